Background: an optimization exercise with open tools, aiming at small area, a short achievable clock period and few clock cycles per item. Do not read the settings as production practice.
Where RTL was checked, it was by simulation tests only, not by an equivalence proof against the original.
Runs are listed by start time; runs that overlapped did not see each other's results, and the first one shown may already differ from the original design.
Some runs may be left out. An edit can pass the tests and still lose a function that they never use.
Only the layout flow was run in runs 3 to 6, 8 and 9; the RTL was not checked for function there.

[flow/run.sh]
#!/bin/bash
# synth_recipe.tcl (not shown) runs the flow's synth.tcl, then flattens the netlist and writes it again
# the make line also repeats each setting of config.mk as NAME=value (left out here)
make -C /OpenROAD-flow-scripts/flow DESIGN_CONFIG=/design/flow/config.mk WORK_HOME=/design/flow/orfs CLKGATE_MAP_FILE= SYNTH_SCRIPT=/design/flow/synth_recipe.tcl finish
[flow/config.mk]
export PLATFORM = sky130hd
export DESIGN_NAME = sector_check
export DESIGN_NICKNAME = sector_check
export VERILOG_FILES = /design/flow/design.v
export SDC_FILE = /design/flow/constraint.sdc
export NUM_CORES = 4
export LEC_CHECK = 0
export CAP_MARGIN = 20
export CORE_MARGIN = 2
export CORE_UTILIZATION = 40
export SLEW_MARGIN = 20
[flow/constraint.sdc]
create_clock -name core_clock -period 10.0 [get_ports {clk}]
set_input_delay 2.0000 -clock core_clock [delete_from_list [all_inputs] [get_ports {clk}]]
set_output_delay 2.0000 -clock core_clock [all_outputs]
set_load 0.01 [all_outputs]
[flow/design.v]
module sc_gf_mul (
    input  wire [15:0] a,
    input  wire [15:0] b,
    output reg  [15:0] y
);
    integer i;
    reg [15:0] acc;
    reg [15:0] sh;
    always @* begin
        acc = 16'h0000;
        sh  = a;
        for (i = 0; i < 16; i = i + 1) begin
            if (b[i])
                acc = acc ^ sh;
            sh = {sh[14:0], 1'b0} ^ (sh[15] ? 16'h100B : 16'h0000);
        end
        y = acc;
    end
endmodule
module sc_encoder (
    input  wire         clk,
    input  wire         rst,
    input  wire         clear,     
    input  wire         step,      
    input  wire [15:0]  sym,
    output wire [127:0] rem        
);
    localparam [127:0] GEN = {16'h00FF, 16'h3366, 16'hC162, 16'h2D33,
                              16'hD29A, 16'h74E8, 16'hD200, 16'hABBB};
    reg  [15:0] r [0:7];
    wire [15:0] fb = sym ^ r[7];
    wire [15:0] prod [0:7];
    genvar k;
    generate
        for (k = 0; k < 8; k = k + 1) begin : g_mul
            sc_gf_mul u_mul (.a(fb), .b(GEN[16*k +: 16]), .y(prod[k]));
            assign rem[16*k +: 16] = r[k];
        end
    endgenerate
    integer i;
    always @(posedge clk) begin
        if (rst || clear) begin
            for (i = 0; i < 8; i = i + 1)
                r[i] <= 16'h0000;
        end else if (step) begin
            r[0] <= prod[0];
            for (i = 1; i < 8; i = i + 1)
                r[i] <= r[i-1] ^ prod[i];
        end
    end
endmodule
module sc_syndrome (
    input  wire         clk,
    input  wire         rst,
    input  wire         clear,     
    input  wire         step,      
    input  wire [15:0]  sym,
    output wire [127:0] syn        
);
    localparam [127:0] ROOT = {16'h0080, 16'h0040, 16'h0020, 16'h0010,
                               16'h0008, 16'h0004, 16'h0002, 16'h0001};
    reg  [15:0] s [0:7];
    wire [15:0] prod [0:7];
    genvar k;
    generate
        for (k = 0; k < 8; k = k + 1) begin : g_mul
            sc_gf_mul u_mul (.a(s[k]), .b(ROOT[16*k +: 16]), .y(prod[k]));
            assign syn[16*k +: 16] = s[k];
        end
    endgenerate
    integer i;
    always @(posedge clk) begin
        if (rst || clear) begin
            for (i = 0; i < 8; i = i + 1)
                s[i] <= 16'h0000;
        end else if (step) begin
            for (i = 0; i < 8; i = i + 1)
                s[i] <= prod[i] ^ sym;
        end
    end
endmodule
module sector_check (
    input  wire         clk,
    input  wire         rst,
    input  wire         in_valid,
    output wire         in_ready,
    input  wire [63:0]  in_data,
    input  wire         in_mode,
    output reg          out_valid,
    input  wire         out_ready,
    output reg  [127:0] out_data,
    output reg          out_zero
);
    localparam MSG_BEATS = 33;      
    localparam MSG_SYMS  = 132;     
    reg         mode;               
    reg  [5:0]  beats;              
    reg  [63:0] buf_data;           
    reg         buf_full;
    reg  [1:0]  buf_idx;            
    reg  [7:0]  msg_cnt;            
    reg  [127:0] chk;               
    reg  [3:0]  chk_cnt;            
    wire [5:0]  total_beats = mode ? 6'd35 : 6'd33;
    wire        first_beat  = (beats == 6'd0);
    wire        want_beat   = first_beat || (beats < total_beats);
    wire        msg_beat    = (beats < MSG_BEATS);
    wire        buf_last    = buf_full && (buf_idx == 2'd3);
    assign in_ready = want_beat && (msg_beat ? (!buf_full || buf_last) : 1'b1);
    wire in_fire = in_valid && in_ready;
    wire        msg_step = buf_full;
    wire [15:0] msg_sym  = buf_data[16*buf_idx +: 16];
    wire        msg_done = (msg_cnt == MSG_SYMS);
    wire        chk_step = mode && msg_done && (beats == 6'd35) && (chk_cnt != 4'd8);
    wire [15:0] chk_sym  = chk[16*(7 - chk_cnt[2:0]) +: 16];
    wire        finished = !first_beat && msg_done &&
                           (mode ? (chk_cnt == 4'd8) : 1'b1);
    wire        out_free = !out_valid || out_ready;
    wire        finish   = finished && out_free;
    wire [127:0] rem;
    wire [127:0] syn;
    sc_encoder u_enc (
        .clk(clk), .rst(rst), .clear(finish),
        .step(msg_step), .sym(msg_sym), .rem(rem)
    );
    sc_syndrome u_syn (
        .clk(clk), .rst(rst), .clear(finish),
        .step(msg_step || chk_step), .sym(msg_step ? msg_sym : chk_sym),
        .syn(syn)
    );
    always @(posedge clk) begin
        if (rst) begin
            mode     <= 1'b0;
            beats    <= 6'd0;
            buf_full <= 1'b0;
            buf_idx  <= 2'd0;
            msg_cnt  <= 8'd0;
            chk_cnt  <= 4'd0;
        end else begin
            if (msg_step) begin
                msg_cnt <= msg_cnt + 8'd1;
                buf_idx <= buf_idx + 2'd1;
                if (buf_idx == 2'd3)
                    buf_full <= 1'b0;
            end
            if (chk_step)
                chk_cnt <= chk_cnt + 4'd1;
            if (in_fire) begin
                beats <= beats + 6'd1;
                if (first_beat)
                    mode <= in_mode;
                if (msg_beat) begin
                    buf_data <= in_data;
                    buf_full <= 1'b1;
                    buf_idx  <= 2'd0;
                end else if (beats == 6'd33) begin
                    chk[63:0] <= in_data;
                end else begin
                    chk[127:64] <= in_data;
                end
            end
            if (finish) begin
                beats   <= 6'd0;
                msg_cnt <= 8'd0;
                chk_cnt <= 4'd0;
            end
        end
    end
    wire [127:0] result = mode ? syn : rem;
    always @(posedge clk) begin
        if (rst) begin
            out_valid <= 1'b0;
        end else if (finish) begin
            out_valid <= 1'b1;
        end else if (out_ready) begin
            out_valid <= 1'b0;
        end
    end
    always @(posedge clk) begin
        if (finish) begin
            out_data <= result;
            out_zero <= (result == 128'd0);
        end
    end
endmodule
==> metrics.cfg, run 1 <==
[outcome]
status=complete, no violations

[sta]
rsz0062_at_grt=no
setup-tns-final_ns=0
setup_viol=0
post-route-period-util_pct=53.2
fmax_mhz=188
hold_viol_final=0
period_needed_ns=5.32
slew_viol_final=0
worst_pin_slew_ns=1.18
relSlewSlack_pct=21.0
clock_skew_ns=0.0353

[global_route]
grt_remaining_overflow=0
grt_pass1_wl_um=147000
track_usage_pct=26.2
grt_max_degree=187
grt_antenna_before_repair=5
grt_pass1_vias=19900

[hold_path]
whs_path_depth=2
hp-class=reg -> reg

[worst_setup_path]
cp_slowest_stage_delay_ns=0.81
worst_path_max_delay_cell=dfxtp_4
crit_chain=inv_1 -> ha_1 -> a21oi_1 -> nand2_1 -> a21oi_1 -> clkdlybuf4s50_1
worst-path-buf-inv=2
worstPathMaxFanout=53
critPathTopFamily=buffers and inverters
crit_top_cell=a21oi_1
reg2reg_slack_ns=5.04
setup.worst_path.class=reg -> out
cp.arrival_ns=3.32
critPathRequiredTime_ns=8.00
path_depth=6
endpoint_kind=primary output
start_kind=flop
rr_worst_depth=12

[cts]
clk_path_buf_depth=3
cts-buffers-inserted=67
postCtsSetupBuffers=0
cts_tree=built
cts_hold_buffers=0
clkSinkCount=600
cts_resized=0
path_clk_slew_ns=0.06
cts_root_buf=clkbuf_16
htreeDepth=3
clock_latency_ns=0.64

[die]
core_mm2=0.0756
die_width_um=280
dieArea_mm2=0.0781
die_h_um=280
rows=101
initial_core_util_pct=40.2
ios=200

[synthesis]
synth_ff_type=edfxtp_1
synth-seq-cells=600
ys_types=50
syn-num-nets=2577
async_reset_ff_share_pct=0
yosys_warnings=8
synth_edf_count=321
netlist_area_mm2=0.0304
synth-seq-area-share_pct=50.1
syn_inst=2499
avgSynthCellArea_um2=12.2

[routing]
first_pass_iters=7
wire_per_inst_um=27.6
routed_wirelength_um=103000
routed_via_density=5.49
dr_total_vias=20400
drtIter0Drc=2388
ant_nets=0
drcViolationCount=0

[final_layout]
mostFrequentLayoutCells=xnor2_1 (512), edfxtp_1 (321), dfxtp_1 (276)
nFillCells=6765
final_nets=2763
area_delta_synth_final_pct=18.5
final_common_cell=xnor2_1
drive_gt1_share_pct=14.3
diodes=0

[placed_design]
io_buffers=199
place_congestion=0.983
dp_hpwl_um=73400

[run]
cap_violations=0

[synthesized netlist by cell type, drive strengths merged, types with 37 or more instances]
cell    number  area [um^2]
xnor2      542         4940
edfxtp     321         9640
dfxtp      279         5590
nor2       231          867
xor2       179         1620
nand2      130          488
mux2       128         1440
clkbuf     110          413
a211oi     107          803
mux2i       86          861
a21oi       80          400
nor4        54          338
mux4        48         1080
buf         37          168
[sequential cells by signal (all words and copies together), names as in the netlist]
register,cells
out_data,128
chk_cnt,4
chk,128
out_zero,1
out_valid,1
mode,1
buf_full,1
beats,6
u_enc.r,128
buf_idx,2
u_syn.s,128
msg_cnt,8
buf_data,64
[kinds of logic (layout without fill, tap and decap cells)]
group	count (synthesis)	after routing	share of synthesized area, %
AOI/OAI and AO/OA	235	235	4.85
xor gates and xnor gates	762	762	24.7
adders and majority gates	9	9	0.371
buffers and inverters	157	398	2.04
DFF	600	600	50.1
muxes	262	262	11.1
and+or+nand+nor	474	474	6.78
[final timing paths]
check	start	endpoint
max	mode	in_ready
min	u_syn.s[5][2]	u_syn.s[5][2]
max reg2reg	msg_cnt[0]	u_enc.r[1][14]
min reg2reg	u_syn.s[5][2]	u_syn.s[5][2]
[tightest hold or removal path: stages, from the launching register on]
cell     delay, ns
dfxtp_1       0.33
nand2_1       0.06
a21oi_1       0.05
[cell type report]
| type | instances | area, um^2 | area share, % |
|---|---|---|---|
| repair buffers | 264 | 2500 | 6.96 |
| inverters | 10 | 37.5 | 0.104 |
| multi-input cells | 1742 | 14600 | 40.7 |
| clock inverters | 42 | 557 | 1.55 |
| flip-flops and latches | 600 | 15200 | 42.3 |
| clock buffers | 82 | 1770 | 4.93 |
| well taps | 978 | 1220 | 3.40 |
[per-stage QoR]
step | std cells | area (um^2) | utilization [%] | setup slack (ns) | hold slack [ns]
3_3_place_gp | 3594 | 33600 | 44.5 | 4.38 | 0.461
4_1_cts | 3718 | 36000 | 47.6 | 4.68 | 0.488
3_5_place_dp | 3594 | 33600 | 44.5 | 4.38 | 0.476
5_1_grt | 3718 | 36000 | 47.6 | 4.54 | 0.508
6_report | 3718 | 36000 | 47.6 | 4.68 | 0.489
2_1_floorplan | 2499 | 30400 | - | 0.183 | 0.444
[routing by layer]
metal	vias up	track usage [%]	wire length (um)
li1	9149	-	-
met5	-	0	49
met4	8	9.47	4110
met1	10200	35.4	42600
met2	867	42.9	48800
met3	190	3.89	7110
Testbench counts, summed over its fixed seeds: cycles 44,112, items 320.
Power of run 1 is not shown: the default activity estimate is doubtful for this run.
==> run 2: changes to the inputs <==
==> flow/design.v (replaced) <==
module sc_mulx #(parameter integer K = 1) (
    input  wire [15:0] a,
    output reg  [15:0] y
);
    integer i;
    always @* begin
        y = a;
        if (K >= 0) begin
            for (i = 0; i < K; i = i + 1)
                y = {y[14:0], 1'b0} ^ (y[15] ? 16'h100B : 16'h0000);
        end else begin
            for (i = 0; i < -K; i = i + 1)
                y = {1'b0, y[15:1]} ^ (y[0] ? 16'h8805 : 16'h0000);
        end
    end
endmodule
module sc_nstep (
    input  wire [127:0] c,
    input  wire [15:0]  f,
    input  wire         nb,
    output wire [127:0] n
);
    assign n[15:0] = c[15:0] ^ f;
    genvar k;
    generate
        for (k = 1; k < 7; k = k + 1) begin : g_k
            wire [15:0] m;
            sc_mulx #(.K(k)) u_m (.a(c[16*k +: 16]), .y(m));
            assign n[16*k +: 16] = m ^ (nb ? c[16*(k-1) +: 16] : 16'h0000);
        end
    endgenerate
    sc_mulx #(.K(7)) u_m7 (.a(c[127:112] ^ (nb ? c[111:96] : 16'h0000)), .y(n[127:112]));
endmodule
module sc_encoder (
    input  wire         clk,
    input  wire         step,      
    input  wire         first,     
    input  wire [63:0]  sym4,
    output reg  [127:0] state
);
    wire [127:0] a0 = first ? 128'd0 : state;
    wire [127:0] a1, a2, a3, a4;
    wire [127:0] b1, b2, b3, b4;
    sc_nstep u_a1 (.c(a0), .f(16'h0000), .nb(1'b1), .n(a1));
    sc_nstep u_a2 (.c(a1), .f(16'h0000), .nb(1'b1), .n(a2));
    sc_nstep u_a3 (.c(a2), .f(16'h0000), .nb(1'b1), .n(a3));
    sc_nstep u_a4 (.c(a3), .f(16'h0000), .nb(1'b1), .n(a4));
    sc_nstep u_b1 (.c(128'd0), .f(sym4[15:0]),  .nb(1'b1), .n(b1));
    sc_nstep u_b2 (.c(b1),     .f(sym4[31:16]), .nb(1'b1), .n(b2));
    sc_nstep u_b3 (.c(b2),     .f(sym4[47:32]), .nb(1'b1), .n(b3));
    sc_nstep u_b4 (.c(b3),     .f(sym4[63:48]), .nb(1'b1), .n(b4));
    always @(posedge clk)
        if (step)
            state <= a4 ^ b4;
endmodule
module sc_syndrome (
    input  wire         clk,
    input  wire         load,       
    input  wire [127:0] din,
    input  wire         pad,        
    input  wire [15:0]  sym,
    input  wire         conv,       
    input  wire [5:0]   act,
    input  wire         eval,       
    output reg  [127:0] p,
    output wire [15:0]  sum         
);
    wire [127:0] ps;
    sc_nstep u_ps (.c(p), .f(pad ? sym : 16'h0000), .nb(pad), .n(ps));
    wire [127:0] pc;
    genvar i;
    generate
        for (i = 0; i < 8; i = i + 1) begin : g_c
            wire [15:0] up = (i < 7) ? p[16*(i+1) +: 16] : 16'h0000;
            wire [15:0] xa, za, ya;
            sc_mulx #(.K(1))     u_x (.a(p[16*i +: 16]), .y(xa));
            assign za = xa ^ up;
            sc_mulx #(.K(5 - i)) u_y (.a(za), .y(ya));
            if (i < 6) begin : g_in
                wire [15:0] yi;
                sc_mulx #(.K(-(i + 1))) u_i (.a(p[16*i +: 16]), .y(yi));
                assign pc[16*i +: 16] = act[i] ? ya : yi;
            end else begin : g_act
                assign pc[16*i +: 16] = ya;
            end
        end
    endgenerate
    assign sum = p[15:0] ^ p[31:16] ^ p[47:32] ^ p[63:48] ^
                 p[79:64] ^ p[95:80] ^ p[111:96] ^ p[127:112];
    always @(posedge clk) begin
        if (load)
            p <= din;
        else if (pad || eval)
            p <= ps;
        else if (conv)
            p <= pc;
    end
endmodule
module sector_check (
    input  wire         clk,
    input  wire         rst,
    input  wire         in_valid,
    output wire         in_ready,
    input  wire [63:0]  in_data,
    input  wire         in_mode,
    output reg          out_valid,
    input  wire         out_ready,
    output reg  [127:0] out_data,
    output reg          out_zero
);
    reg  [5:0] bc;         
    reg        tmode;      
    reg        efull;      
    reg        irdy;
    reg  [4:0] fc;         
    reg        fmode;      
    reg        rok;        
    assign in_ready = irdy;
    wire in_fire  = in_valid && irdy && !rst;
    wire msg_beat = (bc < 6'd33);
    wire first    = (bc == 6'd0);
    wire cur_mode = first ? in_mode : tmode;
    wire last     = (bc == 6'd34) || ((bc == 6'd32) && !cur_mode);
    wire handoff  = efull && (fc == 5'd0) && !out_valid;
    wire pad_st   = (fc != 5'd0) && (fc <= 5'd8) && rok;
    wire conv_st  = (fc >= 5'd9) && (fc <= 5'd15);
    wire eval_st  = fmode && (fc >= 5'd16);
    wire copy_st  = !fmode && (fc == 5'd16);
    wire finish   = copy_st || (fc == 5'd23);
    wire [127:0] est;
    sc_encoder u_eng (
        .clk(clk), .step(in_fire && msg_beat), .first(first),
        .sym4(in_data), .state(est)
    );
    wire [5:0] act;
    genvar gi;
    generate
        for (gi = 0; gi < 6; gi = gi + 1) begin : g_act
            assign act[gi] = (fc >= 5'd15 - gi);
        end
    endgenerate
    wire [127:0] p;
    wire [15:0]  s;
    sc_syndrome u_fin (
        .clk(clk), .load(handoff), .din(est),
        .pad(pad_st), .sym(fmode ? out_data[15:0] : 16'h0000),
        .conv(conv_st), .act(act), .eval(eval_st),
        .p(p), .sum(s)
    );
    wire [63:0] rev_in = {in_data[15:0], in_data[31:16], in_data[47:32], in_data[63:48]};
    wire [5:0] bc_n    = in_fire ? (last ? 6'd0 : bc + 6'd1) : bc;
    wire       efull_n = (efull && !handoff) || (in_fire && bc == 6'd32);
    reg  [4:0] fc_n;
    always @* begin
        if (handoff)
            fc_n = 5'd1;
        else if (fc == 5'd0 || finish)
            fc_n = 5'd0;
        else if (fc <= 5'd8 && !rok)
            fc_n = fc;
        else
            fc_n = fc + 5'd1;
    end
    wire ov_n = finish || (out_valid && !out_ready);
    always @(posedge clk) begin
        if (rst) begin
            bc        <= 6'd0;
            efull     <= 1'b0;
            irdy      <= 1'b1;
            fc        <= 5'd0;
            out_valid <= 1'b0;
        end else begin
            bc        <= bc_n;
            efull     <= efull_n;
            irdy      <= !efull_n || (fc_n == 5'd0 && !ov_n);
            fc        <= fc_n;
            out_valid <= ov_n;
        end
    end
    always @(posedge clk) begin
        if (in_fire && first)
            tmode <= in_mode;
        if (handoff) begin
            fmode <= tmode;
            rok   <= !tmode;
        end else if (in_fire && bc == 6'd34) begin
            rok   <= 1'b1;
        end
    end
    always @(posedge clk) begin
        if (in_fire && bc == 6'd33)
            out_data[127:64] <= rev_in;
        else if (in_fire && bc == 6'd34)
            out_data[63:0] <= rev_in;
        else if (copy_st)
            out_data <= p;
        else if ((pad_st && fmode) || eval_st)
            out_data <= {s, out_data[127:16]};
    end
    always @(posedge clk) begin
        if (copy_st)
            out_zero <= (p == 128'd0);
        else if (eval_st)
            out_zero <= (fc == 5'd16 || out_zero) && (s == 16'h0000);
    end
endmodule
==> run 2 against run 1 <==
Worst hold slack improved by 0.028 ns. Routed wire length grew 42%. Critical path depth increased by 5. Fmax up 4.8%. Area after synthesis up 11%. Non-clock buffer count unchanged. Core utilization is 2.1 points lower. Clock-buffer cell count down 25. Register-to-register slack got worse by 0.12 ns. Global-route usage rose by 6.6 points.
==> metrics.cfg, run 2 <==
[synthesis]
synth_common_cells=xnor2_1 (936), nand2_1 (533), edfxtp_1 (388), xor2_1 (321), nor2_1 (311)  ; was xnor2_1 (519), edfxtp_1 (321), dfxtp_1 (279), nor2_1 (231), xor2_1 (175)
synth-seq-area-share_pct=35.4  ; was 50.1%
synth_top_area_cell=edfxtp_1  ; unchanged
netlist_area_mm2=0.0337  ; was 0.0304 mm^2
yosys_warnings=17  ; was 8
async_reset_ff_share_pct=0  ; unchanged
syn-num-nets=3736  ; was 2577
synth_most_common_cell=xnor2_1  ; unchanged
netlist_top_cells_area=edfxtp_1 (35%), xnor2_1 (24%), xor2_1 (8.3%)  ; was edfxtp_1 (32%), dfxtp_1 (18%), xnor2_1 (15%)
synth_ff_type=edfxtp_1  ; unchanged
synth-seq-cells=402  ; was 600
avgSynthCellArea_um2=9.24  ; was 12.2 um^2
synth_edf_count=388  ; was 321
synth_top_area_share_pct=34.6  ; was 31.7%
syn_inst=3644  ; was 2499
ys_types=61  ; was 50

[worst_setup_path]
cp.arrival_ns=5.30  ; was 3.32 ns
endpoint_kind=flop  ; was primary output
critPathRequiredTime_ns=10.23  ; was 8.00 ns
rr_worst_depth=11  ; was 12
setup.worst_path.class=reg -> reg  ; was reg -> out
worstPathMaxFanout=144  ; was 53
reg2reg_from=fc[0]  ; was msg_cnt[0]
start_kind=flop  ; unchanged
r2r_end=u_fin.p[72]  ; was u_enc.r[1][14]
reg2reg_slack_ns=4.92  ; was 5.04 ns

[global_route]
track_usage_pct=32.8  ; was 26.2%
grt_max_degree=145  ; was 187
grt_pass1_wl_um=200000  ; was 147000 um
grt_remaining_overflow=0  ; unchanged
grt_pass1_vias=25800  ; was 19900
grt_antenna_before_repair=11  ; was 5

[cts]
clk_path_buf_depth=3  ; unchanged
clock_latency_ns=0.65  ; was 0.64 ns
cts_resized=0  ; unchanged
clkSinkCount=402  ; was 600
postCtsSetupBuffers=0  ; unchanged
cts_hold_buffers=0  ; unchanged
cts_root_buf=clkbuf_16  ; unchanged
htreeDepth=2  ; was 3
cts_tree=built  ; unchanged
cts-buffers-inserted=49  ; was 67
path_clk_slew_ns=0.06  ; about the same

[placed_design]
dp_hpwl_um=111000  ; was 73400 um
io_buffers=199  ; unchanged
place_congestion=1.05  ; was 0.983

[die]
die_width_um=294  ; was 280 um
die_h_um=294  ; was 280 um
ios=200  ; unchanged
dieArea_mm2=0.0865  ; was 0.0781 mm^2
initial_core_util_pct=40.3  ; was 40.2%
core_mm2=0.0836  ; was 0.0756 mm^2
rows=106  ; was 101

[sta]
fmax_mhz=197  ; was 188 MHz
period_needed_ns=5.08  ; was 5.32 ns
hold_viol_final=0  ; unchanged
clock_skew_ns=0.0518  ; was 0.0353 ns
post-route-period-util_pct=50.8  ; was 53.2%
rsz0062_at_grt=no  ; unchanged
setup_viol=0  ; unchanged
slew_viol_final=0  ; unchanged
relSlewSlack_pct=28.3  ; was 21.0%
setup-tns-final_ns=0  ; unchanged
worst_pin_slew_ns=1.07  ; was 1.18 ns

[outcome]
status=complete, no violations  ; unchanged

[final_layout]
nFillCells=8097  ; was 6765
diodes=0  ; unchanged
drive_gt1_share_pct=4.71  ; was 14.3%
mostFrequentLayoutCells=xnor2_1 (936), nand2_1 (529), edfxtp_1 (388)  ; was xnor2_1 (512), edfxtp_1 (321), dfxtp_1 (276)
final_common_cell=xnor2_1  ; unchanged
final_nets=3731  ; was 2763
top_regs=out_data: 128 flops, u_eng.state: 128 flops, u_fin.p: 128 flops
area_delta_synth_final_pct=12.8  ; was 18.5%

[hold_path]
whs_path_depth=2  ; unchanged
hp-class=reg -> reg  ; unchanged
hp-start=bc[1]  ; was u_syn.s[5][2]
min_to=bc[1]  ; was u_syn.s[5][2]

[routing]
first_pass_iters=6  ; was 7
drtIter0Drc=4209  ; was 2388
routed_via_density=5.91  ; was 5.49
routed_wirelength_um=146000  ; was 103000 um
ant_nets=0  ; unchanged
drcViolationCount=0  ; unchanged
dr_total_vias=28100  ; was 20400
wire_per_inst_um=30.7  ; was 27.6 um

[run]
cap_violations=0  ; unchanged

## run 2: worst max-delay path, stage by stage, from the launching register on
cell and delay (ns):
dfxtp_1 0.47, inv_1 0.13, ha_1 0.21, nand2b_1 0.11
nor2_1 0.13, nor4bb_4 0.35, buf_12 0.53, a21o_4 0.71
nor2_1 0.08, buf_4 0.25, nand2_4 0.73, buf_4 0.86
## run 2: layout make-up
class	count	area [um^2]	share of cell area (%)
Clock buffer	57	1260	3.31
Clock inverter	27	323	0.850
Inverter	41	156	0.412
Multi-Input combinational cell	2881	20500	53.9
Sequential cell	402	11900	31.4
Tap cell	1080	1350	3.56
Timing Repair Buffer	264	2490	6.56
## run 2: layer usage
metal	part of all wire [%]	GRT usage, %
met1	38	43.5
met2	43	49.2
met3	13	9.56
met4	5.7	15.3
met5	0.070	0
## run 2: how the worst max path moves through the flow
stage                      from        endpoint  slack [ns]
after floorplan             rst  u_eng.state[0]        2.11
after global placement      rst    out_data[55]        4.74
after detailed placement    rst    out_data[53]        4.70
after CTS                 fc[0]     u_fin.p[83]        4.91
after global routing      fc[0]     u_fin.p[85]        4.61
final                     fc[0]     u_fin.p[72]        4.92
## run 2: through the flow
stage / setup WS, ns / utilization (%) / cell area (um^2) / cells / hold slack [ns]
final: 4.92 / 45.5 / 38000 / 4752 / 0.518
after global routing: 4.61 / 45.5 / 38000 / 4752 / 0.566
after CTS: 4.91 / 45.5 / 38000 / 4752 / 0.519
after detailed placement: 4.70 / 43.6 / 36400 / 4668 / 0.512
after global placement: 4.74 / 43.6 / 36400 / 4668 / 0.505
after floorplan: 2.11 / - / 33700 / 3644 / 0.450
## run 2: kinds of logic (layout without fill, tap and decap cells)
group	Yosys count	count (layout)	share of synthesized area, %
xor+xnor	1334	1334	37.9
simple gates	946	946	11.4
compound gates	570	570	10.1
flops	402	402	35.4
buf+inv	361	389	4.14
fa+ha+maj	23	23	0.855
mux	8	8	0.238
Testbench counts for the RTL of run 2, summed over its fixed seeds: cycles 11,034, items 320.
Power of run 2 is not shown: the default activity estimate is doubtful for this run.
==> run 3: changes to the inputs <==
--- a/flow/design.v
+++ b/flow/design.v
@@ -90,10 +90,10 @@
     always @(posedge clk) begin
         if (load)
             p <= din;
-        else if (pad || eval)
-            p <= ps;
         else if (conv)
             p <= pc;
+        else
+            p <= ps;
     end
 endmodule
 module sector_check (
@@ -112,56 +112,40 @@
     reg        tmode;      
     reg        efull;      
     reg        irdy;
+    reg        first_r;    
+    reg        msg_r;      
+    reg        b32_r, b33_r, b34_r;
     reg  [4:0] fc;         
     reg        fmode;      
-    reg        rok;        
+    reg        free_r;     
+    reg        pad_r, conv_r, eval_r, copy_r, fin_r;
+    reg  [5:0] act_r;
     assign in_ready = irdy;
-    wire in_fire  = in_valid && irdy && !rst;
-    wire msg_beat = (bc < 6'd33);
-    wire first    = (bc == 6'd0);
-    wire cur_mode = first ? in_mode : tmode;
-    wire last     = (bc == 6'd34) || ((bc == 6'd32) && !cur_mode);
-    wire handoff  = efull && (fc == 5'd0) && !out_valid;
-    wire pad_st   = (fc != 5'd0) && (fc <= 5'd8) && rok;
-    wire conv_st  = (fc >= 5'd9) && (fc <= 5'd15);
-    wire eval_st  = fmode && (fc >= 5'd16);
-    wire copy_st  = !fmode && (fc == 5'd16);
-    wire finish   = copy_st || (fc == 5'd23);
+    wire in_fire  = in_valid && irdy;
+    wire cur_mode = first_r ? in_mode : tmode;
+    wire last     = b34_r || (b32_r && !cur_mode);
+    wire handoff  = efull && free_r && (!tmode || (in_fire && b34_r));
     wire [127:0] est;
     sc_encoder u_eng (
-        .clk(clk), .step(in_fire && msg_beat), .first(first),
+        .clk(clk), .step(in_fire && msg_r), .first(first_r),
         .sym4(in_data), .state(est)
     );
-    wire [5:0] act;
-    genvar gi;
-    generate
-        for (gi = 0; gi < 6; gi = gi + 1) begin : g_act
-            assign act[gi] = (fc >= 5'd15 - gi);
-        end
-    endgenerate
     wire [127:0] p;
     wire [15:0]  s;
     sc_syndrome u_fin (
         .clk(clk), .load(handoff), .din(est),
-        .pad(pad_st), .sym(fmode ? out_data[15:0] : 16'h0000),
-        .conv(conv_st), .act(act), .eval(eval_st),
+        .pad(pad_r), .sym(fmode ? out_data[15:0] : 16'h0000),
+        .conv(conv_r), .act(act_r), .eval(eval_r),
         .p(p), .sum(s)
     );
     wire [63:0] rev_in = {in_data[15:0], in_data[31:16], in_data[47:32], in_data[63:48]};
     wire [5:0] bc_n    = in_fire ? (last ? 6'd0 : bc + 6'd1) : bc;
-    wire       efull_n = (efull && !handoff) || (in_fire && bc == 6'd32);
-    reg  [4:0] fc_n;
-    always @* begin
-        if (handoff)
-            fc_n = 5'd1;
-        else if (fc == 5'd0 || finish)
-            fc_n = 5'd0;
-        else if (fc <= 5'd8 && !rok)
-            fc_n = fc;
-        else
-            fc_n = fc + 5'd1;
-    end
-    wire ov_n = finish || (out_valid && !out_ready);
+    wire       efull_n = (efull && !handoff) || (in_fire && b32_r);
+    wire [4:0] fc_n    = handoff ? 5'd1 :
+                         (fc == 5'd0 || fin_r) ? 5'd0 : fc + 5'd1;
+    wire       fmode_n = handoff ? tmode : fmode;
+    wire       ov_n    = fin_r || (out_valid && !out_ready);
+    wire       free_n  = (fc_n == 5'd0) && !ov_n;
     always @(posedge clk) begin
         if (rst) begin
             bc        <= 6'd0;
@@ -169,38 +153,58 @@
             irdy      <= 1'b1;
             fc        <= 5'd0;
             out_valid <= 1'b0;
+            free_r    <= 1'b1;
+            first_r   <= 1'b1;
+            msg_r     <= 1'b1;
+            b32_r     <= 1'b0;
+            b33_r     <= 1'b0;
+            b34_r     <= 1'b0;
+            pad_r     <= 1'b0;
+            conv_r    <= 1'b0;
+            eval_r    <= 1'b0;
+            copy_r    <= 1'b0;
+            fin_r     <= 1'b0;
         end else begin
             bc        <= bc_n;
             efull     <= efull_n;
-            irdy      <= !efull_n || (fc_n == 5'd0 && !ov_n);
+            irdy      <= !efull_n || free_n;
             fc        <= fc_n;
             out_valid <= ov_n;
-        end
-    end
-    always @(posedge clk) begin
-        if (in_fire && first)
+            free_r    <= free_n;
+            first_r   <= (bc_n == 6'd0);
+            msg_r     <= (bc_n < 6'd33);
+            b32_r     <= (bc_n == 6'd32);
+            b33_r     <= (bc_n == 6'd33);
+            b34_r     <= (bc_n == 6'd34);
+            pad_r     <= (fc_n != 5'd0) && (fc_n <= 5'd8);
+            conv_r    <= (fc_n >= 5'd9) && (fc_n <= 5'd15);
+            eval_r    <= fmode_n && (fc_n >= 5'd16);
+            copy_r    <= !fmode_n && (fc_n == 5'd16);
+            fin_r     <= (!fmode_n && fc_n == 5'd16) || (fc_n == 5'd23);
+        end
+    end
+    integer i;
+    always @(posedge clk) begin
+        if (in_fire && first_r)
             tmode <= in_mode;
-        if (handoff) begin
-            fmode <= tmode;
-            rok   <= !tmode;
-        end else if (in_fire && bc == 6'd34) begin
-            rok   <= 1'b1;
-        end
-    end
-    always @(posedge clk) begin
-        if (in_fire && bc == 6'd33)
+        fmode <= fmode_n;
+        for (i = 0; i < 6; i = i + 1)
+            act_r[i] <= (fc_n >= 5'd15 - i);
+    end
+    always @(posedge clk) begin
+        if (in_fire && b33_r)
             out_data[127:64] <= rev_in;
-        else if (in_fire && bc == 6'd34)
+        else if (in_fire && b34_r)
             out_data[63:0] <= rev_in;
-        else if (copy_st)
+        else if (copy_r)
             out_data <= p;
-        else if ((pad_st && fmode) || eval_st)
+        else if ((pad_r && fmode) || eval_r)
             out_data <= {s, out_data[127:16]};
     end
     always @(posedge clk) begin
-        if (copy_st)
+        if (copy_r)
             out_zero <= (p == 128'd0);
-        else if (eval_st)
+        else if (eval_r)
             out_zero <= (fc == 5'd16 || out_zero) && (s == 16'h0000);
     end
 endmodule
--- a/flow/config.mk
+++ b/flow/config.mk
@@ -8,4 +8,5 @@
 export CAP_MARGIN = 20
 export CORE_MARGIN = 2
 export CORE_UTILIZATION = 40
+export SETUP_SLACK_MARGIN = 5
 export SLEW_MARGIN = 20
==> run 3 against run 2 <==
Still clean. Fmax grew 9.2%. Global-route usage fell by 1.8 points. Clock skew is 0.023 ns higher.
==> metrics.cfg, run 3 <==
[sta]
fmax_mhz=215  ; was 197 MHz
worst_pin_slew_ns=1.10  ; was 1.07 ns
post-route-period-util_pct=46.5  ; was 50.8%
hold_slack_ns=0.545  ; was 0.518 ns
clock_skew_ns=0.0746  ; was 0.0518 ns
rsz0062_at_grt=no  ; unchanged
setup-tns-final_ns=0  ; unchanged
setup_viol=0  ; unchanged
slew_viol_final=0  ; unchanged
hold_viol_final=0  ; unchanged
period_needed_ns=4.65  ; was 5.08 ns
relSlewSlack_pct=26.6  ; was 28.3%

[hold_path]
hp-class=reg -> reg  ; unchanged

[routing]
routed_wirelength_um=137000  ; was 146000 um
ant_nets=0  ; unchanged
drtIter0Drc=3487  ; was 4209
wire_per_inst_um=28.8  ; was 30.7 um
routed_via_density=5.66  ; was 5.91
first_pass_iters=5  ; was 6
dr_total_vias=26800  ; was 28100
drcViolationCount=0  ; unchanged

[cts]
cts_hold_buffers=0  ; unchanged
cts_resized=0  ; unchanged
cts_tree=built  ; unchanged
clock_latency_ns=0.66  ; was 0.65 ns
path_clk_slew_ns=0.07  ; was 0.06 ns
htreeDepth=2  ; unchanged
clk_path_buf_depth=3  ; unchanged
clkSinkCount=418  ; was 402
cts-buffers-inserted=51  ; was 49
cts_root_buf=clkbuf_16  ; unchanged
postCtsSetupBuffers=0  ; unchanged

[die]
initial_core_util_pct=40.2  ; was 40.3%
core_mm2=0.0833  ; was 0.0836 mm^2
rows=106  ; unchanged
ios=200  ; unchanged
dieArea_mm2=0.0860  ; was 0.0865 mm^2
die_h_um=293  ; was 294 um
die_width_um=293  ; was 294 um

[placed_design]
place_area_mm2=0.0358  ; was 0.0364 mm^2
io_buffers=199  ; unchanged
dp_hpwl_um=104000  ; was 111000 um
place_congestion=0.970  ; was 1.05

[synthesis]
async_reset_ff_share_pct=0  ; unchanged
synth_ff_type=edfxtp_1  ; unchanged
synth-seq-area-share_pct=32.7  ; was 35.4%
synth_common_cells=xnor2_1 (921), nand2_1 (434), xor2_1 (366), o21ai_0 (295), nor2_1 (283)  ; was xnor2_1 (936), nand2_1 (533), edfxtp_1 (388), xor2_1 (321), nor2_1 (311)
synth_most_common_cell=xnor2_1  ; unchanged
synth_top_area_cell=xnor2_1  ; was edfxtp_1
avgSynthCellArea_um2=9.19  ; was 9.24 um^2
syn_inst=3641  ; was 3644
netlist_area_mm2=0.0335  ; was 0.0337 mm^2
ys_types=57  ; was 61
synth_edf_count=258  ; was 388
synth-seq-cells=418  ; was 402
syn-num-nets=3728  ; was 3736
synth_top_area_share_pct=24.1  ; was 34.6%
netlist_top_cells_area=xnor2_1 (24%), edfxtp_1 (23%), xor2_1 (9.6%)  ; was edfxtp_1 (35%), xnor2_1 (24%), xor2_1 (8.3%)
yosys_warnings=17  ; unchanged

[final_layout]
stdcell_area_mm2=0.0375  ; was 0.0380 mm^2
final_nets=3701  ; was 3731
final_common_cell=xnor2_1  ; unchanged
mostFrequentLayoutCells=xnor2_1 (921), nand2_1 (434), xor2_1 (366)  ; was xnor2_1 (936), nand2_1 (529), edfxtp_1 (388)
top_regs=out_data: 128 flops, u_eng.state: 128 flops, u_fin.p: 128 flops  ; unchanged
area_delta_synth_final_pct=12.2  ; was 12.8%
drive_gt1_share_pct=4.70  ; was 4.71%
final_util_pct=45.1  ; was 45.5%

[global_route]
grt_pass1_wl_um=190000  ; was 200000 um
grt_remaining_overflow=0  ; unchanged
grt_max_degree=120  ; was 145
grt_pass1_vias=25200  ; was 25800
grt_antenna_before_repair=8  ; was 11
track_usage_pct=31.1  ; was 32.8%

[worst_setup_path]
start_kind=input pin  ; was flop
cp.arrival_ns=5.13  ; was 5.30 ns
worstPathMaxFanout=97  ; was 144
endpoint_kind=flop  ; unchanged
critPathRequiredTime_ns=10.48  ; was 10.23 ns
setup.worst_path.class=in -> reg  ; was reg -> reg

[outcome]
status=complete, no violations  ; unchanged

[run]
cap_violations=0  ; unchanged

==> run 3: changes by cell type in the layout (fill, tap and decap cells not counted), sizes merged, moves of 38 or more <==
cell,before,now
mux2i,8,150
nand2,534,434
dfxtp,14,160
a211oi,62,1
buf,65,27
o21ai,156,295
xor2,324,367
edfxtp,388,258
a31oi,159,4
==> run 3: logic make-up after synthesis <==
family	share of synthesized area, %
xor gates and xnor gates	39.6
and+or+nand+nor	10.6
AOI/OAI and AO/OA	7.74
DFF	32.7
buffers and inverters	4.10
muxes	4.55
adders and majority gates	0.673
==> run 3: routing by layer <==
layer	GRT usage, %	wire, um	vias to the layer above
met1	42.6	55500	13100
met3	8.76	17000	264
met4	12.3	5960	10
met2	46.0	58200	1620
li1	-	-	11900
met5	0	62	-
==> run 3: final timing paths <==
path	end	cells after the start	slack [ns]	startpoint
setup / recovery	u_fin.p[123]	8	5.35	in_valid
hold / removal	out_zero	1	0.55	eval_r
setup reg to reg	u_eng.state[115]	9	5.42	first_r
hold reg to reg	out_zero	1	0.55	eval_r
==> run 3: area by class of cell <==
type,count,area [um^2]
fill,8103,45700
multi-input combinational,2883,21200
sequential,418,11000
timing repair buffer,226,2200
clock buffer,68,1400
tap,1080,1350
clock inverter,28,282
inverter,34,128
antenna,5,12.5
==> run 3: critical path: stages <==
cell,delay [ns]
clkdlybuf4s50_1,0.70
and2_1,0.26
nand2_1,0.18
a21oi_4,0.28
buf_4,0.51
buf_4,0.82
a211oi_1,0.08
a21o_1,0.20
==> run 3: stage by stage <==
step / cells / setup WS (ns)
global placement: 4641 / 4.89
finish: 4742 / 5.35
floorplan: 3641 / 5.21
CTS: 4737 / 5.48
detailed placement: 4641 / 4.85
global route: 4737 / 5.20
Power of run 3 is not shown: default switching activity piles up to over one toggle a cycle in this logic, so the estimate is an artifact.
==> run 4: changes to the inputs <==
--- a/flow/config.mk
+++ b/flow/config.mk
@@ -5,6 +5,7 @@
 export SDC_FILE = /design/flow/constraint.sdc
 export NUM_CORES = 4
 export LEC_CHECK = 0
+export ABC_CLOCK_PERIOD_IN_PS = 2500
 export CAP_MARGIN = 20
 export CORE_MARGIN = 2
 export CORE_UTILIZATION = 40
==> run 4 against run 3 <==
Non-clock buffer count is the same. Cell count is the same. Flip-flop and latch count is the same. Via count is the same. Core utilization is the same. Global-route usage is the same. Worst setup slack is the same. Die area is the same. Worst hold slack is the same. Synthesized cell count is the same. Critical endpoint unchanged. Area after synthesis is the same. Highest routed layer unchanged.
==> metrics.cfg, run 4 <==
[die]
ios=200  ; unchanged
initial_core_util_pct=40.2  ; unchanged
die_width_um=293  ; unchanged
core_mm2=0.0833  ; unchanged
rows=106  ; unchanged
dieArea_mm2=0.0860  ; unchanged
die_h_um=293  ; unchanged

[sta]
relSlewSlack_pct=26.6  ; unchanged
hold_viol_final=0  ; unchanged
clock_skew_ns=0.0746  ; unchanged
period_needed_ns=4.65  ; unchanged
fmax_mhz=215  ; unchanged
rsz0062_at_grt=no  ; unchanged
slew_viol_final=0  ; unchanged
setup_viol=0  ; unchanged
setup-tns-final_ns=0  ; unchanged
post-route-period-util_pct=46.5  ; unchanged
worst_pin_slew_ns=1.10  ; unchanged

[global_route]
grt_antenna_before_repair=8  ; unchanged
grt_pass1_vias=25200  ; unchanged
track_usage_pct=31.1  ; unchanged
grt_util_met3_pct=8.76  ; unchanged
gr-usage-met2_pct=46.0  ; unchanged
top_usage_layer=met2  ; unchanged
use_met1_pct=42.6  ; unchanged
grt_remaining_overflow=0  ; unchanged
grt_max_degree=120  ; unchanged
grt_pass1_wl_um=190000  ; unchanged

[worst_setup_path]
r2r_end=u_eng.state[115]  ; unchanged
critPathRequiredTime_ns=10.48  ; about the same
rr_worst_depth=9  ; unchanged
cp.arrival_ns=5.13  ; about the same
endpoint_kind=flop  ; unchanged
cp_slowest_stage_delay_ns=0.82  ; about the same
worstPathMaxFanout=97  ; unchanged
critPathTopFamily=buffers and inverters  ; unchanged
reg2reg_from=first_r  ; unchanged
worst_path_max_delay_cell=buf_4  ; unchanged
crit_chain=clkdlybuf4s50_1 -> and2_1 -> nand2_1 -> a21oi_4 -> buf_4 -> buf_4 -> a211oi_1 -> a21o_1  ; unchanged
crit_top_cell=buf_4  ; unchanged
reg2reg_slack_ns=5.42  ; about the same
setup.worst_path.class=in -> reg  ; unchanged
start_kind=input pin  ; unchanged
worst-path-buf-inv=3  ; unchanged

[final_layout]
mostFrequentLayoutCells=xnor2_1 (921), nand2_1 (434), xor2_1 (366)  ; unchanged
final_nets=3701  ; unchanged
area_delta_synth_final_pct=12.2  ; unchanged
final_common_cell=xnor2_1  ; unchanged
top_regs=out_data: 128 flops, u_eng.state: 128 flops, u_fin.p: 128 flops  ; unchanged
final_util_pct=45.1  ; unchanged
drive_gt1_share_pct=4.70  ; unchanged

[cts]
clock_latency_ns=0.66  ; about the same
postCtsSetupBuffers=0  ; unchanged
cts_resized=0  ; unchanged
clkSinkCount=418  ; unchanged
path_clk_slew_ns=0.07  ; about the same
cts_tree=built  ; unchanged
htreeDepth=2  ; unchanged
cts_hold_buffers=0  ; unchanged
clk_path_buf_depth=3  ; unchanged
cts_root_buf=clkbuf_16  ; unchanged
cts-buffers-inserted=51  ; unchanged

[routing]
first_pass_iters=5  ; unchanged
ant_nets=0  ; unchanged
wire_per_inst_um=28.8  ; unchanged
routed_wirelength_um=137000  ; unchanged
drcViolationCount=0  ; unchanged
drtIter0Drc=3487  ; unchanged
routed_via_density=5.66  ; unchanged
dr_total_vias=26800  ; unchanged

[outcome]
status=complete, no violations  ; unchanged

[synthesis]
synth_top_area_share_pct=24.1  ; unchanged
synth_ff_type=edfxtp_1  ; unchanged
yosys_warnings=17  ; unchanged
synth-seq-area-share_pct=32.7  ; unchanged
syn-num-nets=3728  ; unchanged
syn_inst=3641  ; unchanged
avgSynthCellArea_um2=9.19  ; unchanged
ys_types=57  ; unchanged
netlist_area_mm2=0.0335  ; unchanged
synth_top_area_cell=xnor2_1  ; unchanged
synth_common_cells=xnor2_1 (921), nand2_1 (434), xor2_1 (366), o21ai_0 (295), nor2_1 (283)  ; unchanged
synth_edf_count=258  ; unchanged
netlist_top_cells_area=xnor2_1 (24%), edfxtp_1 (23%), xor2_1 (9.6%)  ; unchanged
synth_most_common_cell=xnor2_1  ; unchanged
synth-seq-cells=418  ; unchanged
async_reset_ff_share_pct=0  ; unchanged

[placed_design]
io_buffers=199  ; unchanged
dp_hpwl_um=104000  ; unchanged
place_congestion=0.970  ; unchanged

[hold_path]
hp-start=eval_r  ; unchanged
hp-class=reg -> reg  ; unchanged
whs_path_depth=1  ; unchanged
min_to=out_zero  ; unchanged

[run]
cap_violations=0  ; unchanged

==> run 4: cell counts after synthesis <==
Identical to the previous run, type by type.
==> run 4: worst max path at each step <==
stage,cells past startpoint,to,startpoint
2_1_floorplan,4,out_data[0],in_valid
3_3_place_gp,8,u_fin.p[123],in_valid
3_5_place_dp,7,u_fin.p[116],in_valid
4_1_cts,8,u_fin.p[123],in_valid
5_1_grt,7,u_fin.p[71],in_valid
6_report,8,u_fin.p[123],in_valid
==> run 4: final cells by class <==
type	count	area (um^2)
Tap cell	1080	1350
Inverter	34	128
Clock buffer	68	1400
Fill cell	8103	45700
Timing Repair Buffer	226	2200
Sequential cell	418	11000
Clock inverter	28	282
Antenna cell	5	12.5
Multi-Input combinational cell	2883	21200
==> run 4: logic make-up after synthesis <==
kind of cell / count (synthesis) / share of synthesized area (%)
adders and majority gates: 18 / 0.673
muxes: 152 / 4.55
AOI/OAI and AO/OA: 491 / 7.74
DFF: 418 / 32.7
xor gates and xnor gates: 1378 / 39.6
and+or+nand+nor: 844 / 10.6
buffers and inverters: 340 / 4.10
==> run 4: through the flow <==
| stage | hold slack [ns] | setup WS (ns) | instance area (um^2) | std cells |
|---|---|---|---|---|
| 2_1_floorplan | 0.445 | 5.21 | 33500 | 3641 |
| 3_3_place_gp | 0.498 | 4.89 | 35800 | 4641 |
| 3_5_place_dp | 0.508 | 4.85 | 35800 | 4641 |
| 4_1_cts | 0.545 | 5.48 | 37500 | 4737 |
| 5_1_grt | 0.566 | 5.20 | 37500 | 4737 |
| 6_report | 0.545 | 5.35 | 37500 | 4742 |
==> run 4: per-layer routing <==
| metal | share of wire, % | routed length, um |
|---|---|---|
| met1 | 41 | 55500 |
| met2 | 43 | 58200 |
| met3 | 12 | 17000 |
| met4 | 4.4 | 5960 |
| met5 | 0.045 | 62 |
Power of run 4 is left out for the same reason.
==> run 5: changes to the inputs <==
--- a/flow/design.v
+++ b/flow/design.v
@@ -38,7 +38,7 @@
     input  wire [63:0]  sym4,
     output reg  [127:0] state
 );
-    wire [127:0] a0 = first ? 128'd0 : state;
+    wire [127:0] a0 = state;
     wire [127:0] a1, a2, a3, a4;
     wire [127:0] b1, b2, b3, b4;
     sc_nstep u_a1 (.c(a0), .f(16'h0000), .nb(1'b1), .n(a1));
@@ -51,7 +51,7 @@
     sc_nstep u_b4 (.c(b3),     .f(sym4[63:48]), .nb(1'b1), .n(b4));
     always @(posedge clk)
         if (step)
-            state <= a4 ^ b4;
+            state <= (first ? 128'd0 : a4) ^ b4;
 endmodule
 module sc_syndrome (
     input  wire         clk,
@@ -119,12 +119,13 @@
     reg        fmode;      
     reg        free_r;     
     reg        pad_r, conv_r, eval_r, copy_r, fin_r;
+    reg        hand_r;     
     reg  [5:0] act_r;
     assign in_ready = irdy;
     wire in_fire  = in_valid && irdy;
     wire cur_mode = first_r ? in_mode : tmode;
     wire last     = b34_r || (b32_r && !cur_mode);
-    wire handoff  = efull && free_r && (!tmode || (in_fire && b34_r));
+    wire handoff  = hand_r;
     wire [127:0] est;
     sc_encoder u_eng (
         .clk(clk), .step(in_fire && msg_r), .first(first_r),
@@ -146,6 +147,8 @@
     wire       fmode_n = handoff ? tmode : fmode;
     wire       ov_n    = fin_r || (out_valid && !out_ready);
     wire       free_n  = (fc_n == 5'd0) && !ov_n;
+    wire       hand_n  = efull_n && !handoff &&
+                         (tmode ? (in_fire && b34_r) : free_n);
     always @(posedge clk) begin
         if (rst) begin
             bc        <= 6'd0;
@@ -154,6 +157,7 @@
             fc        <= 5'd0;
             out_valid <= 1'b0;
             free_r    <= 1'b1;
+            hand_r    <= 1'b0;
             first_r   <= 1'b1;
             msg_r     <= 1'b1;
             b32_r     <= 1'b0;
@@ -171,6 +175,7 @@
             fc        <= fc_n;
             out_valid <= ov_n;
             free_r    <= free_n;
+            hand_r    <= hand_n;
             first_r   <= (bc_n == 6'd0);
             msg_r     <= (bc_n < 6'd33);
             b32_r     <= (bc_n == 6'd32);
--- a/flow/config.mk
+++ b/flow/config.mk
@@ -5,7 +5,6 @@
 export SDC_FILE = /design/flow/constraint.sdc
 export NUM_CORES = 4
 export LEC_CHECK = 0
-export ABC_CLOCK_PERIOD_IN_PS = 2500
 export CAP_MARGIN = 20
 export CORE_MARGIN = 2
 export CORE_UTILIZATION = 40
==> run 5 against run 4 <==
Global-route usage is 1.2 points lower. Largest cell class unchanged. First-iteration DRC count is 0.46% lower. Final area is 2.7% higher. Fmax is 8.5% higher. Still clean on timing, DRC and antenna. Routed wire length is 0.49% lower. Die area is 2.5% higher. Flip-flop and latch count stayed put. Synthesized cell count is 0.91% lower. Area after synthesis is 2.5% higher. Cell count is 0.89% higher. Core utilization is 0.22 points higher.
==> metrics.cfg, run 5 <==
[outcome]
status=complete, no violations  ; unchanged

[sta]
fmax_mhz=233  ; was 215 MHz
slew_viol_final=0  ; unchanged
clock_skew_ns=0.0558  ; was 0.0746 ns
setup_viol=0  ; unchanged
setup-tns-final_ns=0  ; unchanged
relSlewSlack_pct=12.7  ; was 26.6%
rsz0062_at_grt=no  ; unchanged
hold_slack_ns=0.516  ; was 0.545 ns
period_needed_ns=4.28  ; was 4.65 ns
worst_pin_slew_ns=1.30  ; was 1.10 ns
post-route-period-util_pct=42.8  ; was 46.5%
hold_viol_final=0  ; unchanged

[final_layout]
drive_gt1_share_pct=5.88  ; was 4.70%
top_regs=out_data: 128 flops, u_eng.state: 128 flops, u_fin.p: 128 flops  ; unchanged
final_util_pct=45.3  ; was 45.1%
area_delta_synth_final_pct=12.4  ; was 12.2%
final_common_cell=xnor2_1  ; unchanged
mostFrequentLayoutCells=xnor2_1 (981), nand2_1 (452), xor2_1 (334)  ; was xnor2_1 (921), nand2_1 (434), xor2_1 (366)
multi_input_area_mm2=0.0220  ; was 0.0212 mm^2
nFillCells=8362  ; was 8103
regArea_mm2=0.0110  ; about the same
final_nets=3683  ; was 3701

[cts]
cts_root_buf=clkbuf_16  ; unchanged
cts_resized=0  ; unchanged
clk_path_buf_depth=3  ; unchanged
postCtsSetupBuffers=0  ; unchanged
cts_hold_buffers=0  ; unchanged
clkSinkCount=418  ; unchanged
htreeDepth=2  ; unchanged
path_clk_slew_ns=0.06  ; was 0.07 ns
cts-buffers-inserted=50  ; was 51
cts_tree=built  ; unchanged
clock_latency_ns=0.65  ; was 0.66 ns

[synthesis]
netlist_area_mm2=0.0343  ; was 0.0335 mm^2
netlist_top_cells_area=xnor2_1 (25%), edfxtp_1 (23%), dfxtp_1 (9.3%)  ; was xnor2_1 (24%), edfxtp_1 (23%), xor2_1 (9.6%)
synth_xor_area_share_pct=41.8  ; was 39.6%
avgSynthCellArea_um2=9.51  ; was 9.19 um^2
synth_common_cells=xnor2_1 (982), nand2_1 (452), xor2_1 (334), o21ai_0 (309), clkbuf_1 (273)  ; was xnor2_1 (921), nand2_1 (434), xor2_1 (366), o21ai_0 (295), nor2_1 (283)
synth_compound_area_share_pct=7.15  ; was 7.74%
syn_inst=3608  ; was 3641
synthSimpleGateAreaFrac_pct=8.86  ; was 10.6%
synth_edf_count=258  ; unchanged
synth_most_common_cell=xnor2_1  ; unchanged
syn-num-nets=3695  ; was 3728
yosys_warnings=17  ; unchanged
ys_types=54  ; was 57
synth_comb_area_leader=XOR/XNOR gates  ; unchanged
synthMuxAreaShare_pct=5.56  ; was 4.55%
synth-seq-area-share_pct=31.9  ; was 32.7%
synth_ff_type=edfxtp_1  ; unchanged
synth_top_area_cell=xnor2_1  ; unchanged
synthAdderAreaFrac_pct=0.656  ; was 0.673%
synth-seq-cells=418  ; unchanged
synth_top_area_share_pct=25.1  ; was 24.1%
async_reset_ff_share_pct=0  ; unchanged

[die]
die_h_um=297  ; was 293 um
die_width_um=297  ; was 293 um
initial_core_util_pct=40.3  ; was 40.2%
dieArea_mm2=0.0881  ; was 0.0860 mm^2
core_mm2=0.0851  ; was 0.0833 mm^2
rows=107  ; was 106
ios=200  ; unchanged

[placed_design]
io_buffers=199  ; unchanged
place_congestion=0.985  ; was 0.970
dp_hpwl_um=104000  ; about the same

[global_route]
grt_antenna_before_repair=2  ; was 8
grt_remaining_overflow=0  ; unchanged
grt_max_degree=106  ; was 120
track_usage_pct=29.8  ; was 31.1%
grt_pass1_wl_um=190000  ; about the same
grt_pass1_vias=24900  ; was 25200

[routing]
routed_wirelength_um=136000  ; was 137000 um
routed_via_density=5.54  ; was 5.66
drcViolationCount=0  ; unchanged
drtIter0Drc=3471  ; was 3487
first_pass_iters=6  ; was 5
ant_nets=0  ; unchanged
dr_total_vias=26500  ; was 26800
wire_per_inst_um=28.4  ; was 28.8 um

[worst_setup_path]
endpoint_kind=flop  ; unchanged
setup.worst_path.class=reg -> reg  ; was in -> reg
cp.arrival_ns=4.65  ; was 5.13 ns
worstSetupStartpoint=u_eng.state[95]  ; was in_valid
start_kind=flop  ; was input pin
reg2reg_from=u_eng.state[95]  ; was first_r
critPathRequiredTime_ns=10.37  ; was 10.48 ns
worstPathMaxFanout=6  ; was 97

[hold_path]
hp-start=out_valid  ; was eval_r
hp-class=reg -> reg  ; unchanged

[run]
cap_violations=0  ; unchanged

## run 5: changes by cell type in the layout (fill, tap and decap cells not counted), sizes merged, moves of 9 or more
cell    before  now
nor2       293  175
xor2       367  338
a21oi      143   60
mux2         2   37
xnor3       55   94
xnor2      943  996
nor3        15    6
nand2      434  452
o21ai      295  309
buf         27   59
and2        14    3
o211ai      34   60
## run 5: path summary, 6_finish.rpt
kind / end / slack, ns / cells after the start
setup / recovery: u_eng.state[115] / 5.72 / 8
hold / removal: out_valid / 0.52 / 2
setup reg to reg: u_eng.state[115] / 5.72 / 8
hold reg to reg: out_valid / 0.52 / 2
## run 5: metal layers
metal / wire (um) / GRT usage, %
met4: 5600 / 11.1
met3: 16000 / 7.98
met1: 55700 / 41.1
met2: 58700 / 44.6
met5: 8 / 0
## run 5: logic make-up after synthesis
| group | after synthesis |
|---|---|
| XOR/XNOR | 1442 |
| flip-flops | 418 |
| AO/OA/AOI/OAI | 449 |
| multiplexers | 186 |
| buffers and inverters | 361 |
| AND/OR/NAND/NOR | 734 |
| adder cells (fa/ha/maj) | 18 |
## run 5: area by class of cell
class | instances | area share [%]
well taps | 1144 | 3.71
flip-flops and latches | 418 | 28.4
diodes | 2 | 0.0130
clock inverters | 26 | 0.590
repair buffers | 258 | 6.31
clock buffers | 68 | 3.47
multi-input cells | 2829 | 57.1
inverters | 39 | 0.380
## run 5: worst max-delay path, cell delays in order, from the launching register on
cell and delay, ns:
edfxtp_1 0.56, xnor2_2 0.60, xor3_1 0.50, xnor2_4 0.37
xnor3_2 0.48, xor2_2 0.25, xnor3_1 0.54, xnor3_1 0.41
mux2_2 0.32
## run 5: per-stage QoR
step | setup WS, ns | cell area (um^2) | cells
floorplan | 5.03 | 34300 | 3608
global placement | 5.24 | 37000 | 4688
detailed placement | 5.11 | 37000 | 4688
CTS | 5.74 | 38600 | 4782
global route | 5.58 | 38600 | 4782
finish | 5.72 | 38600 | 4784
Power of run 5 is left out for the same reason.
==> run 6: changes to the inputs <==
==> flow/flow/run.sh (new file) <==
#!/bin/bash
set -euo pipefail
bash standard.sh finish SETUP_SLACK_MARGIN=7 > orfs_flow.log 2>&1
==> flow/standard.sh (new file) <==
#!/bin/bash
# synth_recipe.tcl (not shown) runs the flow's synth.tcl, then flattens the netlist and writes it again
# the make line also repeats each setting of config.mk as NAME=value (left out here)
make -C /OpenROAD-flow-scripts/flow DESIGN_CONFIG=/design/flow/config.mk WORK_HOME=/design/flow/orfs CLKGATE_MAP_FILE= SYNTH_SCRIPT=/design/flow/synth_recipe.tcl "${@:-finish}"
removed: flow/run.sh
==> run 6 against run 5 <==
Global-route usage grew 2.3 points. Synthesized cell count is the same. Worst hold slack gained 0.013 ns. Routed wire length grew 10%. Clock-buffer cell count shrank 8. Register-to-register slack gained 0.73 ns. Critical endpoint unchanged.
==> metrics.cfg, run 6 <==
[routing]
dr_total_vias=28700  ; was 26500
ant_nets=0  ; unchanged
first_pass_iters=7  ; was 6
wl_met1_um=59000  ; was 55700 um
route.met2.wl_um=65200  ; was 58700 um
dr_wl_met3_um=18100  ; was 16000 um
drcViolationCount=0  ; unchanged
routed_wirelength_um=150000  ; was 136000 um
maxUsedRoutingLayer=met5  ; unchanged
drtIter0Drc=3774  ; was 3471
wire_per_inst_um=29.3  ; was 28.4 um
routed_via_density=5.60  ; was 5.54

[worst_setup_path]
worst_path_max_delay_cell=edfxtp_1  ; was xnor2_2
worstPathMaxFanout=4  ; was 6
critPathRequiredTime_ns=10.36  ; was 10.37 ns
crit_chain=buf_6 -> xnor2_4 -> xnor3_2 -> xnor2_2 -> xnor3_2 -> xnor3_2 -> xnor3_2 -> nor2b_1 -> mux2_2  ; was xnor2_2 -> xor3_1 -> xnor2_4 -> xnor3_2 -> xor2_2 -> xnor3_1 -> xnor3_1 -> mux2_2
reg2reg_slack_ns=6.44  ; was 5.72 ns
endpoint_kind=flop  ; unchanged
critPathTopFamily=XOR/XNOR gates  ; unchanged
crit_top_cell=xnor3_2  ; was xnor3_1
setup.worst_path.class=reg -> reg  ; unchanged
start_kind=flop  ; unchanged
cp.arrival_ns=3.92  ; was 4.65 ns
worst-path-buf-inv=1  ; was 0
cp_slowest_stage_delay_ns=0.51  ; was 0.60 ns

[synthesis]
synth_most_common_cell=xnor2_1  ; unchanged
ys_types=54  ; unchanged
synth-seq-cells=418  ; unchanged
syn_inst=3608  ; unchanged
synth_comb_area_leader=XOR/XNOR gates  ; unchanged
synth_compound_area_share_pct=7.15  ; unchanged
synth_edf_count=258  ; unchanged
synth_ff_type=edfxtp_1  ; unchanged
yosys_warnings=17  ; unchanged
syn-num-nets=3695  ; unchanged
netlist_area_mm2=0.0343  ; unchanged
synthMuxAreaShare_pct=5.56  ; unchanged
avgSynthCellArea_um2=9.51  ; unchanged
synth_common_cells=xnor2_1 (982), nand2_1 (452), xor2_1 (334), o21ai_0 (309), clkbuf_1 (273)  ; unchanged
synth_top_area_share_pct=25.1  ; unchanged
synthSimpleGateAreaFrac_pct=8.86  ; unchanged
synth_top_area_cell=xnor2_1  ; unchanged
synth-seq-area-share_pct=31.9  ; unchanged
async_reset_ff_share_pct=0  ; unchanged
synthAdderAreaFrac_pct=0.656  ; unchanged
netlist_top_cells_area=xnor2_1 (25%), edfxtp_1 (23%), dfxtp_1 (9.3%)  ; unchanged
synth_xor_area_share_pct=41.8  ; unchanged

[sta]
rsz0062_at_grt=yes  ; was no
clock_skew_ns=0.0564  ; was 0.0558 ns
relSlewSlack_pct=19.1  ; was 12.7%
worst_pin_slew_ns=1.20  ; was 1.30 ns
slew_viol_final=0  ; unchanged
fmax_mhz=281  ; was 233 MHz
setup_viol=0  ; unchanged
hold_viol_final=0  ; unchanged
period_needed_ns=3.56  ; was 4.28 ns
setup-tns-final_ns=0  ; unchanged
post-route-period-util_pct=35.6  ; was 42.8%

[cts]
cts_hold_buffers=0  ; unchanged
path_clk_slew_ns=0.07  ; was 0.06 ns
clk_path_buf_depth=3  ; unchanged
cts-buffers-inserted=49  ; was 50
cts_root_buf=clkbuf_16  ; unchanged
cts_tree=built  ; unchanged
clock_latency_ns=0.64  ; was 0.65 ns
clkSinkCount=418  ; unchanged
htreeDepth=2  ; unchanged

[global_route]
grt_max_degree=196  ; was 106
grt_pass1_vias=26400  ; was 24900
grt_antenna_before_repair=8  ; was 2
track_usage_pct=32.1  ; was 29.8%
grt_remaining_overflow=0  ; unchanged
grt_pass1_wl_um=203000  ; was 190000 um

[die]
dieArea_mm2=0.0881  ; unchanged
initial_core_util_pct=40.3  ; unchanged
die_h_um=297  ; unchanged
core_mm2=0.0851  ; unchanged
rows=107  ; unchanged
die_width_um=297  ; unchanged
ios=200  ; unchanged

[final_layout]
final_common_cell=xnor2_1  ; unchanged
area_delta_synth_final_pct=27.7  ; was 12.4%
top_regs=out_data: 128 flops, u_eng.state: 128 flops, u_fin.p: 128 flops  ; unchanged
final_nets=4022  ; was 3683
nFillCells=7701  ; was 8362
drive_gt1_share_pct=25.1  ; was 5.88%
mostFrequentLayoutCells=xnor2_1 (814), nand2_1 (451), buf_4 (319)  ; was xnor2_1 (981), nand2_1 (452), xor2_1 (334)

[run]
cap_violations=0  ; unchanged

[outcome]
status=complete, no violations  ; unchanged

[hold_path]
hp-class=reg -> reg  ; unchanged

[placed_design]
dp_hpwl_um=106000  ; was 104000 um
place_congestion=0.979  ; was 0.985
io_buffers=199  ; unchanged

run 6: path summary, 6_finish.rpt:
kind	startpoint	end	cells after the start
max	u_eng.state[108]	u_eng.state[115]	9
min	out_valid	out_valid	2
max reg2reg	u_eng.state[108]	u_eng.state[115]	9
min reg2reg	out_valid	out_valid	2
run 6: cell type report:
class	instances	area [um^2]	share of cell area (%)
clock inverters	31	329	0.751
inverters	39	146	0.334
well taps	1144	1430	3.27
repair buffers	593	4890	11.2
multi-input cells	2834	24700	56.4
diodes	8	20.0	0.0457
clock buffers	60	1310	2.98
flip-flops and latches	418	11000	25.0
run 6: through the flow:
stage | hold slack [ns] | std cells | util, % | worst slack [ns] | cell area [um^2]
detailed placement | 0.516 | 4689 | 44.3 | 4.93 | 37700
floorplan | 0.468 | 3608 | - | 6.01 | 35300
global route | 0.563 | 5119 | 51.4 | 6.35 | 43800
CTS | 0.541 | 5002 | 49.2 | 6.52 | 41900
global placement | 0.511 | 4689 | 44.3 | 4.96 | 37700
finish | 0.529 | 5127 | 51.5 | 6.44 | 43800
run 6: logic make-up (layout without fill, tap and decap cells):
logic type                 Yosys count  after routing
xor gates and xnor gates          1442           1442
and+or+nand+nor                    734            739
AOI/OAI and AO/OA                  449            449
DFF                                418            418
buffers and inverters              361            723
muxes                              186            186
adders and majority gates           18             18
other                                0              8
run 6: repair_timing:
action | CTS | global route
setup endpoints to repair | 643 | 372
setup buffers | 217 | 116
gates resized for setup | 852 | 175
cloned | 5 | 1
pin swaps | 95 | 69
run 6: tightest hold or removal path, cell delays in order (launching register included):
cell and delay (ns):
dfxtp_2 0.34, a21oi_1 0.08, nor2_1 0.08
run 6: metal layers:
layer | up-vias | track usage (%)
met1 | 14100 | 43.2
li1 | 12500 | -
met4 | 3 | 13.2
met2 | 1775 | 47.5
met5 | - | 1.24
met3 | 331 | 10.2
Power of run 6 is left out for the same reason.
==> run 7: changes to the inputs <==
--- a/flow/design.v
+++ b/flow/design.v
@@ -14,7 +14,7 @@
         end
     end
 endmodule
-module sc_nstep (
+module sc_nstep #(parameter SCALED7 = 1) (
     input  wire [127:0] c,
     input  wire [15:0]  f,
     input  wire         nb,
@@ -29,7 +29,15 @@
             assign n[16*k +: 16] = m ^ (nb ? c[16*(k-1) +: 16] : 16'h0000);
         end
     endgenerate
-    sc_mulx #(.K(7)) u_m7 (.a(c[127:112] ^ (nb ? c[111:96] : 16'h0000)), .y(n[127:112]));
+    generate
+        if (SCALED7) begin : g_s7
+            sc_mulx #(.K(7)) u_m7 (.a(c[127:112] ^ (nb ? c[111:96] : 16'h0000)), .y(n[127:112]));
+        end else begin : g_p7
+            wire [15:0] m7;
+            sc_mulx #(.K(7)) u_m7 (.a(c[127:112]), .y(m7));
+            assign n[127:112] = m7 ^ (nb ? c[111:96] : 16'h0000);
+        end
+    endgenerate
 endmodule
 module sc_encoder (
     input  wire         clk,
@@ -41,14 +49,14 @@
     wire [127:0] a0 = state;
     wire [127:0] a1, a2, a3, a4;
     wire [127:0] b1, b2, b3, b4;
-    sc_nstep u_a1 (.c(a0), .f(16'h0000), .nb(1'b1), .n(a1));
-    sc_nstep u_a2 (.c(a1), .f(16'h0000), .nb(1'b1), .n(a2));
-    sc_nstep u_a3 (.c(a2), .f(16'h0000), .nb(1'b1), .n(a3));
-    sc_nstep u_a4 (.c(a3), .f(16'h0000), .nb(1'b1), .n(a4));
-    sc_nstep u_b1 (.c(128'd0), .f(sym4[15:0]),  .nb(1'b1), .n(b1));
-    sc_nstep u_b2 (.c(b1),     .f(sym4[31:16]), .nb(1'b1), .n(b2));
-    sc_nstep u_b3 (.c(b2),     .f(sym4[47:32]), .nb(1'b1), .n(b3));
-    sc_nstep u_b4 (.c(b3),     .f(sym4[63:48]), .nb(1'b1), .n(b4));
+    sc_nstep #(.SCALED7(0)) u_a1 (.c(a0), .f(16'h0000), .nb(1'b1), .n(a1));
+    sc_nstep #(.SCALED7(0)) u_a2 (.c(a1), .f(16'h0000), .nb(1'b1), .n(a2));
+    sc_nstep #(.SCALED7(0)) u_a3 (.c(a2), .f(16'h0000), .nb(1'b1), .n(a3));
+    sc_nstep #(.SCALED7(0)) u_a4 (.c(a3), .f(16'h0000), .nb(1'b1), .n(a4));
+    sc_nstep #(.SCALED7(0)) u_b1 (.c(128'd0), .f(sym4[15:0]),  .nb(1'b1), .n(b1));
+    sc_nstep #(.SCALED7(0)) u_b2 (.c(b1),     .f(sym4[31:16]), .nb(1'b1), .n(b2));
+    sc_nstep #(.SCALED7(0)) u_b3 (.c(b2),     .f(sym4[47:32]), .nb(1'b1), .n(b3));
+    sc_nstep #(.SCALED7(0)) u_b4 (.c(b3),     .f(sym4[63:48]), .nb(1'b1), .n(b4));
     always @(posedge clk)
         if (step)
             state <= (first ? 128'd0 : a4) ^ b4;
@@ -131,10 +139,12 @@
         .clk(clk), .step(in_fire && msg_r), .first(first_r),
         .sym4(in_data), .state(est)
     );
+    wire [15:0] e7;
+    sc_mulx #(.K(7)) u_e7 (.a(est[127:112]), .y(e7));
     wire [127:0] p;
     wire [15:0]  s;
     sc_syndrome u_fin (
-        .clk(clk), .load(handoff), .din(est),
+        .clk(clk), .load(handoff), .din({e7, est[111:0]}),
         .pad(pad_r), .sym(fmode ? out_data[15:0] : 16'h0000),
         .conv(conv_r), .act(act_r), .eval(eval_r),
         .p(p), .sum(s)
==> run 7 against run 6 <==
Worst setup slack improved by 0.19 ns. Via count increased by 0.61%. Critical path depth decreased by 8. Worst hold slack got worse by 0.0053 ns. Synthesized cell count decreased by 0.69%. Register-to-register slack improved by 0.22 ns. Flip-flop and latch count unchanged. Non-clock buffer count decreased by 26. Sequential share of layout area about the same. Fmax increased by 5.5%.
==> metrics.cfg, run 7 <==
[outcome]
status=complete, no violations  ; unchanged

[synthesis]
synth_common_cells=xnor2_1 (918), nand2_1 (439), o21ai_0 (302), xor2_1 (288), clkbuf_1 (266)  ; was xnor2_1 (982), nand2_1 (452), xor2_1 (334), o21ai_0 (309), clkbuf_1 (273)
avgSynthCellArea_um2=9.75  ; was 9.51 um^2
synth-seq-cells=418  ; unchanged
synth_top_area_cell=xnor2_1  ; unchanged
netlist_area_mm2=0.0349  ; was 0.0343 mm^2
ys_types=56  ; was 54
synth_ff_type=edfxtp_1  ; unchanged
synth_top_area_share_pct=23.0  ; was 25.1%
async_reset_ff_share_pct=0  ; unchanged
synth_most_common_cell=xnor2_1  ; unchanged
syn_inst=3583  ; was 3608
synth-seq-area-share_pct=31.4  ; was 31.9%
netlist_top_cells_area=xnor2_1 (23%), edfxtp_1 (22%), dfxtp_1 (9.2%)  ; was xnor2_1 (25%), edfxtp_1 (23%), dfxtp_1 (9.3%)
syn-num-nets=3670  ; was 3695
yosys_warnings=17  ; unchanged
synth_edf_count=258  ; unchanged

[worst_setup_path]
rr_worst_depth=9  ; unchanged
cp-endpoint=out_data[72]  ; was u_eng.state[115]
r2r_end=u_eng.state[115]  ; unchanged
path_depth=1  ; was 9
cp_slowest_stage_delay_ns=0.53  ; was 0.51 ns
endpoint_kind=primary output  ; was flop
worst_path_max_delay_cell=edfxtp_1  ; unchanged
worst-path-buf-inv=1  ; unchanged
crit_chain=buf_2  ; was buf_6 -> xnor2_4 -> xnor3_2 -> xnor2_2 -> xnor3_2 -> xnor3_2 -> xnor3_2 -> nor2b_1 -> mux2_2
critPathRequiredTime_ns=8.00  ; was 10.36 ns
worstPathMaxFanout=2  ; was 4
start_kind=flop  ; unchanged
reg2reg_from=u_eng.state[109]  ; was u_eng.state[108]
worstSetupStartpoint=out_data[72]  ; was u_eng.state[108]
reg2reg_slack_ns=6.66  ; was 6.44 ns
critPathTopFamily=flip-flops  ; was XOR/XNOR gates
setup.worst_path.class=reg -> out  ; was reg -> reg
cp.arrival_ns=1.37  ; was 3.92 ns

[sta]
rsz0062_at_grt=yes  ; unchanged
setup_viol=0  ; unchanged
relSlewSlack_pct=25.3  ; was 19.1%
clock_skew_ns=0.0611  ; was 0.0564 ns
period_needed_ns=3.37  ; was 3.56 ns
hold_viol_final=0  ; unchanged
setup-tns-final_ns=0  ; unchanged
worst_pin_slew_ns=1.12  ; was 1.20 ns
slew_viol_final=0  ; unchanged
fmax_mhz=297  ; was 281 MHz
post-route-period-util_pct=33.7  ; was 35.6%

[die]
initial_core_util_pct=40.3  ; about the same
die_h_um=299  ; was 297 um
dieArea_mm2=0.0897  ; was 0.0881 mm^2
ios=200  ; unchanged
die_width_um=299  ; was 297 um
rows=108  ; was 107
core_mm2=0.0866  ; was 0.0851 mm^2

[cts]
cts_root_buf=clkbuf_16  ; unchanged
cts_hold_buffers=0  ; unchanged
cts-buffers-inserted=51  ; was 49
path_clk_slew_ns=0.07  ; about the same
htreeDepth=2  ; unchanged
cts_tree=built  ; unchanged
clk_path_buf_depth=3  ; unchanged
clock_latency_ns=0.65  ; was 0.64 ns
clkSinkCount=418  ; unchanged

[global_route]
track_usage_pct=32.9  ; was 32.1%
grt_remaining_overflow=0  ; unchanged
use_met1_pct=44.5  ; was 43.2%
gr-usage-met2_pct=49.5  ; was 47.5%
grt_antenna_before_repair=11  ; was 8
grt_pass1_vias=26700  ; was 26400
grt_util_met3_pct=10.1  ; was 10.2%
grt_max_degree=105  ; was 196
top_usage_layer=met2  ; unchanged
grt_pass1_wl_um=209000  ; was 203000 um

[routing]
dr_total_vias=28900  ; was 28700
drtIter0Drc=4174  ; was 3774
routed_wirelength_um=153000  ; was 150000 um
first_pass_iters=6  ; was 7
ant_nets=0  ; unchanged
drcViolationCount=0  ; unchanged
wire_per_inst_um=30.2  ; was 29.3 um
routed_via_density=5.68  ; was 5.60

[final_layout]
nFillCells=7750  ; was 7701
top_regs=out_data: 128 flops, u_eng.state: 128 flops, u_fin.p: 128 flops  ; unchanged
area_delta_synth_final_pct=25.7  ; was 27.7%
final_nets=3967  ; was 4022
drive_gt1_share_pct=24.5  ; was 25.1%
final_common_cell=xnor2_1  ; unchanged
regArea_mm2=0.0110  ; about the same
mostFrequentLayoutCells=xnor2_1 (792), nand2_1 (437), buf_4 (302)  ; was xnor2_1 (814), nand2_1 (451), buf_4 (319)
multi_input_area_mm2=0.0248  ; was 0.0247 mm^2

[run]
cap_violations=0  ; unchanged

[placed_design]
io_buffers=199  ; unchanged
place_congestion=0.974  ; was 0.979
dp_hpwl_um=108000  ; was 106000 um

[hold_path]
hp-class=reg -> reg  ; unchanged

run 7: layout make-up:
class                           instances  share of cell area [%]
Tap cell                             1155                    3.29
Clock inverter                         30                   0.741
Sequential cell                       418                    25.0
Multi-Input combinational cell       2804                    56.6
Inverter                               38                   0.325
Antenna cell                            4                  0.0228
Clock buffer                           66                    3.25
Timing Repair Buffer                  567                    10.7
run 7: logic make-up (layout without fill, tap and decap cells):
family                   after synthesis  after routing  share of synthesized area, %
flip-flops                           418            418                          31.4
AO/OA/AOI/OAI                        448            448                          6.93
buffers and inverters                366            701                          4.12
multiplexers                         193            193                          5.68
XOR/XNOR                            1395           1395                          42.5
other                                  0              4                             0
AND/OR/NAND/NOR                      745            750                          8.80
adder cells (fa/ha/maj)               18             18                         0.645
run 7: worst min-delay path by stage:
stage                                start      endpoint  slack [ns]  depth (start not counted)
after global placement               fmode         fmode        0.50                          2
final                                fmode         fmode        0.52                          2
after CTS                            fmode         fmode        0.52                          2
after global routing                 fmode         fmode        0.57                          2
after detailed placement             fmode         fmode        0.50                          2
after floorplan           u_eng.state[115]  u_fin.p[122]        0.45                          2
run 7: repair_timing:
action	4_1_cts	5_1_grt
gates resized for setup	860	137
pin swaps	94	91
setup endpoints to repair	605	356
cloned	6	2
setup buffers	207	102
run 7: per-stage QoR:
step	utilization (%)	std cells	setup slack [ns]	hold WS [ns]	area, um^2
floorplan	-	3583	6.01	0.448	35900
global placement	44.1	4665	4.75	0.500	38200
detailed placement	44.1	4665	4.71	0.503	38200
CTS	48.9	4974	6.64	0.521	42400
global route	50.6	5078	6.63	0.571	43900
finish	50.7	5082	6.63	0.524	43900
run 7: per-layer routing:
metal | vias up | part of all wire (%)
met5 | - | 0.018
met4 | 4 | 4.3
li1 | 12400 | -
met2 | 1910 | 44
met1 | 14200 | 39
met3 | 375 | 13
Testbench counts for the RTL of run 7, summed over its fixed seeds: cycles 11,038, items 320.
Power of run 7 is left out for the same reason.
==> run 8: changes to the inputs <==
--- a/flow/design.v
+++ b/flow/design.v
@@ -50,7 +50,8 @@
     wire [127:0] a1, a2, a3, a4;
     wire [127:0] b1, b2, b3, b4;
     sc_nstep #(.SCALED7(0)) u_a1 (.c(a0), .f(16'h0000), .nb(1'b1), .n(a1));
-    sc_nstep #(.SCALED7(0)) u_a2 (.c(a1), .f(16'h0000), .nb(1'b1), .n(a2));
+    wire [127:0] a1g = first ? 128'd0 : a1;
+    sc_nstep #(.SCALED7(0)) u_a2 (.c(a1g), .f(16'h0000), .nb(1'b1), .n(a2));
     sc_nstep #(.SCALED7(0)) u_a3 (.c(a2), .f(16'h0000), .nb(1'b1), .n(a3));
     sc_nstep #(.SCALED7(0)) u_a4 (.c(a3), .f(16'h0000), .nb(1'b1), .n(a4));
     sc_nstep #(.SCALED7(0)) u_b1 (.c(128'd0), .f(sym4[15:0]),  .nb(1'b1), .n(b1));
@@ -58,8 +59,7 @@
     sc_nstep #(.SCALED7(0)) u_b3 (.c(b2),     .f(sym4[47:32]), .nb(1'b1), .n(b3));
     sc_nstep #(.SCALED7(0)) u_b4 (.c(b3),     .f(sym4[63:48]), .nb(1'b1), .n(b4));
     always @(posedge clk)
-        if (step)
-            state <= (first ? 128'd0 : a4) ^ b4;
+        state <= state ^ ({128{step}} & (a4 ^ b4 ^ state));
 endmodule
 module sc_syndrome (
     input  wire         clk,
@@ -206,16 +206,26 @@
         for (i = 0; i < 6; i = i + 1)
             act_r[i] <= (fc_n >= 5'd15 - i);
     end
-    always @(posedge clk) begin
-        if (in_fire && b33_r)
-            out_data[127:64] <= rev_in;
-        else if (in_fire && b34_r)
-            out_data[63:0] <= rev_in;
-        else if (copy_r)
-            out_data <= p;
-        else if ((pad_r && fmode) || eval_r)
-            out_data <= {s, out_data[127:16]};
-    end
+    reg  [127:0] o_src;
+    reg  [127:0] o_upd;
+    always @* begin
+        o_upd = 128'd0;
+        o_src = {s, out_data[127:16]};
+        if (in_fire && b33_r) begin
+            o_upd[127:64] = {64{1'b1}};
+            o_src[127:64] = rev_in;
+        end else if (in_fire && b34_r) begin
+            o_upd[63:0] = {64{1'b1}};
+            o_src[63:0] = rev_in;
+        end else if (copy_r) begin
+            o_upd = {128{1'b1}};
+            o_src = p;
+        end else if ((pad_r && fmode) || eval_r) begin
+            o_upd = {128{1'b1}};
+        end
+    end
+    always @(posedge clk)
+        out_data <= out_data ^ (o_upd & (o_src ^ out_data));
     always @(posedge clk) begin
         if (copy_r)
             out_zero <= (p == 128'd0);
==> run 8 against run 7 <==
Now fails the layout checks on max-capacitance violations, max-slew violations. Synthesized cell count is 2.4% higher. Cell count is 2.2% higher. Register-to-register slack improved by 0.10 ns. Critical path depth unchanged. Critical path type unchanged.
==> metrics.cfg, run 8 <==
[outcome]
status=failed layout checks  ; was complete, no violations
so_faults=max-capacitance violations, max-slew violations

[cts]
cts_hold_buffers=0  ; unchanged
clkSinkCount=418  ; unchanged
htreeDepth=2  ; unchanged
cts_tree=built  ; unchanged
clk_path_buf_depth=3  ; unchanged
path_clk_slew_ns=0.06  ; was 0.07 ns
cts-buffers-inserted=52  ; was 51
cts_root_buf=clkbuf_16  ; unchanged
clock_latency_ns=0.64  ; was 0.65 ns

[worst_setup_path]
cp_slowest_stage_delay_ns=0.51  ; was 0.53 ns
endpoint_kind=primary output  ; unchanged
start_kind=flop  ; unchanged
crit_chain=buf_2  ; unchanged
rr_worst_depth=11  ; was 9
reg2reg_slack_ns=6.76  ; was 6.66 ns
setup.worst_path.class=reg -> out  ; unchanged
worst-path-buf-inv=1  ; unchanged
critPathRequiredTime_ns=8.00  ; about the same
worstPathMaxFanout=2  ; unchanged
critPathTopFamily=flip-flops  ; unchanged
worst_path_max_delay_cell=edfxtp_1  ; unchanged
cp.arrival_ns=1.34  ; was 1.37 ns

[routing]
wire_per_inst_um=29.9  ; was 30.2 um
first_pass_iters=10  ; was 6
routed_wirelength_um=155000  ; was 153000 um
routed_via_density=5.82  ; was 5.68
drcViolationCount=0  ; unchanged
ant_nets=0  ; unchanged
dr_total_vias=30200  ; was 28900
drtIter0Drc=4751  ; was 4174

[synthesis]
yosys_warnings=17  ; unchanged
synth_top_area_cell=xnor2_1  ; unchanged
synth_top_area_share_pct=24.4  ; was 23.0%
synth_ff_type=edfxtp_1  ; unchanged
async_reset_ff_share_pct=0  ; unchanged
netlist_area_mm2=0.0335  ; was 0.0349 mm^2
netlist_top_cells_area=xnor2_1 (24%), edfxtp_1 (23%), dfxtp_1 (9.6%)  ; was xnor2_1 (23%), edfxtp_1 (22%), dfxtp_1 (9.2%)
syn_inst=3670  ; was 3583
avgSynthCellArea_um2=9.14  ; was 9.75 um^2
synth_most_common_cell=xnor2_1  ; unchanged
synth-seq-cells=418  ; unchanged
synth-seq-area-share_pct=32.7  ; was 31.4%
ys_types=59  ; was 56
synth_common_cells=xnor2_1 (935), nand2_1 (425), nor2_1 (343), xor2_1 (338), edfxtp_1 (258)  ; was xnor2_1 (918), nand2_1 (439), o21ai_0 (302), xor2_1 (288), clkbuf_1 (266)
syn-num-nets=3757  ; was 3670
synth_edf_count=258  ; unchanged

[sta]
hold_slack_ns=0.524  ; about the same
hold_viol_final=0  ; unchanged
post-route-period-util_pct=33.4  ; was 33.7%
relSlewSlack_pct=-12.8  ; was 25.3%
setup_viol=0  ; unchanged
fmax_mhz=299  ; was 297 MHz
rsz0062_at_grt=yes  ; unchanged
worst_pin_slew_ns=1.69  ; was 1.12 ns
slew_viol_final=12  ; was 0
setup-tns-final_ns=0  ; unchanged
clock_skew_ns=0.0359  ; was 0.0611 ns
period_needed_ns=3.34  ; was 3.37 ns

[hold_path]
min_to=out_valid  ; was fmode
whs_path_depth=2  ; unchanged
hp-class=reg -> reg  ; unchanged
hp-start=out_valid  ; was fmode

[placed_design]
place_congestion=0.994  ; was 0.974
dp_hpwl_um=108000  ; about the same
io_buffers=199  ; unchanged

[die]
rows=106  ; was 108
core_mm2=0.0833  ; was 0.0866 mm^2
die_h_um=294  ; was 299 um
initial_core_util_pct=40.3  ; about the same
ios=200  ; unchanged
die_width_um=294  ; was 299 um
dieArea_mm2=0.0862  ; was 0.0897 mm^2

[final_layout]
drive_gt1_share_pct=26.1  ; was 24.5%
final_common_cell=xnor2_1  ; unchanged
area_delta_synth_final_pct=29.7  ; was 25.7%
final_nets=4153  ; was 3967
mostFrequentLayoutCells=xnor2_1 (791), nand2_1 (419), buf_4 (373)  ; was xnor2_1 (792), nand2_1 (437), buf_4 (302)

[run]
cap_violations=1  ; was 0

[global_route]
grt_max_degree=204  ; was 105
track_usage_pct=34.1  ; was 32.9%
grt_pass1_wl_um=209000  ; about the same
grt_remaining_overflow=0  ; unchanged
grt_pass1_vias=27700  ; was 26700
grt_antenna_before_repair=3  ; was 11

==> run 8: cells by family after synthesis <==
family / count (synthesis) / synth area share [%]
xor+xnor: 1382 / 40.3
simple gates: 899 / 11.1
compound gates: 533 / 8.95
flops: 418 / 32.7
buf+inv: 356 / 4.14
mux: 64 / 2.10
fa+ha+maj: 18 / 0.672
==> run 8: layout make-up <==
| type | instances | area, um^2 |
|---|---|---|
| diodes | 4 | 10.0 |
| clock buffers | 79 | 1540 |
| clock inverters | 18 | 239 |
| fillers | 7530 | 39800 |
| inverters | 41 | 154 |
| multi-input cells | 2905 | 23700 |
| flip-flops and latches | 418 | 11000 |
| well taps | 1080 | 1350 |
| repair buffers | 648 | 5490 |
==> run 8: how the worst max path moves through the flow <==
stage | startpoint | to | cells after the start
2_1_floorplan | in_valid | flop | 6
3_3_place_gp | in_valid | flop | 8
3_5_place_dp | in_valid | flop | 8
4_1_cts | flop | out_data[45] | 1
5_1_grt | flop | out_data[76] | 1
6_report | flop | out_data[76] | 1
==> run 8: repair_timing <==
| item | CTS | global route |
|---|---|---|
| cloned | 14 | 11 |
| pin swaps | 101 | 94 |
| gates resized for setup | 870 | 210 |
| setup buffers | 238 | 117 |
| setup endpoints to repair | 649 | 514 |
==> run 8: layer usage <==
metal | track usage (%) | vias to the layer above | routed length [um]
met3 | 12.0 | 521 | 22800
met5 | 0 | - | 27
met1 | 45.7 | 14700 | 58600
met2 | 49.6 | 2136 | 65000
li1 | - | 12800 | -
met4 | 14.1 | 4 | 8740
==> run 8: through the flow <==
| step | cells | setup WS [ns] | area, um^2 | util, % |
|---|---|---|---|---|
| finish | 5193 | 6.66 | 43500 | 52.2 |
| global route | 5189 | 6.67 | 43500 | 52.2 |
| CTS | 5061 | 6.70 | 41300 | 49.6 |
| detailed placement | 4712 | 5.12 | 36700 | 44.1 |
| global placement | 4712 | 5.12 | 36700 | 44.1 |
| floorplan | 3670 | 5.90 | 34300 | - |
Power of run 8 is left out for the same reason.
==> run 9: changes to the inputs <==
--- a/flow/design.v
+++ b/flow/design.v
@@ -59,7 +59,8 @@
     sc_nstep #(.SCALED7(0)) u_b3 (.c(b2),     .f(sym4[47:32]), .nb(1'b1), .n(b3));
     sc_nstep #(.SCALED7(0)) u_b4 (.c(b3),     .f(sym4[63:48]), .nb(1'b1), .n(b4));
     always @(posedge clk)
-        state <= state ^ ({128{step}} & (a4 ^ b4 ^ state));
+        if (step)
+            state <= a4 ^ b4;
 endmodule
 module sc_syndrome (
     input  wire         clk,
==> run 9 against run 8 <==
Now clean on timing, DRC and antenna. Sequential share of layout area down 0.095 points. Non-clock buffer count decreased by 19. Register-to-register slack gained 0.04 ns. Area after synthesis up 1.1%. Die area increased by 1.1%. Final area up 0.30%. Critical path depth unchanged. Clock-buffer cell count decreased by 10. Highest routed layer unchanged.
==> metrics.cfg, run 9 <==
[placed_design]
dp_hpwl_um=106000  ; was 108000 um
io_buffers=199  ; unchanged
place_congestion=1.02  ; was 0.994

[cts]
cts_hold_buffers=0  ; unchanged
clock_latency_ns=0.64  ; about the same
path_clk_slew_ns=0.07  ; was 0.06 ns
cts_root_buf=clkbuf_16  ; unchanged
htreeDepth=2  ; unchanged
cts_tree=built  ; unchanged
cts-buffers-inserted=50  ; was 52
clk_path_buf_depth=3  ; unchanged
clkSinkCount=418  ; unchanged

[synthesis]
ys_types=56  ; was 59
syn-num-nets=3753  ; was 3757
synth_top_area_cell=xnor2_1  ; unchanged
synth_top_area_share_pct=23.8  ; was 24.4%
synth-seq-cells=418  ; unchanged
synth_common_cells=xnor2_1 (922), nand2_1 (426), xor2_1 (326), nor2_1 (325), edfxtp_1 (258)  ; was xnor2_1 (935), nand2_1 (425), nor2_1 (343), xor2_1 (338), edfxtp_1 (258)
avgSynthCellArea_um2=9.25  ; was 9.14 um^2
yosys_warnings=17  ; unchanged
async_reset_ff_share_pct=0  ; unchanged
synth_edf_count=258  ; unchanged
netlist_area_mm2=0.0339  ; was 0.0335 mm^2
netlist_top_cells_area=xnor2_1 (24%), edfxtp_1 (23%), dfxtp_1 (9.4%)  ; was xnor2_1 (24%), edfxtp_1 (23%), dfxtp_1 (9.6%)
synth-seq-area-share_pct=32.3  ; was 32.7%
syn_inst=3666  ; was 3670
synth_most_common_cell=xnor2_1  ; unchanged
synth_ff_type=edfxtp_1  ; unchanged

[routing]
wire_per_inst_um=29.6  ; was 29.9 um
drcViolationCount=0  ; unchanged
first_pass_iters=6  ; was 10
dr_total_vias=30400  ; was 30200
routed_wirelength_um=154000  ; was 155000 um
drtIter0Drc=4296  ; was 4751
ant_nets=0  ; unchanged
routed_via_density=5.82  ; about the same

[final_layout]
final_nets=4121  ; was 4153
area_delta_synth_final_pct=28.7  ; was 29.7%
drive_gt1_share_pct=25.4  ; was 26.1%
nFillCells=7648  ; was 7530
final_common_cell=xnor2_1  ; unchanged
mostFrequentLayoutCells=xnor2_1 (797), nand2_1 (423), buf_4 (371)  ; was xnor2_1 (791), nand2_1 (419), buf_4 (373)

[sta]
slew_viol_final=0  ; was 12
hold_viol_final=0  ; unchanged
setup_viol=0  ; unchanged
relSlewSlack_pct=22.7  ; was -12.8%
rsz0062_at_grt=yes  ; unchanged
post-route-period-util_pct=34.6  ; was 33.4%
worst_pin_slew_ns=1.15  ; was 1.69 ns
period_needed_ns=3.46  ; was 3.34 ns
fmax_mhz=289  ; was 299 MHz
clock_skew_ns=0.0441  ; was 0.0359 ns
setup-tns-final_ns=0  ; unchanged

[worst_setup_path]
endpoint_kind=primary output  ; unchanged
cp_slowest_stage_delay_ns=0.61  ; was 0.51 ns
critPathRequiredTime_ns=8.00  ; about the same
setup.worst_path.class=reg -> out  ; unchanged
worst_path_max_delay_cell=edfxtp_1  ; unchanged
start_kind=flop  ; unchanged
reg2reg_slack_ns=6.80  ; was 6.76 ns
cp.arrival_ns=1.46  ; was 1.34 ns
worst-path-buf-inv=1  ; unchanged
worstPathMaxFanout=2  ; unchanged
crit_chain=buf_2  ; unchanged
critPathTopFamily=flip-flops  ; unchanged

[die]
dieArea_mm2=0.0871  ; was 0.0862 mm^2
core_mm2=0.0838  ; was 0.0833 mm^2
ios=200  ; unchanged
initial_core_util_pct=40.5  ; was 40.3%
die_h_um=295  ; was 294 um
die_width_um=295  ; was 294 um
rows=106  ; unchanged

[global_route]
grt_antenna_before_repair=11  ; was 3
grt_pass1_vias=27900  ; was 27700
grt_remaining_overflow=0  ; unchanged
grt_pass1_wl_um=209000  ; about the same
track_usage_pct=33.9  ; was 34.1%
grt_max_degree=97  ; was 204

[hold_path]
hp-class=reg -> reg  ; unchanged

[outcome]
status=complete, no violations  ; was failed layout checks

[run]
cap_violations=0  ; was 1

-- run 9: cell count changes after synthesis, moves of 5 or more --
cell / previous run / this run
xnor2_1: 935 / 922
buf_2: 15 / 22
xor2_1: 338 / 326
buf_1: 48 / 53
xnor2_2: 13 / 20
o21ai_0: 196 / 204
clkbuf_1: 244 / 238
nor2_1: 343 / 325
nor2b_1: 31 / 36
and2_1: 14 / 5
xor3_1: 6 / 13
-- run 9: area by class of cell --
type,count,area (um^2),area share (%)
Multi-Input combinational cell,2898,24100,55.1
Timing Repair Buffer,629,5340,12.2
Tap cell,1134,1420,3.25
Clock inverter,24,218,0.499
Antenna cell,9,22.5,0.0516
Clock buffer,69,1460,3.35
Sequential cell,418,11000,25.1
Inverter,37,139,0.318
-- run 9: repair_timing --
action | 4_1_cts | 5_1_grt
cloned | 17 | 2
endpoints found under the hold margin | 0 | 0
setup buffers | 243 | 118
pin swaps | 103 | 95
setup endpoints to repair | 686 | 348
gates resized for setup | 906 | 157
-- run 9: worst register-to-register path: cells and delay by family (launching register included) --
kind,cells,cell delay [ns]
flops,1,0.40
simple gates,1,0.09
buf+inv,2,0.86
xor+xnor,5,1.56
-- run 9: path summary, 6_finish.rpt --
| kind | depth (start not counted) | endpoint | from |
|---|---|---|---|
| min | 1 | copy_r | fmode |
| min reg2reg | 1 | copy_r | fmode |
| max reg2reg | 8 | u_eng.state[101] | first_r |
| max | 1 | out_data[58] | flop |
-- run 9: layer usage --
metal  track usage, %  part of all wire (%)  vias up
met1             43.5                    37    14700
li1                 -                     -    12800
met5            0.998                  0.17        -
met3             12.7                    13      599
met2             50.1                    43     2219
met4             16.2                   6.4       12
-- run 9: metrics by stage --
step | utilization [%] | std cells | instance area (um^2) | worst slack [ns] | hold WS (ns)
global route | 52.0 | 5209 | 43600 | 6.61 | 0.520
global placement | 44.2 | 4735 | 37000 | 4.48 | 0.469
detailed placement | 44.2 | 4736 | 37000 | 4.46 | 0.484
CTS | 50.0 | 5089 | 41900 | 6.62 | 0.492
finish | 52.0 | 5218 | 43600 | 6.54 | 0.491
floorplan | - | 3666 | 34700 | 5.87 | 0.415
-- run 9: cell families after synthesis --
logic type      synth area share [%]
mux                             1.92
buf+inv                         4.23
flops                           32.3
xor+xnor                        40.9
compound gates                  8.89
simple gates                    11.1
fa+ha+maj                      0.664
Power of run 9 is left out for the same reason.
==> run 10: changes to the inputs <==
--- a/flow/design.v
+++ b/flow/design.v
@@ -207,26 +207,16 @@
         for (i = 0; i < 6; i = i + 1)
             act_r[i] <= (fc_n >= 5'd15 - i);
     end
-    reg  [127:0] o_src;
-    reg  [127:0] o_upd;
-    always @* begin
-        o_upd = 128'd0;
-        o_src = {s, out_data[127:16]};
-        if (in_fire && b33_r) begin
-            o_upd[127:64] = {64{1'b1}};
-            o_src[127:64] = rev_in;
-        end else if (in_fire && b34_r) begin
-            o_upd[63:0] = {64{1'b1}};
-            o_src[63:0] = rev_in;
-        end else if (copy_r) begin
-            o_upd = {128{1'b1}};
-            o_src = p;
-        end else if ((pad_r && fmode) || eval_r) begin
-            o_upd = {128{1'b1}};
-        end
-    end
-    always @(posedge clk)
-        out_data <= out_data ^ (o_upd & (o_src ^ out_data));
+    always @(posedge clk) begin
+        if (in_fire && b33_r)
+            out_data[127:64] <= rev_in;
+        else if (in_fire && b34_r)
+            out_data[63:0] <= rev_in;
+        else if (copy_r)
+            out_data <= p;
+        else if ((pad_r && fmode) || eval_r)
+            out_data <= {s, out_data[127:16]};
+    end
     always @(posedge clk) begin
         if (copy_r)
             out_zero <= (p == 128'd0);
==> run 10 against run 9 <==
Via count down 6.4%. Fmax down 0.15%. Die area up 0.44%. Still clean. Non-clock buffer count down 85. Final area down 1.7%. Cell count down 2.8%.
==> metrics.cfg, run 10 <==
[die]
die_width_um=296  ; was 295 um
die_h_um=296  ; was 295 um
rows=107  ; was 106
initial_core_util_pct=40.2  ; was 40.5%
core_mm2=0.0847  ; was 0.0838 mm^2
ios=200  ; unchanged
dieArea_mm2=0.0875  ; was 0.0871 mm^2

[sta]
rsz0062_at_grt=yes  ; unchanged
setup_viol=0  ; unchanged
worst_pin_slew_ns=1.21  ; was 1.15 ns
fmax_mhz=288  ; was 289 MHz
slew_viol_final=0  ; unchanged
post-route-period-util_pct=34.7  ; was 34.6%
relSlewSlack_pct=18.6  ; was 22.7%
setup-tns-final_ns=0  ; unchanged
hold_viol_final=0  ; unchanged
period_needed_ns=3.47  ; was 3.46 ns
clock_skew_ns=0.0529  ; was 0.0441 ns

[synthesis]
netlist_top_cells_area=xnor2_1 (23%), edfxtp_1 (23%), dfxtp_1 (9.4%)  ; was xnor2_1 (24%), edfxtp_1 (23%), dfxtp_1 (9.4%)
synth_common_cells=xnor2_1 (901), nand2_1 (439), xor2_1 (344), o21ai_0 (305), edfxtp_1 (258)  ; was xnor2_1 (922), nand2_1 (426), xor2_1 (326), nor2_1 (325), edfxtp_1 (258)
synth_top_area_cell=xnor2_1  ; unchanged
synth_ff_type=edfxtp_1  ; unchanged
yosys_warnings=17  ; unchanged
avgSynthCellArea_um2=9.50  ; was 9.25 um^2
synth_edf_count=258  ; unchanged
async_reset_ff_share_pct=0  ; unchanged
syn-num-nets=3672  ; was 3753
synth_top_area_share_pct=23.2  ; was 23.8%
synth_most_common_cell=xnor2_1  ; unchanged
synth-seq-area-share_pct=32.1  ; was 32.3%
ys_types=56  ; unchanged
syn_inst=3585  ; was 3666
netlist_area_mm2=0.0341  ; was 0.0339 mm^2
synth-seq-cells=418  ; unchanged

[worst_setup_path]
start_kind=flop  ; unchanged
worstPathMaxFanout=2  ; unchanged
crit_chain=buf_2  ; unchanged
worst-path-buf-inv=1  ; unchanged
worst_path_max_delay_cell=edfxtp_1  ; unchanged
critPathTopFamily=flip-flops  ; unchanged
cp_slowest_stage_delay_ns=0.60  ; was 0.61 ns
critPathRequiredTime_ns=8.00  ; about the same
cp.arrival_ns=1.47  ; was 1.46 ns
setup.worst_path.class=reg -> out  ; unchanged
endpoint_kind=primary output  ; unchanged

[global_route]
grt_antenna_before_repair=15  ; was 11
grt_remaining_overflow=0  ; unchanged
track_usage_pct=32.2  ; was 33.9%
grt_pass1_wl_um=199000  ; was 209000 um
grt_pass1_vias=26400  ; was 27900
grt_max_degree=89  ; was 97

[routing]
drtIter0Drc=4046  ; was 4296
first_pass_iters=8  ; was 6
routed_wirelength_um=145000  ; was 154000 um
dr_total_vias=28400  ; was 30400
drcViolationCount=0  ; unchanged
wire_per_inst_um=28.6  ; was 29.6 um
ant_nets=0  ; unchanged
routed_via_density=5.60  ; was 5.82

[final_layout]
mostFrequentLayoutCells=xnor2_1 (774), nand2_1 (438), xor2_1 (304), o21ai_0 (304), buf_4 (286)  ; was xnor2_1 (797), nand2_1 (423), buf_4 (371)
final_nets=3964  ; was 4121
drive_gt1_share_pct=23.4  ; was 25.4%
top_regs=out_data: 128 flops, u_eng.state: 128 flops, u_fin.p: 128 flops
final_common_cell=xnor2_1  ; unchanged
area_delta_synth_final_pct=25.9  ; was 28.7%

[cts]
cts_tree=built  ; unchanged
clock_latency_ns=0.65  ; was 0.64 ns
cts-buffers-inserted=52  ; was 50
cts_hold_buffers=0  ; unchanged
clkSinkCount=418  ; unchanged
path_clk_slew_ns=0.07  ; about the same
clk_path_buf_depth=3  ; unchanged
cts_root_buf=clkbuf_16  ; unchanged
htreeDepth=2  ; unchanged

[placed_design]
io_buffers=199  ; unchanged
place_congestion=0.949  ; was 1.02
dp_hpwl_um=103000  ; was 106000 um

[outcome]
status=complete, no violations  ; unchanged

[run]
cap_violations=0  ; unchanged

[hold_path]
hp-class=reg -> reg  ; unchanged

-- run 10: cell count changes after synthesis, moves of 18 or more --
cell	delta
xnor2_1	-21
a21oi_1	-73
a31oi_1	-48
nor2_1	-108
mux2i_1	+129
o21ai_0	+101
xor2_1	+18
o22ai_1	-63
-- run 10: per-stage QoR --
step                      cells  utilization (%)  hold slack [ns]  setup slack, ns  instance area, um^2
after floorplan            3585                -            0.409             6.01                34800
after global placement     4661             43.8            0.448             5.07                37100
after detailed placement   4661             43.8            0.441             5.03                37100
after CTS                  4965             48.7            0.449             6.58                41200
after global routing       5065             50.6            0.471             6.56                42900
final                      5074             50.6            0.454             6.53                42900
-- run 10: worst paths after layout --
kind / startpoint / end / slack, ns / cells after the start
hold / removal: fmode / copy_r / 0.45 / 1
hold reg to reg: fmode / copy_r / 0.45 / 1
setup reg to reg: u_eng.state[111] / u_eng.state[124] / 6.74 / 11
setup / recovery: out_data[58] / out_data[58] / 6.53 / 1
-- run 10: logic make-up (layout without fill, tap and decap cells) --
kind of cell | after synthesis | in the layout | share of synthesized area (%)
xor gates and xnor gates | 1376 | 1376 | 40.5
other | 0 | 10 | 0
AOI/OAI and AO/OA | 451 | 451 | 7.14
muxes | 192 | 192 | 5.82
and+or+nand+nor | 784 | 787 | 9.66
DFF | 418 | 418 | 32.1
adders and majority gates | 18 | 18 | 0.661
buffers and inverters | 346 | 678 | 4.06
-- run 10: final cells by class --
cell class | instances | area [um^2]
fillers | 7695 | 41900
multi-input cells | 2824 | 24000
flip-flops and latches | 418 | 11000
repair buffers | 544 | 4530
clock buffers | 75 | 1470
well taps | 1144 | 1430
clock inverters | 22 | 328
inverters | 37 | 139
diodes | 10 | 25.0
-- run 10: per-layer routing --
layer	share of wire (%)	GRT usage [%]	vias to the layer above
li1	-	-	12300
met3	13	9.81	377
met2	42	47.1	1870
met5	0.063	0	-
met1	40	44.5	13800
met4	4.7	12.2	6
-- run 10: timing repair --
item	4_1_cts	5_1_grt
setup endpoints to repair	610	383
gates cloned	7	0
gates resized for setup	844	163
pin swaps	81	62
setup buffers	200	98
Testbench counts for the RTL of run 10, summed over its fixed seeds: cycles 11,038, items 320.
Power of run 10 is left out for the same reason.
==> run 11: changes to the inputs <==
==> flow/flow/run.sh (replaced) <==
#!/bin/bash
set -euo pipefail
bash standard.sh finish SETUP_SLACK_MARGIN=5.9 > orfs_flow.log 2>&1
==> run 11 against run 10 <==
Still clean. Worst hold slack worse by 0.025 ns. Critical path depth rose by 5. Worst setup slack worse by 0.61 ns. Sequential share of layout area increased by 3.0 points. Die area unchanged. Critical path type is now in -> reg. Critical endpoint is now u_eng.state[19]. Largest cell class unchanged.
==> metrics.cfg, run 11 <==
[cts]
cts_tree=built  ; unchanged
cts_hold_buffers=0  ; unchanged
clock_latency_ns=0.63  ; was 0.65 ns
cts_root_buf=clkbuf_16  ; unchanged
cts-buffers-inserted=51  ; was 52
htreeDepth=2  ; unchanged
path_clk_slew_ns=0.06  ; was 0.07 ns
clk_path_buf_depth=3  ; unchanged
clkSinkCount=418  ; unchanged

[die]
initial_core_util_pct=40.2  ; unchanged
ios=200  ; unchanged
die_width_um=296  ; unchanged
core_mm2=0.0847  ; unchanged
rows=107  ; unchanged
dieArea_mm2=0.0875  ; unchanged
die_h_um=296  ; unchanged

[global_route]
grt_max_degree=209  ; was 89
grt_pass1_vias=25000  ; was 26400
grt_antenna_before_repair=14  ; was 15
track_usage_pct=30.5  ; was 32.2%
grt_pass1_wl_um=189000  ; was 199000 um
grt_remaining_overflow=0  ; unchanged

[synthesis]
synth-seq-cells=418  ; unchanged
synth_most_common_cell=xnor2_1  ; unchanged
ys_types=56  ; unchanged
netlist_area_mm2=0.0341  ; unchanged
netlist_top_cells_area=xnor2_1 (23%), edfxtp_1 (23%), dfxtp_1 (9.4%)  ; unchanged
syn_inst=3585  ; unchanged
async_reset_ff_share_pct=0  ; unchanged
synth_common_cells=xnor2_1 (901), nand2_1 (439), xor2_1 (344), o21ai_0 (305), edfxtp_1 (258)  ; unchanged
synth-seq-area-share_pct=32.1  ; unchanged
synth_top_area_cell=xnor2_1  ; unchanged
synth_ff_type=edfxtp_1  ; unchanged
synth_edf_count=258  ; unchanged
syn-num-nets=3672  ; unchanged
avgSynthCellArea_um2=9.50  ; unchanged
synth_top_area_share_pct=23.2  ; unchanged
yosys_warnings=17  ; unchanged

[routing]
routed_wirelength_um=137000  ; was 145000 um
wire_per_inst_um=28.7  ; was 28.6 um
first_pass_iters=5  ; was 8
drcViolationCount=0  ; unchanged
drtIter0Drc=3587  ; was 4046
dr_total_vias=26400  ; was 28400
ant_nets=0  ; unchanged
routed_via_density=5.54  ; was 5.60

[placed_design]
io_buffers=199  ; unchanged
dp_hpwl_um=104000  ; was 103000 um
place_congestion=1.04  ; was 0.949

[run]
cap_violations=0  ; unchanged

[sta]
slew_viol_final=0  ; unchanged
clock_skew_ns=0.0426  ; was 0.0529 ns
worst_pin_slew_ns=1.11  ; was 1.21 ns
rsz0062_at_grt=no  ; was yes
relSlewSlack_pct=26.2  ; was 18.6%
post-route-period-util_pct=40.8  ; was 34.7%
period_needed_ns=4.08  ; was 3.47 ns
setup_viol=0  ; unchanged
fmax_mhz=245  ; was 288 MHz
setup-tns-final_ns=0  ; unchanged
hold_viol_final=0  ; unchanged

[hold_path]
hp-class=reg -> reg  ; unchanged

[worst_setup_path]
endpoint_kind=flop  ; was primary output
critPathRequiredTime_ns=10.33  ; was 8.00 ns
worstPathMaxFanout=5  ; was 2
cp.arrival_ns=4.41  ; was 1.47 ns
setup.worst_path.class=in -> reg  ; was reg -> out
start_kind=input pin  ; was flop

[final_layout]
final_common_cell=xnor2_1  ; unchanged
mostFrequentLayoutCells=xnor2_1 (900), nand2_1 (439), xor2_1 (343)  ; was xnor2_1 (774), nand2_1 (438), xor2_1 (304), o21ai_0 (304), buf_4 (286)
drive_gt1_share_pct=6.32  ; was 23.4%
final_nets=3665  ; was 3964
area_delta_synth_final_pct=12.7  ; was 25.9%
top_regs=out_data: 128 flops, u_eng.state: 128 flops, u_fin.p: 128 flops  ; unchanged

[outcome]
status=complete, no violations  ; unchanged

==> run 11: through the flow <==
step | cells | cell area [um^2] | utilization, % | hold slack, ns | setup slack, ns
6_report | 4769 | 38400 | 45.3 | 0.429 | 5.92
3_5_place_dp | 4665 | 36700 | 43.3 | 0.424 | 5.08
5_1_grt | 4765 | 38400 | 45.3 | 0.471 | 5.93
3_3_place_gp | 4665 | 36700 | 43.3 | 0.422 | 5.11
4_1_cts | 4761 | 38300 | 45.2 | 0.433 | 5.90
2_1_floorplan | 3585 | 34100 | - | 0.409 | 5.94
==> run 11: worst paths after layout <==
path,cells after the start,slack (ns),startpoint,end
hold / removal,1,0.43,fmode,copy_r
setup reg to reg,8,6.00,u_eng.state[110],u_eng.state[124]
hold reg to reg,1,0.43,fmode,copy_r
setup / recovery,6,5.92,in_data[15],u_eng.state[19]
==> run 11: final cells by class <==
| class | instances | area (um^2) |
|---|---|---|
| diodes | 4 | 10.0 |
| flip-flops and latches | 418 | 11000 |
| multi-input cells | 2821 | 21800 |
| fillers | 8199 | 46300 |
| clock buffers | 80 | 1530 |
| repair buffers | 249 | 2430 |
| inverters | 37 | 139 |
| well taps | 1144 | 1430 |
| clock inverters | 16 | 119 |
==> run 11: timing repair <==
action                     in CTS  in global routing
cloned                          0                  0
setup endpoints to repair      55                 58
pin swaps                       0                  0
setup buffers                   0                  3
resized for setup               3                  2
==> run 11: per-layer routing <==
layer | up-vias | GRT usage [%] | wire length (um)
met4 | 18 | 13.0 | 6110
li1 | 11800 | - | -
met3 | 332 | 9.35 | 16900
met1 | 12800 | 41.1 | 54800
met2 | 1540 | 45.2 | 58900
met5 | - | 0 | 163
==> run 11: kinds of logic after synthesis <==
family	after synthesis	synth area share (%)
adders and majority gates	18	0.661
buffers and inverters	346	4.06
AOI/OAI and AO/OA	451	7.14
xor gates and xnor gates	1376	40.5
muxes	192	5.82
and+or+nand+nor	784	9.66
DFF	418	32.1
==> run 11: critical path, stage by stage <==
cell,delay [ns]
clkdlybuf4s50_1,0.79
xor2_1,0.37
xor2_1,0.14
xnor2_1,0.74
xnor2_1,0.20
xnor2_1,0.16
Power of run 11 is left out for the same reason.
==> run 12: changes to the inputs <==
==> flow/flow/run.sh (replaced) <==
#!/bin/bash
set -euo pipefail
bash standard.sh finish SETUP_SLACK_MARGIN=6.3 > orfs_flow.log 2>&1
==> run 12 against run 11 <==
Still clean. Core utilization grew 0.45 points. Worst hold slack gained 0.011 ns. Die area is the same. First-iteration DRC count is 5.4% lower. Area after synthesis did not move. Routed wire length up 2.0%. Clock skew grew 0.0058 ns. Clock-buffer cell count down 15. Fmax rose by 9.3%. Register-to-register slack better by 0.31 ns. Critical endpoint is now out_data[101]. Largest cell class unchanged. Highest routed layer unchanged.
==> metrics.cfg, run 12 <==
[worst_setup_path]
rr_worst_depth=8  ; unchanged
reg2reg_slack_ns=6.31  ; was 6.00 ns
reg2reg_from=u_eng.state[86]  ; was u_eng.state[110]
start_kind=input pin  ; unchanged
setup.worst_path.class=in -> reg  ; unchanged
endpoint_kind=flop  ; unchanged
critPathRequiredTime_ns=10.26  ; was 10.33 ns
r2r_end=u_eng.state[116]  ; was u_eng.state[124]
worstPathMaxFanout=64  ; was 5
cp.arrival_ns=3.99  ; was 4.41 ns

[global_route]
grt_antenna_before_repair=8  ; was 14
track_usage_pct=31.1  ; was 30.5%
grt_pass1_wl_um=192000  ; was 189000 um
grt_pass1_vias=24700  ; was 25000
grt_max_degree=105  ; was 209
grt_remaining_overflow=0  ; unchanged

[final_layout]
final_common_cell=xnor2_1  ; unchanged
final_nets=3686  ; was 3665
nFillCells=8240  ; was 8199
drive_gt1_share_pct=7.42  ; was 6.32%
mostFrequentLayoutCells=xnor2_1 (890), nand2_1 (439), xor2_1 (341)  ; was xnor2_1 (900), nand2_1 (439), xor2_1 (343)
top_regs=out_data: 128 flops, u_eng.state: 128 flops, u_fin.p: 128 flops  ; unchanged
area_delta_synth_final_pct=13.9  ; was 12.7%

[routing]
dr_total_vias=26700  ; was 26400
wl_met1_um=57300  ; was 54800 um
ant_nets=0  ; unchanged
drtIter0Drc=3394  ; was 3587
maxUsedRoutingLayer=met5  ; unchanged
route.met2.wl_um=60500  ; was 58900 um
drcViolationCount=0  ; unchanged
dr_wl_met3_um=15600  ; was 16900 um
first_pass_iters=6  ; was 5
routed_wirelength_um=140000  ; was 137000 um
routed_via_density=5.57  ; was 5.54
wire_per_inst_um=29.2  ; was 28.7 um

[sta]
clock_skew_ns=0.0484  ; was 0.0426 ns
post-route-period-util_pct=37.3  ; was 40.8%
setup-tns-final_ns=0  ; unchanged
slew_viol_final=0  ; unchanged
rsz0062_at_grt=yes  ; was no
hold_slack_ns=0.440  ; was 0.429 ns
period_needed_ns=3.73  ; was 4.08 ns
setup_slack_ns=6.27  ; was 5.92 ns
relSlewSlack_pct=29.2  ; was 26.2%
worst_pin_slew_ns=1.06  ; was 1.11 ns
fmax_mhz=268  ; was 245 MHz
hold_viol_final=0  ; unchanged
setup_viol=0  ; unchanged

[placed_design]
place_congestion=0.995  ; was 1.04
dp_hpwl_um=106000  ; was 104000 um
place_ws_ns=5.08  ; about the same
io_buffers=199  ; unchanged

[cts]
cts-buffers-inserted=49  ; was 51
cts_tree=built  ; unchanged
path_clk_slew_ns=0.06  ; about the same
clk_path_buf_depth=3  ; unchanged
clkSinkCount=418  ; unchanged
htreeDepth=2  ; unchanged
clock_latency_ns=0.65  ; was 0.63 ns
cts_hold_buffers=0  ; unchanged
cts_root_buf=clkbuf_16  ; unchanged

[die]
die_width_um=296  ; unchanged
initial_core_util_pct=40.2  ; unchanged
die_h_um=296  ; unchanged
ios=200  ; unchanged
rows=107  ; unchanged
dieArea_mm2=0.0875  ; unchanged
core_mm2=0.0847  ; unchanged

[synthesis]
yosys_warnings=17  ; unchanged
synth_edf_count=258  ; unchanged
ys_types=56  ; unchanged
synth_ff_type=edfxtp_1  ; unchanged
synth-seq-cells=418  ; unchanged
avgSynthCellArea_um2=9.50  ; unchanged
synth-seq-area-share_pct=32.1  ; unchanged
synth_top_area_share_pct=23.2  ; unchanged
netlist_area_mm2=0.0341  ; unchanged
async_reset_ff_share_pct=0  ; unchanged
synth_top_area_cell=xnor2_1  ; unchanged
netlist_top_cells_area=xnor2_1 (23%), edfxtp_1 (23%), dfxtp_1 (9.4%)  ; unchanged
syn_inst=3585  ; unchanged
syn-num-nets=3672  ; unchanged
synth_common_cells=xnor2_1 (901), nand2_1 (439), xor2_1 (344), o21ai_0 (305), edfxtp_1 (258)  ; unchanged
synth_most_common_cell=xnor2_1  ; unchanged

[outcome]
status=complete, no violations  ; unchanged

[hold_path]
hp-class=reg -> reg  ; unchanged
hp-start=fmode  ; unchanged
min_to=copy_r  ; unchanged
whs_path_depth=1  ; unchanged

[run]
cap_violations=0  ; unchanged

==> run 12: cell counts after synthesis <==
Identical to the previous run, type by type.
==> run 12: worst max-delay path, cell delays in order <==
cell and delay, ns:
clkdlybuf4s50_1 0.55, and3_4 0.59, o21bai_4 0.23, clkbuf_8 0.49
==> run 12: worst max-delay path by stage <==
stage                                start               end  slack, ns  cells after the start
after floorplan                   in_valid     out_data[100]       6.00                      5
after global routing              in_valid     out_data[122]       6.22                      4
final                             in_valid     out_data[101]       6.27                      4
after detailed placement          in_valid   u_eng.state[72]       5.08                      4
after CTS                 u_eng.state[110]  u_eng.state[124]       6.30                      9
after global placement            in_valid   u_eng.state[58]       5.09                      4
==> run 12: timing repair <==
item                                    in CTS  in global routing
pin swaps                                    1                  4
setup buffers                               16                  9
gates resized for setup                     33                 23
hold endpoints to repair                     0                  0
endpoints found under the setup margin     191                221
==> run 12: layer usage <==
metal / track usage [%] / vias up
met5: 0 / -
met3: 8.86 / 321
met1: 42.1 / 13000
met2: 46.8 / 1517
li1: - / 11800
met4: 12.1 / 2
==> run 12: through the flow <==
stage	cells	area [um^2]	utilization [%]
global route	4784	38800	45.8
floorplan	3585	34100	-
global placement	4667	36700	43.3
CTS	4775	38600	45.6
finish	4790	38800	45.8
detailed placement	4667	36700	43.3
==> run 12: area by class of cell <==
cell class	instances	area (um^2)	share of cell area (%)
clock buffers	65	1400	3.61
inverters	37	139	0.358
flip-flops and latches	418	11000	28.3
diodes	6	15.0	0.0387
repair buffers	272	2630	6.77
clock inverters	27	279	0.719
well taps	1144	1430	3.69
multi-input cells	2821	21900	56.5
==> run 12: cell families after synthesis <==
kind of cell / Yosys count / share of synthesized area (%)
xor+xnor: 1376 / 40.5
simple gates: 784 / 9.66
compound gates: 451 / 7.14
flops: 418 / 32.1
buf+inv: 346 / 4.06
mux: 192 / 5.82
fa+ha+maj: 18 / 0.661
Power of run 12 is left out for the same reason.
==> run 13: changes to the inputs <==
==> flow/flow/run.sh (replaced) <==
#!/bin/bash
set -euo pipefail
bash standard.sh finish SETUP_SLACK_MARGIN=6.6 > orfs_flow.log 2>&1
==> run 13 against run 12 <==
Flip-flop and latch count stayed put. Sequential share of layout area is 0.53 points lower. Synthesized cell count stayed put. Die area stayed put. Non-clock buffer count is 77 higher. Area after synthesis stayed put. Worst hold slack better by 0.0097 ns. First-iteration DRC count is 1.9% higher. Largest cell class unchanged.
==> metrics.cfg, run 13 <==
[synthesis]
netlist_top_cells_area=xnor2_1 (23%), edfxtp_1 (23%), dfxtp_1 (9.4%)  ; unchanged
yosys_warnings=17  ; unchanged
synth_top_area_share_pct=23.2  ; unchanged
synth-seq-cells=418  ; unchanged
async_reset_ff_share_pct=0  ; unchanged
ys_types=56  ; unchanged
synth_ff_type=edfxtp_1  ; unchanged
synth_top_area_cell=xnor2_1  ; unchanged
avgSynthCellArea_um2=9.50  ; unchanged
synth_common_cells=xnor2_1 (901), nand2_1 (439), xor2_1 (344), o21ai_0 (305), edfxtp_1 (258)  ; unchanged
netlist_area_mm2=0.0341  ; unchanged
synth_most_common_cell=xnor2_1  ; unchanged
synth-seq-area-share_pct=32.1  ; unchanged
syn_inst=3585  ; unchanged
syn-num-nets=3672  ; unchanged
synth_edf_count=258  ; unchanged

[run]
cap_violations=0  ; unchanged

[cts]
cts-buffers-inserted=47  ; was 49
clkSinkCount=418  ; unchanged
cts_tree=built  ; unchanged
cts_hold_buffers=0  ; unchanged
clk_path_buf_depth=3  ; unchanged
htreeDepth=2  ; unchanged
cts_root_buf=clkbuf_16  ; unchanged
clock_latency_ns=0.63  ; was 0.65 ns
path_clk_slew_ns=0.07  ; was 0.06 ns

[die]
dieArea_mm2=0.0875  ; unchanged
initial_core_util_pct=40.2  ; unchanged
ios=200  ; unchanged
die_h_um=296  ; unchanged
rows=107  ; unchanged
core_mm2=0.0847  ; unchanged
die_width_um=296  ; unchanged

[sta]
rsz0062_at_grt=yes  ; unchanged
hold_viol_final=0  ; unchanged
period_needed_ns=3.41  ; was 3.73 ns
relSlewSlack_pct=13.9  ; was 29.2%
setup-tns-final_ns=0  ; unchanged
fmax_mhz=293  ; was 268 MHz
post-route-period-util_pct=34.1  ; was 37.3%
setup_viol=0  ; unchanged
slew_viol_final=0  ; unchanged
worst_pin_slew_ns=1.29  ; was 1.06 ns
clock_skew_ns=0.0363  ; was 0.0484 ns

[worst_setup_path]
reg2reg_slack_ns=6.60  ; was 6.31 ns
cp_slowest_stage_delay_ns=0.65  ; was 0.59 ns
crit_top_cell=xnor2_1
endpoint_kind=flop  ; unchanged
setup.worst_path.class=in -> reg  ; unchanged
worstPathMaxFanout=5  ; was 64
worstSetupStartpoint=in_data[5]  ; was in_valid
crit_chain=dlygate4sd2_1 -> xnor2_1 -> xnor2_2 -> xnor2_1 -> xnor2_1  ; was clkdlybuf4s50_1 -> and3_4 -> o21bai_4 -> clkbuf_8
cp.arrival_ns=3.74  ; was 3.99 ns
critPathRequiredTime_ns=10.33  ; was 10.26 ns
worst_path_max_delay_cell=dlygate4sd2_1  ; was and3_4
worst-path-buf-inv=1  ; was 2
critPathTopFamily=XOR/XNOR gates  ; was buffers and inverters
reg2reg_from=u_eng.state[106]  ; was u_eng.state[86]
start_kind=input pin  ; unchanged

[global_route]
grt_antenna_before_repair=9  ; was 8
track_usage_pct=31.1  ; about the same
grt_pass1_vias=25200  ; was 24700
grt_remaining_overflow=0  ; unchanged
grt_pass1_wl_um=192000  ; about the same
grt_max_degree=232  ; was 105

[final_layout]
mostFrequentLayoutCells=xnor2_1 (866), nand2_1 (439), xor2_1 (331)  ; was xnor2_1 (890), nand2_1 (439), xor2_1 (341)
drive_gt1_share_pct=10.9  ; was 7.42%
top_regs=out_data: 128 flops, u_eng.state: 128 flops, u_fin.p: 128 flops  ; unchanged
diodes=0  ; was 6
area_delta_synth_final_pct=16.1  ; was 13.9%
nFillCells=8155  ; was 8240
final_common_cell=xnor2_1  ; unchanged
final_nets=3764  ; was 3686

[routing]
first_pass_iters=5  ; was 6
dr_total_vias=27200  ; was 26700
wire_per_inst_um=28.7  ; was 29.2 um
routed_wirelength_um=140000  ; about the same
drcViolationCount=0  ; unchanged
routed_via_density=5.59  ; was 5.57
drtIter0Drc=3459  ; was 3394
ant_nets=0  ; unchanged

[placed_design]
dp_hpwl_um=104000  ; was 106000 um
place_congestion=1.04  ; was 0.995
io_buffers=199  ; unchanged

[hold_path]
hp-class=reg -> reg  ; unchanged
hp-start=fmode  ; unchanged

[outcome]
status=complete, no violations  ; unchanged

run 13: final cells by class:
type / count / area, um^2 / share of cell area (%)
sequential: 418 / 11000 / 27.8
multi-input combinational: 2824 / 22300 / 56.5
timing repair buffer: 349 / 3070 / 7.78
inverter: 37 / 139 / 0.351
clock buffer: 72 / 1410 / 3.56
clock inverter: 16 / 164 / 0.415
tap: 1144 / 1430 / 3.62
run 13: timing repair:
action                                  in CTS  in global routing
cloned                                       3                  0
setup buffers                               61                 42
pin swaps                                   16                 16
resized for setup                          241                 54
endpoints found under the setup margin     527                210
run 13: per-layer routing:
metal | wire (um) | track usage (%)
met1 | 55300 | 41.2
met2 | 60200 | 46.1
met3 | 16700 | 9.48
met4 | 7360 | 14.5
met5 | 109 | 0
run 13: worst paths after layout:
kind,to,depth (start not counted)
worst max-delay path,u_eng.state[37],5
worst max register to register,u_eng.state[119],10
worst min-delay path,copy_r,1
worst min register to register,copy_r,1
run 13: metrics by stage:
stage / hold WS [ns] / area, um^2 / utilization [%] / setup slack, ns / std cells
2_1_floorplan: 0.409 / 34200 / - / 6.01 / 3585
3_3_place_gp: 0.427 / 36700 / 43.3 / 5.06 / 4666
3_5_place_dp: 0.440 / 36700 / 43.3 / 5.03 / 4666
4_1_cts: 0.454 / 39000 / 46.0 / 6.59 / 4818
5_1_grt: 0.466 / 39500 / 46.7 / 6.54 / 4860
6_report: 0.450 / 39500 / 46.7 / 6.59 / 4860
run 13: cell families after synthesis:
logic type / Yosys count / synth area share [%]
xor+xnor: 1376 / 40.5
simple gates: 784 / 9.66
compound gates: 451 / 7.14
flops: 418 / 32.1
buf+inv: 346 / 4.06
mux: 192 / 5.82
fa+ha+maj: 18 / 0.661
Power of run 13 is left out for the same reason.
==> run 14: changes to the inputs <==
--- a/flow/config.mk
+++ b/flow/config.mk
@@ -7,6 +7,6 @@
 export LEC_CHECK = 0
 export CAP_MARGIN = 20
 export CORE_MARGIN = 2
-export CORE_UTILIZATION = 40
+export CORE_UTILIZATION = 55
 export SETUP_SLACK_MARGIN = 5
 export SLEW_MARGIN = 20
==> run 14 against run 13 <==
Area after synthesis unchanged. Routed wire length increased by 1.8%. Core utilization increased by 17 points. Synthesized cell count stayed put. Via count increased by 1.6%. Largest cell class unchanged.
==> metrics.cfg, run 14 <==
[sta]
setup-tns-final_ns=0  ; unchanged
period_needed_ns=3.47  ; was 3.41 ns
hold_slack_ns=0.432  ; was 0.450 ns
worst_pin_slew_ns=1.08  ; was 1.29 ns
fmax_mhz=289  ; was 293 MHz
relSlewSlack_pct=27.9  ; was 13.9%
rsz0062_at_grt=yes  ; unchanged
post-route-period-util_pct=34.7  ; was 34.1%
slew_viol_final=0  ; unchanged
setup_viol=0  ; unchanged
clock_skew_ns=0.0247  ; was 0.0363 ns
hold_viol_final=0  ; unchanged

[cts]
clock_latency_ns=0.62  ; was 0.63 ns
clk_path_buf_depth=3  ; unchanged
path_clk_slew_ns=0.06  ; was 0.07 ns
cts_hold_buffers=0  ; unchanged
cts_root_buf=clkbuf_16  ; unchanged
cts_tree=built  ; unchanged
clkSinkCount=418  ; unchanged
cts-buffers-inserted=51  ; was 47
htreeDepth=2  ; unchanged

[synthesis]
syn_inst=3585  ; unchanged
async_reset_ff_share_pct=0  ; unchanged
synth_common_cells=xnor2_1 (901), nand2_1 (439), xor2_1 (344), o21ai_0 (305), edfxtp_1 (258)  ; unchanged
synth-seq-area-share_pct=32.1  ; unchanged
synth-seq-cells=418  ; unchanged
syn-num-nets=3672  ; unchanged
netlist_area_mm2=0.0341  ; unchanged
netlist_top_cells_area=xnor2_1 (23%), edfxtp_1 (23%), dfxtp_1 (9.4%)  ; unchanged
ys_types=56  ; unchanged
synth_most_common_cell=xnor2_1  ; unchanged
synth_top_area_cell=xnor2_1  ; unchanged
yosys_warnings=17  ; unchanged
synth_edf_count=258  ; unchanged
avgSynthCellArea_um2=9.50  ; unchanged
synth_top_area_share_pct=23.2  ; unchanged
synth_ff_type=edfxtp_1  ; unchanged

[final_layout]
instances_no_fill=4533  ; was 4860
final_nets=3786  ; was 3764
final_common_cell=xnor2_1  ; unchanged
mostFrequentLayoutCells=xnor2_1 (863), nand2_1 (439), xor2_1 (329)  ; was xnor2_1 (866), nand2_1 (439), xor2_1 (331)
top_regs=out_data: 128 flops, u_eng.state: 128 flops, u_fin.p: 128 flops  ; unchanged
multi_input_area_mm2=0.0224  ; was 0.0223 mm^2
nFillCells=5164  ; was 8155
area_delta_synth_final_pct=15.6  ; was 16.1%
drive_gt1_share_pct=11.4  ; was 10.9%
regArea_mm2=0.0110  ; about the same
stdcell_area_mm2=0.0394  ; was 0.0395 mm^2

[global_route]
grt_antenna_before_repair=5  ; was 9
grt_pass1_vias=26800  ; was 25200
grt_pass1_wl_um=196000  ; was 192000 um
track_usage_pct=43.7  ; was 31.1%
grt_remaining_overflow=0  ; unchanged
grt_max_degree=122  ; was 232

[worst_setup_path]
worstPathMaxFanout=4  ; was 5
critPathRequiredTime_ns=10.36  ; was 10.33 ns
start_kind=input pin  ; unchanged
cp.arrival_ns=3.83  ; was 3.74 ns
setup.worst_path.class=in -> reg  ; unchanged
endpoint_kind=flop  ; unchanged

[die]
ios=200  ; unchanged
dieArea_mm2=0.0639  ; was 0.0875 mm^2
die_h_um=253  ; was 296 um
core_mm2=0.0615  ; was 0.0847 mm^2
initial_core_util_pct=55.4  ; was 40.2%
rows=91  ; was 107
die_width_um=253  ; was 296 um

[run]
cap_violations=0  ; unchanged

[hold_path]
hp-class=reg -> reg  ; unchanged

[routing]
drtIter0Drc=3612  ; was 3459
dr_total_vias=27600  ; was 27200
ant_nets=0  ; unchanged
drcViolationCount=0  ; unchanged
routed_via_density=6.09  ; was 5.59
wire_per_inst_um=31.3  ; was 28.7 um
first_pass_iters=6  ; was 5
routed_wirelength_um=142000  ; was 140000 um

[placed_design]
dp_cells=4326  ; was 4666
io_buffers=199  ; unchanged
place_congestion=1.03  ; was 1.04
place_area_mm2=0.0363  ; was 0.0367 mm^2
dp_hpwl_um=105000  ; was 104000 um

[outcome]
status=complete, no violations  ; unchanged

run 14: final timing paths:
check / start / end / slack [ns] / depth (start not counted)
worst max register to register: u_eng.state[110] / u_eng.state[113] / 6.62 / 9
worst min-delay path: fmode / copy_r / 0.43 / 1
worst max-delay path: in_data[9] / u_eng.state[26] / 6.53 / 5
worst min register to register: fmode / copy_r / 0.43 / 1
run 14: worst max-delay path: stages:
cell and delay [ns]:
clkdlybuf4s50_1 0.67, xor2_1 0.53, xor2_1 0.18, xnor2_1 0.33, xnor2_1 0.11
run 14: cells by family after synthesis:
logic type	synth area share (%)
AO/OA/AOI/OAI	7.14
XOR/XNOR	40.5
multiplexers	5.82
AND/OR/NAND/NOR	9.66
flip-flops	32.1
adder cells (fa/ha/maj)	0.661
buffers and inverters	4.06
run 14: final cells by class:
| cell class | instances | area share [%] |
|---|---|---|
| antenna | 2 | 0.0127 |
| clock buffer | 66 | 3.49 |
| clock inverter | 29 | 0.693 |
| inverter | 37 | 0.353 |
| multi-input combinational | 2827 | 57.0 |
| sequential | 418 | 27.9 |
| tap | 790 | 2.51 |
| timing repair buffer | 364 | 8.12 |
run 14: per-layer routing:
metal	global-route usage, %	part of all wire, %	vias to the layer above
li1	-	-	12000
met4	36.2	10	4
met1	52.1	35	13400
met3	9.62	10	487
met5	0	0.034	-
met2	67.8	45	1767
run 14: repair_timing:
action                                  4_1_cts  5_1_grt
setup buffers                                90       14
cloned                                        6        0
endpoints found under the setup margin      472      168
pin swaps                                    19       12
resized for setup                           251       47
run 14: stage by stage:
step / util (%) / setup slack, ns
after floorplan: - / 6.01
after global placement: 59.1 / 5.28
after detailed placement: 59.1 / 5.20
after CTS: 63.5 / 6.56
after global routing: 64.0 / 6.53
final: 64.0 / 6.53
Power of run 14 is left out for the same reason.
==> run 15: changes to the inputs <==
==> flow/flow/run.sh (replaced) <==
#!/bin/bash
set -euo pipefail
bash standard.sh finish SETUP_SLACK_MARGIN=6.6 'BUFFER_PORTS_ARGS=-buffer_cell sky130_fd_sc_hd__buf_2' > orfs_flow.log 2>&1
--- a/flow/config.mk
+++ b/flow/config.mk
@@ -7,6 +7,7 @@
 export LEC_CHECK = 0
 export CAP_MARGIN = 20
 export CORE_MARGIN = 2
-export CORE_UTILIZATION = 55
+export CORE_UTILIZATION = 40
+export GPL_TIMING_DRIVEN = 1
 export SETUP_SLACK_MARGIN = 5
 export SLEW_MARGIN = 20
==> run 15 against run 14 <==
Worst setup slack better by 0.034 ns. Worst hold slack better by 0.035 ns. Synthesized cell count unchanged. Sequential share of layout area up 0.71 points. Non-clock buffer count down 52. Core utilization down 19 points. Fmax up 1.0%. Via count down 2.5%. Critical path depth down 4. First-iteration DRC count down 5.6%. Register-to-register slack better by 0.03 ns. Critical endpoint is now in_ready. Highest routed layer unchanged.
==> metrics.cfg, run 15 <==
[routing]
dr_total_vias=26900  ; was 27600
routed_wirelength_um=138000  ; was 142000 um
ant_nets=0  ; unchanged
drcViolationCount=0  ; unchanged
first_pass_iters=6  ; unchanged
drtIter0Drc=3411  ; was 3612
wire_per_inst_um=28.5  ; was 31.3 um
routed_via_density=5.57  ; was 6.09

[synthesis]
netlist_top_cells_area=xnor2_1 (23%), edfxtp_1 (23%), dfxtp_1 (9.4%)  ; unchanged
syn_inst=3585  ; unchanged
synth_top_area_share_pct=23.2  ; unchanged
synth_edf_count=258  ; unchanged
yosys_warnings=17  ; unchanged
synth-seq-cells=418  ; unchanged
synth-seq-area-share_pct=32.1  ; unchanged
synth_ff_type=edfxtp_1  ; unchanged
synth_top_area_cell=xnor2_1  ; unchanged
avgSynthCellArea_um2=9.50  ; unchanged
netlist_area_mm2=0.0341  ; unchanged
ys_types=56  ; unchanged
synth_common_cells=xnor2_1 (901), nand2_1 (439), xor2_1 (344), o21ai_0 (305), edfxtp_1 (258)  ; unchanged
syn-num-nets=3672  ; unchanged
synth_most_common_cell=xnor2_1  ; unchanged
async_reset_ff_share_pct=0  ; unchanged

[placed_design]
io_buffers=199  ; unchanged
place_congestion=0.989  ; was 1.03
place_area_mm2=0.0357  ; was 0.0363 mm^2
dp_cells=4663  ; was 4326
dp_hpwl_um=102000  ; was 105000 um

[final_layout]
final_common_cell=xnor2_1  ; unchanged
stdcell_area_mm2=0.0384  ; was 0.0394 mm^2
mostFrequentLayoutCells=xnor2_1 (885), nand2_1 (439), xor2_1 (337)  ; was xnor2_1 (863), nand2_1 (439), xor2_1 (329)
final_nets=3729  ; was 3786
instances_no_fill=4833  ; was 4533
multi_input_area_mm2=0.0221  ; was 0.0224 mm^2
regArea_mm2=0.0110  ; about the same
nFillCells=8204  ; was 5164
top_regs=out_data: 128 flops, u_eng.state: 128 flops, u_fin.p: 128 flops  ; unchanged
area_delta_synth_final_pct=12.7  ; was 15.6%
drive_gt1_share_pct=14.5  ; was 11.4%

[worst_setup_path]
endpoint_kind=primary output  ; was flop
start_kind=flop  ; was input pin
cp_slowest_stage_delay_ns=0.61  ; was 0.67 ns
rr_worst_depth=9  ; unchanged
path_depth=1  ; was 5
cp.arrival_ns=1.43  ; was 3.83 ns
critPathRequiredTime_ns=8.00  ; was 10.36 ns
crit_chain=buf_2  ; was clkdlybuf4s50_1 -> xor2_1 -> xor2_1 -> xnor2_1 -> xnor2_1
worst-path-buf-inv=1  ; unchanged
worst_path_max_delay_cell=dfxtp_1  ; was clkdlybuf4s50_1
critPathTopFamily=flip-flops  ; was XOR/XNOR gates
setup.worst_path.class=reg -> out  ; was in -> reg
worstPathMaxFanout=9  ; was 4

[die]
rows=107  ; was 91
die_h_um=296  ; was 253 um
die_width_um=296  ; was 253 um
initial_core_util_pct=40.2  ; was 55.4%
dieArea_mm2=0.0875  ; was 0.0639 mm^2
core_mm2=0.0847  ; was 0.0615 mm^2
ios=200  ; unchanged

[outcome]
status=complete, no violations  ; unchanged

[sta]
rsz0062_at_grt=yes  ; unchanged
fmax_mhz=291  ; was 289 MHz
worst_pin_slew_ns=1.14  ; was 1.08 ns
period_needed_ns=3.43  ; was 3.47 ns
post-route-period-util_pct=34.3  ; was 34.7%
clock_skew_ns=0.0426  ; was 0.0247 ns
hold_slack_ns=0.467  ; was 0.432 ns
hold_viol_final=0  ; unchanged
setup-tns-final_ns=0  ; unchanged
setup_viol=0  ; unchanged
relSlewSlack_pct=23.8  ; was 27.9%
slew_viol_final=0  ; unchanged

[cts]
cts-buffers-inserted=50  ; was 51
cts_tree=built  ; unchanged
cts_hold_buffers=0  ; unchanged
clkSinkCount=418  ; unchanged
htreeDepth=2  ; unchanged
clock_latency_ns=0.64  ; was 0.62 ns
path_clk_slew_ns=0.06  ; about the same
clk_path_buf_depth=3  ; unchanged
cts_root_buf=clkbuf_16  ; unchanged

[global_route]
grt_pass1_wl_um=189000  ; was 196000 um
grt_remaining_overflow=0  ; unchanged
grt_antenna_before_repair=10  ; was 5
track_usage_pct=30.6  ; was 43.7%
grt_max_degree=163  ; was 122
grt_pass1_vias=24900  ; was 26800

[run]
cap_violations=0  ; unchanged

[hold_path]
hp-class=reg -> reg  ; unchanged
whs_path_depth=1  ; unchanged

[run 15: cell counts after synthesis]
Identical to the previous run, type by type.
[run 15: logic make-up after synthesis]
family                     synth area share, %
AOI/OAI and AO/OA                         7.14
xor gates and xnor gates                  40.5
adders and majority gates                0.661
buffers and inverters                     4.06
DFF                                       32.1
muxes                                     5.82
and+or+nand+nor                           9.66
[run 15: final timing paths]
path / end / from / slack [ns]
worst min register to register: copy_r / fmode / 0.47
worst max-delay path: in_ready / irdy / 6.57
worst max register to register: u_eng.state[115] / u_eng.state[126] / 6.65
worst min-delay path: copy_r / fmode / 0.47
[run 15: metrics by stage]
stage               setup WS [ns]  util, %
finish                       6.57     45.3
global route                 6.54     45.3
CTS                          6.55     44.9
detailed placement           5.27     42.1
global placement             5.29     42.1
floorplan                    6.01        -
[run 15: per-layer routing]
metal / global-route usage [%] / vias up / part of all wire (%)
met5: 1.50 / - / 0.17
met1: 41.6 / 13100 / 40
met3: 7.16 / 338 / 11
li1: - / 11900 / -
met4: 14.3 / 10 / 5.3
met2: 45.8 / 1632 / 43
[run 15: worst reg2reg max path: stages (launching register included)]
cell,delay [ns]
edfxtp_1,0.47
buf_4,0.19
xnor3_2,0.44
xor2_1,0.27
xnor2_1,0.20
mux2_4,0.38
xnor2_4,0.24
xnor3_2,0.36
xnor3_1,0.39
xor2_1,0.15
[run 15: what timing repair did]
item                                    4_1_cts  5_1_grt
cloned                                        2        1
pin swaps                                    13       16
setup buffers                                48       20
endpoints found under the setup margin      255      172
resized for setup                            38       26
[run 15: cell type report]
| cell class | count | share of cell area [%] |
|---|---|---|
| Multi-Input combinational cell | 2823 | 57.6 |
| Tap cell | 1144 | 3.73 |
| Inverter | 37 | 0.362 |
| Clock buffer | 62 | 3.48 |
| Sequential cell | 418 | 28.6 |
| Clock inverter | 32 | 0.968 |
| Timing Repair Buffer | 312 | 5.24 |
| Antenna cell | 5 | 0.0326 |
Power of run 15 is left out for the same reason.
==> run 16: changes to the inputs <==
--- a/flow/config.mk
+++ b/flow/config.mk
@@ -5,9 +5,9 @@
 export SDC_FILE = /design/flow/constraint.sdc
 export NUM_CORES = 4
 export LEC_CHECK = 0
+export ABC_AREA = 1
 export CAP_MARGIN = 20
 export CORE_MARGIN = 2
 export CORE_UTILIZATION = 40
-export GPL_TIMING_DRIVEN = 1
 export SETUP_SLACK_MARGIN = 5
 export SLEW_MARGIN = 20
==> run 16 against run 15 <==
Highest routed layer unchanged. Clock skew down 0.010 ns. Critical endpoint is now out_data[4]. Cell count up 33%. Routed wire length up 33%. Register-to-register slack better by 0.03 ns.
==> metrics.cfg, run 16 <==
[synthesis]
netlist_top_cells_area=edfxtp_1 (21%), nand2_1 (15%), xor2_1 (13%)  ; was xnor2_1 (23%), edfxtp_1 (23%), dfxtp_1 (9.4%)
yosys_warnings=17  ; unchanged
synth-seq-area-share_pct=30.1  ; was 32.1%
syn_inst=5143  ; was 3585
netlist_area_mm2=0.0364  ; was 0.0341 mm^2
synth_ff_type=edfxtp_1  ; unchanged
syn-num-nets=5230  ; was 3672
avgSynthCellArea_um2=7.09  ; was 9.50 um^2
synth_most_common_cell=nand2_1  ; was xnor2_1
ys_types=52  ; was 56
synth_edf_count=258  ; unchanged
synth_top_area_cell=edfxtp_1  ; was xnor2_1
synth-seq-cells=418  ; unchanged
synth_common_cells=nand2_1 (1422), xor2_1 (540), inv_1 (519), xnor2_1 (360), nand3_1 (323)  ; was xnor2_1 (901), nand2_1 (439), xor2_1 (344), o21ai_0 (305), edfxtp_1 (258)
async_reset_ff_share_pct=0  ; unchanged
synth_top_area_share_pct=21.3  ; was 23.2%

[worst_setup_path]
worstPathMaxFanout=2  ; was 9
critPathTopFamily=flip-flops  ; unchanged
r2r_end=u_eng.state[92]  ; was u_eng.state[115]
start_kind=flop  ; unchanged
worst_path_max_delay_cell=edfxtp_1  ; was dfxtp_1
path_depth=1  ; unchanged
critPathRequiredTime_ns=8.00  ; about the same
worst-path-buf-inv=1  ; unchanged
cp_slowest_stage_delay_ns=0.58  ; was 0.61 ns
reg2reg_from=u_eng.state[93]  ; was u_eng.state[126]
setup.worst_path.class=reg -> out  ; unchanged
rr_worst_depth=14  ; was 9
cp.arrival_ns=1.44  ; was 1.43 ns
reg2reg_slack_ns=6.68  ; was 6.65 ns
endpoint_kind=primary output  ; unchanged
crit_chain=buf_2  ; unchanged

[routing]
ant_nets=0  ; unchanged
wire_per_inst_um=28.5  ; about the same
first_pass_iters=6  ; unchanged
drtIter0Drc=5897  ; was 3411
drcViolationCount=0  ; unchanged
routed_via_density=5.91  ; was 5.57
routed_wirelength_um=183000  ; was 138000 um
dr_total_vias=38000  ; was 26900

[global_route]
grt_remaining_overflow=0  ; unchanged
track_usage_pct=37.7  ; was 30.6%
grt_pass1_wl_um=253000  ; was 189000 um
grt_pass1_vias=34300  ; was 24900
grt_max_degree=99  ; was 163
grt_antenna_before_repair=10  ; unchanged

[final_layout]
mostFrequentLayoutCells=nand2_1 (1398), xor2_1 (531), inv_1 (509)  ; was xnor2_1 (885), nand2_1 (439), xor2_1 (337)
final_common_cell=nand2_1  ; was xnor2_1
instances_no_fill=6427  ; was 4833
final_nets=5291  ; was 3729
top_regs=out_data: 128 flops, u_eng.state: 128 flops, u_fin.p: 128 flops  ; unchanged
area_delta_synth_final_pct=11.8  ; was 12.7%
drive_gt1_share_pct=10.1  ; was 14.5%

[sta]
relSlewSlack_pct=27.5  ; was 23.8%
setup_viol=0  ; unchanged
setup-tns-final_ns=0  ; unchanged
rsz0062_at_grt=yes  ; unchanged
period_needed_ns=3.44  ; was 3.43 ns
hold_viol_final=0  ; unchanged
clock_skew_ns=0.0326  ; was 0.0426 ns
worst_pin_slew_ns=1.09  ; was 1.14 ns
slew_viol_final=0  ; unchanged
fmax_mhz=291  ; about the same
post-route-period-util_pct=34.4  ; was 34.3%

[placed_design]
dp_hpwl_um=143000  ; was 102000 um
dp_cells=6278  ; was 4663
io_buffers=199  ; unchanged
place_congestion=1.05  ; was 0.989

[hold_path]
whs_path_depth=2  ; was 1
min_to=fmode  ; was copy_r
hp-class=reg -> reg  ; unchanged
hp-start=fmode  ; unchanged

[outcome]
status=complete, no violations  ; unchanged

[die]
core_mm2=0.0901  ; was 0.0847 mm^2
dieArea_mm2=0.0935  ; was 0.0875 mm^2
rows=110  ; was 107
initial_core_util_pct=40.4  ; was 40.2%
die_h_um=306  ; was 296 um
die_width_um=306  ; was 296 um
ios=200  ; unchanged

[cts]
cts_tree=built  ; unchanged
path_clk_slew_ns=0.06  ; about the same
clock_latency_ns=0.66  ; was 0.64 ns
clkSinkCount=418  ; unchanged
cts_root_buf=clkbuf_16  ; unchanged
htreeDepth=2  ; unchanged
clk_path_buf_depth=3  ; unchanged
cts-buffers-inserted=51  ; was 50
cts_hold_buffers=0  ; unchanged

[run]
cap_violations=0  ; unchanged

## run 16: cell types whose count changed after synthesis, sizes merged, moves of 39 or more
cell and delta:
a21oi +73, a31oi +94, inv +504, mux2 -40, mux2i -152, nand2 +1008
nand3 +329, nand4 +40, nor2 +39, o211ai +96, xnor2 -560, xnor3 -87
xor2 +212
## run 16: logic make-up after synthesis
group                      count (synthesis)  share of synthesized area (%)
AOI/OAI and AO/OA                        813                           13.3
buffers and inverters                    802                           8.58
DFF                                      418                           30.1
adders and majority gates                 18                          0.618
and+or+nand+nor                         2170                           24.8
xor gates and xnor gates                 922                           22.7
## run 16: cell type report
class                           instances  area, um^2
Fill cell                            9218       49400
Multi-Input combinational cell       3923       22800
Sequential cell                       418       11000
Inverter                              543        2090
Timing Repair Buffer                  266        1650
Tap cell                             1176        1470
Clock buffer                           73        1430
Clock inverter                         23         309
Antenna cell                            4        10.0
Timing Repair inverter                  1        8.76
## run 16: worst max-delay path by stage
stage | start | endpoint | slack, ns
after global placement | in_valid | u_eng.state[11] | 5.10
after floorplan | in_valid | u_eng.state[0] | 5.61
after detailed placement | in_valid | u_eng.state[12] | 5.10
after CTS | u_eng.state[111] | u_eng.state[100] | 6.60
after global routing | u_eng.state[102] | u_eng.state[100] | 6.51
final | out_data[4] | out_data[4] | 6.56
## run 16: routing by layer
layer  vias up  global-route usage [%]  share of wire, %
met2      2501                    54.8                41
met5         -                       0             0.027
met3       455                    11.9                14
li1      16800                       -                 -
met4         8                    15.7               5.0
met1     18200                    51.5                40
## run 16: timing repair
action / 4_1_cts / 5_1_grt
cloned: 2 / 1
pin swaps: 1 / 3
gates resized for setup: 25 / 68
setup buffers: 21 / 25
setup endpoints to repair: 307 / 191
## run 16: per-stage QoR
| stage | hold slack, ns | util [%] | instance area [um^2] | setup slack (ns) |
|---|---|---|---|---|
| after floorplan | 0.439 | - | 36600 | 5.61 |
| after global placement | 0.459 | 42.3 | 38100 | 5.10 |
| after detailed placement | 0.465 | 42.3 | 38100 | 5.10 |
| after CTS | 0.475 | 44.6 | 40200 | 6.60 |
| after global routing | 0.505 | 45.2 | 40700 | 6.51 |
| final | 0.478 | 45.2 | 40700 | 6.56 |
Power of run 16 is left out for the same reason.
==> run 17: changes to the inputs <==
==> flow/flow/run.sh (replaced) <==
#!/bin/bash
set -euo pipefail
bash standard.sh finish SETUP_SLACK_MARGIN=6.8 'BUFFER_PORTS_ARGS=-buffer_cell sky130_fd_sc_hd__buf_2' > orfs_flow.log 2>&1
--- a/flow/config.mk
+++ b/flow/config.mk
@@ -5,7 +5,6 @@
 export SDC_FILE = /design/flow/constraint.sdc
 export NUM_CORES = 4
 export LEC_CHECK = 0
-export ABC_AREA = 1
 export CAP_MARGIN = 20
 export CORE_MARGIN = 2
 export CORE_UTILIZATION = 40
==> run 17 against run 16 <==
Sequential share of layout area grew 0.60 points. Register-to-register slack better by 0.10 ns. Fmax rose by 3.9%. Via count decreased by 28%. Cell count shrank 23%. Clock skew up 0.027 ns. Largest cell class unchanged. Highest routed layer unchanged.
==> metrics.cfg, run 17 <==
[outcome]
status=complete, no violations  ; unchanged

[routing]
routed_wirelength_um=136000  ; was 183000 um
first_pass_iters=6  ; unchanged
wire_per_inst_um=27.6  ; was 28.5 um
drtIter0Drc=3420  ; was 5897
dr_total_vias=27300  ; was 38000
drcViolationCount=0  ; unchanged
ant_nets=0  ; unchanged
routed_via_density=5.52  ; was 5.91

[cts]
path_clk_slew_ns=0.07  ; was 0.06 ns
clock_latency_ns=0.66  ; about the same
cts_tree=built  ; unchanged
cts-buffers-inserted=50  ; was 51
clk_path_buf_depth=3  ; unchanged
cts_root_buf=clkbuf_16  ; unchanged
htreeDepth=2  ; unchanged
cts_hold_buffers=0  ; unchanged
clkSinkCount=418  ; unchanged

[sta]
slew_viol_final=0  ; unchanged
relSlewSlack_pct=29.2  ; was 27.5%
hold_slack_ns=0.446  ; was 0.478 ns
worst_pin_slew_ns=1.06  ; was 1.09 ns
fmax_mhz=302  ; was 291 MHz
rsz0062_at_grt=yes  ; unchanged
period_needed_ns=3.31  ; was 3.44 ns
setup_viol=0  ; unchanged
clock_skew_ns=0.0594  ; was 0.0326 ns
hold_viol_final=0  ; unchanged
setup-tns-final_ns=0  ; unchanged
post-route-period-util_pct=33.1  ; was 34.4%

[global_route]
grt_pass1_vias=25300  ; was 34300
grt_remaining_overflow=0  ; unchanged
grt_max_degree=130  ; was 99
grt_pass1_wl_um=188000  ; was 253000 um
grt_antenna_before_repair=7  ; was 10
track_usage_pct=30.2  ; was 37.7%

[worst_setup_path]
worstPathMaxFanout=2  ; unchanged
cp.arrival_ns=1.31  ; was 1.44 ns
cp_slowest_stage_delay_ns=0.47  ; was 0.58 ns
setup.worst_path.class=reg -> out  ; unchanged
critPathRequiredTime_ns=8.00  ; about the same
endpoint_kind=primary output  ; unchanged
start_kind=flop  ; unchanged
worst-path-buf-inv=1  ; unchanged
critPathTopFamily=flip-flops  ; unchanged
worst_path_max_delay_cell=edfxtp_1  ; unchanged
crit_chain=buf_2  ; unchanged

[placed_design]
io_buffers=199  ; unchanged
place_congestion=1.00  ; was 1.05
dp_hpwl_um=101000  ; was 143000 um

[synthesis]
netlist_top_cells_area=xnor2_1 (23%), edfxtp_1 (23%), dfxtp_1 (9.4%)  ; was edfxtp_1 (21%), nand2_1 (15%), xor2_1 (13%)
synth_top_area_cell=xnor2_1  ; was edfxtp_1
syn_inst=3585  ; was 5143
synth_common_cells=xnor2_1 (901), nand2_1 (439), xor2_1 (344), o21ai_0 (305), edfxtp_1 (258)  ; was nand2_1 (1422), xor2_1 (540), inv_1 (519), xnor2_1 (360), nand3_1 (323)
ys_types=56  ; was 52
synth_top_area_share_pct=23.2  ; was 21.3%
syn-num-nets=3672  ; was 5230
synth_ff_type=edfxtp_1  ; unchanged
netlist_area_mm2=0.0341  ; was 0.0364 mm^2
synth-seq-area-share_pct=32.1  ; was 30.1%
synth_most_common_cell=xnor2_1  ; was nand2_1
async_reset_ff_share_pct=0  ; unchanged
synth-seq-cells=418  ; unchanged
synth_edf_count=258  ; unchanged
yosys_warnings=17  ; unchanged
avgSynthCellArea_um2=9.50  ; was 7.09 um^2

[die]
rows=107  ; was 110
initial_core_util_pct=40.2  ; was 40.4%
core_mm2=0.0847  ; was 0.0901 mm^2
die_h_um=296  ; was 306 um
dieArea_mm2=0.0875  ; was 0.0935 mm^2
ios=200  ; unchanged
die_width_um=296  ; was 306 um

[final_layout]
final_nets=3846  ; was 5291
diodes=0  ; was 4
mostFrequentLayoutCells=xnor2_1 (851), nand2_1 (439), xor2_1 (327)  ; was nand2_1 (1398), xor2_1 (531), inv_1 (509)
nFillCells=8040  ; was 9218
top_regs=out_data: 128 flops, u_eng.state: 128 flops, u_fin.p: 128 flops  ; unchanged
final_common_cell=xnor2_1  ; was nand2_1
drive_gt1_share_pct=18.9  ; was 10.1%
area_delta_synth_final_pct=17.0  ; was 11.8%

[hold_path]
hp-class=reg -> reg  ; unchanged

[run]
cap_violations=0  ; unchanged

-- run 17: cell count changes after synthesis, moves of 72 or more --
cell | before | now
mux2i_1 | 0 | 151
xor2_1 | 540 | 344
xnor3_1 | 0 | 80
nand3_1 | 323 | 8
xnor2_1 | 360 | 901
inv_1 | 519 | 37
nand2_1 | 1422 | 439
a31oi_1 | 96 | 2
a21oi_1 | 148 | 76
o211ai_1 | 150 | 54
-- run 17: routing by layer --
| layer | part of all wire, % | routed length [um] | vias to the layer above | track usage (%) |
|---|---|---|---|---|
| met5 | 0.070 | 95 | - | 0 |
| met4 | 5.4 | 7400 | 16 | 13.4 |
| met3 | 11 | 14600 | 338 | 6.97 |
| met2 | 44 | 59700 | 1549 | 45.9 |
| met1 | 40 | 54500 | 13300 | 41.0 |
| li1 | - | - | 12100 | - |
-- run 17: cell type report --
type	count	area [um^2]	area share, %
multi-input combinational	2822	22600	56.7
sequential	418	11000	27.5
timing repair buffer	430	3010	7.54
clock buffer	70	1440	3.62
tap	1144	1430	3.59
clock inverter	24	248	0.622
inverter	37	139	0.348
-- run 17: kinds of logic after synthesis --
group	count (synthesis)	share of synthesized area, %
AOI/OAI and AO/OA	451	7.14
xor gates and xnor gates	1376	40.5
adders and majority gates	18	0.661
buffers and inverters	346	4.06
DFF	418	32.1
muxes	192	5.82
and+or+nand+nor	784	9.66
-- run 17: path summary, 6_finish.rpt --
check / startpoint / to / slack [ns] / cells after the start
setup / recovery: out_data[88] / out_data[88] / 6.69 / 1
setup reg to reg: u_eng.state[44] / u_eng.state[67] / 6.78 / 8
hold reg to reg: fmode / copy_r / 0.45 / 1
hold / removal: fmode / copy_r / 0.45 / 1
-- run 17: metrics by stage --
| step | instances | setup WS, ns | util, % | cell area, um^2 |
|---|---|---|---|---|
| floorplan | 3585 | 6.01 | - | 34300 |
| global placement | 4666 | 5.43 | 42.2 | 35800 |
| detailed placement | 4666 | 5.44 | 42.2 | 35800 |
| CTS | 4883 | 6.62 | 45.9 | 38900 |
| global route | 4945 | 6.67 | 47.0 | 39900 |
| finish | 4945 | 6.69 | 47.0 | 39900 |
-- run 17: timing repair --
| action | in CTS | in global routing |
|---|---|---|
| setup buffers | 122 | 61 |
| resized for setup | 87 | 77 |
| cloned | 1 | 1 |
| setup endpoints to repair | 412 | 241 |
| pin swaps | 35 | 36 |
| endpoints found under the hold margin | 0 | 0 |
Power of run 17 is left out for the same reason.
==> run 18: changes to the inputs <==
==> flow/flow/run.sh (replaced) <==
#!/bin/bash
set -euo pipefail
bash standard.sh finish SETUP_SLACK_MARGIN=6.6 'BUFFER_PORTS_ARGS=-buffer_cell sky130_fd_sc_hd__buf_2' > orfs_flow.log 2>&1
==> run 18 against run 17 <==
Still clean on timing, DRC and antenna. Clock-buffer cell count shrank 8. Synthesized cell count unchanged. Via count is 1.3% lower. Critical path depth is the same. Final area is 3.7% lower.
==> metrics.cfg, run 18 <==
[outcome]
status=complete, no violations  ; unchanged

[synthesis]
syn_inst=3585  ; unchanged
netlist_top_cells_area=xnor2_1 (23%), edfxtp_1 (23%), dfxtp_1 (9.4%)  ; unchanged
syn-num-nets=3672  ; unchanged
synth_ff_type=edfxtp_1  ; unchanged
avgSynthCellArea_um2=9.50  ; unchanged
synth-seq-area-share_pct=32.1  ; unchanged
synth_common_cells=xnor2_1 (901), nand2_1 (439), xor2_1 (344), o21ai_0 (305), edfxtp_1 (258)  ; unchanged
synth_edf_count=258  ; unchanged
ys_types=56  ; unchanged
synth_most_common_cell=xnor2_1  ; unchanged
async_reset_ff_share_pct=0  ; unchanged
synth-seq-cells=418  ; unchanged
netlist_area_mm2=0.0341  ; unchanged
synth_top_area_cell=xnor2_1  ; unchanged
yosys_warnings=17  ; unchanged
synth_top_area_share_pct=23.2  ; unchanged

[final_layout]
area_delta_synth_final_pct=12.7  ; was 17.0%
nFillCells=8204  ; was 8040
final_nets=3729  ; was 3846
drive_gt1_share_pct=14.5  ; was 18.9%
mostFrequentLayoutCells=xnor2_1 (885), nand2_1 (439), xor2_1 (337)  ; was xnor2_1 (851), nand2_1 (439), xor2_1 (327)
top_regs=out_data: 128 flops, u_eng.state: 128 flops, u_fin.p: 128 flops  ; unchanged
final_util_pct=45.3  ; was 47.0%
final_common_cell=xnor2_1  ; unchanged

[cts]
cts_tree=built  ; unchanged
cts-buffers-inserted=50  ; unchanged
cts_root_buf=clkbuf_16  ; unchanged
clkSinkCount=418  ; unchanged
clock_latency_ns=0.64  ; was 0.66 ns
cts_hold_buffers=0  ; unchanged
clk_path_buf_depth=3  ; unchanged
htreeDepth=2  ; unchanged
path_clk_slew_ns=0.06  ; was 0.07 ns

[placed_design]
place_congestion=0.989  ; was 1.00
io_buffers=199  ; unchanged
dp_hpwl_um=102000  ; was 101000 um

[global_route]
grt_pass1_vias=24900  ; was 25300
grt_remaining_overflow=0  ; unchanged
track_usage_pct=30.6  ; was 30.2%
grt_antenna_before_repair=10  ; was 7
top_usage_layer=met2  ; unchanged
grt_max_degree=163  ; was 130
grt_util_met3_pct=7.16  ; was 6.97%
grt_pass1_wl_um=189000  ; was 188000 um
use_met1_pct=41.6  ; was 41.0%
gr-usage-met2_pct=45.8  ; was 45.9%

[die]
die_h_um=296  ; unchanged
initial_core_util_pct=40.2  ; unchanged
core_mm2=0.0847  ; unchanged
dieArea_mm2=0.0875  ; unchanged
ios=200  ; unchanged
rows=107  ; unchanged
die_width_um=296  ; unchanged

[hold_path]
hp-class=reg -> reg  ; unchanged

[sta]
setup_viol=0  ; unchanged
setup-tns-final_ns=0  ; unchanged
slew_viol_final=0  ; unchanged
period_needed_ns=3.43  ; was 3.31 ns
fmax_mhz=291  ; was 302 MHz
worst_pin_slew_ns=1.14  ; was 1.06 ns
relSlewSlack_pct=23.8  ; was 29.2%
hold_viol_final=0  ; unchanged
clock_skew_ns=0.0426  ; was 0.0594 ns
rsz0062_at_grt=yes  ; unchanged
post-route-period-util_pct=34.3  ; was 33.1%

[worst_setup_path]
reg2reg_slack_ns=6.65  ; was 6.78 ns
worstSetupStartpoint=irdy  ; was out_data[88]
rr_worst_depth=9  ; was 8
critPathRequiredTime_ns=8.00  ; about the same
path_depth=1  ; unchanged
endpoint_kind=primary output  ; unchanged
r2r_end=u_eng.state[115]  ; was u_eng.state[67]
setup.worst_path.class=reg -> out  ; unchanged
reg2reg_from=u_eng.state[126]  ; was u_eng.state[44]
worst_path_max_delay_cell=dfxtp_1  ; was edfxtp_1
worstPathMaxFanout=9  ; was 2
cp-endpoint=in_ready  ; was out_data[88]
cp_slowest_stage_delay_ns=0.61  ; was 0.47 ns
crit_chain=buf_2  ; unchanged
critPathTopFamily=flip-flops  ; unchanged
start_kind=flop  ; unchanged
cp.arrival_ns=1.43  ; was 1.31 ns
worst-path-buf-inv=1  ; unchanged

[routing]
drcViolationCount=0  ; unchanged
ant_nets=0  ; unchanged
dr_total_vias=26900  ; was 27300
first_pass_iters=6  ; unchanged
routed_via_density=5.57  ; was 5.52
drtIter0Drc=3411  ; was 3420
routed_wirelength_um=138000  ; was 136000 um
wire_per_inst_um=28.5  ; was 27.6 um

[run]
cap_violations=0  ; unchanged

==> run 18: cell count changes in the layout (fill, tap and decap cells not counted), sizes merged, moves of 4 or more <==
cell	before	now
clkbuf	71	64
buf	429	309
diode	0	5
bufinv	3	7
clkinvlp	1	5
==> run 18: logic make-up (layout without fill, tap and decap cells) <==
group,after synthesis,in the layout,synth area share [%]
and+or+nand+nor,784,786,9.66
buffers and inverters,346,443,4.06
muxes,192,192,5.82
DFF,418,418,32.1
xor gates and xnor gates,1376,1376,40.5
other,0,5,0
AOI/OAI and AO/OA,451,451,7.14
adders and majority gates,18,18,0.661
==> run 18: routing by layer <==
| layer | part of all wire, % | vias up | wire (um) |
|---|---|---|---|
| met4 | 5.3 | 10 | 7320 |
| li1 | - | 11900 | - |
| met1 | 40 | 13100 | 55100 |
| met2 | 43 | 1632 | 59600 |
| met5 | 0.17 | - | 235 |
| met3 | 11 | 338 | 15600 |
==> run 18: area by class of cell <==
type	instances	area [um^2]	share of cell area [%]
inverter	37	139	0.362
timing repair buffer	312	2010	5.24
clock inverter	32	372	0.968
clock buffer	62	1340	3.48
multi-input combinational	2823	22100	57.6
antenna	5	12.5	0.0326
sequential	418	11000	28.6
tap	1144	1430	3.73
==> run 18: worst min path at each step <==
stage | start | end | slack, ns | depth (start not counted)
6_report | fmode | copy_r | 0.47 | 1
5_1_grt | fmode | copy_r | 0.48 | 1
4_1_cts | fmode | copy_r | 0.46 | 1
3_5_place_dp | fmode | copy_r | 0.45 | 1
3_3_place_gp | fmode | copy_r | 0.44 | 1
2_1_floorplan | fmode | copy_r | 0.41 | 1
==> run 18: timing repair <==
action | 4_1_cts | 5_1_grt
endpoints found under the hold margin | 0 | 0
pin swaps | 13 | 16
resized for setup | 38 | 26
cloned | 2 | 1
endpoints found under the setup margin | 255 | 172
setup buffers | 48 | 20
==> run 18: per-stage QoR <==
step | setup slack (ns) | hold slack [ns] | std cells | cell area (um^2)
final | 6.57 | 0.467 | 4833 | 38400
after global routing | 6.54 | 0.480 | 4829 | 38400
after CTS | 6.55 | 0.462 | 4807 | 38000
after detailed placement | 5.27 | 0.452 | 4663 | 35700
after global placement | 5.29 | 0.439 | 4663 | 35700
after floorplan | 6.01 | 0.409 | 3585 | 34200
Power of run 18 is left out for the same reason.
==> run 19: changes to the inputs <==
==> flow/flow/run.sh (replaced) <==
#!/bin/bash
set -euo pipefail
bash standard.sh finish SETUP_SLACK_MARGIN=6.45 'BUFFER_PORTS_ARGS=-buffer_cell sky130_fd_sc_hd__buf_2' > orfs_flow.log 2>&1
==> run 19 against run 18 <==
Non-clock buffer count is 43 lower. Fmax is 3.7% lower. Worst hold slack worse by 0.010 ns. Still clean. Sequential share of layout area is 0.54 points higher. Worst setup slack worse by 0.13 ns. Area after synthesis stayed put.
==> metrics.cfg, run 19 <==
[worst_setup_path]
critPathRequiredTime_ns=10.36  ; was 8.00 ns
cp.arrival_ns=3.92  ; was 1.43 ns
reg2reg_slack_ns=6.44  ; was 6.65 ns
endpoint_kind=flop  ; was primary output
rr_worst_depth=8  ; was 9
worstPathMaxFanout=6  ; was 9
r2r_end=u_eng.state[115]  ; unchanged
start_kind=flop  ; unchanged
setup.worst_path.class=reg -> reg  ; was reg -> out
reg2reg_from=u_eng.state[94]  ; was u_eng.state[126]

[sta]
worst_pin_slew_ns=1.28  ; was 1.14 ns
slew_viol_final=0  ; unchanged
relSlewSlack_pct=14.8  ; was 23.8%
clock_skew_ns=0.0518  ; was 0.0426 ns
setup-tns-final_ns=0  ; unchanged
period_needed_ns=3.56  ; was 3.43 ns
hold_viol_final=0  ; unchanged
setup_slack_ns=6.44  ; was 6.57 ns
post-route-period-util_pct=35.6  ; was 34.3%
setup_viol=0  ; unchanged
fmax_mhz=281  ; was 291 MHz
rsz0062_at_grt=yes  ; unchanged

[synthesis]
synth_top_area_cell=xnor2_1  ; unchanged
async_reset_ff_share_pct=0  ; unchanged
syn_inst=3585  ; unchanged
netlist_area_mm2=0.0341  ; unchanged
synth_ff_type=edfxtp_1  ; unchanged
synth_top_area_share_pct=23.2  ; unchanged
yosys_warnings=17  ; unchanged
syn-num-nets=3672  ; unchanged
synth_edf_count=258  ; unchanged
synth-seq-area-share_pct=32.1  ; unchanged
netlist_top_cells_area=xnor2_1 (23%), edfxtp_1 (23%), dfxtp_1 (9.4%)  ; unchanged
ys_types=56  ; unchanged
avgSynthCellArea_um2=9.50  ; unchanged
synth_most_common_cell=xnor2_1  ; unchanged
synth_common_cells=xnor2_1 (901), nand2_1 (439), xor2_1 (344), o21ai_0 (305), edfxtp_1 (258)  ; unchanged
synth-seq-cells=418  ; unchanged

[die]
die_width_um=296  ; unchanged
die_h_um=296  ; unchanged
core_mm2=0.0847  ; unchanged
initial_core_util_pct=40.2  ; unchanged
dieArea_mm2=0.0875  ; unchanged
rows=107  ; unchanged
ios=200  ; unchanged

[global_route]
grt_antenna_before_repair=6  ; was 10
grt_pass1_vias=24900  ; about the same
grt_pass1_wl_um=188000  ; was 189000 um
grt_max_degree=221  ; was 163
track_usage_pct=30.3  ; was 30.6%
grt_remaining_overflow=0  ; unchanged

[final_layout]
multi_input_area_mm2=0.0220  ; was 0.0221 mm^2
top_regs=out_data: 128 flops, u_eng.state: 128 flops, u_fin.p: 128 flops  ; unchanged
nFillCells=8248  ; was 8204
drive_gt1_share_pct=12.8  ; was 14.5%
final_common_cell=xnor2_1  ; unchanged
mostFrequentLayoutCells=xnor2_1 (891), nand2_1 (439), xor2_1 (338)  ; was xnor2_1 (885), nand2_1 (439), xor2_1 (337)
final_nets=3682  ; was 3729
area_delta_synth_final_pct=10.6  ; was 12.7%
stdcell_area_mm2=0.0377  ; was 0.0384 mm^2
regArea_mm2=0.0110  ; unchanged

[routing]
wire_per_inst_um=28.5  ; about the same
drcViolationCount=0  ; unchanged
ant_nets=0  ; unchanged
drtIter0Drc=3509  ; was 3411
dr_total_vias=26700  ; was 26900
routed_via_density=5.58  ; was 5.57
first_pass_iters=5  ; was 6
routed_wirelength_um=136000  ; was 138000 um

[cts]
path_clk_slew_ns=0.06  ; about the same
clk_path_buf_depth=3  ; unchanged
cts_tree=built  ; unchanged
clock_latency_ns=0.66  ; was 0.64 ns
cts_root_buf=clkbuf_16  ; unchanged
cts_hold_buffers=0  ; unchanged
cts-buffers-inserted=48  ; was 50
clkSinkCount=418  ; unchanged
htreeDepth=2  ; unchanged

[hold_path]
min_to=copy_r  ; unchanged
whs_path_depth=1  ; unchanged
hp-start=fmode  ; unchanged
hp-class=reg -> reg  ; unchanged

[placed_design]
place_area_mm2=0.0357  ; about the same
place_congestion=1.00  ; was 0.989
place_ws_ns=5.65  ; was 5.27 ns
dp_hpwl_um=103000  ; was 102000 um
io_buffers=199  ; unchanged

[run]
cap_violations=0  ; unchanged

[outcome]
status=complete, no violations  ; unchanged

==> run 19: cell counts after synthesis <==
Identical to the previous run, type by type.
==> run 19: per-stage QoR <==
step | util [%] | hold slack [ns] | instances
detailed placement | 42.1 | 0.448 | 4663
finish | 44.5 | 0.457 | 4785
global route | 44.4 | 0.487 | 4779
CTS | 44.3 | 0.458 | 4772
floorplan | - | 0.409 | 3585
global placement | 42.1 | 0.449 | 4663
==> run 19: critical path: stages (launching register included) <==
cell	delay, ns
edfxtp_1	0.54
xor3_2	0.64
and2b_1	0.33
xnor2_1	0.39
xor3_1	0.47
xnor2_1	0.22
xnor3_1	0.32
xnor3_1	0.24
xor2_1	0.15
==> run 19: timing repair <==
item | CTS | global route
resized for setup | 17 | 15
pin swaps | 2 | 1
endpoints found under the setup margin | 124 | 18
setup buffers | 19 | 7
endpoints found under the hold margin | 0 | 0
==> run 19: worst max path at each step <==
stage,slack [ns],start,cells after the start,to
finish,6.44,u_eng.state[94],8,u_eng.state[115]
global route,6.32,u_eng.state[107],8,u_eng.state[116]
CTS,6.45,u_eng.state[92],9,u_eng.state[115]
detailed placement,5.65,in_valid,3,u_eng.state[116]
global placement,5.68,in_valid,3,u_eng.state[120]
floorplan,6.00,in_valid,5,out_data[100]
==> run 19: layer usage <==
layer  share of wire, %  vias up  GRT usage, %
li1                   -    11800             -
met1                 41    13000          41.5
met2                 43     1563          44.8
met3                 11      297          8.54
met4                4.3       11          12.2
met5              0.095        -         0.721
==> run 19: area by class of cell <==
| cell class | count | area share [%] |
|---|---|---|
| Clock inverter | 22 | 0.638 |
| Multi-Input combinational cell | 2821 | 58.3 |
| Antenna cell | 6 | 0.0398 |
| Clock buffer | 68 | 3.60 |
| Inverter | 37 | 0.369 |
| Sequential cell | 418 | 29.1 |
| Timing Repair Buffer | 269 | 4.15 |
| Tap cell | 1144 | 3.80 |
==> run 19: kinds of logic (layout without fill, tap and decap cells) <==
| group | Yosys count | count (layout) | share of synthesized area, % |
|---|---|---|---|
| AO/OA/AOI/OAI | 451 | 451 | 7.14 |
| XOR/XNOR | 1376 | 1376 | 40.5 |
| adder cells (fa/ha/maj) | 18 | 18 | 0.661 |
| buffers and inverters | 346 | 396 | 4.06 |
| flip-flops | 418 | 418 | 32.1 |
| multiplexers | 192 | 192 | 5.82 |
| other | 0 | 6 | 0 |
| AND/OR/NAND/NOR | 784 | 784 | 9.66 |
Power of run 19 is left out for the same reason.
==> run 20: changes to the inputs <==
==> flow/flow/run.sh (replaced) <==
#!/bin/bash
set -euo pipefail
bash standard.sh finish SETUP_SLACK_MARGIN=6.6 'BUFFER_PORTS_ARGS=-buffer_cell sky130_fd_sc_hd__buf_2' > orfs_flow.log 2>&1
--- a/flow/config.mk
+++ b/flow/config.mk
@@ -7,6 +7,6 @@
 export LEC_CHECK = 0
 export CAP_MARGIN = 20
 export CORE_MARGIN = 2
-export CORE_UTILIZATION = 40
+export CORE_UTILIZATION = 50
 export SETUP_SLACK_MARGIN = 5
 export SLEW_MARGIN = 20
==> run 20 against run 19 <==
Still clean on timing, DRC and antenna. Routed wire length rose by 3.0%. Cell count is 3.9% lower. Flip-flop and latch count unchanged. Worst hold slack got worse by 0.024 ns. Fmax grew 2.5%. Register-to-register slack better by 0.09 ns. Clock-buffer cell count is 4 lower. Critical path type unchanged. Critical endpoint unchanged. Highest routed layer unchanged.
==> metrics.cfg, run 20 <==
[worst_setup_path]
setup.worst_path.class=reg -> reg  ; unchanged
critPathRequiredTime_ns=10.35  ; was 10.36 ns
cp.arrival_ns=3.82  ; was 3.92 ns
endpoint_kind=flop  ; unchanged
rr_worst_depth=9  ; was 8
start_kind=flop  ; unchanged
worstPathMaxFanout=4  ; was 6

[global_route]
grt_antenna_before_repair=4  ; was 6
track_usage_pct=39.2  ; was 30.3%
grt_remaining_overflow=0  ; unchanged
grt_pass1_vias=26200  ; was 24900
grt_pass1_wl_um=195000  ; was 188000 um
grt_max_degree=132  ; was 221

[sta]
rsz0062_at_grt=yes  ; unchanged
slew_viol_final=0  ; unchanged
worst_pin_slew_ns=1.09  ; was 1.28 ns
hold_viol_final=0  ; unchanged
setup_viol=0  ; unchanged
fmax_mhz=288  ; was 281 MHz
period_needed_ns=3.47  ; was 3.56 ns
clock_skew_ns=0.0249  ; was 0.0518 ns
relSlewSlack_pct=27.1  ; was 14.8%
post-route-period-util_pct=34.7  ; was 35.6%
setup-tns-final_ns=0  ; unchanged

[cts]
clock_latency_ns=0.63  ; was 0.66 ns
cts-buffers-inserted=51  ; was 48
cts_tree=built  ; unchanged
cts_hold_buffers=0  ; unchanged
cts_root_buf=clkbuf_16  ; unchanged
clkSinkCount=418  ; unchanged
clk_path_buf_depth=3  ; unchanged
htreeDepth=2  ; unchanged
path_clk_slew_ns=0.06  ; about the same

[routing]
ant_nets=0  ; unchanged
routed_wirelength_um=141000  ; was 136000 um
dr_total_vias=27000  ; was 26700
first_pass_iters=8  ; was 5
routed_via_density=5.88  ; was 5.58
drtIter0Drc=3255  ; was 3509
drcViolationCount=0  ; unchanged
wire_per_inst_um=30.6  ; was 28.5 um

[synthesis]
synth-seq-area-share_pct=32.1  ; unchanged
avgSynthCellArea_um2=9.50  ; unchanged
synth_edf_count=258  ; unchanged
netlist_area_mm2=0.0341  ; unchanged
synth-seq-cells=418  ; unchanged
yosys_warnings=17  ; unchanged
synth_most_common_cell=xnor2_1  ; unchanged
synth_top_area_cell=xnor2_1  ; unchanged
synth_ff_type=edfxtp_1  ; unchanged
synth_top_area_share_pct=23.2  ; unchanged
ys_types=56  ; unchanged
synth_common_cells=xnor2_1 (901), nand2_1 (439), xor2_1 (344), o21ai_0 (305), edfxtp_1 (258)  ; unchanged
syn-num-nets=3672  ; unchanged
async_reset_ff_share_pct=0  ; unchanged
syn_inst=3585  ; unchanged
netlist_top_cells_area=xnor2_1 (23%), edfxtp_1 (23%), dfxtp_1 (9.4%)  ; unchanged

[die]
rows=95  ; was 107
initial_core_util_pct=50.6  ; was 40.2%
core_mm2=0.0673  ; was 0.0847 mm^2
die_h_um=265  ; was 296 um
die_width_um=265  ; was 296 um
ios=200  ; unchanged
dieArea_mm2=0.0702  ; was 0.0875 mm^2

[final_layout]
final_util_pct=57.0  ; was 44.5%
mostFrequentLayoutCells=xnor2_1 (876), nand2_1 (439), xor2_1 (335)  ; was xnor2_1 (891), nand2_1 (439), xor2_1 (338)
nFillCells=6017  ; was 8248
drive_gt1_share_pct=15.7  ; was 12.8%
final_common_cell=xnor2_1  ; unchanged
top_regs=out_data: 128 flops, u_eng.state: 128 flops, u_fin.p: 128 flops  ; unchanged
area_delta_synth_final_pct=12.7  ; was 10.6%
final_nets=3764  ; was 3682
instances_no_fill=4596  ; was 4785

[hold_path]
hp-class=reg -> reg  ; unchanged
whs_path_depth=1  ; unchanged

[placed_design]
dp_hpwl_um=106000  ; was 103000 um
place_congestion=1.01  ; was 1.00
dp_cells=4414  ; was 4663
io_buffers=199  ; unchanged

[outcome]
status=complete, no violations  ; unchanged

[run]
cap_violations=0  ; unchanged

-- run 20: worst max-delay path, cell delays in order (launching register included) --
cell and delay (ns):
edfxtp_1 0.47, buf_4 0.18, xnor2_2 0.24, xnor3_1 0.47, nor2_1 0.20, xnor3_2 0.36
xor3_1 0.39, xnor3_2 0.30, xnor3_1 0.45, xor2_1 0.15
-- run 20: per-stage QoR --
step | setup slack (ns) | instance area, um^2 | hold WS, ns
after floorplan | 6.01 | 34200 | 0.409
after global placement | 5.54 | 35500 | 0.428
after detailed placement | 5.52 | 35500 | 0.423
after CTS | 6.37 | 37800 | 0.433
after global routing | 6.48 | 38400 | 0.474
final | 6.53 | 38400 | 0.433
-- run 20: worst paths after layout --
check | from | endpoint | slack, ns
worst max-delay path | u_eng.state[106] | u_eng.state[115] | 6.53
worst min-delay path | fmode | copy_r | 0.43
worst max register to register | u_eng.state[106] | u_eng.state[115] | 6.53
worst min register to register | fmode | copy_r | 0.43
-- run 20: per-layer routing --
layer	track usage (%)	up-vias	wire length [um]	share of wire (%)
li1	-	11900	-	-
met2	62.7	1492	64300	46
met1	47.8	13200	51500	37
met5	0	-	11	0.0078
met4	27.7	2	11900	8.5
met3	7.33	414	12900	9.1
-- run 20: layout make-up --
class | instances | area, um^2 | share of cell area, %
well taps | 873 | 1090 | 2.85
repair buffers | 347 | 2210 | 5.75
diodes | 4 | 10.0 | 0.0261
clock buffers | 64 | 1430 | 3.72
multi-input cells | 2822 | 22200 | 57.8
flip-flops and latches | 418 | 11000 | 28.6
inverters | 37 | 139 | 0.362
clock inverters | 31 | 343 | 0.893
-- run 20: what timing repair did --
action,4_1_cts,5_1_grt
cloned,0,1
pin swaps,7,18
setup endpoints to repair,261,242
setup buffers,41,41
resized for setup,33,42
-- run 20: kinds of logic (layout without fill, tap and decap cells) --
logic type,count (synthesis),count (layout),share of synthesized area [%]
compound gates,451,451,7.14
xor+xnor,1376,1376,40.5
fa+ha+maj,18,18,0.661
buf+inv,346,479,4.06
flops,418,418,32.1
mux,192,192,5.82
other cells,0,4,0
simple gates,784,785,9.66
Power of run 20 is left out for the same reason.

what the ideal ports hide:
Ports are ideal in the flow. The routed layouts listed here were re-timed in OpenROAD. Step 1 (the two cells are an assumption about what drives the block):
set clk [get_ports {clk}]
set_driving_cell -lib_cell sky130_fd_sc_hd__clkbuf_16 $clk
set_driving_cell -lib_cell sky130_fd_sc_hd__buf_2 [delete_from_list [all_inputs] $clk]
Step 2, shift: input delay + t, output delay - t, t = (earliest + latest rising clock arrival at the registers) / 2. This alone moves slack from input paths to output paths. Slacks: ideal / step 1 / step 2; pairs: ideal / step 1.
| run | shift t [ns] | setup WS [ns] | worst hold slack (ns) | worst setup path after step 2 |
|---|---|---|---|---|
| run 1 | 0.692 | 4.681 / 4.615 / 4.288 | 0.489 / 0.489 / 0.489 | input to register |
| run 2 | 0.696 | 4.923 / 4.923 / 4.618 | 0.518 / 0.518 / 0.518 | input to register |
| run 3 | 0.685 | 5.350 / 5.374 / 4.688 | 0.545 / 0.545 / 0.545 | input to register |
| run 4 | 0.685 | 5.350 / 5.374 / 4.688 | 0.545 / 0.545 / 0.545 | input to register |
| run 5 | 0.684 | 5.715 / 5.715 / 5.176 | 0.516 / 0.516 / 0.516 | input to register |
| run 6 | 0.678 | 6.441 / 6.441 / 6.306 | 0.529 / 0.529 / 0.529 | input to register |
| run 7 | 0.688 | 6.628 / 6.561 / 6.329 | 0.524 / 0.524 / 0.524 | input to register |
| run 8 | 0.689 | 6.657 / 6.586 / 6.254 | 0.524 / 0.524 / 0.524 | input to register |
| run 9 | 0.691 | 6.538 / 6.468 / 6.283 | 0.491 / 0.491 / 0.491 | input to register |
| run 10 | 0.694 | 6.532 / 6.464 / 6.270 | 0.454 / 0.454 / 0.454 | input to register |
| run 11 | 0.682 | 5.923 / 5.971 / 5.288 | 0.429 / 0.429 / 0.429 | input to register |
| run 12 | 0.692 | 6.270 / 6.212 / 5.627 | 0.440 / 0.440 / 0.440 | input to register |
| run 13 | 0.684 | 6.585 / 6.530 / 5.954 | 0.450 / 0.450 / 0.450 | input to register |
| run 14 | 0.675 | 6.535 / 6.522 / 5.904 | 0.432 / 0.432 / 0.432 | input to register |
| run 15 | 0.688 | 6.569 / 6.496 / 5.994 | 0.467 / 0.467 / 0.467 | input to register |
| run 16 | 0.710 | 6.562 / 6.495 / 5.951 | 0.478 / 0.478 / 0.478 | input to register |
| run 17 | 0.705 | 6.691 / 6.620 / 6.134 | 0.446 / 0.446 / 0.446 | input to register |
| run 18 | 0.688 | 6.569 / 6.496 / 5.994 | 0.467 / 0.467 / 0.467 | input to register |
| run 19 | 0.704 | 6.439 / 6.414 / 5.834 | 0.457 / 0.457 / 0.457 | input to register |
| run 20 | 0.686 | 6.525 / 6.518 / 5.909 | 0.433 / 0.433 / 0.433 | input to register |
